Source: an optimization exercise on an open RTL-to-GDS flow (aim: small area, a short achievable clock period and few clock cycles per item). Production flows keep margins and buffers that such runs may drop. Where RTL was checked, it was by simulation tests only, not by an equivalence proof against the original. The runs stand in the order in which they began. Some may have run side by side, so a run need not build on the results above it, and the first need not be the original design. The series may have gaps, and a smaller design here may also do less where the tests do not look. No functional check of the RTL was part of runs 2 to 5 and 8.

`flow/run.sh`:
```
#!/bin/bash
# synth_recipe.tcl (not shown) runs the flow's synth.tcl, then flattens the netlist and writes it again
# the make line also repeats each setting of config.mk as NAME=value (left out here)
make -C /OpenROAD-flow-scripts/flow DESIGN_CONFIG=/design/flow/config.mk WORK_HOME=/design/flow/orfs CLKGATE_MAP_FILE= SYNTH_SCRIPT=/design/flow/synth_recipe.tcl finish
```
`flow/config.mk`:
```
export PLATFORM = sky130hd
export DESIGN_NAME = aes_pipe
export DESIGN_NICKNAME = aes_pipe
export VERILOG_FILES = /design/flow/design.v
export SDC_FILE = /design/flow/constraint.sdc
export NUM_CORES = 4
export LEC_CHECK = 0
export CAP_MARGIN = 20
export CORE_MARGIN = 2
export CORE_UTILIZATION = 20
export PLACE_DENSITY = 0.25
export SLEW_MARGIN = 20
```
`flow/constraint.sdc`:
```
create_clock -name core_clock -period 8.0 [get_ports {clk}]
set_input_delay 1.6000 -clock core_clock [delete_from_list [all_inputs] [get_ports {clk}]]
set_output_delay 1.6000 -clock core_clock [all_outputs]
set_load 0.01 [all_outputs]
```
`flow/design.v`:
```
module aes_sbox (
    input  wire [7:0] a,
    output reg  [7:0] y
);
    always @(*) begin
        case (a)
            8'h00: y = 8'h63;
            8'h01: y = 8'h7c;
            8'h02: y = 8'h77;
            8'h03: y = 8'h7b;
            8'h04: y = 8'hf2;
            8'h05: y = 8'h6b;
            8'h06: y = 8'h6f;
            8'h07: y = 8'hc5;
            8'h08: y = 8'h30;
            8'h09: y = 8'h01;
            8'h0a: y = 8'h67;
            8'h0b: y = 8'h2b;
            8'h0c: y = 8'hfe;
            8'h0d: y = 8'hd7;
            8'h0e: y = 8'hab;
            8'h0f: y = 8'h76;
            8'h10: y = 8'hca;
            8'h11: y = 8'h82;
            8'h12: y = 8'hc9;
            8'h13: y = 8'h7d;
            8'h14: y = 8'hfa;
            8'h15: y = 8'h59;
            8'h16: y = 8'h47;
            8'h17: y = 8'hf0;
            8'h18: y = 8'had;
            8'h19: y = 8'hd4;
            8'h1a: y = 8'ha2;
            8'h1b: y = 8'haf;
            8'h1c: y = 8'h9c;
            8'h1d: y = 8'ha4;
            8'h1e: y = 8'h72;
            8'h1f: y = 8'hc0;
            8'h20: y = 8'hb7;
            8'h21: y = 8'hfd;
            8'h22: y = 8'h93;
            8'h23: y = 8'h26;
            8'h24: y = 8'h36;
            8'h25: y = 8'h3f;
            8'h26: y = 8'hf7;
            8'h27: y = 8'hcc;
            8'h28: y = 8'h34;
            8'h29: y = 8'ha5;
            8'h2a: y = 8'he5;
            8'h2b: y = 8'hf1;
            8'h2c: y = 8'h71;
            8'h2d: y = 8'hd8;
            8'h2e: y = 8'h31;
            8'h2f: y = 8'h15;
            8'h30: y = 8'h04;
            8'h31: y = 8'hc7;
            8'h32: y = 8'h23;
            8'h33: y = 8'hc3;
            8'h34: y = 8'h18;
            8'h35: y = 8'h96;
            8'h36: y = 8'h05;
            8'h37: y = 8'h9a;
            8'h38: y = 8'h07;
            8'h39: y = 8'h12;
            8'h3a: y = 8'h80;
            8'h3b: y = 8'he2;
            8'h3c: y = 8'heb;
            8'h3d: y = 8'h27;
            8'h3e: y = 8'hb2;
            8'h3f: y = 8'h75;
            8'h40: y = 8'h09;
            8'h41: y = 8'h83;
            8'h42: y = 8'h2c;
            8'h43: y = 8'h1a;
            8'h44: y = 8'h1b;
            8'h45: y = 8'h6e;
            8'h46: y = 8'h5a;
            8'h47: y = 8'ha0;
            8'h48: y = 8'h52;
            8'h49: y = 8'h3b;
            8'h4a: y = 8'hd6;
            8'h4b: y = 8'hb3;
            8'h4c: y = 8'h29;
            8'h4d: y = 8'he3;
            8'h4e: y = 8'h2f;
            8'h4f: y = 8'h84;
            8'h50: y = 8'h53;
            8'h51: y = 8'hd1;
            8'h52: y = 8'h00;
            8'h53: y = 8'hed;
            8'h54: y = 8'h20;
            8'h55: y = 8'hfc;
            8'h56: y = 8'hb1;
            8'h57: y = 8'h5b;
            8'h58: y = 8'h6a;
            8'h59: y = 8'hcb;
            8'h5a: y = 8'hbe;
            8'h5b: y = 8'h39;
            8'h5c: y = 8'h4a;
            8'h5d: y = 8'h4c;
            8'h5e: y = 8'h58;
            8'h5f: y = 8'hcf;
            8'h60: y = 8'hd0;
            8'h61: y = 8'hef;
            8'h62: y = 8'haa;
            8'h63: y = 8'hfb;
            8'h64: y = 8'h43;
            8'h65: y = 8'h4d;
            8'h66: y = 8'h33;
            8'h67: y = 8'h85;
            8'h68: y = 8'h45;
            8'h69: y = 8'hf9;
            8'h6a: y = 8'h02;
            8'h6b: y = 8'h7f;
            8'h6c: y = 8'h50;
            8'h6d: y = 8'h3c;
            8'h6e: y = 8'h9f;
            8'h6f: y = 8'ha8;
            8'h70: y = 8'h51;
            8'h71: y = 8'ha3;
            8'h72: y = 8'h40;
            8'h73: y = 8'h8f;
            8'h74: y = 8'h92;
            8'h75: y = 8'h9d;
            8'h76: y = 8'h38;
            8'h77: y = 8'hf5;
            8'h78: y = 8'hbc;
            8'h79: y = 8'hb6;
            8'h7a: y = 8'hda;
            8'h7b: y = 8'h21;
            8'h7c: y = 8'h10;
            8'h7d: y = 8'hff;
            8'h7e: y = 8'hf3;
            8'h7f: y = 8'hd2;
            8'h80: y = 8'hcd;
            8'h81: y = 8'h0c;
            8'h82: y = 8'h13;
            8'h83: y = 8'hec;
            8'h84: y = 8'h5f;
            8'h85: y = 8'h97;
            8'h86: y = 8'h44;
            8'h87: y = 8'h17;
            8'h88: y = 8'hc4;
            8'h89: y = 8'ha7;
            8'h8a: y = 8'h7e;
            8'h8b: y = 8'h3d;
            8'h8c: y = 8'h64;
            8'h8d: y = 8'h5d;
            8'h8e: y = 8'h19;
            8'h8f: y = 8'h73;
            8'h90: y = 8'h60;
            8'h91: y = 8'h81;
            8'h92: y = 8'h4f;
            8'h93: y = 8'hdc;
            8'h94: y = 8'h22;
            8'h95: y = 8'h2a;
            8'h96: y = 8'h90;
            8'h97: y = 8'h88;
            8'h98: y = 8'h46;
            8'h99: y = 8'hee;
            8'h9a: y = 8'hb8;
            8'h9b: y = 8'h14;
            8'h9c: y = 8'hde;
            8'h9d: y = 8'h5e;
            8'h9e: y = 8'h0b;
            8'h9f: y = 8'hdb;
            8'ha0: y = 8'he0;
            8'ha1: y = 8'h32;
            8'ha2: y = 8'h3a;
            8'ha3: y = 8'h0a;
            8'ha4: y = 8'h49;
            8'ha5: y = 8'h06;
            8'ha6: y = 8'h24;
            8'ha7: y = 8'h5c;
            8'ha8: y = 8'hc2;
            8'ha9: y = 8'hd3;
            8'haa: y = 8'hac;
            8'hab: y = 8'h62;
            8'hac: y = 8'h91;
            8'had: y = 8'h95;
            8'hae: y = 8'he4;
            8'haf: y = 8'h79;
            8'hb0: y = 8'he7;
            8'hb1: y = 8'hc8;
            8'hb2: y = 8'h37;
            8'hb3: y = 8'h6d;
            8'hb4: y = 8'h8d;
            8'hb5: y = 8'hd5;
            8'hb6: y = 8'h4e;
            8'hb7: y = 8'ha9;
            8'hb8: y = 8'h6c;
            8'hb9: y = 8'h56;
            8'hba: y = 8'hf4;
            8'hbb: y = 8'hea;
            8'hbc: y = 8'h65;
            8'hbd: y = 8'h7a;
            8'hbe: y = 8'hae;
            8'hbf: y = 8'h08;
            8'hc0: y = 8'hba;
            8'hc1: y = 8'h78;
            8'hc2: y = 8'h25;
            8'hc3: y = 8'h2e;
            8'hc4: y = 8'h1c;
            8'hc5: y = 8'ha6;
            8'hc6: y = 8'hb4;
            8'hc7: y = 8'hc6;
            8'hc8: y = 8'he8;
            8'hc9: y = 8'hdd;
            8'hca: y = 8'h74;
            8'hcb: y = 8'h1f;
            8'hcc: y = 8'h4b;
            8'hcd: y = 8'hbd;
            8'hce: y = 8'h8b;
            8'hcf: y = 8'h8a;
            8'hd0: y = 8'h70;
            8'hd1: y = 8'h3e;
            8'hd2: y = 8'hb5;
            8'hd3: y = 8'h66;
            8'hd4: y = 8'h48;
            8'hd5: y = 8'h03;
            8'hd6: y = 8'hf6;
            8'hd7: y = 8'h0e;
            8'hd8: y = 8'h61;
            8'hd9: y = 8'h35;
            8'hda: y = 8'h57;
            8'hdb: y = 8'hb9;
            8'hdc: y = 8'h86;
            8'hdd: y = 8'hc1;
            8'hde: y = 8'h1d;
            8'hdf: y = 8'h9e;
            8'he0: y = 8'he1;
            8'he1: y = 8'hf8;
            8'he2: y = 8'h98;
            8'he3: y = 8'h11;
            8'he4: y = 8'h69;
            8'he5: y = 8'hd9;
            8'he6: y = 8'h8e;
            8'he7: y = 8'h94;
            8'he8: y = 8'h9b;
            8'he9: y = 8'h1e;
            8'hea: y = 8'h87;
            8'heb: y = 8'he9;
            8'hec: y = 8'hce;
            8'hed: y = 8'h55;
            8'hee: y = 8'h28;
            8'hef: y = 8'hdf;
            8'hf0: y = 8'h8c;
            8'hf1: y = 8'ha1;
            8'hf2: y = 8'h89;
            8'hf3: y = 8'h0d;
            8'hf4: y = 8'hbf;
            8'hf5: y = 8'he6;
            8'hf6: y = 8'h42;
            8'hf7: y = 8'h68;
            8'hf8: y = 8'h41;
            8'hf9: y = 8'h99;
            8'hfa: y = 8'h2d;
            8'hfb: y = 8'h0f;
            8'hfc: y = 8'hb0;
            8'hfd: y = 8'h54;
            8'hfe: y = 8'hbb;
            8'hff: y = 8'h16;
            default: y = 8'h00;
        endcase
    end
endmodule
module aes_pipe (
    input  wire         clk,
    input  wire         rst,         
    input  wire         in_valid,
    output wire         in_ready,
    input  wire         in_key256,   
    input  wire [255:0] in_key,
    input  wire [127:0] in_block,
    output reg          out_valid,
    output reg  [127:0] out_block
);
    function [7:0] xtime(input [7:0] b);
        xtime = {b[6:0], 1'b0} ^ (b[7] ? 8'h1b : 8'h00);
    endfunction
    function [31:0] mix_column(input [31:0] c);
        reg [7:0] a0, a1, a2, a3;
        begin
            a0 = c[31:24];
            a1 = c[23:16];
            a2 = c[15:8];
            a3 = c[7:0];
            mix_column[31:24] = xtime(a0) ^ xtime(a1) ^ a1 ^ a2 ^ a3;
            mix_column[23:16] = a0 ^ xtime(a1) ^ xtime(a2) ^ a2 ^ a3;
            mix_column[15:8]  = a0 ^ a1 ^ xtime(a2) ^ xtime(a3) ^ a3;
            mix_column[7:0]   = xtime(a0) ^ a0 ^ a1 ^ a2 ^ xtime(a3);
        end
    endfunction
    reg         busy;
    reg         key256;
    reg [3:0]   round;       
    reg [7:0]   rcon;        
    reg [127:0] state;
    reg [127:0] ka;          
    reg [127:0] kb;          
    assign in_ready = !busy;
    wire accept     = in_valid && in_ready;
    wire last_round = key256 ? (round == 4'd14) : (round == 4'd10);
    wire [127:0] sub;
    genvar gi;
    generate
        for (gi = 0; gi < 16; gi = gi + 1) begin : g_sbox
            aes_sbox u_sbox (
                .a (state[127 - 8*gi -: 8]),
                .y (sub[127 - 8*gi -: 8])
            );
        end
    endgenerate
    wire [127:0] shifted;
    generate
        for (gi = 0; gi < 16; gi = gi + 1) begin : g_shift
            localparam integer SRC = (gi % 4) + 4 * (((gi / 4) + (gi % 4)) % 4);
            assign shifted[127 - 8*gi -: 8] = sub[127 - 8*SRC -: 8];
        end
    endgenerate
    wire [127:0] mixed = {mix_column(shifted[127:96]), mix_column(shifted[95:64]),
                          mix_column(shifted[63:32]),  mix_column(shifted[31:0])};
    wire [127:0] round_out = (last_round ? shifted : mixed) ^ kb;
    wire [31:0] kb_w3 = kb[31:0];
    wire [31:0] sub_in = (key256 && round[0] == 1'b0) ? kb_w3
                                                      : {kb_w3[23:0], kb_w3[31:24]};
    wire [31:0] sub_w;
    generate
        for (gi = 0; gi < 4; gi = gi + 1) begin : g_ksbox
            aes_sbox u_sbox (
                .a (sub_in[31 - 8*gi -: 8]),
                .y (sub_w[31 - 8*gi -: 8])
            );
        end
    endgenerate
    wire [31:0]  t_word   = (key256 && round[0] == 1'b0) ? sub_w
                                                         : sub_w ^ {rcon, 24'h0};
    wire [127:0] base     = key256 ? ka : kb;
    wire [31:0]  n0       = base[127:96] ^ t_word;
    wire [31:0]  n1       = base[95:64]  ^ n0;
    wire [31:0]  n2       = base[63:32]  ^ n1;
    wire [31:0]  n3       = base[31:0]   ^ n2;
    wire [127:0] next_key = {n0, n1, n2, n3};
    wire [31:0] ik_w3  = in_key[159:128];
    wire [31:0] ik_rot = {ik_w3[23:0], ik_w3[31:24]};
    wire [31:0] ik_sub;
    generate
        for (gi = 0; gi < 4; gi = gi + 1) begin : g_isbox
            aes_sbox u_sbox (
                .a (ik_rot[31 - 8*gi -: 8]),
                .y (ik_sub[31 - 8*gi -: 8])
            );
        end
    endgenerate
    wire [31:0]  i0      = in_key[255:224] ^ ik_sub ^ 32'h01000000;
    wire [31:0]  i1      = in_key[223:192] ^ i0;
    wire [31:0]  i2      = in_key[191:160] ^ i1;
    wire [31:0]  i3      = in_key[159:128] ^ i2;
    wire [127:0] rk1_128 = {i0, i1, i2, i3};
    always @(posedge clk) begin
        if (rst) begin
            busy      <= 1'b0;
            out_valid <= 1'b0;
        end else begin
            out_valid <= 1'b0;
            if (accept) begin
                busy      <= 1'b1;
            end else if (busy && last_round) begin
                busy      <= 1'b0;
                out_valid <= 1'b1;
            end
        end
    end
    always @(posedge clk) begin
        if (accept) begin
            key256 <= in_key256;
            round  <= 4'd1;
            state  <= in_block ^ in_key[255:128];
            ka     <= in_key[255:128];
            kb     <= in_key256 ? in_key[127:0] : rk1_128;
            rcon   <= in_key256 ? 8'h01 : 8'h02;
        end else if (busy) begin
            round  <= round + 4'd1;
            state  <= round_out;
            ka     <= kb;
            kb     <= next_key;
            if (!key256 || round[0] == 1'b1)
                rcon <= xtime(rcon);
        end
    end
    always @(posedge clk) begin
        if (busy && last_round)
            out_block <= round_out;
    end
endmodule
```
==> impl_metrics.toml, run 1 <==
[timing]
min_period_ns = 6.489
final-setup-viol-count = 0
worst_slew_pin_slew_ns = 1.265
drv_slew = 0
tns_ns = 0
fmax_mhz = 154.1
setup_ws_ns = 1.511
finalClockSkew_ns = 0.06174
max_slew_margin_pct = 15.06
rsz0062_at_grt = "no"
hold_violations = 0
fin_hold_ws_ns = 0.5320
period_share_pct = 81.12

[clock_network]
cts_tree = "built"
clkTransAtPathRegs_ns = 0.06
clock-sinks = 655
root_buffer = "clkbuf_16"
ctsResizeCount = 0
cts_setup_buffers = 0
insertion_delay_ns = 0.96
cts_inserted_buffers = 114
cts_buffer_depth = 4
cts_max_level = 3
ctsHoldBuffers = 0

[flow_run]
cap_violations = 0

[setup_path]
cp_top_family = "compound AO/OA/AOI/OAI gates"
r2r_cells = 16
reg2reg_to = "kb[22]"
startpoint_type = "flop"
worstSetupPathType = "reg2reg"
critPathMaxStageDelay_ns = 0.66
r2r_slack_ns = 1.51
worstPathMaxFanout = 25
crit_buf_inv = 3
critPathArrivalTime_ns = 7.19
crit_slowest_cell = "ha_1"
end_kind = "flop"
cp_cell_sequence = "nor2b_4 > buf_4 > mux2_4 > inv_2 > ha_1 > a211oi_1 > buf_4 > a211o_1 > o311a_1 > o21ai_0 > a21oi_1 > a211oi_1 > a21oi_1 > xnor2_2 > xnor3_1 > a221o_1"
r2r-start = "key256"
cp_data_required_time_ns = 8.70

[drt]
final_antenna_net_count = 0
drt_pass1_iterations = 9
dr_total_vias = 151700
drt-initial-drc-count = 19190
wl_um = 1015000
wl_per_cell_um = 40.10
vias_per_cell = 5.991
drc = 0

[synth]
syn_nets = 18180
synth_fa_ha_area_share_pct = 3.581
syn_area_sq_mm = 0.1206
synth_compound_area_share_pct = 37.20
synth_seq_area_share_pct = 15.20
synth.avg_cell_area_sq_um = 6.909
netlist_top_cells_area = "edfxtp_1 13%, o21ai_0 6.8%, nand2_1 6.8%"
synth-warning-count = 2
synth_cell_types = 121
synth-main-ff-cell = "edfxtp_1"
ys_ff_latch = 655
netlist_instances = 17450
synth.area.mux_share_pct = 4.749
synth.largest_area_cell = "edfxtp_1"
synthSimpleGateAreaFrac_pct = 21.88
yosys.area.top_type_share_pct = 12.98
synthXorXnorAreaFrac_pct = 9.884
synth_comb_area_leader = "compound AO/OA/AOI/OAI gates"
synth_edf_count = 521
async_reset_ff_share_pct = 0

[die]
initial_core_util_pct = 20.04
core_sq_mm = 0.6016
die_area_sq_mm = 0.6090
pin_count = 518
die_h_um = 780.4
num_rows = 285
die_x_um = 780.4

[layout]
multi_input_area_sq_mm = 0.09431
synthToLayoutAreaGrowth_pct = 16.64
nFillCells = 68090
finalNetCount = 17870
layout-drive-gt1-share_pct = 10.20
seqCellArea_sq_mm = 0.01834

[placed_design]
dp_hpwl_um = 776900
io_buffers = 517
pre_cts_ws_ns = 1.196
gp_congestion = 0.9874

[worst_hold_path]
hold_path_depth = 2
hp-class = "reg2reg"
hp-start = "round[1]"
holdPathEnd = "round[1]"

[global_routing]
grt_max_degree = 88
grt_pass1_vias = 145400
grt_pass1_wl_um = 1365000
grt_overflow_total = 0
antenna_found_initial = 83
grtUsageTotal_pct = 31.66

[status]
status = "complete, no violations"
-- state kept, by name, summed over array words and instances, names as in the netlist --
signal,cells
busy,1
g_sbox.u_sbox.y,128
ka,128
kb,128
key256,1
out_block,128
out_valid,1
rcon,8
round,4
state,128
-- synth_stat cells, drive strengths merged (92+ instances only) --
library cell	count
nor2	1701
o21ai	1699
xnor3	134
xnor2	610
and3	103
mux2i	281
nand3	526
o221ai	157
a31oi	397
buf	806
o22ai	197
a2111oi	92
a221oi	157
xor2	332
ha	345
and2	125
inv	178
nor3	567
a21oi	1573
mux4	94
o31ai	145
edfxtp	521
o311ai	228
nand2b	165
dfxtp	134
a211oi	474
o2111ai	118
a21o	109
nand2	2176
clkbuf	1178
o211ai	399
a311oi	254
-- cell usage in the layout (no fill, tap or decap), types with 255 or more instances in the layout --
cell type	n
nor3_1	551
a31oi_1	392
o211ai_1	398
a21oi_1	1539
xor2_1	321
mux2i_1	255
o21ai_0	1633
clkdlybuf4s50_1	490
buf_4	1013
ha_1	345
nand3_1	524
nor2_1	1685
edfxtp_1	521
nand2_1	2168
a211oi_1	467
xnor2_1	582
-- logic make-up (layout without fill, tap and decap cells) --
family / Yosys count / count (layout)
AND/OR/NAND/NOR: 5915 / 5915
multiplexers: 439 / 439
adder cells (fa/ha/maj): 345 / 345
other: 0 / 55
flip-flops: 655 / 655
AO/OA/AOI/OAI: 6826 / 6826
XOR/XNOR: 1096 / 1096
buffers and inverters: 2174 / 1955
-- how the worst max path moves through the flow --
stage / start / end / slack (ns) / cells after the start
6_report: key256 / kb[22] / 1.51 / 16
5_1_grt: key256 / kb[22] / 1.27 / 15
4_1_cts: key256 / kb[22] / 1.50 / 15
3_5_place_dp: in_key[145] / kb[30] / 1.20 / 14
3_3_place_gp: in_key[153] / kb[0] / 0.73 / 14
2_1_floorplan: in_valid / g_sbox[5].u_sbox.y[2] / 0.64 / 12
-- worst min-delay path, delay by kind of cell, from the launching register on --
family,cells,cell delay (ns)
DFF,1,0.34
AOI/OAI and AO/OA,1,0.07
and+or+nand+nor,1,0.06
-- metal layers --
metal / vias to the layer above / track usage (%) / wire (um)
met5: - / 0 / 151
met4: 22 / 17.20 / 66450
met3: 1276 / 4.244 / 65270
met2: 7608 / 49.58 / 448400
met1: 77550 / 42.05 / 435200
li1: 65260 / - / -
-- per-stage QoR --
| stage | util (%) | area [sq um] | instances |
|---|---|---|---|
| 2_1_floorplan | - | 120600 | 17450 |
| 3_3_place_gp | 22.73 | 136700 | 25060 |
| 3_5_place_dp | 22.74 | 136800 | 25060 |
| 4_1_cts | 23.35 | 140500 | 25270 |
| 5_1_grt | 23.37 | 140600 | 25300 |
| 6_report | 23.38 | 140600 | 25320 |
-- area by class of cell --
| type | count | share of cell area, % |
|---|---|---|
| Multi-Input combinational cell | 14620 | 67.06 |
| Sequential cell | 655 | 13.04 |
| Timing Repair Buffer | 1559 | 9.493 |
| Tap cell | 8036 | 7.150 |
| Clock buffer | 151 | 2.192 |
| Inverter | 190 | 0.5232 |
| Clock inverter | 55 | 0.4387 |
| Antenna cell | 55 | 0.09787 |
Testbench counts, summed over its fixed seeds: cycles 16,724, items 1,280.
Power of run 1 is not shown: default switching activity piles up to over one toggle a cycle in this logic, so the estimate is an artifact.
==> run 2, diff against run 1 <==
==> flow/design.v (replaced) <==
module aes_sbox (
    input  wire [7:0] a,
    output wire [7:0] y
);
    wire U0, U1, U2, U3, U4, U5, U6, U7;
    wire T1, T2, T3, T4, T5, T6, T7, T8, T9, T10, T11, T12;
    wire T13, T14, T15, T16, T17, T18, T19, T20, T21, T22, T23, T24;
    wire T25, T26, T27, M1, M2, M3, M4, M5, M6, M7, M8, M9;
    wire M10, M11, M12, M13, M14, M15, M16, M17, M18, M19, M20, M21;
    wire M22, M23, M24, M25, M26, M27, M28, M29, M30, M31, M32, M33;
    wire M34, M35, M36, M37, M38, M39, M40, M41, M42, M43, M44, M45;
    wire M46, M47, M48, M49, M50, M51, M52, M53, M54, M55, M56, M57;
    wire M58, M59, M60, M61, M62, M63, L0, L1, L2, L3, L4, L5;
    wire L6, L7, L8, L9, L10, L11, L12, L13, L14, L15, L16, L17;
    wire L18, L19, L20, L21, L22, L23, L24, L25, L26, L27, L28, L29;
    wire S0, S1, S2, S3, S4, S5, S6, S7;
    assign {U0, U1, U2, U3, U4, U5, U6, U7} = a;
    aes_g_xor2 g_T1 (.a(U0), .b(U3), .y(T1));
    aes_g_xor2 g_T2 (.a(U0), .b(U5), .y(T2));
    aes_g_xor2 g_T3 (.a(U0), .b(U6), .y(T3));
    aes_g_xor2 g_T4 (.a(U3), .b(U5), .y(T4));
    aes_g_xor2 g_T5 (.a(U4), .b(U6), .y(T5));
    aes_g_xor2 g_T6 (.a(T1), .b(T5), .y(T6));
    aes_g_xor2 g_T7 (.a(U1), .b(U2), .y(T7));
    aes_g_xor2 g_T8 (.a(U7), .b(T6), .y(T8));
    aes_g_xor2 g_T9 (.a(U7), .b(T7), .y(T9));
    aes_g_xor2 g_T10 (.a(T6), .b(T7), .y(T10));
    aes_g_xor2 g_T11 (.a(U1), .b(U5), .y(T11));
    aes_g_xor2 g_T12 (.a(U2), .b(U5), .y(T12));
    aes_g_xor2 g_T13 (.a(T3), .b(T4), .y(T13));
    aes_g_xor2 g_T14 (.a(T6), .b(T11), .y(T14));
    aes_g_xor2 g_T15 (.a(T5), .b(T11), .y(T15));
    aes_g_xor2 g_T16 (.a(T5), .b(T12), .y(T16));
    aes_g_xor2 g_T17 (.a(T9), .b(T16), .y(T17));
    aes_g_xor2 g_T18 (.a(U3), .b(U7), .y(T18));
    aes_g_xor2 g_T19 (.a(T7), .b(T18), .y(T19));
    aes_g_xor2 g_T20 (.a(T1), .b(T19), .y(T20));
    aes_g_xor2 g_T21 (.a(U6), .b(U7), .y(T21));
    aes_g_xor2 g_T22 (.a(T7), .b(T21), .y(T22));
    aes_g_xor2 g_T23 (.a(T2), .b(T22), .y(T23));
    aes_g_xor2 g_T24 (.a(T2), .b(T10), .y(T24));
    aes_g_xor2 g_T25 (.a(T20), .b(T17), .y(T25));
    aes_g_xor2 g_T26 (.a(T3), .b(T16), .y(T26));
    aes_g_xor2 g_T27 (.a(T1), .b(T12), .y(T27));
    aes_g_nand2 g_M1 (.a(T13), .b(T6), .y(M1));
    aes_g_nand2 g_M2 (.a(T23), .b(T8), .y(M2));
    aes_g_xnor2 g_M3 (.a(T14), .b(M1), .y(M3));
    aes_g_nand2 g_M4 (.a(T19), .b(U7), .y(M4));
    aes_g_xor2 g_M5 (.a(M4), .b(M1), .y(M5));
    aes_g_nand2 g_M6 (.a(T3), .b(T16), .y(M6));
    aes_g_nand2 g_M7 (.a(T22), .b(T9), .y(M7));
    aes_g_xnor2 g_M8 (.a(T26), .b(M6), .y(M8));
    aes_g_nand2 g_M9 (.a(T20), .b(T17), .y(M9));
    aes_g_xor2 g_M10 (.a(M9), .b(M6), .y(M10));
    aes_g_nand2 g_M11 (.a(T1), .b(T15), .y(M11));
    aes_g_nand2 g_M12 (.a(T4), .b(T27), .y(M12));
    aes_g_xor2 g_M13 (.a(M12), .b(M11), .y(M13));
    aes_g_nand2 g_M14 (.a(T2), .b(T10), .y(M14));
    aes_g_xor2 g_M15 (.a(M14), .b(M11), .y(M15));
    aes_g_xnor2 g_M16 (.a(M3), .b(M2), .y(M16));
    aes_g_xor2 g_M17 (.a(M5), .b(T24), .y(M17));
    aes_g_xnor2 g_M18 (.a(M8), .b(M7), .y(M18));
    aes_g_xor2 g_M19 (.a(M10), .b(M15), .y(M19));
    aes_g_xor2 g_M20 (.a(M16), .b(M13), .y(M20));
    aes_g_xor2 g_M21 (.a(M17), .b(M15), .y(M21));
    aes_g_xor2 g_M22 (.a(M18), .b(M13), .y(M22));
    aes_g_xor2 g_M23 (.a(M19), .b(T25), .y(M23));
    aes_g_xor2 g_M24 (.a(M22), .b(M23), .y(M24));
    aes_g_nand2 g_M25 (.a(M22), .b(M20), .y(M25));
    aes_g_xnor2 g_M26 (.a(M21), .b(M25), .y(M26));
    aes_g_xor2 g_M27 (.a(M20), .b(M21), .y(M27));
    aes_g_xnor2 g_M28 (.a(M23), .b(M25), .y(M28));
    aes_g_nand2 g_M29 (.a(M28), .b(M27), .y(M29));
    aes_g_nand2 g_M30 (.a(M26), .b(M24), .y(M30));
    aes_g_and2 g_M31 (.a(M20), .b(M23), .y(M31));
    aes_g_nand2 g_M32 (.a(M27), .b(M31), .y(M32));
    aes_g_xnor2 g_M33 (.a(M27), .b(M25), .y(M33));
    aes_g_and2 g_M34 (.a(M21), .b(M22), .y(M34));
    aes_g_nand2 g_M35 (.a(M24), .b(M34), .y(M35));
    aes_g_xnor2 g_M36 (.a(M24), .b(M25), .y(M36));
    aes_g_xnor2 g_M37 (.a(M21), .b(M29), .y(M37));
    aes_g_xnor2 g_M38 (.a(M32), .b(M33), .y(M38));
    aes_g_xnor2 g_M39 (.a(M23), .b(M30), .y(M39));
    aes_g_xnor2 g_M40 (.a(M35), .b(M36), .y(M40));
    aes_g_xor2 g_M41 (.a(M38), .b(M40), .y(M41));
    aes_g_xor2 g_M42 (.a(M37), .b(M39), .y(M42));
    aes_g_xor2 g_M43 (.a(M37), .b(M38), .y(M43));
    aes_g_xor2 g_M44 (.a(M39), .b(M40), .y(M44));
    aes_g_xor2 g_M45 (.a(M42), .b(M41), .y(M45));
    aes_g_nand2 g_M46 (.a(M44), .b(T6), .y(M46));
    aes_g_nand2 g_M47 (.a(M40), .b(T8), .y(M47));
    aes_g_nand2 g_M48 (.a(M39), .b(U7), .y(M48));
    aes_g_nand2 g_M49 (.a(M43), .b(T16), .y(M49));
    aes_g_nand2 g_M50 (.a(M38), .b(T9), .y(M50));
    aes_g_nand2 g_M51 (.a(M37), .b(T17), .y(M51));
    aes_g_nand2 g_M52 (.a(M42), .b(T15), .y(M52));
    aes_g_nand2 g_M53 (.a(M45), .b(T27), .y(M53));
    aes_g_nand2 g_M54 (.a(M41), .b(T10), .y(M54));
    aes_g_nand2 g_M55 (.a(M44), .b(T13), .y(M55));
    aes_g_nand2 g_M56 (.a(M40), .b(T23), .y(M56));
    aes_g_nand2 g_M57 (.a(M39), .b(T19), .y(M57));
    aes_g_nand2 g_M58 (.a(M43), .b(T3), .y(M58));
    aes_g_nand2 g_M59 (.a(M38), .b(T22), .y(M59));
    aes_g_nand2 g_M60 (.a(M37), .b(T20), .y(M60));
    aes_g_nand2 g_M61 (.a(M42), .b(T1), .y(M61));
    aes_g_nand2 g_M62 (.a(M45), .b(T4), .y(M62));
    aes_g_nand2 g_M63 (.a(M41), .b(T2), .y(M63));
    aes_g_xor2 g_L0 (.a(M61), .b(M62), .y(L0));
    aes_g_xor2 g_L1 (.a(M50), .b(M56), .y(L1));
    aes_g_xor2 g_L2 (.a(M46), .b(M48), .y(L2));
    aes_g_xor2 g_L3 (.a(M47), .b(M55), .y(L3));
    aes_g_xor2 g_L4 (.a(M54), .b(M58), .y(L4));
    aes_g_xor2 g_L5 (.a(M49), .b(M61), .y(L5));
    aes_g_xnor2 g_L6 (.a(M62), .b(L5), .y(L6));
    aes_g_xnor2 g_L7 (.a(M46), .b(L3), .y(L7));
    aes_g_xor2 g_L8 (.a(M51), .b(M59), .y(L8));
    aes_g_xor2 g_L9 (.a(M52), .b(M53), .y(L9));
    aes_g_xnor2 g_L10 (.a(M53), .b(L4), .y(L10));
    aes_g_xnor2 g_L11 (.a(M60), .b(L2), .y(L11));
    aes_g_xor2 g_L12 (.a(M48), .b(M51), .y(L12));
    aes_g_xnor2 g_L13 (.a(M50), .b(L0), .y(L13));
    aes_g_xor2 g_L14 (.a(M52), .b(M61), .y(L14));
    aes_g_xnor2 g_L15 (.a(M55), .b(L1), .y(L15));
    aes_g_xnor2 g_L16 (.a(M56), .b(L0), .y(L16));
    aes_g_xnor2 g_L17 (.a(M57), .b(L1), .y(L17));
    aes_g_xnor2 g_L18 (.a(M58), .b(L8), .y(L18));
    aes_g_xnor2 g_L19 (.a(M63), .b(L4), .y(L19));
    aes_g_xor2 g_L20 (.a(L0), .b(L1), .y(L20));
    aes_g_xor2 g_L21 (.a(L1), .b(L7), .y(L21));
    aes_g_xor2 g_L22 (.a(L3), .b(L12), .y(L22));
    aes_g_xor2 g_L23 (.a(L18), .b(L2), .y(L23));
    aes_g_xor2 g_L24 (.a(L15), .b(L9), .y(L24));
    aes_g_xor2 g_L25 (.a(L6), .b(L10), .y(L25));
    aes_g_xor2 g_L26 (.a(L7), .b(L9), .y(L26));
    aes_g_xor2 g_L27 (.a(L8), .b(L10), .y(L27));
    aes_g_xor2 g_L28 (.a(L11), .b(L14), .y(L28));
    aes_g_xor2 g_L29 (.a(L11), .b(L17), .y(L29));
    aes_g_xor2 g_S0 (.a(L6), .b(L24), .y(S0));
    aes_g_xnor2 g_S1 (.a(L16), .b(L26), .y(S1));
    aes_g_xnor2 g_S2 (.a(L19), .b(L28), .y(S2));
    aes_g_xor2 g_S3 (.a(L6), .b(L21), .y(S3));
    aes_g_xor2 g_S4 (.a(L20), .b(L22), .y(S4));
    aes_g_xor2 g_S5 (.a(L25), .b(L29), .y(S5));
    aes_g_xnor2 g_S6 (.a(L13), .b(L27), .y(S6));
    aes_g_xnor2 g_S7 (.a(L6), .b(L23), .y(S7));
    assign y = {S0, S1, S2, S3, S4, S5, S6, S7};
endmodule
module aes_sbox_a (
    input  wire [7:0] a,
    output wire [14:0] c
);
    wire U0, U1, U2, U3, U4, U5, U6, U7;
    wire T1, T2, T3, T4, T5, T6, T7, T8, T9, T10, T11, T12;
    wire T13, T14, T15, T16, T17, T18, T19, T20, T21, T22, T23, T24;
    wire T25, T26, T27, M1, M2, M3, M4, M5, M6, M7, M8, M9;
    wire M10, M11, M12, M13, M14, M15, M16, M17, M18, M19, M20, M21;
    wire M22, M23, M25, M27, M34;
    assign {U0, U1, U2, U3, U4, U5, U6, U7} = a;
    aes_g_xor2 g_T1 (.a(U0), .b(U3), .y(T1));
    aes_g_xor2 g_T2 (.a(U0), .b(U5), .y(T2));
    aes_g_xor2 g_T3 (.a(U0), .b(U6), .y(T3));
    aes_g_xor2 g_T4 (.a(U3), .b(U5), .y(T4));
    aes_g_xor2 g_T5 (.a(U4), .b(U6), .y(T5));
    aes_g_xor2 g_T6 (.a(T1), .b(T5), .y(T6));
    aes_g_xor2 g_T7 (.a(U1), .b(U2), .y(T7));
    aes_g_xor2 g_T8 (.a(U7), .b(T6), .y(T8));
    aes_g_xor2 g_T9 (.a(U7), .b(T7), .y(T9));
    aes_g_xor2 g_T10 (.a(T6), .b(T7), .y(T10));
    aes_g_xor2 g_T11 (.a(U1), .b(U5), .y(T11));
    aes_g_xor2 g_T12 (.a(U2), .b(U5), .y(T12));
    aes_g_xor2 g_T13 (.a(T3), .b(T4), .y(T13));
    aes_g_xor2 g_T14 (.a(T6), .b(T11), .y(T14));
    aes_g_xor2 g_T15 (.a(T5), .b(T11), .y(T15));
    aes_g_xor2 g_T16 (.a(T5), .b(T12), .y(T16));
    aes_g_xor2 g_T17 (.a(T9), .b(T16), .y(T17));
    aes_g_xor2 g_T18 (.a(U3), .b(U7), .y(T18));
    aes_g_xor2 g_T19 (.a(T7), .b(T18), .y(T19));
    aes_g_xor2 g_T20 (.a(T1), .b(T19), .y(T20));
    aes_g_xor2 g_T21 (.a(U6), .b(U7), .y(T21));
    aes_g_xor2 g_T22 (.a(T7), .b(T21), .y(T22));
    aes_g_xor2 g_T23 (.a(T2), .b(T22), .y(T23));
    aes_g_xor2 g_T24 (.a(T2), .b(T10), .y(T24));
    aes_g_xor2 g_T25 (.a(T20), .b(T17), .y(T25));
    aes_g_xor2 g_T26 (.a(T3), .b(T16), .y(T26));
    aes_g_xor2 g_T27 (.a(T1), .b(T12), .y(T27));
    aes_g_nand2 g_M1 (.a(T13), .b(T6), .y(M1));
    aes_g_nand2 g_M2 (.a(T23), .b(T8), .y(M2));
    aes_g_xnor2 g_M3 (.a(T14), .b(M1), .y(M3));
    aes_g_nand2 g_M4 (.a(T19), .b(U7), .y(M4));
    aes_g_xor2 g_M5 (.a(M4), .b(M1), .y(M5));
    aes_g_nand2 g_M6 (.a(T3), .b(T16), .y(M6));
    aes_g_nand2 g_M7 (.a(T22), .b(T9), .y(M7));
    aes_g_xnor2 g_M8 (.a(T26), .b(M6), .y(M8));
    aes_g_nand2 g_M9 (.a(T20), .b(T17), .y(M9));
    aes_g_xor2 g_M10 (.a(M9), .b(M6), .y(M10));
    aes_g_nand2 g_M11 (.a(T1), .b(T15), .y(M11));
    aes_g_nand2 g_M12 (.a(T4), .b(T27), .y(M12));
    aes_g_xor2 g_M13 (.a(M12), .b(M11), .y(M13));
    aes_g_nand2 g_M14 (.a(T2), .b(T10), .y(M14));
    aes_g_xor2 g_M15 (.a(M14), .b(M11), .y(M15));
    aes_g_xnor2 g_M16 (.a(M3), .b(M2), .y(M16));
    aes_g_xor2 g_M17 (.a(M5), .b(T24), .y(M17));
    aes_g_xnor2 g_M18 (.a(M8), .b(M7), .y(M18));
    aes_g_xor2 g_M19 (.a(M10), .b(M15), .y(M19));
    aes_g_xor2 g_M20 (.a(M16), .b(M13), .y(M20));
    aes_g_xor2 g_M21 (.a(M17), .b(M15), .y(M21));
    aes_g_xor2 g_M22 (.a(M18), .b(M13), .y(M22));
    aes_g_xor2 g_M23 (.a(M19), .b(T25), .y(M23));
    aes_g_and2 g_M25 (.a(M22), .b(M20), .y(M25));
    aes_g_xor2 g_M27 (.a(M20), .b(M21), .y(M27));
    aes_g_and2 g_M34 (.a(M21), .b(M22), .y(M34));
    assign c = {M20, M21, M22, M23, M25, M27, M34, U0, U1, U2, U3, U4, U5, U6, U7};
endmodule
module aes_sbox_b (
    input  wire [14:0] c,
    output wire [7:0] y
);
    wire M20, M21, M22, M23, M25, M27, M34, U0, U1, U2, U3, U4, U5, U6, U7;
    wire T1, T2, T3, T4, T5, T6, T7, T8, T9, T10, T11, T12;
    wire T13, T15, T16, T17, T18, T19, T20, T21, T22, T23, T27, M24;
    wire M26, M28, M29, M30, M31, M32, M33, M35, M36, M37, M38, M39;
    wire M40, M41, M42, M43, M44, M45, M46, M47, M48, M49, M50, M51;
    wire M52, M53, M54, M55, M56, M57, M58, M59, M60, M61, M62, M63;
    wire L0, L1, L2, L3, L4, L5, L6, L7, L8, L9, L10, L11;
    wire L12, L13, L14, L15, L16, L17, L18, L19, L20, L21, L22, L23;
    wire L24, L25, L26, L27, L28, L29;
    wire S0, S1, S2, S3, S4, S5, S6, S7;
    assign {M20, M21, M22, M23, M25, M27, M34, U0, U1, U2, U3, U4, U5, U6, U7} = c;
    aes_g_xor2 g_T1 (.a(U0), .b(U3), .y(T1));
    aes_g_xor2 g_T2 (.a(U0), .b(U5), .y(T2));
    aes_g_xor2 g_T3 (.a(U0), .b(U6), .y(T3));
    aes_g_xor2 g_T4 (.a(U3), .b(U5), .y(T4));
    aes_g_xor2 g_T5 (.a(U4), .b(U6), .y(T5));
    aes_g_xor2 g_T6 (.a(T1), .b(T5), .y(T6));
    aes_g_xor2 g_T7 (.a(U1), .b(U2), .y(T7));
    aes_g_xor2 g_T8 (.a(U7), .b(T6), .y(T8));
    aes_g_xor2 g_T9 (.a(U7), .b(T7), .y(T9));
    aes_g_xor2 g_T10 (.a(T6), .b(T7), .y(T10));
    aes_g_xor2 g_T11 (.a(U1), .b(U5), .y(T11));
    aes_g_xor2 g_T12 (.a(U2), .b(U5), .y(T12));
    aes_g_xor2 g_T13 (.a(T3), .b(T4), .y(T13));
    aes_g_xor2 g_T15 (.a(T5), .b(T11), .y(T15));
    aes_g_xor2 g_T16 (.a(T5), .b(T12), .y(T16));
    aes_g_xor2 g_T17 (.a(T9), .b(T16), .y(T17));
    aes_g_xor2 g_T18 (.a(U3), .b(U7), .y(T18));
    aes_g_xor2 g_T19 (.a(T7), .b(T18), .y(T19));
    aes_g_xor2 g_T20 (.a(T1), .b(T19), .y(T20));
    aes_g_xor2 g_T21 (.a(U6), .b(U7), .y(T21));
    aes_g_xor2 g_T22 (.a(T7), .b(T21), .y(T22));
    aes_g_xor2 g_T23 (.a(T2), .b(T22), .y(T23));
    aes_g_xor2 g_T27 (.a(T1), .b(T12), .y(T27));
    aes_g_xor2 g_M24 (.a(M22), .b(M23), .y(M24));
    aes_g_xor2 g_M26 (.a(M21), .b(M25), .y(M26));
    aes_g_xor2 g_M28 (.a(M23), .b(M25), .y(M28));
    aes_g_nand2 g_M29 (.a(M28), .b(M27), .y(M29));
    aes_g_nand2 g_M30 (.a(M26), .b(M24), .y(M30));
    aes_g_and2 g_M31 (.a(M20), .b(M23), .y(M31));
    aes_g_nand2 g_M32 (.a(M27), .b(M31), .y(M32));
    aes_g_xor2 g_M33 (.a(M27), .b(M25), .y(M33));
    aes_g_nand2 g_M35 (.a(M24), .b(M34), .y(M35));
    aes_g_xor2 g_M36 (.a(M24), .b(M25), .y(M36));
    aes_g_xnor2 g_M37 (.a(M21), .b(M29), .y(M37));
    aes_g_xnor2 g_M38 (.a(M32), .b(M33), .y(M38));
    aes_g_xnor2 g_M39 (.a(M23), .b(M30), .y(M39));
    aes_g_xnor2 g_M40 (.a(M35), .b(M36), .y(M40));
    aes_g_xor2 g_M41 (.a(M38), .b(M40), .y(M41));
    aes_g_xor2 g_M42 (.a(M37), .b(M39), .y(M42));
    aes_g_xor2 g_M43 (.a(M37), .b(M38), .y(M43));
    aes_g_xor2 g_M44 (.a(M39), .b(M40), .y(M44));
    aes_g_xor2 g_M45 (.a(M42), .b(M41), .y(M45));
    aes_g_nand2 g_M46 (.a(M44), .b(T6), .y(M46));
    aes_g_nand2 g_M47 (.a(M40), .b(T8), .y(M47));
    aes_g_nand2 g_M48 (.a(M39), .b(U7), .y(M48));
    aes_g_nand2 g_M49 (.a(M43), .b(T16), .y(M49));
    aes_g_nand2 g_M50 (.a(M38), .b(T9), .y(M50));
    aes_g_nand2 g_M51 (.a(M37), .b(T17), .y(M51));
    aes_g_nand2 g_M52 (.a(M42), .b(T15), .y(M52));
    aes_g_nand2 g_M53 (.a(M45), .b(T27), .y(M53));
    aes_g_nand2 g_M54 (.a(M41), .b(T10), .y(M54));
    aes_g_nand2 g_M55 (.a(M44), .b(T13), .y(M55));
    aes_g_nand2 g_M56 (.a(M40), .b(T23), .y(M56));
    aes_g_nand2 g_M57 (.a(M39), .b(T19), .y(M57));
    aes_g_nand2 g_M58 (.a(M43), .b(T3), .y(M58));
    aes_g_nand2 g_M59 (.a(M38), .b(T22), .y(M59));
    aes_g_nand2 g_M60 (.a(M37), .b(T20), .y(M60));
    aes_g_nand2 g_M61 (.a(M42), .b(T1), .y(M61));
    aes_g_nand2 g_M62 (.a(M45), .b(T4), .y(M62));
    aes_g_nand2 g_M63 (.a(M41), .b(T2), .y(M63));
    aes_g_xor2 g_L0 (.a(M61), .b(M62), .y(L0));
    aes_g_xor2 g_L1 (.a(M50), .b(M56), .y(L1));
    aes_g_xor2 g_L2 (.a(M46), .b(M48), .y(L2));
    aes_g_xor2 g_L3 (.a(M47), .b(M55), .y(L3));
    aes_g_xor2 g_L4 (.a(M54), .b(M58), .y(L4));
    aes_g_xor2 g_L5 (.a(M49), .b(M61), .y(L5));
    aes_g_xnor2 g_L6 (.a(M62), .b(L5), .y(L6));
    aes_g_xnor2 g_L7 (.a(M46), .b(L3), .y(L7));
    aes_g_xor2 g_L8 (.a(M51), .b(M59), .y(L8));
    aes_g_xor2 g_L9 (.a(M52), .b(M53), .y(L9));
    aes_g_xnor2 g_L10 (.a(M53), .b(L4), .y(L10));
    aes_g_xnor2 g_L11 (.a(M60), .b(L2), .y(L11));
    aes_g_xor2 g_L12 (.a(M48), .b(M51), .y(L12));
    aes_g_xnor2 g_L13 (.a(M50), .b(L0), .y(L13));
    aes_g_xor2 g_L14 (.a(M52), .b(M61), .y(L14));
    aes_g_xnor2 g_L15 (.a(M55), .b(L1), .y(L15));
    aes_g_xnor2 g_L16 (.a(M56), .b(L0), .y(L16));
    aes_g_xnor2 g_L17 (.a(M57), .b(L1), .y(L17));
    aes_g_xnor2 g_L18 (.a(M58), .b(L8), .y(L18));
    aes_g_xnor2 g_L19 (.a(M63), .b(L4), .y(L19));
    aes_g_xor2 g_L20 (.a(L0), .b(L1), .y(L20));
    aes_g_xor2 g_L21 (.a(L1), .b(L7), .y(L21));
    aes_g_xor2 g_L22 (.a(L3), .b(L12), .y(L22));
    aes_g_xor2 g_L23 (.a(L18), .b(L2), .y(L23));
    aes_g_xor2 g_L24 (.a(L15), .b(L9), .y(L24));
    aes_g_xor2 g_L25 (.a(L6), .b(L10), .y(L25));
    aes_g_xor2 g_L26 (.a(L7), .b(L9), .y(L26));
    aes_g_xor2 g_L27 (.a(L8), .b(L10), .y(L27));
    aes_g_xor2 g_L28 (.a(L11), .b(L14), .y(L28));
    aes_g_xor2 g_L29 (.a(L11), .b(L17), .y(L29));
    aes_g_xor2 g_S0 (.a(L6), .b(L24), .y(S0));
    aes_g_xnor2 g_S1 (.a(L16), .b(L26), .y(S1));
    aes_g_xnor2 g_S2 (.a(L19), .b(L28), .y(S2));
    aes_g_xor2 g_S3 (.a(L6), .b(L21), .y(S3));
    aes_g_xor2 g_S4 (.a(L20), .b(L22), .y(S4));
    aes_g_xor2 g_S5 (.a(L25), .b(L29), .y(S5));
    aes_g_xnor2 g_S6 (.a(L13), .b(L27), .y(S6));
    aes_g_xnor2 g_S7 (.a(L6), .b(L23), .y(S7));
    assign y = {S0, S1, S2, S3, S4, S5, S6, S7};
endmodule
module aes_g_xor2 (
    input  wire a,
    input  wire b,
    output wire y
);
    assign y = a ^ b;
endmodule
module aes_g_xnor2 (
    input  wire a,
    input  wire b,
    output wire y
);
    assign y = ~(a ^ b);
endmodule
module aes_g_and2 (
    input  wire a,
    input  wire b,
    output wire y
);
    assign y = a & b;
endmodule
module aes_g_nand2 (
    input  wire a,
    input  wire b,
    output wire y
);
    assign y = ~(a & b);
endmodule
module aes_g_nor2 (
    input  wire a,
    input  wire b,
    output wire y
);
    assign y = ~(a | b);
endmodule
module aes_pipe (
    input  wire         clk,
    input  wire         rst,         
    input  wire         in_valid,
    output wire         in_ready,
    input  wire         in_key256,   
    input  wire [255:0] in_key,
    input  wire [127:0] in_block,
    output reg          out_valid,
    output reg  [127:0] out_block
);
    localparam integer CW = 15;      
    reg [127:0]      s0;             
    reg [127:0]      ka0, kb0;
    reg              v0, w0;         
    reg [3:0]        r0;             
    reg [16*CW-1:0]  m1;
    reg [4*CW-1:0]   km1;
    reg [127:0]      ka1, kb1;
    reg              v1, w1;
    reg [3:0]        r1;
    reg [127:0]      sub2;
    reg [31:0]       t2;             
    reg [127:0]      ka2, kb2;
    reg              v2, w2;
    reg [3:0]        r2;
    reg  load;
    wire last1  = w1 ? (r1 == 4'd14) : (r1 == 4'd10);
    wire last2  = w2 ? (r2 == 4'd14) : (r2 == 4'd10);
    wire v0_n   = load ? in_valid : (v2 && !last2);
    wire ok0_n  = load ? !(in_valid && in_key256)
                       : (!v2 || last2 || !w2 || (r2 >= 4'd4));
    wire ok1_n  = !v0 || !w0 || (r0 >= 4'd5);
    wire load_n = (!v1 || last1) && ok0_n && ok1_n;
    assign in_ready = load;
    always @(posedge clk) begin
        if (rst) begin
            v0        <= 1'b0;
            v1        <= 1'b0;
            v2        <= 1'b0;
            out_valid <= 1'b0;
            load      <= 1'b1;
        end else begin
            v0        <= v0_n;
            v1        <= v0;
            v2        <= v1;
            out_valid <= v2 && last2;
            load      <= load_n;
        end
    end
    wire [127:0]     x  = s0 ^ kb0;
    wire [31:0]      kw = ka0[31:0];      
    wire [16*CW-1:0] m_a;
    wire [4*CW-1:0]  km_a;
    genvar gi;
    generate
        for (gi = 0; gi < 16; gi = gi + 1) begin : g_sa
            aes_sbox_a u_sa (.a(x[8*gi +: 8]), .c(m_a[CW*gi +: CW]));
        end
        for (gi = 0; gi < 4; gi = gi + 1) begin : g_ksa
            aes_sbox_a u_sa (.a(kw[8*gi +: 8]), .c(km_a[CW*gi +: CW]));
        end
    endgenerate
    always @(posedge clk) begin
        m1  <= m_a;
        km1 <= km_a;
        ka1 <= ka0;
        kb1 <= kb0;
        w1  <= w0;
        r1  <= r0;
    end
    wire [127:0] sub_b;
    wire [31:0]  t_b;
    generate
        for (gi = 0; gi < 16; gi = gi + 1) begin : g_sb
            aes_sbox_b u_sb (.c(m1[CW*gi +: CW]), .y(sub_b[8*gi +: 8]));
        end
        for (gi = 0; gi < 4; gi = gi + 1) begin : g_ksb
            aes_sbox_b u_sb (.c(km1[CW*gi +: CW]), .y(t_b[8*gi +: 8]));
        end
    endgenerate
    always @(posedge clk) begin
        sub2 <= sub_b;
        t2   <= t_b;
        ka2  <= ka1;
        kb2  <= kb1;
        w2   <= w1;
        r2   <= r1;
    end
    wire [127:0] sr;
    generate
        for (gi = 0; gi < 16; gi = gi + 1) begin : g_shift
            localparam integer SRC = (gi % 4) + 4 * (((gi / 4) + (gi % 4)) % 4);
            assign sr[127 - 8*gi -: 8] = sub2[127 - 8*SRC -: 8];
        end
    endgenerate
    wire [127:0] mc;
    generate
        for (gi = 0; gi < 4; gi = gi + 1) begin : g_mc
            aes_mixcol u_mc (.a(sr[32*gi +: 32]), .y(mc[32*gi +: 32]));
        end
    endgenerate
    wire rot = !w2 || r2[0];
    reg [7:0] rcon;
    always @(*) begin
        case ({w2, r2})
            5'h01: rcon = 8'h01;
            5'h02: rcon = 8'h02;
            5'h03: rcon = 8'h04;
            5'h04: rcon = 8'h08;
            5'h05: rcon = 8'h10;
            5'h06: rcon = 8'h20;
            5'h07: rcon = 8'h40;
            5'h08: rcon = 8'h80;
            5'h09: rcon = 8'h1b;
            5'h0a: rcon = 8'h36;
            5'h11: rcon = 8'h01;
            5'h13: rcon = 8'h02;
            5'h15: rcon = 8'h04;
            5'h17: rcon = 8'h08;
            5'h19: rcon = 8'h10;
            5'h1b: rcon = 8'h20;
            5'h1d: rcon = 8'h40;
            default: rcon = 8'h00;
        endcase
    end
    wire [31:0]  t_w = (rot ? {t2[23:0], t2[31:24]} : t2) ^ {rcon, 24'h0};
    wire [31:0]  p0  = kb2[127:96];
    wire [31:0]  p1  = kb2[127:96] ^ kb2[95:64];
    wire [31:0]  p2  = p1 ^ kb2[63:32];
    wire [31:0]  p3  = p1 ^ (kb2[63:32] ^ kb2[31:0]);
    wire [127:0] nk  = {p0 ^ t_w, p1 ^ t_w, p2 ^ t_w, p3 ^ t_w};
    wire [127:0] rk  = w2 ? ka2 : nk;
    always @(posedge clk) begin
        if (load) begin
            s0  <= in_block;
            ka0 <= {in_key[127:32], in_key256 ? in_key[31:0] : in_key[159:128]};
            kb0 <= in_key[255:128];
            w0  <= in_key256;
            r0  <= 4'd1;
        end else begin
            s0  <= mc;
            ka0 <= nk;
            kb0 <= rk;
            w0  <= w2;
            r0  <= r2 + 4'd1;
        end
        out_block <= sr ^ rk;
    end
endmodule
module aes_mixcol (
    input  wire [31:0] a,
    output wire [31:0] y
);
    wire [7:0] b [0:3];      
    wire [7:0] p [0:3];      
    wire [7:0] q [0:3];      
    wire [7:0] x [0:3];      
    genvar i, j;
    generate
        for (i = 0; i < 4; i = i + 1) begin : g_col
            assign b[i] = a[31 - 8*i -: 8];
        end
        for (i = 0; i < 4; i = i + 1) begin : g_byte
            for (j = 0; j < 8; j = j + 1) begin : g_bit
                aes_g_xor2 g_p (.a(b[i][j]), .b(b[(i+1)%4][j]), .y(p[i][j]));
            end
        end
        for (i = 0; i < 4; i = i + 1) begin : g_q
            for (j = 0; j < 8; j = j + 1) begin : g_bit
                aes_g_xor2 g_q (.a(b[(i+1)%4][j]), .b(p[(i+2)%4][j]), .y(q[i][j]));
            end
        end
        for (i = 0; i < 4; i = i + 1) begin : g_xt
            assign x[i][0] = p[i][7];
            aes_g_xor2 g_x1 (.a(p[i][0]), .b(p[i][7]), .y(x[i][1]));
            assign x[i][2] = p[i][1];
            aes_g_xor2 g_x3 (.a(p[i][2]), .b(p[i][7]), .y(x[i][3]));
            aes_g_xor2 g_x4 (.a(p[i][3]), .b(p[i][7]), .y(x[i][4]));
            assign x[i][5] = p[i][4];
            assign x[i][6] = p[i][5];
            assign x[i][7] = p[i][6];
        end
        for (i = 0; i < 4; i = i + 1) begin : g_y
            for (j = 0; j < 8; j = j + 1) begin : g_bit
                aes_g_xor2 g_y (.a(x[i][j]), .b(q[i][j]), .y(y[31 - 8*i - 7 + j]));
            end
        end
    endgenerate
endmodule
--- a/flow/config.mk
+++ b/flow/config.mk
@@ -7,6 +7,7 @@
 export LEC_CHECK = 0
 export CAP_MARGIN = 20
 export CORE_MARGIN = 2
-export CORE_UTILIZATION = 20
-export PLACE_DENSITY = 0.25
+export CORE_UTILIZATION = 40
+export PLACE_DENSITY = 0.5
 export SLEW_MARGIN = 20
+export SYNTH_HIERARCHICAL = 1
==> impl_metrics.toml, run 2 <==
[clock_network]
cts_buffer_depth = 3
cts_max_level = 4
cts_tree = "built"
cts_inserted_buffers = 166
insertion_delay_ns = 0.79
root_buffer = "clkbuf_16"
ctsHoldBuffers = 0
clock-sinks = 1512
ctsResizeCount = 0
clkTransAtPathRegs_ns = 0.06
cts_setup_buffers = 0

[setup_path]
critPathMaxStageDelay_ns = 0.93
startpoint_type = "flop"
crit_buf_inv = 1
worstSetupPathType = "reg2out"
end_kind = "output pin"
crit_slowest_cell = "dfxtp_4"
critPathArrivalTime_ns = 2.44
worstPathMaxFanout = 73
cp_cell_sequence = "clkdlybuf4s50_1"
r2r-start = "w2"
worstSetupStartpoint = "load"
cp_top_family = "flip-flops"
cp_data_required_time_ns = 6.40

[timing]
fmax_mhz = 247.3
period_share_pct = 50.55
finalClockSkew_ns = 0.02702
drv_slew = 0
tns_ns = 0
final-setup-viol-count = 0
min_period_ns = 4.044
hold_violations = 0
worst_slew_pin_slew_ns = 1.218
rsz0062_at_grt = "no"
max_slew_margin_pct = 17.92

[drt]
wl_per_cell_um = 24.09
wl_um = 230800
drt_pass1_iterations = 5
drc = 0
vias_per_cell = 4.510
final_antenna_net_count = 0
dr_total_vias = 43210
drt-initial-drc-count = 2521

[layout]
synthToLayoutAreaGrowth_pct = 13.80
layout_commonest_cell = "xor2_1"
nFillCells = 17040
top_register = "m1"
mostFrequentLayoutCells = "2688 x xor2_1, 1510 x dfxtp_1, 847 x nand2_1"
largest_reg_flops = 240
finalNetCount = 7468
seqCellArea_sq_mm = 0.03028
multi_input_area_sq_mm = 0.03849
layout-drive-gt1-share_pct = 7.661

[placed_design]
dp_hpwl_um = 190700
io_buffers = 517
gp_congestion = 0.9114

[die]
pin_count = 518
initial_core_util_pct = 40.23
die_h_um = 430.2
core_sq_mm = 0.1805
die_area_sq_mm = 0.1850
die_x_um = 430.2
num_rows = 156

[worst_hold_path]
hp-class = "reg2reg"
hp-start = "ka0[71]"

[synth]
synth_common_cells = "2688 x xor2_1, 1512 x dfxtp_1, 847 x nand2_1"
synth_cell_types = 38
netlist_top_cells_area = "dfxtp_1 42%, xor2_1 32%, xnor2_1 7.1%"
synth-warning-count = 8
synth_seq_area_share_pct = 41.67
yosys.area.top_type_share_pct = 41.67
netlist_instances = 6931
synth-main-ff-cell = "dfxtp_1"
syn_nets = 7325
ys_ff_latch = 1512
synth.avg_cell_area_sq_um = 10.48
synth.most_common_cell = "xor2_1"
synth.largest_area_cell = "dfxtp_1"
synth_edf_count = 0
syn_area_sq_mm = 0.07264
async_reset_ff_share_pct = 0

[global_routing]
grt_max_degree = 154
grt_overflow_total = 0
grtUsageTotal_pct = 24.46
grt_pass1_vias = 44720
grt_pass1_wl_um = 321200
antenna_found_initial = 13

[status]
status = "complete, no violations"

[flow_run]
cap_violations = 0
[run 2: worst paths after layout]
check             end  slack, ns  depth (start not counted)
max          in_ready       3.96                          1
min           ka1[71]       0.31                          0
max reg2reg  kb0[102]       4.64                          6
min reg2reg   ka1[71]       0.31                          0
[run 2: layout make-up]
| type | count | area share (%) |
|---|---|---|
| inverter | 8 | 0.03632 |
| tap | 2370 | 3.587 |
| multi-input combinational | 4855 | 46.55 |
| clock inverter | 62 | 0.8960 |
| sequential | 1512 | 36.62 |
| clock buffer | 237 | 5.875 |
| timing repair buffer | 531 | 6.411 |
| antenna | 6 | 0.01816 |
[run 2: stage by stage]
stage	std cells	utilization (%)	area, sq um	hold slack [ns]	worst slack, ns
global route	9575	45.78	82660	0.3140	3.828
finish	9581	45.79	82670	0.3143	3.956
CTS	9575	45.78	82660	0.3072	3.883
floorplan	6931	-	72640	0.3096	5.093
detailed placement	9276	42.68	77060	0.3121	4.585
global placement	9276	42.68	77060	0.3097	4.627
[run 2: metal layers]
metal	routed length, um	up-vias	GRT usage [%]
met5	0	-	0
met4	10530	0	10.57
met3	7735	289	3.039
met2	111800	893	42.01
met1	100800	20520	30.71
li1	-	21500	-
[run 2: cell families (layout without fill, tap and decap cells)]
logic type / after synthesis / count (layout) / share of synthesized area [%]
buffers and inverters: 564 / 838 / 5.364
other: 0 / 6 / 0
flip-flops: 1512 / 1512 / 41.67
multiplexers: 331 / 331 / 5.388
AO/OA/AOI/OAI: 263 / 263 / 1.846
AND/OR/NAND/NOR: 950 / 950 / 5.177
XOR/XNOR: 3305 / 3305 / 40.45
adder cells (fa/ha/maj): 6 / 6 / 0.1033
[run 2: modules after synthesis (local to each module, per instance), excerpt]
module / copies in the design / flip-flops and latches
aes_pipe: 1 / 1512
aes_sbox_a: 20 / 0
aes_sbox_b: 20 / 0
aes_g_xnor2: 440 / 0
aes_g_and2: 60 / 0
aes_g_nand2: 620 / 0
aes_g_xor2: 2332 / 0
Power of run 2 is left out for the same reason.
==> run 3, diff against run 2 <==
==> flow/flow/run.sh (new file) <==
#!/bin/bash
# The standard layout (standard.sh, unchanged synthesis and steps),
# with one change: the buffer that buffer_ports puts on every input and
# output port is a plain buf_2 instead of the delay cell it picks by itself.
set -euo pipefail
export BUFFER_PORTS_ARGS="-buffer_cell sky130_fd_sc_hd__buf_2"
bash standard.sh > standard.log 2>&1
==> flow/standard.sh (new file) <==
#!/bin/bash
# synth_recipe.tcl (not shown) runs the flow's synth.tcl, then flattens the netlist and writes it again
# the make line also repeats each setting of config.mk as NAME=value (left out here)
make -C /OpenROAD-flow-scripts/flow DESIGN_CONFIG=/design/flow/config.mk WORK_HOME=/design/flow/orfs CLKGATE_MAP_FILE= SYNTH_SCRIPT=/design/flow/synth_recipe.tcl "${@:-finish}"
--- a/flow/config.mk
+++ b/flow/config.mk
@@ -9,5 +9,6 @@
 export CORE_MARGIN = 2
 export CORE_UTILIZATION = 40
 export PLACE_DENSITY = 0.5
+export SETUP_SLACK_MARGIN = 5
 export SLEW_MARGIN = 20
 export SYNTH_HIERARCHICAL = 1
removed: flow/run.sh
==> impl_metrics.toml, run 3 <==
[worst_hold_path]
hp-class = "reg2reg"
hp-start = "ka1[48]"
hold_path_depth = 0

[layout]
seqCellArea_sq_mm = 0.03035
synthToLayoutAreaGrowth_pct = 12.10
mostFrequentLayoutCells = "2622 x xor2_1, 1477 x dfxtp_1, 847 x nand2_1"
largest_reg_flops = 240
nFillCells = 17070
stdcell_count = 9594
top_register = "m1"
layout-drive-gt1-share_pct = 17.04
finalNetCount = 7474
layout_commonest_cell = "xor2_1"
multi_input_area_sq_mm = 0.03936

[global_routing]
grt_pass1_vias = 44850
grtUsageMet3_pct = 2.814
grt.met1_usage_pct = 31.43
grt.busiest_layer = "met2"
antenna_found_initial = 8
grtUsageTotal_pct = 24.63
grt_overflow_total = 0
grt_max_degree = 157
grtUsageMet2_pct = 41.72
grt_pass1_wl_um = 324100

[timing]
hold_violations = 0
worst_slew_pin_slew_ns = 1.143
rsz0062_at_grt = "yes"
finalClockSkew_ns = 0.02579
max_slew_margin_pct = 23.01
drv_slew = 0
min_period_ns = 2.987
final-setup-viol-count = 0
period_share_pct = 37.34
fmax_mhz = 334.8
tns_ns = 0

[setup_path]
critPathMaxStageDelay_ns = 0.58
worst-path-stages = 5
cp_data_required_time_ns = 8.69
startpoint_type = "flop"
worstSetupPathType = "reg2reg"
worstSetupStartpoint = "r2[0]"
r2r-start = "r2[0]"
crit_slowest_cell = "nand2b_4"
critPathArrivalTime_ns = 3.68
crit_buf_inv = 0
end_kind = "flop"
cp_top_family = "multiplexers"
worstPathMaxFanout = 16
r2r_cells = 5
cp_cell_sequence = "nand2b_4 > mux2i_4 > xor2_1 > o21ai_1 > mux2_2"

[clock_network]
cts_tree = "built"
clock-sinks = 1512
clkTransAtPathRegs_ns = 0.06
cts_buffer_depth = 3
insertion_delay_ns = 0.80
cts_max_level = 4
root_buffer = "clkbuf_16"
cts_inserted_buffers = 167

[die]
die_h_um = 430.2
num_rows = 156
initial_core_util_pct = 40.23
pin_count = 518
core_sq_mm = 0.1805
die_area_sq_mm = 0.1850
die_x_um = 430.2

[synth]
netlist_instances = 6931
async_reset_ff_share_pct = 0
yosys.area.top_type_share_pct = 41.67
synth_common_cells = "2688 x xor2_1, 1512 x dfxtp_1, 847 x nand2_1"
synth-warning-count = 8
synth.largest_area_cell = "dfxtp_1"
synth_cell_types = 38
syn_area_sq_mm = 0.07264
syn_nets = 7325
ys_ff_latch = 1512
synth-main-ff-cell = "dfxtp_1"
netlist_top_cells_area = "dfxtp_1 42%, xor2_1 32%, xnor2_1 7.1%"
synth_seq_area_share_pct = 41.67
synth_edf_count = 0
synth.most_common_cell = "xor2_1"
synth.avg_cell_area_sq_um = 10.48

[drt]
vias_per_cell = 4.536
drt-initial-drc-count = 2350
drt_pass1_iterations = 5
drc = 0
wl_um = 232700
wl_per_cell_um = 24.26
dr_total_vias = 43520
final_antenna_net_count = 0

[placed_design]
gp_congestion = 0.9267
dp_hpwl_um = 190900
io_buffers = 517
placed_cells = 9277

[flow_run]
cap_violations = 0

[status]
status = "complete, no violations"
[run 3: changes by cell type in the layout (fill, tap and decap cells not counted), moves of 7 or more]
| cell | previous run | this run |
|---|---|---|
| buf_2 | 1 | 514 |
| xnor2_2 | 0 | 48 |
| clkdlybuf4s50_1 | 516 | 0 |
| xor2_2 | 0 | 66 |
| dfxtp_4 | 2 | 16 |
| xor2_1 | 2688 | 2622 |
| xnor2_1 | 585 | 537 |
| dfxtp_2 | 0 | 19 |
| bufinv_16 | 14 | 21 |
| dfxtp_1 | 1510 | 1477 |
[run 3: worst register-to-register path, cell delays in order (launching register included)]
cell,delay [ns]
dfxtp_1,0.53
nand2b_4,0.58
mux2i_4,0.47
xor2_1,0.55
o21ai_1,0.38
mux2_2,0.37
[run 3: path summary, 6_finish.rpt]
kind,endpoint,slack (ns)
worst max-delay path,kb0[100],5.01
worst min-delay path,ka2[48],0.31
worst max register to register,kb0[100],5.01
worst min register to register,ka2[48],0.31
[run 3: cell type report]
cell class	instances	share of cell area [%]
tap	2370	3.642
clock buffer	233	6.002
antenna	10	0.03073
clock inverter	70	1.238
multi-input combinational	4856	48.33
timing repair buffer	535	3.442
sequential	1512	37.27
inverter	8	0.03688
[run 3: layer usage]
layer | share of wire (%) | vias to the layer above
met1 | 44 | 20850
met5 | 0 | -
met3 | 3.3 | 286
met2 | 48 | 941
li1 | - | 21450
met4 | 4.8 | 0
[run 3: cells by family after synthesis]
family | count (synthesis) | synth area share, %
compound gates | 263 | 1.846
mux | 331 | 5.388
fa+ha+maj | 6 | 0.1033
buf+inv | 564 | 5.364
xor+xnor | 3305 | 40.45
simple gates | 950 | 5.177
flops | 1512 | 41.67
[run 3: what timing repair did]
item | 4_1_cts | 5_1_grt
gates cloned | 1 | 0
setup endpoints to repair | 66 | 170
hold buffers | 0 | 0
setup buffers | 3 | 0
gates resized for setup | 55 | 112
[run 3: per-module statistics from Yosys (local to each module, per instance), excerpt]
module | flip-flops and latches | times used | area [sq um]
aes_pipe | 1512 | 1 | 42210
aes_sbox_a | 0 | 20 | 112.6
aes_g_nand2 | 0 | 620 | 3.754
aes_sbox_b | 0 | 20 | 60.06
aes_g_xor2 | 0 | 2332 | 8.758
aes_g_xnor2 | 0 | 440 | 8.758
aes_g_and2 | 0 | 60 | 6.256
[run 3: through the flow]
stage | area, sq um | hold slack [ns] | worst slack (ns) | utilization (%)
after global routing | 81410 | 0.3159 | 4.940 | 45.09
after floorplan | 72640 | 0.3096 | 5.093 | -
after detailed placement | 74500 | 0.3121 | 4.650 | 41.26
after CTS | 80570 | 0.3074 | 4.882 | 44.63
final | 81430 | 0.3140 | 5.013 | 45.10
after global placement | 74500 | 0.3098 | 4.622 | 41.26
Power of run 3 is left out for the same reason.
==> run 4, diff against run 3 <==
--- a/flow/design.v
+++ b/flow/design.v
@@ -209,46 +209,33 @@
     aes_g_and2 g_M25 (.a(M22), .b(M20), .y(M25));
     aes_g_xor2 g_M27 (.a(M20), .b(M21), .y(M27));
     aes_g_and2 g_M34 (.a(M21), .b(M22), .y(M34));
-    assign c = {M20, M21, M22, M23, M25, M27, M34, U0, U1, U2, U3, U4, U5, U6, U7};
+    assign c = {M20, M21, M22, M23, M25, M27, M34, U7, T1, T2, T3, T15, T16, T22, T27};
 endmodule
 module aes_sbox_b (
     input  wire [14:0] c,
     output wire [7:0] y
 );
-    wire M20, M21, M22, M23, M25, M27, M34, U0, U1, U2, U3, U4, U5, U6, U7;
-    wire T1, T2, T3, T4, T5, T6, T7, T8, T9, T10, T11, T12;
-    wire T13, T15, T16, T17, T18, T19, T20, T21, T22, T23, T27, M24;
-    wire M26, M28, M29, M30, M31, M32, M33, M35, M36, M37, M38, M39;
-    wire M40, M41, M42, M43, M44, M45, M46, M47, M48, M49, M50, M51;
-    wire M52, M53, M54, M55, M56, M57, M58, M59, M60, M61, M62, M63;
-    wire L0, L1, L2, L3, L4, L5, L6, L7, L8, L9, L10, L11;
-    wire L12, L13, L14, L15, L16, L17, L18, L19, L20, L21, L22, L23;
-    wire L24, L25, L26, L27, L28, L29;
+    wire M20, M21, M22, M23, M25, M27, M34, U7, T1, T2, T3, T15;
+    wire T16, T22, T27;
+    wire T4, T13, T6, T10, T17, T20, T23, T8, T19, T9, M24, M26;
+    wire M28, M29, M30, M31, M32, M33, M35, M36, M37, M38, M39, M40;
+    wire M41, M42, M43, M44, M45, M46, M47, M48, M49, M50, M51, M52;
+    wire M53, M54, M55, M56, M57, M58, M59, M60, M61, M62, M63, L0;
+    wire L1, L2, L3, L4, L5, L6, L7, L8, L9, L10, L11, L12;
+    wire L13, L14, L15, L16, L17, L18, L19, L20, L21, L22, L23, L24;
+    wire L25, L26, L27, L28, L29;
     wire S0, S1, S2, S3, S4, S5, S6, S7;
-    assign {M20, M21, M22, M23, M25, M27, M34, U0, U1, U2, U3, U4, U5, U6, U7} = c;
-    aes_g_xor2 g_T1 (.a(U0), .b(U3), .y(T1));
-    aes_g_xor2 g_T2 (.a(U0), .b(U5), .y(T2));
-    aes_g_xor2 g_T3 (.a(U0), .b(U6), .y(T3));
-    aes_g_xor2 g_T4 (.a(U3), .b(U5), .y(T4));
-    aes_g_xor2 g_T5 (.a(U4), .b(U6), .y(T5));
-    aes_g_xor2 g_T6 (.a(T1), .b(T5), .y(T6));
-    aes_g_xor2 g_T7 (.a(U1), .b(U2), .y(T7));
-    aes_g_xor2 g_T8 (.a(U7), .b(T6), .y(T8));
-    aes_g_xor2 g_T9 (.a(U7), .b(T7), .y(T9));
-    aes_g_xor2 g_T10 (.a(T6), .b(T7), .y(T10));
-    aes_g_xor2 g_T11 (.a(U1), .b(U5), .y(T11));
-    aes_g_xor2 g_T12 (.a(U2), .b(U5), .y(T12));
+    assign {M20, M21, M22, M23, M25, M27, M34, U7, T1, T2, T3, T15, T16, T22, T27} = c;
+    aes_g_xor2 g_T4 (.a(T1), .b(T2), .y(T4));
     aes_g_xor2 g_T13 (.a(T3), .b(T4), .y(T13));
-    aes_g_xor2 g_T15 (.a(T5), .b(T11), .y(T15));
-    aes_g_xor2 g_T16 (.a(T5), .b(T12), .y(T16));
-    aes_g_xor2 g_T17 (.a(T9), .b(T16), .y(T17));
-    aes_g_xor2 g_T18 (.a(U3), .b(U7), .y(T18));
-    aes_g_xor2 g_T19 (.a(T7), .b(T18), .y(T19));
-    aes_g_xor2 g_T20 (.a(T1), .b(T19), .y(T20));
-    aes_g_xor2 g_T21 (.a(U6), .b(U7), .y(T21));
-    aes_g_xor2 g_T22 (.a(T7), .b(T21), .y(T22));
+    aes_g_xor2 g_T6 (.a(T16), .b(T27), .y(T6));
+    aes_g_xor2 g_T10 (.a(T15), .b(T27), .y(T10));
+    aes_g_xor2 g_T17 (.a(U7), .b(T15), .y(T17));
+    aes_g_xor2 g_T20 (.a(T3), .b(T22), .y(T20));
     aes_g_xor2 g_T23 (.a(T2), .b(T22), .y(T23));
-    aes_g_xor2 g_T27 (.a(T1), .b(T12), .y(T27));
+    aes_g_xor2 g_T8 (.a(U7), .b(T6), .y(T8));
+    aes_g_xor2 g_T19 (.a(T1), .b(T20), .y(T19));
+    aes_g_xor2 g_T9 (.a(T16), .b(T17), .y(T9));
     aes_g_xor2 g_M24 (.a(M22), .b(M23), .y(M24));
     aes_g_xor2 g_M26 (.a(M21), .b(M25), .y(M26));
     aes_g_xor2 g_M28 (.a(M23), .b(M25), .y(M28));
@@ -379,12 +366,14 @@
     reg [3:0]        r0;             
     reg [16*CW-1:0]  m1;
     reg [4*CW-1:0]   km1;
-    reg [127:0]      ka1, kb1;
+    reg [127:0]      ka1, pk1;       
     reg              v1, w1;
     reg [3:0]        r1;
     reg [127:0]      sub2;
     reg [31:0]       t2;             
-    reg [127:0]      ka2, kb2;
+    reg              rot2;           
+    reg [7:0]        rcon2;          
+    reg [127:0]      ka2, pk2;
     reg              v2, w2;
     reg [3:0]        r2;
     reg  load;
@@ -424,11 +413,16 @@
             aes_sbox_a u_sa (.a(kw[8*gi +: 8]), .c(km_a[CW*gi +: CW]));
         end
     endgenerate
+    wire [127:0] pk_a;
+    assign pk_a[127:96] = kb0[127:96];
+    assign pk_a[95:64]  = pk_a[127:96] ^ kb0[95:64];
+    assign pk_a[63:32]  = pk_a[95:64]  ^ kb0[63:32];
+    assign pk_a[31:0]   = pk_a[63:32]  ^ kb0[31:0];
     always @(posedge clk) begin
         m1  <= m_a;
         km1 <= km_a;
         ka1 <= ka0;
-        kb1 <= kb0;
+        pk1 <= pk_a;
         w1  <= w0;
         r1  <= r0;
     end
@@ -442,13 +436,38 @@
             aes_sbox_b u_sb (.c(km1[CW*gi +: CW]), .y(t_b[8*gi +: 8]));
         end
     endgenerate
+    reg [7:0] rcon_b;
+    always @(*) begin
+        case ({w1, r1})
+            5'h01: rcon_b = 8'h01;
+            5'h02: rcon_b = 8'h02;
+            5'h03: rcon_b = 8'h04;
+            5'h04: rcon_b = 8'h08;
+            5'h05: rcon_b = 8'h10;
+            5'h06: rcon_b = 8'h20;
+            5'h07: rcon_b = 8'h40;
+            5'h08: rcon_b = 8'h80;
+            5'h09: rcon_b = 8'h1b;
+            5'h0a: rcon_b = 8'h36;
+            5'h11: rcon_b = 8'h01;
+            5'h13: rcon_b = 8'h02;
+            5'h15: rcon_b = 8'h04;
+            5'h17: rcon_b = 8'h08;
+            5'h19: rcon_b = 8'h10;
+            5'h1b: rcon_b = 8'h20;
+            5'h1d: rcon_b = 8'h40;
+            default: rcon_b = 8'h00;
+        endcase
+    end
     always @(posedge clk) begin
-        sub2 <= sub_b;
-        t2   <= t_b;
-        ka2  <= ka1;
-        kb2  <= kb1;
-        w2   <= w1;
-        r2   <= r1;
+        sub2  <= sub_b;
+        t2    <= t_b;
+        rot2  <= !w1 || r1[0];
+        rcon2 <= rcon_b;
+        ka2   <= ka1;
+        pk2   <= pk1;
+        w2    <= w1;
+        r2    <= r1;
     end
     wire [127:0] sr;
     generate
@@ -463,36 +482,8 @@
             aes_mixcol u_mc (.a(sr[32*gi +: 32]), .y(mc[32*gi +: 32]));
         end
     endgenerate
-    wire rot = !w2 || r2[0];
-    reg [7:0] rcon;
-    always @(*) begin
-        case ({w2, r2})
-            5'h01: rcon = 8'h01;
-            5'h02: rcon = 8'h02;
-            5'h03: rcon = 8'h04;
-            5'h04: rcon = 8'h08;
-            5'h05: rcon = 8'h10;
-            5'h06: rcon = 8'h20;
-            5'h07: rcon = 8'h40;
-            5'h08: rcon = 8'h80;
-            5'h09: rcon = 8'h1b;
-            5'h0a: rcon = 8'h36;
-            5'h11: rcon = 8'h01;
-            5'h13: rcon = 8'h02;
-            5'h15: rcon = 8'h04;
-            5'h17: rcon = 8'h08;
-            5'h19: rcon = 8'h10;
-            5'h1b: rcon = 8'h20;
-            5'h1d: rcon = 8'h40;
-            default: rcon = 8'h00;
-        endcase
-    end
-    wire [31:0]  t_w = (rot ? {t2[23:0], t2[31:24]} : t2) ^ {rcon, 24'h0};
-    wire [31:0]  p0  = kb2[127:96];
-    wire [31:0]  p1  = kb2[127:96] ^ kb2[95:64];
-    wire [31:0]  p2  = p1 ^ kb2[63:32];
-    wire [31:0]  p3  = p1 ^ (kb2[63:32] ^ kb2[31:0]);
-    wire [127:0] nk  = {p0 ^ t_w, p1 ^ t_w, p2 ^ t_w, p3 ^ t_w};
+    wire [31:0]  t_w = (rot2 ? {t2[23:0], t2[31:24]} : t2) ^ {rcon2, 24'h0};
+    wire [127:0] nk  = pk2 ^ {4{t_w}};
     wire [127:0] rk  = w2 ? ka2 : nk;
     always @(posedge clk) begin
         if (load) begin
==> flow/flow/run.sh (replaced) <==
#!/bin/bash
# The standard layout (standard.sh: unchanged synthesis and steps),
# with one change in how the layout is made:
#  - buffer_ports puts a plain buf_2 on every input and output port instead
#    of the delay cell it picks by itself;
# The clock period and constraints are the design's, unchanged.
set -euo pipefail
export BUFFER_PORTS_ARGS="-buffer_cell sky130_fd_sc_hd__buf_2"
bash standard.sh > standard.log 2>&1
--- a/flow/config.mk
+++ b/flow/config.mk
@@ -7,8 +7,11 @@
 export LEC_CHECK = 0
 export CAP_MARGIN = 20
 export CORE_MARGIN = 2
-export CORE_UTILIZATION = 40
-export PLACE_DENSITY = 0.5
+export CORE_UTILIZATION = 55
+export CTS_BUF_LIST = sky130_fd_sc_hd__clkbuf_16
+export CTS_CLUSTER_DIAMETER = 60
+export CTS_CLUSTER_SIZE = 30
+export PLACE_DENSITY = 0.65
 export SETUP_SLACK_MARGIN = 5
 export SLEW_MARGIN = 20
 export SYNTH_HIERARCHICAL = 1
==> impl_metrics.toml, run 4 <==
[global_routing]
grtUsageMet2_pct = 47.55
grt_max_degree = 161
grt_overflow_total = 0
antenna_found_initial = 16
grtUsageMet3_pct = 4.492
grt_pass1_wl_um = 279000
grt.busiest_layer = "met2"
grt_pass1_vias = 41480
grt.met1_usage_pct = 40.39
grtUsageTotal_pct = 29.62

[synth]
syn_nets = 7016
synth_common_cells = "2465 x xor2_1, 1513 x dfxtp_1, 802 x nand2_1"
netlist_instances = 6622
synth.largest_area_cell = "dfxtp_1"
async_reset_ff_share_pct = 0
synth_edf_count = 0
synth-warning-count = 8
ys_ff_latch = 1513
synth.avg_cell_area_sq_um = 10.56
synth.most_common_cell = "xor2_1"
synth_cell_types = 34
netlist_top_cells_area = "dfxtp_1 43%, xor2_1 31%, xnor2_1 7.0%"
synth_seq_area_share_pct = 43.32
syn_area_sq_mm = 0.06992
yosys.area.top_type_share_pct = 43.32
synth-main-ff-cell = "dfxtp_1"

[layout]
synthToLayoutAreaGrowth_pct = 9.084
finalNetCount = 7105
multi_input_area_sq_mm = 0.03644
layout-drive-gt1-share_pct = 17.09
seqCellArea_sq_mm = 0.03032
mostFrequentLayoutCells = "2402 x xor2_1, 1500 x dfxtp_1, 802 x nand2_1"
nFillCells = 10670
top_register = "m1"
layout_commonest_cell = "xor2_1"
largest_reg_flops = 240

[drt]
drt-initial-drc-count = 2734
vias_per_cell = 4.917
dr_total_vias = 41650
drc = 0
wl_um = 197800
final_antenna_net_count = 0
wl_per_cell_um = 23.35
drt_pass1_iterations = 5

[timing]
drv_slew = 0
max_slew_margin_pct = 27.99
worst_slew_pin_slew_ns = 1.076
rsz0062_at_grt = "yes"
period_share_pct = 37.42
tns_ns = 0
min_period_ns = 2.994
final-setup-viol-count = 0
finalClockSkew_ns = 0.03988
hold_violations = 0
fmax_mhz = 334.0

[die]
die_x_um = 360.5
core_sq_mm = 0.1259
initial_core_util_pct = 55.54
pin_count = 518
num_rows = 130
die_h_um = 360.5
die_area_sq_mm = 0.1300

[status]
status = "complete, no violations"

[clock_network]
cts_tree = "built"
insertion_delay_ns = 0.77
root_buffer = "clkbuf_16"
cts_max_level = 3
clock-sinks = 1513
cts_inserted_buffers = 116
cts_buffer_depth = 3
clkTransAtPathRegs_ns = 0.09

[placed_design]
io_buffers = 517
gp_congestion = 0.9443
dp_hpwl_um = 158700

[setup_path]
cp_data_required_time_ns = 8.66
worstSetupPathType = "reg2reg"
worstSetupStartpoint = "m1[221]"
critPathArrivalTime_ns = 3.66
end_kind = "flop"
worstPathMaxFanout = 4
r2r-start = "m1[221]"
startpoint_type = "flop"

[flow_run]
cap_violations = 0

[worst_hold_path]
hp-start = "pk1[5]"
hp-class = "reg2reg"
-- run 4: cell count changes in the layout (fill, tap and decap cells not counted), moves of 23 or more --
cell / delta
mux2_2: +39
o21ai_1: -32
clkbuf_16: -55
clkbuf_1: -29
clkbuf_8: -29
xnor3_1: -32
dfxtp_1: +23
xor2_1: -220
nand2_1: -45
-- run 4: timing repair --
action                     4_1_cts  5_1_grt
gates resized for setup         20       91
setup endpoints to repair      140       94
setup buffers                    4        1
hold buffers                     0        0
-- run 4: cells by family after synthesis --
logic type                 count (synthesis)  share of synthesized area, %
AOI/OAI and AO/OA                        220                         1.594
xor gates and xnor gates                3027                         37.92
adders and majority gates                  6                        0.1074
buffers and inverters                    564                         5.587
DFF                                     1513                         43.32
muxes                                    371                         6.219
and+or+nand+nor                          921                         5.252
-- run 4: area by class of cell --
cell class,count,share of cell area [%]
diodes,6,0.01969
clock inverters,102,2.133
flip-flops and latches,1513,39.76
repair buffers,532,3.653
clock buffers,120,3.937
inverters,3,0.01476
multi-input cells,4545,47.78
well taps,1650,2.707
-- run 4: worst max-delay path, cell delays in order, from the launching register on --
cell and delay (ns):
dfxtp_1 0.46, xor2_1 0.32, nand2_1 0.15, xnor2_2 0.31
xor2_1 0.31, nand2_1 0.22, xor2_1 0.43, xnor2_4 0.21
xor2_1 0.21, xor2_1 0.28
-- run 4: layer usage --
layer	up-vias	share of wire, %
met5	-	0.0061
met2	1130	45
met3	277	5.7
li1	20310	-
met1	19930	45
met4	2	4.1
-- run 4: per-module statistics from Yosys, one instance, submodules excluded, excerpt --
module | copies in the design | flip-flops and latches
aes_g_and2 | 60 | 0
aes_g_nand2 | 620 | 0
aes_g_xnor2 | 440 | 0
aes_g_xor2 | 2072 | 0
aes_pipe | 1 | 1513
aes_sbox_a | 20 | 0
aes_sbox_b | 20 | 0
-- run 4: per-stage QoR --
step	utilization (%)	cell area (sq um)	setup slack, ns	hold slack [ns]	std cells
floorplan	-	69920	5.246	0.3096	6622
global placement	56.23	70790	4.968	0.3096	8238
detailed placement	56.23	70790	4.953	0.3121	8238
CTS	60.01	75550	4.987	0.3122	8464
global route	60.58	76260	4.872	0.3225	8469
finish	60.58	76270	5.006	0.3176	8471
-- run 4: path summary, 6_finish.rpt --
path              slack (ns)  depth (start not counted)        end
hold / removal          0.32                          0     pk2[5]
setup reg to reg        5.01                          9  sub2[114]
hold reg to reg         0.32                          0     pk2[5]
setup / recovery        5.01                          9  sub2[114]
Power of run 4 is left out for the same reason.
==> run 5, diff against run 4 <==
==> flow/flow/run.sh (replaced) <==
#!/bin/bash
# The standard layout (standard.sh: unchanged synthesis and steps),
# with two changes in how the layout is made:
#  - buffer_ports puts a plain buf_2 on every input and output port instead
#    of the delay cell it picks by itself;
#  - timing repair aims 5.3 ns below the clock period (it stops once the
#    paths meet that), so it sizes the design for a shorter achieved period.
# The clock period and constraints are the design's, unchanged.
set -euo pipefail
export BUFFER_PORTS_ARGS="-buffer_cell sky130_fd_sc_hd__buf_2"
export SETUP_SLACK_MARGIN=5.3
bash standard.sh > standard.log 2>&1
--- a/flow/config.mk
+++ b/flow/config.mk
@@ -12,6 +12,5 @@
 export CTS_CLUSTER_DIAMETER = 60
 export CTS_CLUSTER_SIZE = 30
 export PLACE_DENSITY = 0.65
-export SETUP_SLACK_MARGIN = 5
 export SLEW_MARGIN = 20
 export SYNTH_HIERARCHICAL = 1
==> impl_metrics.toml, run 5 <==
[global_routing]
grtUsageTotal_pct = 30.09
grt_overflow_total = 0
antenna_found_initial = 12
grt_pass1_vias = 41990
grt_max_degree = 166
grt_pass1_wl_um = 282800

[synth]
ys_ff_latch = 1513
synth-main-ff-cell = "dfxtp_1"
synth-warning-count = 8
synth.largest_area_cell = "dfxtp_1"
synth.most_common_cell = "xor2_1"
synth_common_cells = "2465 x xor2_1, 1513 x dfxtp_1, 802 x nand2_1"
netlist_instances = 6622
synth_fa_ha_area_share_pct = 0.1074
netlist_top_cells_area = "dfxtp_1 43%, xor2_1 31%, xnor2_1 7.0%"
synth_seq_area_share_pct = 43.32
synth_edf_count = 0
synthXorXnorAreaFrac_pct = 37.92
synth.area.mux_share_pct = 6.219
synth_comb_area_leader = "XOR/XNOR gates"
syn_nets = 7016
synth_cell_types = 34
syn_area_sq_mm = 0.06992
synth.avg_cell_area_sq_um = 10.56
synth_compound_area_share_pct = 1.594
synthSimpleGateAreaFrac_pct = 5.252
yosys.area.top_type_share_pct = 43.32
async_reset_ff_share_pct = 0

[timing]
fin_hold_ws_ns = 0.3036
final-setup-viol-count = 0
rsz0062_at_grt = "yes"
max_slew_margin_pct = 18.07
worst_slew_pin_slew_ns = 1.225
hold_violations = 0
period_share_pct = 36.65
drv_slew = 0
finalClockSkew_ns = 0.04782
min_period_ns = 2.932
tns_ns = 0
fmax_mhz = 341.1

[drt]
wl_per_cell_um = 23.75
drc = 0
wl_um = 201800
drt-initial-drc-count = 2978
drt_pass1_iterations = 5
dr_total_vias = 42050
final_antenna_net_count = 0
vias_per_cell = 4.948

[clock_network]
cts_tree = "built"
cts_max_level = 3
clock-sinks = 1513
cts_inserted_buffers = 113
clkTransAtPathRegs_ns = 0.10
cts_buffer_depth = 3
insertion_delay_ns = 0.78
root_buffer = "clkbuf_16"

[die]
core_sq_mm = 0.1259
initial_core_util_pct = 55.54
die_h_um = 360.5
die_x_um = 360.5
num_rows = 130
die_area_sq_mm = 0.1300
pin_count = 518

[layout]
seqCellArea_sq_mm = 0.03050
layout_commonest_cell = "xor2_1"
finalNetCount = 7137
multi_input_area_sq_mm = 0.03969
synthToLayoutAreaGrowth_pct = 14.78
top_register = "m1"
layout-drive-gt1-share_pct = 23.50
largest_reg_flops = 240
nFillCells = 10280
mostFrequentLayoutCells = "2165 x xor2_1, 1386 x dfxtp_1, 799 x nand2_1"

[setup_path]
cp_cell_sequence = "buf_6"
worstSetupPathType = "reg2out"
crit_buf_inv = 1
crit_slowest_cell = "dfxtp_4"
cp_top_family = "flip-flops"
end_kind = "output pin"
critPathMaxStageDelay_ns = 0.44
worstPathMaxFanout = 1
startpoint_type = "flop"
cp_data_required_time_ns = 6.40
critPathArrivalTime_ns = 1.33

[flow_run]
cap_violations = 0

[worst_hold_path]
hp-class = "reg2reg"

[placed_design]
io_buffers = 517
gp_congestion = 0.9394
dp_hpwl_um = 160900

[status]
status = "complete, no violations"
## run 5: final cells by class
class                      count  area share (%)
tap                         1650           2.572
clock buffer                 113           3.524
antenna                        5         0.01559
inverter                       3         0.01403
multi-input combinational   4545           49.45
sequential                  1513           38.00
timing repair buffer         567           4.411
clock inverter               101           2.011
## run 5: modules after synthesis (local to each module, per instance), a selection
module / times used / area (sq um)
aes_g_xnor2: 440 / 8.758
aes_g_nand2: 620 / 3.754
aes_g_and2: 60 / 6.256
aes_g_xor2: 2072 / 8.758
aes_pipe: 1 / 41760
aes_sbox_a: 20 / 112.6
aes_sbox_b: 20 / 60.06
## run 5: metrics by stage
stage,setup slack [ns],cells,area [sq um],utilization [%]
4_1_cts,5.025,8455,77000,61.16
5_1_grt,5.033,8494,80240,63.74
2_1_floorplan,5.249,6622,69920,-
6_report,5.068,8497,80250,63.74
3_3_place_gp,4.912,8237,70780,56.22
3_5_place_dp,4.967,8237,70780,56.22
## run 5: kinds of logic after synthesis
family                     after synthesis
DFF                                   1513
and+or+nand+nor                        921
xor gates and xnor gates              3027
AOI/OAI and AO/OA                      220
buffers and inverters                  564
muxes                                  371
adders and majority gates                6
## run 5: metal layers
layer / vias to the layer above / GRT usage (%) / wire length (um)
met4: 4 / 9.960 / 7512
li1: 20190 / - / -
met5: - / 0 / 26
met3: 273 / 3.556 / 9169
met1: 20500 / 41.25 / 90860
met2: 1087 / 49.33 / 94260
## run 5: timing repair
item	CTS	global route
setup buffers	4	37
pin swaps	3	55
hold buffers	0	0
gates resized for setup	304	404
endpoints found under the setup margin	345	420
hold endpoints to repair	0	0
## run 5: worst reg2reg max path, stage by stage (launching register included)
cell     delay, ns
dfxtp_1       0.42
xor2_2        0.35
xor2_4        0.30
xor2_2        0.29
xor2_1        0.25
xor2_1        0.20
xor2_1        0.25
xor2_2        0.30
xor2_1        0.19
## run 5: worst paths after layout
kind / slack [ns] / cells past startpoint / endpoint / start
max: 5.07 / 1 / out_block[36] / out_block[36]
min: 0.30 / 0 / ka2[5] / ka1[5]
max reg2reg: 5.38 / 8 / m1[144] / kb0[79]
min reg2reg: 0.30 / 0 / ka2[5] / ka1[5]
Power of run 5 is left out for the same reason.
==> run 6, diff against run 5 <==
--- a/flow/design.v
+++ b/flow/design.v
@@ -366,14 +366,14 @@
     reg [3:0]        r0;             
     reg [16*CW-1:0]  m1;
     reg [4*CW-1:0]   km1;
-    reg [127:0]      ka1, pk1;       
+    reg [127:0]      ka1, kb1;
     reg              v1, w1;
     reg [3:0]        r1;
     reg [127:0]      sub2;
     reg [31:0]       t2;             
     reg              rot2;           
     reg [7:0]        rcon2;          
-    reg [127:0]      ka2, pk2;
+    reg [127:0]      ka2, kb2;
     reg              v2, w2;
     reg [3:0]        r2;
     reg  load;
@@ -413,16 +413,11 @@
             aes_sbox_a u_sa (.a(kw[8*gi +: 8]), .c(km_a[CW*gi +: CW]));
         end
     endgenerate
-    wire [127:0] pk_a;
-    assign pk_a[127:96] = kb0[127:96];
-    assign pk_a[95:64]  = pk_a[127:96] ^ kb0[95:64];
-    assign pk_a[63:32]  = pk_a[95:64]  ^ kb0[63:32];
-    assign pk_a[31:0]   = pk_a[63:32]  ^ kb0[31:0];
     always @(posedge clk) begin
         m1  <= m_a;
         km1 <= km_a;
         ka1 <= ka0;
-        pk1 <= pk_a;
+        kb1 <= kb0;
         w1  <= w0;
         r1  <= r0;
     end
@@ -464,10 +459,10 @@
         t2    <= t_b;
         rot2  <= !w1 || r1[0];
         rcon2 <= rcon_b;
-        ka2   <= ka1;
-        pk2   <= pk1;
-        w2    <= w1;
-        r2    <= r1;
+        ka2  <= ka1;
+        kb2  <= kb1;
+        w2   <= w1;
+        r2   <= r1;
     end
     wire [127:0] sr;
     generate
@@ -483,7 +478,11 @@
         end
     endgenerate
     wire [31:0]  t_w = (rot2 ? {t2[23:0], t2[31:24]} : t2) ^ {rcon2, 24'h0};
-    wire [127:0] nk  = pk2 ^ {4{t_w}};
+    wire [31:0]  p0  = kb2[127:96];
+    wire [31:0]  p1  = kb2[127:96] ^ kb2[95:64];
+    wire [31:0]  p2  = p1 ^ kb2[63:32];
+    wire [31:0]  p3  = p1 ^ (kb2[63:32] ^ kb2[31:0]);
+    wire [127:0] nk  = {p0 ^ t_w, p1 ^ t_w, p2 ^ t_w, p3 ^ t_w};
     wire [127:0] rk  = w2 ? ka2 : nk;
     always @(posedge clk) begin
         if (load) begin
==> flow/flow/run.sh (replaced) <==
#!/bin/bash
# The standard layout (standard.sh, unchanged synthesis and steps),
# with one change: the buffer that buffer_ports puts on every input and
# output port is a plain buf_2 instead of the delay cell it picks by itself.
set -euo pipefail
export BUFFER_PORTS_ARGS="-buffer_cell sky130_fd_sc_hd__buf_2"
bash standard.sh > standard.log 2>&1
--- a/flow/config.mk
+++ b/flow/config.mk
@@ -8,9 +8,7 @@
 export CAP_MARGIN = 20
 export CORE_MARGIN = 2
 export CORE_UTILIZATION = 55
-export CTS_BUF_LIST = sky130_fd_sc_hd__clkbuf_16
-export CTS_CLUSTER_DIAMETER = 60
-export CTS_CLUSTER_SIZE = 30
 export PLACE_DENSITY = 0.65
+export SETUP_SLACK_MARGIN = 5
 export SLEW_MARGIN = 20
 export SYNTH_HIERARCHICAL = 1
==> impl_metrics.toml, run 6 <==
[setup_path]
critPathArrivalTime_ns = 1.37
crit_buf_inv = 1
worstPathMaxFanout = 1
critPathMaxStageDelay_ns = 0.41
crit_slowest_cell = "dfxtp_1"
cp_data_required_time_ns = 6.40
cp_top_family = "flip-flops"
startpoint_type = "flop"
cp_cell_sequence = "buf_2"
worstSetupPathType = "reg2out"
end_kind = "output pin"

[drt]
drt-initial-drc-count = 2926
dr_total_vias = 41720
wl_per_cell_um = 22.95
vias_per_cell = 4.943
wl_um = 193700
final_antenna_net_count = 0
drt_pass1_iterations = 5
drc = 0

[synth]
yosys.area.top_type_share_pct = 43.71
ys_ff_latch = 1513
synth_cell_types = 37
synth_edf_count = 0
synth_common_cells = "2297 x xor2_1, 1513 x dfxtp_1, 817 x nand2_1"
synth-warning-count = 8
netlist_top_cells_area = "dfxtp_1 44%, xor2_1 29%, xnor2_1 7.6%"
syn_nets = 6928
synth.largest_area_cell = "dfxtp_1"
synth_seq_area_share_pct = 43.71
netlist_instances = 6534
synth.avg_cell_area_sq_um = 10.61
async_reset_ff_share_pct = 0
synth.most_common_cell = "xor2_1"
synth-main-ff-cell = "dfxtp_1"
syn_area_sq_mm = 0.06930

[layout]
multi_input_area_sq_mm = 0.03578
largest_reg_flops = 240
seqCellArea_sq_mm = 0.03032
stdcell_count = 8441
top_register = "m1"
finalNetCount = 7058
nFillCells = 10640
layout-drive-gt1-share_pct = 16.85
layout_commonest_cell = "xor2_1"
synthToLayoutAreaGrowth_pct = 10.00
final_core_util_pct = 60.79
mostFrequentLayoutCells = "2254 x xor2_1, 1499 x dfxtp_1, 817 x nand2_1"

[global_routing]
grtUsageTotal_pct = 29.40
grt_max_degree = 194
grt_overflow_total = 0
grt_pass1_vias = 41710
antenna_found_initial = 11
grt_pass1_wl_um = 276400

[placed_design]
gp_congestion = 0.9444
placed_cells = 8154
io_buffers = 517
dp_hpwl_um = 155200

[timing]
drv_slew = 0
hold_violations = 0
final-setup-viol-count = 0
period_share_pct = 37.09
max_slew_margin_pct = 26.36
fmax_mhz = 337.0
rsz0062_at_grt = "yes"
finalClockSkew_ns = 0.02496
worst_slew_pin_slew_ns = 1.101
min_period_ns = 2.967
tns_ns = 0

[clock_network]
cts_buffer_depth = 3
clock-sinks = 1513
root_buffer = "clkbuf_16"
cts_tree = "built"
cts_inserted_buffers = 154
insertion_delay_ns = 0.80
clkTransAtPathRegs_ns = 0.06
ctsHoldBuffers = 0
cts_max_level = 4

[die]
pin_count = 518
die_area_sq_mm = 0.1289
initial_core_util_pct = 55.26
die_x_um = 359.0
core_sq_mm = 0.1254
die_h_um = 359.0
num_rows = 130

[flow_run]
cap_violations = 0

[worst_hold_path]
hp-class = "reg2reg"

[status]
status = "complete, no violations"
## run 6: cell types whose count changed in the layout (fill, tap and decap cells not counted), moves of 45 or more
cell	before	now
xnor2_1	469	562
dfxtp_1	1386	1499
buf_2	438	517
dfxtp_2	108	9
xor2_1	2165	2254
xor2_4	56	0
clkbuf_16	113	158
xor2_2	244	43
mux2i_1	64	115
o21ai_0	118	166
buf_6	81	3
## run 6: cell families (layout without fill, tap and decap cells)
kind of cell | Yosys count | count (layout) | synth area share, %
flops | 1513 | 1513 | 43.71
xor+xnor | 2939 | 2939 | 37.85
compound gates | 229 | 229 | 1.710
fa+ha+maj | 6 | 6 | 0.1083
simple gates | 927 | 927 | 5.330
buf+inv | 557 | 812 | 5.581
mux | 363 | 363 | 5.716
other cells | 0 | 2 | 0
## run 6: routing by layer
layer	vias to the layer above	share of wire [%]	GRT usage, %
li1	20180	-	-
met1	20020	45	38.98
met2	1222	46	47.81
met3	293	5.3	4.623
met4	6	4.2	12.05
met5	-	0.018	0
## run 6: modules after synthesis, one instance, submodules excluded, excerpt
module       cells  cell area, sq um
aes_sbox_a      15             112.6
aes_pipe      2882             41140
aes_g_nand2      1             3.754
aes_g_and2       1             6.256
aes_g_xor2       1             8.758
aes_sbox_b       8             60.06
aes_g_xnor2      1             8.758
## run 6: area by class of cell
cell class | instances | share of cell area [%]
inverter | 3 | 0.01477
clock inverter | 76 | 1.303
sequential | 1513 | 39.77
clock buffer | 205 | 5.707
multi-input combinational | 4464 | 46.94
tap | 1650 | 2.708
timing repair buffer | 528 | 3.550
antenna | 2 | 0.006565
## run 6: what timing repair did
item / 4_1_cts / 5_1_grt
setup buffers: 4 / 0
resized for setup: 17 / 83
setup endpoints to repair: 45 / 89
## run 6: final timing paths
path	cells past startpoint	endpoint	from	slack, ns
max	1	out_block[74]	out_block[74]	5.03
min	0	kb2[91]	kb1[91]	0.31
max reg2reg	8	m1[129]	kb0[70]	5.15
min reg2reg	0	kb2[91]	kb1[91]	0.31
## run 6: through the flow
step / cell area, sq um / setup slack, ns / hold slack (ns)
finish: 76230 / 5.033 / 0.3113
global placement: 70180 / 4.685 / 0.3097
floorplan: 69300 / 5.111 / 0.3096
CTS: 75600 / 4.978 / 0.3051
detailed placement: 70190 / 4.685 / 0.3121
global route: 76220 / 4.940 / 0.3208
Testbench counts for the RTL of run 6, summed over its fixed seeds: cycles 15,907, items 1,280.
Power of run 6 is left out for the same reason.
==> run 7, diff against run 6 <==
--- a/flow/config.mk
+++ b/flow/config.mk
@@ -7,8 +7,11 @@
 export LEC_CHECK = 0
 export CAP_MARGIN = 20
 export CORE_MARGIN = 2
-export CORE_UTILIZATION = 55
-export PLACE_DENSITY = 0.65
+export CORE_UTILIZATION = 60
+export CTS_BUF_LIST = sky130_fd_sc_hd__clkbuf_16
+export CTS_CLUSTER_DIAMETER = 60
+export CTS_CLUSTER_SIZE = 30
+export PLACE_DENSITY = 0.72
 export SETUP_SLACK_MARGIN = 5
 export SLEW_MARGIN = 20
 export SYNTH_HIERARCHICAL = 1
==> impl_metrics.toml, run 7 <==
[timing]
drv_slew = 0
final-setup-viol-count = 0
worst_slew_pin_slew_ns = 1.104
tns_ns = 0
rsz0062_at_grt = "yes"
fmax_mhz = 336.3
max_slew_margin_pct = 26.13
hold_violations = 0
min_period_ns = 2.974
finalClockSkew_ns = 0.04243
setup_ws_ns = 5.026
period_share_pct = 37.17

[global_routing]
grt_overflow_total = 0
grtUsageTotal_pct = 31.04
grt_pass1_wl_um = 267100
antenna_found_initial = 9
grt_pass1_vias = 41170
grt_max_degree = 175

[synth]
yosys.area.top_type_share_pct = 43.71
synth_cell_types = 37
syn_area_sq_mm = 0.06930
synth_seq_area_share_pct = 43.71
synth.avg_cell_area_sq_um = 10.61
synth_edf_count = 0
ys_ff_latch = 1513
synth-main-ff-cell = "dfxtp_1"
synth.most_common_cell = "xor2_1"
synth-warning-count = 8
netlist_instances = 6534
synth_common_cells = "2297 x xor2_1, 1513 x dfxtp_1, 817 x nand2_1"
async_reset_ff_share_pct = 0
synth.largest_area_cell = "dfxtp_1"
syn_nets = 6928
netlist_top_cells_area = "dfxtp_1 44%, xor2_1 29%, xnor2_1 7.6%"

[clock_network]
cts_buffer_depth = 3
clock-sinks = 1513
insertion_delay_ns = 0.74
ctsHoldBuffers = 0
cts_inserted_buffers = 104
root_buffer = "clkbuf_16"
cts_max_level = 3
cts_tree = "built"
clkTransAtPathRegs_ns = 0.09

[placed_design]
pre_cts_ws_ns = 4.820
dp_hpwl_um = 150700
gp_congestion = 0.9759
io_buffers = 517

[worst_hold_path]
hold_path_depth = 0
hp-class = "reg2reg"

[drt]
drc = 0
final_antenna_net_count = 0
drt-initial-drc-count = 3247
wl_um = 187900
wl_per_cell_um = 22.87
drt_pass1_iterations = 5
vias_per_cell = 5.056
dr_total_vias = 41550

[setup_path]
crit_end = "out_block[44]"
worstPathMaxFanout = 1
cp_top_family = "flip-flops"
end_kind = "output pin"
worstSetupStartpoint = "out_block[44]"
r2r_cells = 8
r2r_slack_ns = 5.05
critPathArrivalTime_ns = 1.37
crit_buf_inv = 1
critPathMaxStageDelay_ns = 0.46
reg2reg_to = "sub2[112]"
r2r-start = "m1[221]"
worst-path-stages = 1
worstSetupPathType = "reg2out"
cp_cell_sequence = "buf_2"
cp_data_required_time_ns = 6.40
crit_slowest_cell = "dfxtp_1"
startpoint_type = "flop"

[die]
die_area_sq_mm = 0.1182
die_h_um = 343.8
initial_core_util_pct = 60.52
pin_count = 518
die_x_um = 343.8
core_sq_mm = 0.1145
num_rows = 124

[layout]
top_register = "m1"
finalNetCount = 7006
nFillCells = 9224
mostFrequentLayoutCells = "2255 x xor2_1, 1504 x dfxtp_1, 817 x nand2_1"
largest_reg_flops = 240
seqCellArea_sq_mm = 0.03031
layout_commonest_cell = "xor2_1"
layout-drive-gt1-share_pct = 15.95
multi_input_area_sq_mm = 0.03578
synthToLayoutAreaGrowth_pct = 7.959

[status]
status = "complete, no violations"

[flow_run]
cap_violations = 0
-- run 7: cell counts after synthesis --
No cell type changed its count.
-- run 7: Yosys stat by module, one instance, submodules excluded, a selection --
module / cell area [sq um] / flip-flops and latches
aes_sbox_a: 112.6 / 0
aes_g_and2: 6.256 / 0
aes_g_nand2: 3.754 / 0
aes_pipe: 41140 / 1513
aes_g_xnor2: 8.758 / 0
aes_sbox_b: 60.06 / 0
aes_g_xor2: 8.758 / 0
-- run 7: routing by layer --
metal	share of wire, %	vias to the layer above	track usage (%)
li1	-	20080	-
met2	46	1307	50.15
met1	44	19880	41.99
met4	4.3	2	12.72
met3	6.2	283	4.167
met5	0.0069	-	0
-- run 7: how the worst min path moves through the flow --
stage / start / endpoint / slack (ns)
detailed placement: ka0[117] / ka1[117] / 0.31
floorplan: ka0[100] / ka1[100] / 0.31
CTS: ka0[69] / ka1[69] / 0.31
finish: kb1[19] / kb2[19] / 0.31
global placement: ka1[97] / ka2[97] / 0.31
global route: kb1[3] / kb2[3] / 0.31
-- run 7: cell families (layout without fill, tap and decap cells) --
logic type | count (synthesis) | count (layout) | share of synthesized area, %
other | 0 | 3 | 0
AND/OR/NAND/NOR | 927 | 927 | 5.330
adder cells (fa/ha/maj) | 6 | 6 | 0.1083
flip-flops | 1513 | 1513 | 43.71
AO/OA/AOI/OAI | 229 | 229 | 1.710
multiplexers | 363 | 363 | 5.716
buffers and inverters | 557 | 725 | 5.581
XOR/XNOR | 2939 | 2939 | 37.85
-- run 7: stage by stage --
stage          hold WS, ns  instance area (sq um)  instances  util, %
2_1_floorplan       0.3096                  69300       6534        -
3_3_place_gp        0.3098                  70010       8015    61.15
3_5_place_dp        0.3121                  70020       8015    61.15
4_1_cts             0.3115                  74180       8214    64.78
5_1_grt             0.3140                  74810       8214    65.33
6_report            0.3096                  74810       8217    65.34
-- run 7: layout make-up --
cell class | count | area share [%]
flip-flops and latches | 1513 | 40.51
clock inverters | 92 | 2.000
well taps | 1512 | 2.529
diodes | 3 | 0.01003
multi-input cells | 4464 | 47.83
inverters | 3 | 0.01505
repair buffers | 526 | 3.626
clock buffers | 104 | 3.479
-- run 7: repair_timing --
| action | CTS | global route |
|---|---|---|
| gates resized for setup | 7 | 83 |
| setup buffers | 3 | 0 |
| setup endpoints to repair | 33 | 82 |
| pin swaps | 0 | 2 |
Power of run 7 is left out for the same reason.
==> run 8, diff against run 7 <==
--- a/flow/design.v
+++ b/flow/design.v
@@ -147,14 +147,14 @@
 endmodule
 module aes_sbox_a (
     input  wire [7:0] a,
-    output wire [14:0] c
+    output wire [11:0] c
 );
     wire U0, U1, U2, U3, U4, U5, U6, U7;
     wire T1, T2, T3, T4, T5, T6, T7, T8, T9, T10, T11, T12;
     wire T13, T14, T15, T16, T17, T18, T19, T20, T21, T22, T23, T24;
     wire T25, T26, T27, M1, M2, M3, M4, M5, M6, M7, M8, M9;
     wire M10, M11, M12, M13, M14, M15, M16, M17, M18, M19, M20, M21;
-    wire M22, M23, M25, M27, M34;
+    wire M22;
     assign {U0, U1, U2, U3, U4, U5, U6, U7} = a;
     aes_g_xor2 g_T1 (.a(U0), .b(U3), .y(T1));
     aes_g_xor2 g_T2 (.a(U0), .b(U5), .y(T2));
@@ -205,47 +205,47 @@
     aes_g_xor2 g_M20 (.a(M16), .b(M13), .y(M20));
     aes_g_xor2 g_M21 (.a(M17), .b(M15), .y(M21));
     aes_g_xor2 g_M22 (.a(M18), .b(M13), .y(M22));
-    aes_g_xor2 g_M23 (.a(M19), .b(T25), .y(M23));
-    aes_g_and2 g_M25 (.a(M22), .b(M20), .y(M25));
-    aes_g_xor2 g_M27 (.a(M20), .b(M21), .y(M27));
-    aes_g_and2 g_M34 (.a(M21), .b(M22), .y(M34));
-    assign c = {M20, M21, M22, M23, M25, M27, M34, U7, T1, T2, T3, T15, T16, T22, T27};
+    assign c = {M19, M20, M21, M22, U7, T1, T2, T3, T16, T27, T17, T25};
 endmodule
 module aes_sbox_b (
-    input  wire [14:0] c,
+    input  wire [11:0] c,
     output wire [7:0] y
 );
-    wire M20, M21, M22, M23, M25, M27, M34, U7, T1, T2, T3, T15;
-    wire T16, T22, T27;
-    wire T4, T13, T6, T10, T17, T20, T23, T8, T19, T9, M24, M26;
-    wire M28, M29, M30, M31, M32, M33, M35, M36, M37, M38, M39, M40;
-    wire M41, M42, M43, M44, M45, M46, M47, M48, M49, M50, M51, M52;
-    wire M53, M54, M55, M56, M57, M58, M59, M60, M61, M62, M63, L0;
-    wire L1, L2, L3, L4, L5, L6, L7, L8, L9, L10, L11, L12;
-    wire L13, L14, L15, L16, L17, L18, L19, L20, L21, L22, L23, L24;
-    wire L25, L26, L27, L28, L29;
+    wire M19, M20, M21, M22, U7, T1, T2, T3, T16, T27, T17, T25;
+    wire T4, T13, T15, T6, T9, T10, T20, T8, T19, T22, T23, M23;
+    wire M24, M25, M26, M27, M28, M29, M30, M31, M32, M33, M34, M35;
+    wire M36, M37, M38, M39, M40, M41, M42, M43, M44, M45, M46, M47;
+    wire M48, M49, M50, M51, M52, M53, M54, M55, M56, M57, M58, M59;
+    wire M60, M61, M62, M63, L0, L1, L2, L3, L4, L5, L6, L7;
+    wire L8, L9, L10, L11, L12, L13, L14, L15, L16, L17, L18, L19;
+    wire L20, L21, L22, L23, L24, L25, L26, L27, L28, L29;
     wire S0, S1, S2, S3, S4, S5, S6, S7;
-    assign {M20, M21, M22, M23, M25, M27, M34, U7, T1, T2, T3, T15, T16, T22, T27} = c;
+    assign {M19, M20, M21, M22, U7, T1, T2, T3, T16, T27, T17, T25} = c;
     aes_g_xor2 g_T4 (.a(T1), .b(T2), .y(T4));
     aes_g_xor2 g_T13 (.a(T3), .b(T4), .y(T13));
+    aes_g_xor2 g_T15 (.a(U7), .b(T17), .y(T15));
     aes_g_xor2 g_T6 (.a(T16), .b(T27), .y(T6));
-    aes_g_xor2 g_T10 (.a(T15), .b(T27), .y(T10));
-    aes_g_xor2 g_T17 (.a(U7), .b(T15), .y(T17));
-    aes_g_xor2 g_T20 (.a(T3), .b(T22), .y(T20));
-    aes_g_xor2 g_T23 (.a(T2), .b(T22), .y(T23));
+    aes_g_xor2 g_T9 (.a(T16), .b(T17), .y(T9));
+    aes_g_xor2 g_T10 (.a(T27), .b(T15), .y(T10));
+    aes_g_xor2 g_T20 (.a(T17), .b(T25), .y(T20));
     aes_g_xor2 g_T8 (.a(U7), .b(T6), .y(T8));
     aes_g_xor2 g_T19 (.a(T1), .b(T20), .y(T19));
-    aes_g_xor2 g_T9 (.a(T16), .b(T17), .y(T9));
+    aes_g_xor2 g_T22 (.a(T3), .b(T20), .y(T22));
+    aes_g_xor2 g_T23 (.a(T2), .b(T22), .y(T23));
+    aes_g_xor2 g_M23 (.a(M19), .b(T25), .y(M23));
     aes_g_xor2 g_M24 (.a(M22), .b(M23), .y(M24));
-    aes_g_xor2 g_M26 (.a(M21), .b(M25), .y(M26));
-    aes_g_xor2 g_M28 (.a(M23), .b(M25), .y(M28));
+    aes_g_nand2 g_M25 (.a(M22), .b(M20), .y(M25));
+    aes_g_xnor2 g_M26 (.a(M21), .b(M25), .y(M26));
+    aes_g_xor2 g_M27 (.a(M20), .b(M21), .y(M27));
+    aes_g_xnor2 g_M28 (.a(M23), .b(M25), .y(M28));
     aes_g_nand2 g_M29 (.a(M28), .b(M27), .y(M29));
     aes_g_nand2 g_M30 (.a(M26), .b(M24), .y(M30));
     aes_g_and2 g_M31 (.a(M20), .b(M23), .y(M31));
     aes_g_nand2 g_M32 (.a(M27), .b(M31), .y(M32));
-    aes_g_xor2 g_M33 (.a(M27), .b(M25), .y(M33));
+    aes_g_xnor2 g_M33 (.a(M27), .b(M25), .y(M33));
+    aes_g_and2 g_M34 (.a(M21), .b(M22), .y(M34));
     aes_g_nand2 g_M35 (.a(M24), .b(M34), .y(M35));
-    aes_g_xor2 g_M36 (.a(M24), .b(M25), .y(M36));
+    aes_g_xnor2 g_M36 (.a(M24), .b(M25), .y(M36));
     aes_g_xnor2 g_M37 (.a(M21), .b(M29), .y(M37));
     aes_g_xnor2 g_M38 (.a(M32), .b(M33), .y(M38));
     aes_g_xnor2 g_M39 (.a(M23), .b(M30), .y(M39));
@@ -359,7 +359,7 @@
     output reg          out_valid,
     output reg  [127:0] out_block
 );
-    localparam integer CW = 15;      
+    localparam integer CW = 12;      
     reg [127:0]      s0;             
     reg [127:0]      ka0, kb0;
     reg              v0, w0;         
==> impl_metrics.toml, run 8 <==
[status]
status = "complete, no violations"

[synth]
synth_common_cells = "2237 x xor2_1, 1453 x dfxtp_1, 837 x nand2_1"
synth.largest_area_cell = "dfxtp_1"
netlist_top_cells_area = "dfxtp_1 43%, xor2_1 29%, xnor2_1 8.8%"
synth-main-ff-cell = "dfxtp_1"
synth-warning-count = 8
async_reset_ff_share_pct = 0
synthXorXnorAreaFrac_pct = 38.96
synth.avg_cell_area_sq_um = 10.53
synth.most_common_cell = "xor2_1"
synth_fa_ha_area_share_pct = 0.1108
ys_ff_latch = 1453
synth_edf_count = 0
synth.area.mux_share_pct = 5.845
synth_seq_area_share_pct = 42.92
yosys.area.top_type_share_pct = 42.92
synth_compound_area_share_pct = 1.748
synth_cell_types = 37
synthSimpleGateAreaFrac_pct = 5.376
syn_nets = 6828
netlist_instances = 6434
synth_comb_area_leader = "XOR/XNOR gates"
syn_area_sq_mm = 0.06777

[timing]
min_period_ns = 2.967
final-setup-viol-count = 0
tns_ns = 0
fin_hold_ws_ns = 0.3108
worst_slew_pin_slew_ns = 1.152
finalClockSkew_ns = 0.04620
period_share_pct = 37.08
rsz0062_at_grt = "yes"
fmax_mhz = 337.1
drv_slew = 0
hold_violations = 0
max_slew_margin_pct = 22.97

[clock_network]
cts_buffer_depth = 3
insertion_delay_ns = 0.73
clock-sinks = 1453
cts_inserted_buffers = 108
ctsHoldBuffers = 0
cts_tree = "built"
cts_max_level = 3
root_buffer = "clkbuf_16"
clkTransAtPathRegs_ns = 0.10

[layout]
layout-drive-gt1-share_pct = 18.51
finalNetCount = 6989
layout_commonest_cell = "xor2_1"
top_register = "m1"
mostFrequentLayoutCells = "2123 x xor2_1, 1444 x dfxtp_1, 833 x nand2_1"
largest_reg_flops = 192
design_area_sq_mm = 0.07579
synthToLayoutAreaGrowth_pct = 11.84

[global_routing]
grt_pass1_wl_um = 269700
grt_max_degree = 198
grtUsageTotal_pct = 31.54
grt_pass1_vias = 41920
grt_overflow_total = 0
antenna_found_initial = 14

[placed_design]
io_buffers = 517
dp_hpwl_um = 149400
post_dp_cell_area_sq_mm = 0.06894
gp_congestion = 0.9521

[drt]
drc = 0
drt_pass1_iterations = 5
dr_total_vias = 41300
final_antenna_net_count = 0
wl_per_cell_um = 22.85
drt-initial-drc-count = 2688
wl_um = 187500
vias_per_cell = 5.035

[die]
die_x_um = 340.1
num_rows = 123
pin_count = 518
initial_core_util_pct = 60.41
core_sq_mm = 0.1122
die_h_um = 340.1
die_area_sq_mm = 0.1157

[setup_path]
worstPathMaxFanout = 68
critPathArrivalTime_ns = 3.52
end_kind = "flop"
cp_data_required_time_ns = 8.55
worstSetupPathType = "reg2reg"
startpoint_type = "flop"

[flow_run]
cap_violations = 0

[worst_hold_path]
hp-class = "reg2reg"
[run 8: changes by cell type in the layout (fill, tap and decap cells not counted), sizes merged, moves of 5 or more]
cell / before / now
nand2: 817 / 837
buf: 526 / 545
diode: 3 / 12
xor2: 2297 / 2237
dfxtp: 1513 / 1453
clkbuf: 104 / 113
inv: 54 / 59
xnor2: 610 / 690
and2: 60 / 40
[run 8: cell type report]
class	instances	area, sq um
fill	8781	36400
clock buffer	113	2828
multi-input combinational	4484	37590
inverter	3	11.26
tap	1500	1877
antenna	12	30.03
clock inverter	92	1513
timing repair buffer	545	2840
sequential	1453	29110
[run 8: Yosys stat by module (local to each module, per instance), a selection]
module       cells inside  times used  area [sq um]  flip-flops and latches
aes_g_and2              1          40         6.256                       0
aes_g_nand2             1         640         3.754                       0
aes_g_xnor2             1         520         8.758                       0
aes_g_xor2              1        2012         8.758                       0
aes_pipe             2822           1         39940                    1453
aes_sbox_a             12          20         90.09                       0
aes_sbox_b              8          20         60.06                       0
[run 8: path summary, 6_finish.rpt]
path | from | end | slack (ns) | cells past startpoint
setup / recovery | w2 | out_block[61] | 5.03 | 3
hold reg to reg | ka1[65] | ka2[65] | 0.31 | 0
setup reg to reg | w2 | out_block[61] | 5.03 | 3
hold / removal | ka1[65] | ka2[65] | 0.31 | 0
[run 8: cell families (layout without fill, tap and decap cells)]
group	Yosys count	in the layout
adders and majority gates	6	6
DFF	1453	1453
other	0	12
xor gates and xnor gates	2959	2959
buffers and inverters	497	753
muxes	363	363
and+or+nand+nor	927	927
AOI/OAI and AO/OA	229	229
[run 8: per-stage QoR]
| step | instances | setup slack, ns | util, % |
|---|---|---|---|
| 6_report | 8202 | 5.033 | 67.56 |
| 5_1_grt | 8191 | 4.888 | 67.53 |
| 4_1_cts | 8178 | 4.985 | 65.80 |
| 2_1_floorplan | 6434 | 5.111 | - |
| 3_5_place_dp | 7969 | 4.792 | 61.45 |
| 3_3_place_gp | 7969 | 4.739 | 61.45 |
[run 8: worst max-delay path: stages, from the launching register on]
cell and delay [ns]:
dfxtp_4 0.89, buf_4 0.86, mux2i_1 0.71, xnor2_1 0.20
[run 8: per-layer routing]
metal  global-route usage (%)  share of wire (%)  wire [um]  vias up
met5                        0              0.031         58        -
met4                    11.96                3.8       7209        8
met3                    3.815                4.8       8973      281
met2                    51.18                 46      86910     1117
met1                    43.11                 45      84300    19930
li1                         -                  -          -    19960
[run 8: repair_timing]
item                                    CTS  global route
gates resized for setup                  72           217
pin swaps                                 0            66
setup buffers                             4            12
endpoints found under the setup margin  114           136
gates cloned                              0             0
Power of run 8 is left out for the same reason.
==> run 9, diff against run 8 <==
==> flow/design.v: back to that of run 6 <==
==> flow/flow/run.sh (replaced) <==
#!/bin/bash
# The standard layout (standard.sh: unchanged synthesis and steps),
# with two changes in how the layout is made:
#  - buffer_ports puts a plain buf_2 on every input and output port instead
#    of the delay cell it picks by itself;
#  - timing repair aims 5.3 ns below the clock period (it stops once the
#    paths meet that), so it sizes the design for a shorter achieved period.
# The clock period and constraints are the design's, unchanged.
set -euo pipefail
export BUFFER_PORTS_ARGS="-buffer_cell sky130_fd_sc_hd__buf_2"
export SETUP_SLACK_MARGIN=5.3
bash standard.sh > standard.log 2>&1
--- a/flow/config.mk
+++ b/flow/config.mk
@@ -12,6 +12,5 @@
 export CTS_CLUSTER_DIAMETER = 60
 export CTS_CLUSTER_SIZE = 30
 export PLACE_DENSITY = 0.72
-export SETUP_SLACK_MARGIN = 5
 export SLEW_MARGIN = 20
 export SYNTH_HIERARCHICAL = 1
==> impl_metrics.toml, run 9 <==
[global_routing]
grtUsageTotal_pct = 31.24
grt_overflow_total = 0
grt_pass1_wl_um = 269400
grt_max_degree = 219
antenna_found_initial = 12
grt_pass1_vias = 41690

[flow_run]
cap_violations = 0

[setup_path]
cp_cell_sequence = "buf_6"
startpoint_type = "flop"
worstPathMaxFanout = 3
cp_data_required_time_ns = 6.40
cp_top_family = "flip-flops"
worstSetupPathType = "reg2out"
crit_buf_inv = 1
end_kind = "output pin"
crit_slowest_cell = "dfxtp_4"
critPathArrivalTime_ns = 1.28
critPathMaxStageDelay_ns = 0.41

[synth]
ys_ff_latch = 1513
synth.largest_area_cell = "dfxtp_1"
synth_edf_count = 0
synth.avg_cell_area_sq_um = 10.61
async_reset_ff_share_pct = 0
syn_nets = 6928
synth_cell_types = 37
syn_area_sq_mm = 0.06930
netlist_instances = 6534
synth-warning-count = 8
netlist_top_cells_area = "dfxtp_1 44%, xor2_1 29%, xnor2_1 7.6%"
synth_common_cells = "2297 x xor2_1, 1513 x dfxtp_1, 817 x nand2_1"
yosys.area.top_type_share_pct = 43.71
synth_seq_area_share_pct = 43.71
synth-main-ff-cell = "dfxtp_1"
synth.most_common_cell = "xor2_1"

[timing]
worst_slew_pin_slew_ns = 1.189
fmax_mhz = 347.7
final-setup-viol-count = 0
hold_violations = 0
period_share_pct = 35.95
finalClockSkew_ns = 0.04212
min_period_ns = 2.876
max_slew_margin_pct = 20.75
tns_ns = 0
rsz0062_at_grt = "yes"
drv_slew = 0

[layout]
nFillCells = 8441
layout-drive-gt1-share_pct = 23.11
seqCellArea_sq_mm = 0.03053
top_register = "m1"
synthToLayoutAreaGrowth_pct = 14.34
largest_reg_flops = 240
finalNetCount = 7048
multi_input_area_sq_mm = 0.03907
layout_commonest_cell = "xor2_1"
mostFrequentLayoutCells = "2006 x xor2_1, 1383 x dfxtp_1, 806 x nand2_1"

[clock_network]
cts_buffer_depth = 3
insertion_delay_ns = 0.76
cts_max_level = 3
clock-sinks = 1513
ctsHoldBuffers = 0
clkTransAtPathRegs_ns = 0.10
root_buffer = "clkbuf_16"
cts_inserted_buffers = 109
cts_tree = "built"

[drt]
vias_per_cell = 5.059
drt-initial-drc-count = 2953
drc = 0
wl_per_cell_um = 23.14
final_antenna_net_count = 0
wl_um = 191200
drt_pass1_iterations = 5
dr_total_vias = 41800

[die]
core_sq_mm = 0.1145
die_h_um = 343.8
initial_core_util_pct = 60.52
die_area_sq_mm = 0.1182
num_rows = 124
pin_count = 518
die_x_um = 343.8

[placed_design]
dp_hpwl_um = 150000
io_buffers = 517
gp_congestion = 0.9768

[status]
status = "complete, no violations"

[worst_hold_path]
hp-class = "reg2reg"
==> run 9: cell types whose count changed in the layout (fill, tap and decap cells not counted), sizes merged, moves of 5 or more <==
cell | previous run | this run
and2 | 40 | 60
buf | 545 | 563
clkinvlp | 3 | 8
nand2 | 837 | 817
xor2 | 2237 | 2297
bufinv | 3 | 8
xnor2 | 690 | 610
dfxtp | 1453 | 1513
diode | 12 | 3
==> run 9: final cells by class <==
type / count / area share (%)
Sequential cell: 1513 / 38.53
Antenna cell: 3 / 0.009475
Clock buffer: 110 / 3.474
Multi-Input combinational cell: 4464 / 49.32
Timing Repair Buffer: 563 / 4.624
Tap cell: 1512 / 2.388
Inverter: 3 / 0.01421
Clock inverter: 94 / 1.644
==> run 9: stage by stage <==
step                      hold slack, ns  instance area (sq um)  setup slack, ns  utilization [%]  instances
after global placement            0.3098                  70010            4.722            61.14       8018
after floorplan                   0.3096                  69300            5.311                -       6534
after CTS                         0.3144                  76210            5.096            66.56       8228
final                             0.3136                  79230            5.124            69.20       8262
after detailed placement          0.3121                  70020            4.726            61.16       8018
after global routing              0.3140                  79220            5.096            69.19       8259
==> run 9: worst paths after layout <==
| check | start | end | slack (ns) | depth (start not counted) |
|---|---|---|---|---|
| hold / removal | ka1[110] | ka2[110] | 0.31 | 0 |
| setup / recovery | load | in_ready | 5.12 | 1 |
| setup reg to reg | rot2 | kb0[73] | 5.30 | 6 |
| hold reg to reg | ka1[110] | ka2[110] | 0.31 | 0 |
==> run 9: per-module statistics from Yosys (local to each module, per instance), a selection <==
module	cell area, sq um	copies in the design	cells inside	flip-flops and latches
aes_pipe	41140	1	2882	1513
aes_sbox_a	112.6	20	15	0
aes_sbox_b	60.06	20	8	0
aes_g_xnor2	8.758	440	1	0
aes_g_xor2	8.758	2072	1	0
aes_g_and2	6.256	60	1	0
aes_g_nand2	3.754	620	1	0
==> run 9: cells by family (layout without fill, tap and decap cells) <==
family          after synthesis  in the layout  synth area share [%]
simple gates                927            927                 5.330
buf+inv                     557            770                 5.581
fa+ha+maj                     6              6                0.1083
other cells                   0              3                     0
mux                         363            363                 5.716
compound gates              229            229                 1.710
xor+xnor                   2939           2939                 37.85
flops                      1513           1513                 43.71
==> run 9: what timing repair did <==
action	in CTS	in global routing
setup endpoints to repair	625	403
pin swaps	9	67
setup buffers	6	31
resized for setup	375	378
==> run 9: routing by layer <==
| layer | share of wire (%) | track usage, % | vias up |
|---|---|---|---|
| met4 | 5.3 | 14.80 | 2 |
| met1 | 43 | 42.10 | 20180 |
| met2 | 46 | 49.73 | 1312 |
| met5 | 0.0068 | 0 | - |
| li1 | - | - | 19950 |
| met3 | 6.3 | 4.277 | 363 |
Testbench counts for the RTL of run 9, summed over its fixed seeds: cycles 15,907, items 1,280.
Power of run 9 is left out for the same reason.
==> run 10, diff against run 9 <==
==> flow/flow/run.sh (replaced) <==
#!/bin/bash
# The standard layout (standard.sh, unchanged synthesis and steps),
# with one change: the buffer that buffer_ports puts on every input and
# output port is a plain buf_2 instead of the delay cell it picks by itself.
set -euo pipefail
export BUFFER_PORTS_ARGS="-buffer_cell sky130_fd_sc_hd__buf_2"
bash standard.sh > standard.log 2>&1
--- a/flow/config.mk
+++ b/flow/config.mk
@@ -7,10 +7,11 @@
 export LEC_CHECK = 0
 export CAP_MARGIN = 20
 export CORE_MARGIN = 2
-export CORE_UTILIZATION = 60
+export CORE_UTILIZATION = 68
 export CTS_BUF_LIST = sky130_fd_sc_hd__clkbuf_16
 export CTS_CLUSTER_DIAMETER = 60
 export CTS_CLUSTER_SIZE = 30
-export PLACE_DENSITY = 0.72
+export PLACE_DENSITY = 0.78
+export SETUP_SLACK_MARGIN = 5
 export SLEW_MARGIN = 20
 export SYNTH_HIERARCHICAL = 1
==> impl_metrics.toml, run 10 <==
[clock_network]
cts_inserted_buffers = 107
clock-sinks = 1513
root_buffer = "clkbuf_16"
cts_max_level = 3
clkTransAtPathRegs_ns = 0.11
cts_tree = "built"
insertion_delay_ns = 0.72
ctsHoldBuffers = 0
cts_buffer_depth = 3

[timing]
fmax_mhz = 337.3
fin_hold_ws_ns = 0.3135
min_period_ns = 2.965
max_slew_margin_pct = 17.66
hold_violations = 0
worst_slew_pin_slew_ns = 1.235
final-setup-viol-count = 0
finalClockSkew_ns = 0.02856
drv_slew = 0
tns_ns = 0
rsz0062_at_grt = "yes"
period_share_pct = 37.06

[die]
pin_count = 518
num_rows = 117
initial_core_util_pct = 68.31
die_h_um = 323.2
die_x_um = 323.2
die_area_sq_mm = 0.1045
core_sq_mm = 0.1014

[drt]
wl_per_cell_um = 22.89
drt_pass1_iterations = 5
dr_total_vias = 42100
wl_um = 185000
drc = 0
vias_per_cell = 5.210
final_antenna_net_count = 0
drt-initial-drc-count = 3286

[flow_run]
cap_violations = 0

[setup_path]
worstPathMaxFanout = 158
crit_slowest_cell = "buf_4"
critPathMaxStageDelay_ns = 0.82
critPathArrivalTime_ns = 3.56
cp_top_family = "buffers and inverters"
timing.critical_path.mode_cell = "buf_4"
r2r_slack_ns = 5.04
cp_data_required_time_ns = 8.60
worstSetupPathType = "reg2reg"
end_kind = "flop"
r2r-start = "load"
crit_buf_inv = 3
cp_cell_sequence = "buf_4 > buf_12 > buf_4 > mux2_2"
worstSetupStartpoint = "load"
startpoint_type = "flop"

[placed_design]
io_buffers = 517
dp_hpwl_um = 147400
gp_congestion = 0.9696
placed_cells = 7875

[global_routing]
grt_overflow_total = 0
grt_max_degree = 198
antenna_found_initial = 10
grt_pass1_vias = 41950
grt_pass1_wl_um = 264700
grtUsageTotal_pct = 34.59

[layout]
layout_commonest_cell = "xor2_1"
mostFrequentLayoutCells = "2251 x xor2_1, 1504 x dfxtp_1, 817 x nand2_1"
nFillCells = 7323
largest_reg_flops = 240
final_core_util_pct = 73.66
finalNetCount = 7012
top_register = "m1"
synthToLayoutAreaGrowth_pct = 7.840
stdcell_count = 8082
layout-drive-gt1-share_pct = 16.12

[synth]
synth-warning-count = 8
netlist_instances = 6534
syn_area_sq_mm = 0.06930
synth.most_common_cell = "xor2_1"
async_reset_ff_share_pct = 0
synth_cell_types = 37
synth.largest_area_cell = "dfxtp_1"
synth-main-ff-cell = "dfxtp_1"
syn_nets = 6928
synth_common_cells = "2297 x xor2_1, 1513 x dfxtp_1, 817 x nand2_1"
synth.avg_cell_area_sq_um = 10.61
yosys.area.top_type_share_pct = 43.71
synth_edf_count = 0
ys_ff_latch = 1513
synth_seq_area_share_pct = 43.71
netlist_top_cells_area = "dfxtp_1 44%, xor2_1 29%, xnor2_1 7.6%"

[worst_hold_path]
hp-class = "reg2reg"
hp-start = "ka1[4]"

[status]
status = "complete, no violations"
## run 10: cell counts after synthesis
No cell type changed its count.
## run 10: cells by family after synthesis
logic type	count (synthesis)	share of synthesized area (%)
flip-flops	1513	43.71
AND/OR/NAND/NOR	927	5.330
adder cells (fa/ha/maj)	6	0.1083
multiplexers	363	5.716
AO/OA/AOI/OAI	229	1.710
buffers and inverters	557	5.581
XOR/XNOR	2939	37.85
## run 10: final timing paths
kind,endpoint,cells after the start
min reg2reg,ka2[4],0
max,s0[71],4
min,ka2[4],0
max reg2reg,s0[71],4
## run 10: layout make-up
class / instances / area (sq um) / share of cell area [%]
Timing Repair Buffer: 529 / 2719 / 3.638
Clock buffer: 109 / 2728 / 3.650
Clock inverter: 93 / 1466 / 1.962
Antenna cell: 3 / 7.507 / 0.01005
Inverter: 3 / 11.26 / 0.01507
Tap cell: 1368 / 1712 / 2.290
Multi-Input combinational cell: 4464 / 35780 / 47.88
Sequential cell: 1513 / 30310 / 40.56
## run 10: worst register-to-register path: stages (launching register included)
cell and delay, ns:
dfxtp_4 0.39, buf_4 0.28, buf_12 0.41, buf_4 1.30
mux2_2 0.46
## run 10: modules after synthesis (local to each module, per instance), excerpt
module,cells inside,cell area [sq um],flip-flops and latches
aes_g_and2,1,6.256,0
aes_g_xnor2,1,8.758,0
aes_sbox_a,15,112.6,0
aes_pipe,2882,41140,1513
aes_g_nand2,1,3.754,0
aes_g_xor2,1,8.758,0
aes_sbox_b,8,60.06,0
## run 10: metal layers
layer | routed length (um) | track usage (%)
met4 | 9070 | 15.12
met5 | 14 | 0
met1 | 79040 | 46.16
met3 | 11600 | 4.802
met2 | 85290 | 56.08
## run 10: metrics by stage
stage,instance area (sq um),worst slack [ns]
final,74730,5.035
after global routing,74720,4.924
after CTS,74070,5.011
after detailed placement,69850,4.817
after global placement,69850,4.910
after floorplan,69300,5.111
## run 10: repair_timing
item,4_1_cts,5_1_grt
endpoints found under the setup margin,19,86
setup buffers,1,1
endpoints found under the hold margin,0,0
resized for setup,9,84
cloned,0,0
Power of run 10 is left out for the same reason.
==> run 11, diff against run 10 <==
==> flow/flow/run.sh (replaced) <==
#!/bin/bash
# The standard layout (standard.sh: unchanged synthesis and steps),
# with two changes in how the layout is made:
#  - buffer_ports puts a plain buf_2 on every input and output port instead
#    of the delay cell it picks by itself;
#  - timing repair aims 5.15 ns below the clock period (it stops once the
#    paths meet that), so it sizes the design for a shorter achieved period.
# The clock period and constraints are the design's, unchanged.
set -euo pipefail
export BUFFER_PORTS_ARGS="-buffer_cell sky130_fd_sc_hd__buf_2"
export SETUP_SLACK_MARGIN=5.15
bash standard.sh > standard.log 2>&1
--- a/flow/config.mk
+++ b/flow/config.mk
@@ -12,6 +12,5 @@
 export CTS_CLUSTER_DIAMETER = 60
 export CTS_CLUSTER_SIZE = 30
 export PLACE_DENSITY = 0.78
-export SETUP_SLACK_MARGIN = 5
 export SLEW_MARGIN = 20
 export SYNTH_HIERARCHICAL = 1
==> impl_metrics.toml, run 11 <==
[status]
status = "complete, no violations"

[synth]
syn_nets = 6928
netlist_top_cells_area = "dfxtp_1 44%, xor2_1 29%, xnor2_1 7.6%"
synth_edf_count = 0
synth_cell_types = 37
syn_area_sq_mm = 0.06930
yosys.area.top_type_share_pct = 43.71
synth.avg_cell_area_sq_um = 10.61
synth-warning-count = 8
synth_common_cells = "2297 x xor2_1, 1513 x dfxtp_1, 817 x nand2_1"
synth.most_common_cell = "xor2_1"
netlist_instances = 6534
synth_seq_area_share_pct = 43.71
ys_ff_latch = 1513
synth-main-ff-cell = "dfxtp_1"
async_reset_ff_share_pct = 0
synth.largest_area_cell = "dfxtp_1"

[drt]
drt_pass1_iterations = 7
drc = 0
vias_per_cell = 5.193
final_antenna_net_count = 0
dr_total_vias = 41990
wl_um = 187000
drt-initial-drc-count = 3131
wl_per_cell_um = 23.12

[layout]
synthToLayoutAreaGrowth_pct = 9.884
layout-drive-gt1-share_pct = 18.90
nFillCells = 7126
top_register = "m1"
layout_commonest_cell = "xor2_1"
mostFrequentLayoutCells = "2147 x xor2_1, 1452 x dfxtp_1, 817 x nand2_1"
finalNetCount = 7016
largest_reg_flops = 240

[die]
core_sq_mm = 0.1014
die_x_um = 323.2
initial_core_util_pct = 68.31
pin_count = 518
num_rows = 117
die_h_um = 323.2
die_area_sq_mm = 0.1045

[worst_hold_path]
hp-start = "kb1[57]"
hp-class = "reg2reg"
holdPathEnd = "kb2[57]"
hold_path_depth = 0

[setup_path]
r2r-start = "m1[221]"
end_kind = "output pin"
startpoint_type = "flop"
crit_slowest_cell = "dfxtp_4"
cp_cell_sequence = "buf_6"
worstPathMaxFanout = 1
critPathArrivalTime_ns = 1.26
crit_buf_inv = 1
reg2reg_to = "sub2[119]"
cp_data_required_time_ns = 6.40
cp_top_family = "flip-flops"
critPathMaxStageDelay_ns = 0.41
r2r_cells = 8
worstSetupPathType = "reg2out"
r2r_slack_ns = 5.20

[global_routing]
grt_max_degree = 174
grtUsageTotal_pct = 34.92
grt_overflow_total = 0
grt_pass1_wl_um = 267000
antenna_found_initial = 8
grt_pass1_vias = 42040

[timing]
hold_violations = 0
period_share_pct = 35.75
max_slew_margin_pct = 24.61
tns_ns = 0
min_period_ns = 2.860
final-setup-viol-count = 0
worst_slew_pin_slew_ns = 1.127
fmax_mhz = 349.6
rsz0062_at_grt = "yes"
finalClockSkew_ns = 0.03419
drv_slew = 0

[flow_run]
cap_violations = 0

[clock_network]
cts_inserted_buffers = 106
insertion_delay_ns = 0.74
root_buffer = "clkbuf_16"
cts_buffer_depth = 3
cts_tree = "built"
clock-sinks = 1513
clkTransAtPathRegs_ns = 0.11
ctsHoldBuffers = 0
cts_max_level = 3

[placed_design]
io_buffers = 517
gp_congestion = 0.9637
dp_hpwl_um = 148200
[run 11: cell counts after synthesis]
No cell type changed its count.
[run 11: cells by family after synthesis]
logic type / count (synthesis) / synth area share (%)
AO/OA/AOI/OAI: 229 / 1.710
flip-flops: 1513 / 43.71
XOR/XNOR: 2939 / 37.85
AND/OR/NAND/NOR: 927 / 5.330
buffers and inverters: 557 / 5.581
adder cells (fa/ha/maj): 6 / 0.1083
multiplexers: 363 / 5.716
[run 11: how the worst max path moves through the flow]
stage	from	end	slack (ns)	depth (start not counted)
finish	out_block[42]	out_block[42]	5.14	1
floorplan	in_key256	ka0[10]	5.31	5
global placement	rot2	out_block[31]	4.86	5
global route	m1[71]	sub2[34]	5.08	9
CTS	load	in_ready	5.09	1
detailed placement	rot2	kb0[31]	4.85	5
[run 11: per-stage QoR]
step | hold slack (ns) | instance area, sq um | setup slack, ns | instances | utilization [%]
floorplan | 0.3096 | 69300 | 5.311 | 6534 | -
global placement | 0.3099 | 69830 | 4.856 | 7873 | 68.84
detailed placement | 0.3121 | 69840 | 4.854 | 7873 | 68.84
CTS | 0.3147 | 74540 | 5.089 | 8079 | 73.48
global route | 0.3137 | 76140 | 5.081 | 8083 | 75.05
finish | 0.3197 | 76150 | 5.140 | 8086 | 75.06
[run 11: per-module statistics from Yosys (local to each module, per instance), excerpt]
module       area (sq um)  copies in the design  cells  flops+latches
aes_g_and2          6.256                    60      1              0
aes_pipe            41140                     1   2882           1513
aes_sbox_a          112.6                    20     15              0
aes_g_xnor2         8.758                   440      1              0
aes_sbox_b          60.06                    20      8              0
aes_g_xor2          8.758                  2072      1              0
aes_g_nand2         3.754                   620      1              0
[run 11: area by class of cell]
cell class	count	area (sq um)	area share, %
inverter	3	11.26	0.01479
sequential	1513	30420	39.95
timing repair buffer	534	3003	3.944
clock buffer	108	2703	3.549
clock inverter	93	1323	1.737
tap	1368	1712	2.248
antenna	3	7.507	0.009859
multi-input combinational	4464	36970	48.55
[run 11: what timing repair did]
action / CTS / global route
setup buffers: 5 / 4
resized for setup: 145 / 205
endpoints found under the setup margin: 248 / 215
hold endpoints to repair: 0 / 0
pin swaps: 0 / 16
[run 11: metal layers]
metal | share of wire, % | track usage (%)
met4 | 5.3 | 16.64
met2 | 46 | 56.99
met5 | 0.010 | 0
met1 | 42 | 46.17
met3 | 6.2 | 4.251
Power of run 11 is left out for the same reason.
==> run 12, diff against run 11 <==
==> flow/flow/run.sh (replaced) <==
#!/bin/bash
# The standard layout (standard.sh: unchanged synthesis and steps),
# with these changes in how the layout is made:
#  - buffer_ports puts a plain buf_2 on every input and output port instead
#    of the delay cell it picks by itself;
#  - timing repair aims 5.15 ns below the clock period (it stops once the
#    paths meet that), so it sizes the design for a shorter achieved period;
#  - the clock tree's upper half is routed with double-width, double-spacing
#    wires, and no dummy loads are added to it.
# The clock period and constraints are the design's, unchanged.
set -euo pipefail
export BUFFER_PORTS_ARGS="-buffer_cell sky130_fd_sc_hd__buf_2"
export SETUP_SLACK_MARGIN=5.15
export CTS_ARGS="-sink_clustering_enable -repair_clock_nets -sink_clustering_size 30 -sink_clustering_max_diameter 60 -buf_list sky130_fd_sc_hd__clkbuf_16 -apply_ndr half -dont_use_dummy_load"
bash standard.sh > standard.log 2>&1
==> impl_metrics.toml, run 12 <==
[timing]
period_share_pct = 36.42
max_slew_margin_pct = 28.83
worst_slew_pin_slew_ns = 1.064
final-setup-viol-count = 0
drv_slew = 0
fmax_mhz = 343.2
min_period_ns = 2.914
hold_violations = 0
tns_ns = 0
rsz0062_at_grt = "yes"
finalClockSkew_ns = 0.07551

[synth]
yosys.area.top_type_share_pct = 43.71
async_reset_ff_share_pct = 0
syn_area_sq_mm = 0.06930
ys_ff_latch = 1513
synth_edf_count = 0
synth.most_common_cell = "xor2_1"
synth-main-ff-cell = "dfxtp_1"
synth.avg_cell_area_sq_um = 10.61
synth_common_cells = "2297 x xor2_1, 1513 x dfxtp_1, 817 x nand2_1"
synth_seq_area_share_pct = 43.71
netlist_top_cells_area = "dfxtp_1 44%, xor2_1 29%, xnor2_1 7.6%"
syn_nets = 6928
synth.largest_area_cell = "dfxtp_1"
synth-warning-count = 8
synth_cell_types = 37
netlist_instances = 6534

[flow_run]
cap_violations = 0

[setup_path]
cp_top_family = "XOR/XNOR gates"
crit_buf_inv = 0
end_kind = "flop"
worstSetupPathType = "reg2reg"
worst-path-stages = 5
cp_data_required_time_ns = 8.52
startpoint_type = "flop"
cp_cell_sequence = "mux2i_1 > xor2_1 > xnor2_1 > mux2i_1 > o21ai_0"
crit_slowest_cell = "xor2_1"
timing.critical_path.mode_cell = "mux2i_1"
worstPathMaxFanout = 32
r2r_cells = 5
critPathArrivalTime_ns = 3.43
critPathMaxStageDelay_ns = 0.83

[layout]
finalNetCount = 7017
layout-drive-gt1-share_pct = 17.67
top_register = "m1"
synthToLayoutAreaGrowth_pct = 7.674
mostFrequentLayoutCells = "2137 x xor2_1, 1476 x dfxtp_1, 817 x nand2_1"
largest_reg_flops = 240
layout_commonest_cell = "xor2_1"

[placed_design]
io_buffers = 517
dp_hpwl_um = 148200
gp_congestion = 0.9637

[clock_network]
insertion_delay_ns = 0.72
root_buffer = "clkbuf_16"
clock-sinks = 1513
cts_max_level = 3
cts_tree = "built"
cts_buffer_depth = 3
clkTransAtPathRegs_ns = 0.11
cts_inserted_buffers = 106

[global_routing]
grt_pass1_wl_um = 265000
antenna_found_initial = 11
grt_overflow_total = 0
grt_pass1_vias = 41880
grt_max_degree = 174
grtUsageTotal_pct = 34.71

[die]
pin_count = 518
core_sq_mm = 0.1014
die_x_um = 323.2
die_area_sq_mm = 0.1045
num_rows = 117
initial_core_util_pct = 68.31
die_h_um = 323.2

[drt]
dr_total_vias = 41800
drc = 0
wl_met2_um = 86210
final_antenna_net_count = 0
wl_um = 185900
wl_met3_um = 11100
drt-initial-drc-count = 3263
top_layer_used = "met5"
drt_pass1_iterations = 5
wl_met1_um = 78870
vias_per_cell = 5.229
wl_per_cell_um = 23.25

[worst_hold_path]
hold_path_depth = 0
hp-class = "reg2reg"

[status]
status = "complete, no violations"
==> run 12: metal layers <==
metal	track usage (%)	up-vias
li1	-	19900
met1	45.65	20090
met2	56.55	1421
met3	4.508	385
met4	16.88	6
met5	0	-
==> run 12: final timing paths <==
kind                                from        to  slack, ns
worst max-delay path                rot2   kb0[80]       5.09
worst min-delay path            ka0[117]  ka1[117]       0.28
worst max register to register      rot2   kb0[80]       5.09
worst min register to register  ka0[117]  ka1[117]       0.28
==> run 12: Yosys stat by module, one instance, submodules excluded, excerpt <==
module / cells / area, sq um / flip-flops and latches
aes_g_xor2: 1 / 8.758 / 0
aes_g_nand2: 1 / 3.754 / 0
aes_g_and2: 1 / 6.256 / 0
aes_g_xnor2: 1 / 8.758 / 0
aes_sbox_a: 15 / 112.6 / 0
aes_pipe: 2882 / 41140 / 1513
aes_sbox_b: 8 / 60.06 / 0
==> run 12: kinds of logic after synthesis <==
logic type	share of synthesized area (%)
AO/OA/AOI/OAI	1.710
XOR/XNOR	37.85
adder cells (fa/ha/maj)	0.1083
buffers and inverters	5.581
flip-flops	43.71
multiplexers	5.716
AND/OR/NAND/NOR	5.330
==> run 12: area by class of cell <==
cell class              instances  area (sq um)
fillers                      7366         26830
diodes                          5         12.51
well taps                    1368          1712
inverters                       3         11.26
multi-input cells            4464         37030
flip-flops and latches       1513         30360
repair buffers                535          2834
clock buffers                 106          2653
==> run 12: repair_timing <==
item	4_1_cts	5_1_grt
gates resized for setup	84	213
endpoints found under the setup margin	187	202
pin swaps	0	16
hold buffers	0	0
setup buffers	5	5
==> run 12: through the flow <==
stage	setup slack, ns	cell area [sq um]	hold WS (ns)	utilization, %	cells
after floorplan	5.311	69300	0.3096	-	6534
after global placement	4.856	69830	0.3099	68.84	7873
after detailed placement	4.854	69840	0.3121	68.84	7873
after CTS	5.099	72960	0.2765	71.92	7984
after global routing	5.053	74610	0.2755	73.54	7990
final	5.086	74620	0.2814	73.55	7994
Power of run 12 is left out for the same reason.
==> run 13, diff against run 12 <==
==> flow/flow/run.sh (replaced) <==
#!/bin/bash
# The standard layout (standard.sh: unchanged synthesis and steps),
# with two changes in how the layout is made:
#  - buffer_ports puts a plain buf_2 on every input and output port instead
#    of the delay cell it picks by itself;
#  - timing repair aims 5.15 ns below the clock period (it stops once the
#    paths meet that), so it sizes the design for a shorter achieved period.
# The clock period and constraints are the design's, unchanged.
set -euo pipefail
export BUFFER_PORTS_ARGS="-buffer_cell sky130_fd_sc_hd__buf_2"
export SETUP_SLACK_MARGIN=5.15
bash standard.sh > standard.log 2>&1
--- a/flow/config.mk
+++ b/flow/config.mk
@@ -9,8 +9,8 @@
 export CORE_MARGIN = 2
 export CORE_UTILIZATION = 68
 export CTS_BUF_LIST = sky130_fd_sc_hd__clkbuf_16
-export CTS_CLUSTER_DIAMETER = 60
-export CTS_CLUSTER_SIZE = 30
+export CTS_CLUSTER_DIAMETER = 40
+export CTS_CLUSTER_SIZE = 20
 export PLACE_DENSITY = 0.78
 export SLEW_MARGIN = 20
 export SYNTH_HIERARCHICAL = 1
==> impl_metrics.toml, run 13 <==
[status]
status = "complete, no violations"

[synth]
syn_nets = 6928
netlist_instances = 6534
synth-warning-count = 8
synth_edf_count = 0
synth_seq_area_share_pct = 43.71
synth_cell_types = 37
synth.most_common_cell = "xor2_1"
synth.avg_cell_area_sq_um = 10.61
syn_area_sq_mm = 0.06930
yosys.area.top_type_share_pct = 43.71
netlist_top_cells_area = "dfxtp_1 44%, xor2_1 29%, xnor2_1 7.6%"
synth-main-ff-cell = "dfxtp_1"
ys_ff_latch = 1513
synth_common_cells = "2297 x xor2_1, 1513 x dfxtp_1, 817 x nand2_1"
async_reset_ff_share_pct = 0
synth.largest_area_cell = "dfxtp_1"

[setup_path]
worstPathMaxFanout = 1
critPathMaxStageDelay_ns = 0.40
cp_cell_sequence = "buf_6"
worstSetupPathType = "reg2out"
startpoint_type = "flop"
crit_slowest_cell = "dfxtp_4"
worstSetupStartpoint = "out_block[40]"
r2r-start = "rot2"
r2r_cells = 5
critPathArrivalTime_ns = 1.29
crit_buf_inv = 1
cp_top_family = "flip-flops"
end_kind = "output pin"
cp_data_required_time_ns = 6.40
worst-path-stages = 1

[layout]
mostFrequentLayoutCells = "2142 x xor2_1, 1428 x dfxtp_1, 817 x nand2_1"
largest_reg_flops = 240
synthToLayoutAreaGrowth_pct = 12.77
finalNetCount = 7072
layout-drive-gt1-share_pct = 20.41
layout_commonest_cell = "xor2_1"
final_core_util_pct = 77.03
top_register = "m1"

[clock_network]
root_buffer = "clkbuf_16"
clock-sinks = 1513
ctsHoldBuffers = 0
cts_tree = "built"
clkTransAtPathRegs_ns = 0.08
cts_max_level = 4
cts_inserted_buffers = 164
cts_buffer_depth = 3
insertion_delay_ns = 0.78

[timing]
fmax_mhz = 345.8
finalClockSkew_ns = 0.03544
rsz0062_at_grt = "yes"
tns_ns = 0
worst_slew_pin_slew_ns = 1.109
drv_slew = 0
min_period_ns = 2.892
period_share_pct = 36.15
hold_violations = 0
max_slew_margin_pct = 25.78
final-setup-viol-count = 0
fin_hold_ws_ns = 0.3028

[drt]
drt-initial-drc-count = 2966
drc = 0
vias_per_cell = 5.211
final_antenna_net_count = 0
wl_um = 189600
dr_total_vias = 42660
wl_per_cell_um = 23.16
drt_pass1_iterations = 5

[global_routing]
grt_max_degree = 174
grt_overflow_total = 0
grt_pass1_wl_um = 269300
grt_pass1_vias = 42580
grtUsageTotal_pct = 35.36
antenna_found_initial = 16

[die]
initial_core_util_pct = 68.31
num_rows = 117
pin_count = 518
die_h_um = 323.2
die_area_sq_mm = 0.1045
core_sq_mm = 0.1014
die_x_um = 323.2

[placed_design]
io_buffers = 517
gp_congestion = 0.9637
dp_hpwl_um = 148200

[worst_hold_path]
hold_path_depth = 0
hp-start = "ka0[42]"
hp-class = "reg2reg"

[flow_run]
cap_violations = 0
[run 13: logic make-up (layout without fill, tap and decap cells)]
family          after synthesis  in the layout  synth area share, %
xor+xnor                   2939           2939                37.85
compound gates              229            229                1.710
mux                         363            363                5.716
flops                      1513           1513                43.71
buf+inv                     557            839                5.581
simple gates                927            927                5.330
other cells                   0              2                    0
fa+ha+maj                     6              6               0.1083
[run 13: what timing repair did]
item	4_1_cts	5_1_grt
setup buffers	5	2
setup endpoints to repair	261	243
pin swaps	0	13
resized for setup	195	224
[run 13: metal layers]
metal  vias up  track usage [%]  wire length, um
li1      20180                -                -
met1     20580            45.74            79570
met2      1510            57.73            88440
met3       394            5.572            11550
met4         4            17.27             9980
met5         -                0               29
[run 13: final timing paths]
check / endpoint / slack, ns
min reg2reg: ka1[42] / 0.30
min: ka1[42] / 0.30
max reg2reg: kb0[68] / 5.17
max: out_block[40] / 5.11
[run 13: stage by stage]
stage	cell area, sq um	setup WS [ns]	std cells
floorplan	69300	5.311	6534
global placement	69830	4.856	7873
detailed placement	69840	4.854	7873
CTS	76480	5.066	8182
global route	78140	5.097	8184
finish	78140	5.108	8186
[run 13: cell type report]
cell class | instances | area [sq um]
Antenna cell | 2 | 5.005
Clock buffer | 167 | 4179
Clock inverter | 137 | 1543
Fill cell | 6823 | 23300
Inverter | 3 | 11.26
Multi-Input combinational cell | 4464 | 37030
Sequential cell | 1513 | 30460
Tap cell | 1368 | 1712
Timing Repair Buffer | 532 | 3206
[run 13: modules after synthesis, one instance, submodules excluded, excerpt]
module | area, sq um | cells
aes_sbox_a | 112.6 | 15
aes_sbox_b | 60.06 | 8
aes_g_xor2 | 8.758 | 1
aes_pipe | 41140 | 2882
aes_g_xnor2 | 8.758 | 1
aes_g_and2 | 6.256 | 1
aes_g_nand2 | 3.754 | 1
Power of run 13 is left out for the same reason.
==> run 14, diff against run 13 <==
--- a/flow/config.mk
+++ b/flow/config.mk
@@ -7,10 +7,10 @@
 export LEC_CHECK = 0
 export CAP_MARGIN = 20
 export CORE_MARGIN = 2
-export CORE_UTILIZATION = 68
+export CORE_UTILIZATION = 75
 export CTS_BUF_LIST = sky130_fd_sc_hd__clkbuf_16
-export CTS_CLUSTER_DIAMETER = 40
-export CTS_CLUSTER_SIZE = 20
-export PLACE_DENSITY = 0.78
+export CTS_CLUSTER_DIAMETER = 60
+export CTS_CLUSTER_SIZE = 30
+export PLACE_DENSITY = 0.85
 export SLEW_MARGIN = 20
 export SYNTH_HIERARCHICAL = 1
==> impl_metrics.toml, run 14 <==
[setup_path]
cp_cell_sequence = "buf_6"
crit_buf_inv = 1
crit_end = "in_ready"
reg2reg_to = "sub2[35]"
r2r_cells = 9
worst-path-stages = 1
crit_slowest_cell = "dfxtp_4"
critPathArrivalTime_ns = 1.31
r2r-start = "m1[71]"
critPathMaxStageDelay_ns = 0.47
cp_top_family = "flip-flops"
worstSetupStartpoint = "load"
r2r_slack_ns = 5.20
cp_data_required_time_ns = 6.40
end_kind = "output pin"
startpoint_type = "flop"
worstSetupPathType = "reg2out"
worstPathMaxFanout = 6

[drt]
final_antenna_net_count = 0
wl_per_cell_um = 23.46
vias_per_cell = 5.440
drc = 0
drt-initial-drc-count = 4009
wl_um = 185100
drt_pass1_iterations = 6
dr_total_vias = 42930

[placed_design]
gp_congestion = 0.9877
placed_cells = 7690
io_buffers = 517
dp_hpwl_um = 143200

[die]
initial_core_util_pct = 75.60
die_h_um = 308.0
num_rows = 111
die_area_sq_mm = 0.09485
die_x_um = 308.0
core_sq_mm = 0.09166
pin_count = 518

[timing]
fmax_mhz = 343.8
finalClockSkew_ns = 0.04339
final-setup-viol-count = 0
rsz0062_at_grt = "yes"
max_slew_margin_pct = 20.12
drv_slew = 0
tns_ns = 0
worst_slew_pin_slew_ns = 1.198
min_period_ns = 2.909
period_share_pct = 36.36
hold_violations = 0

[global_routing]
grt_overflow_total = 0
grt_pass1_vias = 42870
grt_max_degree = 205
antenna_found_initial = 17
grtUsageTotal_pct = 37.54
grt_pass1_wl_um = 263000

[synth]
yosys.area.top_type_share_pct = 43.71
synth-main-ff-cell = "dfxtp_1"
synth.most_common_cell = "xor2_1"
ys_ff_latch = 1513
netlist_instances = 6534
synth.avg_cell_area_sq_um = 10.61
synth_edf_count = 0
synth.largest_area_cell = "dfxtp_1"
synth-warning-count = 8
async_reset_ff_share_pct = 0
synth_common_cells = "2297 x xor2_1, 1513 x dfxtp_1, 817 x nand2_1"
syn_nets = 6928
netlist_top_cells_area = "dfxtp_1 44%, xor2_1 29%, xnor2_1 7.6%"
synth_cell_types = 37
syn_area_sq_mm = 0.06930
synth_seq_area_share_pct = 43.71

[status]
status = "complete, no violations"

[layout]
final_core_util_pct = 82.35
largest_reg_flops = 240
layout_commonest_cell = "xor2_1"
layout-drive-gt1-share_pct = 18.42
multi_input_area_sq_mm = 0.03689
mostFrequentLayoutCells = "2156 x xor2_1, 1473 x dfxtp_1, 817 x nand2_1"
synthToLayoutAreaGrowth_pct = 8.923
finalNetCount = 7011
seqCellArea_sq_mm = 0.03036
stdcell_count = 7891
nFillCells = 5490
top_register = "m1"

[clock_network]
insertion_delay_ns = 0.73
root_buffer = "clkbuf_16"
clock-sinks = 1513
clkTransAtPathRegs_ns = 0.10
cts_max_level = 3
cts_inserted_buffers = 102
cts_buffer_depth = 3
ctsHoldBuffers = 0
cts_tree = "built"

[flow_run]
cap_violations = 0

[worst_hold_path]
hp-class = "reg2reg"
run 14: cell counts after synthesis:
Identical to the previous run, type by type.
run 14: worst reg2reg max path: cells and delay by family (launching register included):
kind             cells  cell delay, ns
flip-flops           1            0.46
XOR/XNOR             7            1.90
AND/OR/NAND/NOR      2            0.37
run 14: per-module statistics from Yosys (local to each module, per instance), a selection:
module | area (sq um) | flip-flops and latches | times used | cells inside
aes_g_and2 | 6.256 | 0 | 60 | 1
aes_g_xnor2 | 8.758 | 0 | 440 | 1
aes_pipe | 41140 | 1513 | 1 | 2882
aes_sbox_a | 112.6 | 0 | 20 | 15
aes_g_xor2 | 8.758 | 0 | 2072 | 1
aes_g_nand2 | 3.754 | 0 | 620 | 1
aes_sbox_b | 60.06 | 0 | 20 | 8
run 14: metal layers:
metal  vias up  global-route usage (%)  share of wire (%)
met2      1710                   61.11                 47
met3       410                   5.387                7.3
met1     20790                   49.19                 41
met5         -                       0              0.039
li1      20000                       -                  -
met4        12                   18.17                5.2
run 14: how the worst min path moves through the flow:
stage               startpoint        to  slack [ns]  cells past startpoint
global placement       ka1[96]   ka2[96]        0.31                      0
floorplan             ka0[100]  ka1[100]        0.31                      0
finish                kb1[101]  kb2[101]        0.31                      0
global route          kb1[101]  kb2[101]        0.31                      0
CTS                   kb1[101]  kb2[101]        0.32                      0
detailed placement     ka0[98]   ka1[98]        0.31                      0
run 14: final cells by class:
type                    instances  share of cell area (%)
diodes                          2                0.006631
clock buffers                 103                   3.415
clock inverters                87                   1.721
inverters                       3                 0.01492
multi-input cells            4464                   48.88
flip-flops and latches       1513                   40.22
well taps                    1186                   1.966
repair buffers                533                   3.778
run 14: what timing repair did:
action | CTS | global route
pin swaps | 0 | 6
resized for setup | 86 | 199
setup endpoints to repair | 193 | 195
setup buffers | 2 | 7
run 14: stage by stage:
step                setup slack, ns  hold slack, ns  area [sq um]
finish                        5.091          0.3117         75480
CTS                           4.917          0.3181         73910
global route                  5.055          0.3131         75480
global placement              4.790          0.3097         69600
floorplan                     5.311          0.3096         69300
detailed placement            4.823          0.3121         69600
run 14: cells by family (layout without fill, tap and decap cells):
family | count (synthesis) | in the layout | share of synthesized area [%]
adder cells (fa/ha/maj) | 6 | 6 | 0.1083
buffers and inverters | 557 | 726 | 5.581
XOR/XNOR | 2939 | 2939 | 37.85
AO/OA/AOI/OAI | 229 | 229 | 1.710
flip-flops | 1513 | 1513 | 43.71
other | 0 | 2 | 0
AND/OR/NAND/NOR | 927 | 927 | 5.330
multiplexers | 363 | 363 | 5.716
Power of run 14 is left out for the same reason.

port drivers added, routing unchanged:
How much do the figures lean on ideal ports? The routed layouts below were timed once more, with nothing changed but the port constraints. Step 1 sets driving cells, clkbuf_16 on the clock port and buf_2 on the other inputs (assumed; they add their load-dependent delay and slew). Step 2, shift: input delay + t, output delay - t, t = (earliest + latest rising clock arrival at the registers) / 2. This alone moves slack from input paths to output paths. a / b / c = no drivers / after step 1 / after step 2; a / b = the first two.
run	t, ns	setup WS [ns]	hold slack, ns	worst data-port slew with drivers (ns)
run 1	1.046	1.511 / 1.511 / 0.836	0.532 / 0.532 / 0.532	0.33
run 2	0.860	3.956 / 3.872 / 4.639	0.314 / 0.314 / 0.314	0.15
run 3	0.881	5.013 / 4.958 / 4.969	0.314 / 0.314 / 0.314	0.13
run 4	0.834	5.006 / 4.957 / 5.006	0.318 / 0.318 / 0.318	0.12
run 5	0.839	5.068 / 4.986 / 5.108	0.304 / 0.304 / 0.304	0.10
run 6	0.860	5.033 / 4.958 / 5.037	0.311 / 0.311 / 0.311	0.14
run 7	0.794	5.026 / 4.950 / 4.995	0.310 / 0.310 / 0.310	0.14
run 8	0.792	5.033 / 4.972 / 5.033	0.311 / 0.311 / 0.311	0.13
run 9	0.822	5.124 / 5.039 / 5.044	0.314 / 0.314 / 0.314	0.15
run 10	0.783	5.035 / 4.969 / 5.004	0.314 / 0.314 / 0.314	0.12
run 11	0.796	5.140 / 5.066 / 5.013	0.320 / 0.320 / 0.320	0.13
run 12	0.758	5.086 / 5.086 / 5.021	0.281 / 0.281 / 0.281	0.13
run 13	0.843	5.108 / 5.030 / 4.992	0.303 / 0.303 / 0.303	0.13
run 14	0.792	5.091 / 5.012 / 4.744	0.312 / 0.312 / 0.312	0.11
After both steps every run listed still meets setup and hold. The setup slack of run 1, which loses most, moves by 0.000 ns with the drivers and by -0.675 ns with both steps.
